Source: an optimization exercise on an open RTL-to-GDS flow (aim: small area, a short achievable clock period and few clock cycles). Production flows keep margins and buffers that such runs may drop.
RTL that was checked went through simulation tests only; none was proved equivalent to the original.
The runs stand in the order in which they began. Some may have run side by side, so a run need not build on the results above it, and the first need not be the original design.
Some runs may be left out. An edit can pass the tests and still lose a function that they never use.
For runs 1 to 6, 9, 10, 19, 22 and 23, only the layout was checked, not whether the RTL still works.
Power figures rest on the tool's default switching activity, not on a simulated workload.

==> flow/design.v <==
module glk_scrambler (
    input  wire        clk,
    input  wire        step,       
    input  wire        load,       
    input  wire [57:0] seed,
    input  wire [9:0]  din,
    output wire [9:0]  dout        
);
    reg  [57:0] state;
    wire [57:0] cur = load ? seed : state;
    reg  [57:0] s;
    reg  [9:0]  ks;
    integer     b;
    always @(*) begin
        s  = cur;
        ks = 10'd0;
        for (b = 9; b >= 0; b = b - 1) begin
            ks[b] = s[57] ^ s[38];
            s     = {s[56:0], ks[b]};
        end
    end
    assign dout = din ^ ks;
    always @(posedge clk)
        if (step)
            state <= s;
endmodule
module glk_rs_enc (
    input  wire       clk,
    input  wire       rst,
    input  wire       msg,
    input  wire       shift,
    input  wire [9:0] din,
    output wire [9:0] par_top
);
    function [9:0] gf10_mul;
        input [9:0] a;
        input [9:0] b;
        reg   [19:0] p;
        integer i;
        begin
            p = 20'd0;
            for (i = 0; i < 10; i = i + 1)
                if (b[i])
                    p = p ^ ({10'd0, a} << i);
            for (i = 19; i >= 10; i = i - 1)
                if (p[i])
                    p = p ^ (20'h00409 << (i - 10));
            gf10_mul = p[9:0];
        end
    endfunction
    localparam [349:0] GEN = {
        10'h366, 10'h3fc, 10'h352, 10'h15b, 10'h23d, 10'h0d7, 10'h066,
        10'h0a7, 10'h308, 10'h27d, 10'h0e9, 10'h1cc, 10'h132, 10'h175,
        10'h0cc, 10'h20d, 10'h242, 10'h37e, 10'h3e3, 10'h2fd, 10'h382,
        10'h2fd, 10'h2e3, 10'h0af, 10'h3df, 10'h07e, 10'h036, 10'h2f3,
        10'h04c, 10'h00e, 10'h37d, 10'h34c, 10'h0a9, 10'h0bb, 10'h07b
    };
    reg  [349:0] par;                     
    wire [9:0]   fb = din ^ par[349:340];
    assign par_top = par[349:340];
    integer i;
    always @(posedge clk) begin
        if (rst) begin
            par <= 350'd0;
        end else if (msg) begin
            par[9:0] <= gf10_mul(fb, GEN[9:0]);
            for (i = 1; i < 35; i = i + 1)
                par[10*i +: 10] <= par[10*(i-1) +: 10] ^ gf10_mul(fb, GEN[10*i +: 10]);
        end else if (shift) begin
            par <= {par[339:0], 10'd0};
        end
    end
endmodule
module glk_rs_syn (
    input  wire         clk,
    input  wire         en,
    input  wire         first,
    input  wire [9:0]   din,
    output wire [349:0] syn       
);
    function [9:0] gf10_mul;
        input [9:0] a;
        input [9:0] b;
        reg   [19:0] p;
        integer i;
        begin
            p = 20'd0;
            for (i = 0; i < 10; i = i + 1)
                if (b[i])
                    p = p ^ ({10'd0, a} << i);
            for (i = 19; i >= 10; i = i - 1)
                if (p[i])
                    p = p ^ (20'h00409 << (i - 10));
            gf10_mul = p[9:0];
        end
    endfunction
    localparam [349:0] ROOT = {
        10'h0d1, 10'h26c, 10'h136, 10'h09b, 10'h249, 10'h320, 10'h190,
        10'h0c8, 10'h064, 10'h032, 10'h019, 10'h208, 10'h104, 10'h082,
        10'h041, 10'h224, 10'h112, 10'h089, 10'h240, 10'h120, 10'h090,
        10'h048, 10'h024, 10'h012, 10'h009, 10'h200, 10'h100, 10'h080,
        10'h040, 10'h020, 10'h010, 10'h008, 10'h004, 10'h002, 10'h001
    };
    reg [349:0] s;
    assign syn = s;
    integer j;
    always @(posedge clk)
        if (en)
            for (j = 0; j < 35; j = j + 1)
                s[10*j +: 10] <= first ? din
                                       : (gf10_mul(s[10*j +: 10], ROOT[10*j +: 10]) ^ din);
endmodule
module glk_fec (
    input  wire         clk,
    input  wire         rst,
    input  wire         tx_in_valid,
    output wire         tx_in_ready,
    input  wire [9:0]   tx_in_data,
    input  wire         tx_in_reseed,
    input  wire [57:0]  tx_seed,
    output reg          tx_out_valid,
    output reg  [9:0]   tx_out_data,
    input  wire         rx_in_valid,
    input  wire [9:0]   rx_in_data,
    input  wire         rx_in_reseed,
    input  wire [57:0]  rx_seed,
    output reg          rx_out_valid,
    output reg  [9:0]   rx_out_data,
    output reg          rx_done,
    output wire         rx_ok,
    output wire [349:0] rx_syn
);
    localparam [8:0] N_MSG  = 9'd325;
    localparam [8:0] N_LAST = 9'd359;
    reg  [8:0] tx_cnt;                    
    wire       tx_par   = (tx_cnt >= N_MSG);
    wire       tx_acc   = tx_in_valid & tx_in_ready;
    wire       tx_step  = tx_acc | tx_par;
    wire       tx_load  = tx_acc & tx_in_reseed & (tx_cnt == 9'd0);
    wire [9:0] tx_ptop;
    wire [9:0] tx_scr;
    assign tx_in_ready = ~tx_par;
    glk_rs_enc u_enc (
        .clk     (clk),
        .rst     (rst),
        .msg     (tx_acc),
        .shift   (tx_par),
        .din     (tx_in_data),
        .par_top (tx_ptop)
    );
    glk_scrambler u_tx_scr (
        .clk  (clk),
        .step (tx_step),
        .load (tx_load),
        .seed (tx_seed),
        .din  (tx_par ? tx_ptop : tx_in_data),
        .dout (tx_scr)
    );
    always @(posedge clk) begin
        if (rst) begin
            tx_cnt       <= 9'd0;
            tx_out_valid <= 1'b0;
        end else begin
            tx_out_valid <= tx_step;
            if (tx_step)
                tx_cnt <= (tx_cnt == N_LAST) ? 9'd0 : tx_cnt + 9'd1;
        end
        tx_out_data <= tx_scr;
    end
    reg  [8:0] rx_cnt;
    wire       rx_first = (rx_cnt == 9'd0);
    wire       rx_load  = rx_in_valid & rx_in_reseed & rx_first;
    wire [9:0] rx_dscr;
    glk_scrambler u_rx_scr (
        .clk  (clk),
        .step (rx_in_valid),
        .load (rx_load),
        .seed (rx_seed),
        .din  (rx_in_data),
        .dout (rx_dscr)
    );
    glk_rs_syn u_syn (
        .clk   (clk),
        .en    (rx_in_valid),
        .first (rx_first),
        .din   (rx_dscr),
        .syn   (rx_syn)
    );
    assign rx_ok = ~|rx_syn;
    always @(posedge clk) begin
        if (rst) begin
            rx_cnt       <= 9'd0;
            rx_out_valid <= 1'b0;
            rx_done      <= 1'b0;
        end else begin
            rx_out_valid <= rx_in_valid & (rx_cnt < N_MSG);
            rx_done      <= rx_in_valid & (rx_cnt == N_LAST);
            if (rx_in_valid)
                rx_cnt <= (rx_cnt == N_LAST) ? 9'd0 : rx_cnt + 9'd1;
        end
        rx_out_data <= rx_dscr;
    end
endmodule
==> flow/run.sh <==
#!/bin/bash
# synth_recipe.tcl (not shown) runs the flow's synth.tcl, then flattens the netlist and writes it again
# the make line also repeats each setting of config.mk as NAME=value (left out here)
make -C /OpenROAD-flow-scripts/flow DESIGN_CONFIG=/design/flow/config.mk WORK_HOME=/design/flow/orfs CLKGATE_MAP_FILE= SYNTH_SCRIPT=/design/flow/synth_recipe.tcl finish
==> flow/config.mk <==
export PLATFORM = sky130hd
export DESIGN_NAME = glk_fec
export DESIGN_NICKNAME = glk_fec
export VERILOG_FILES = /design/flow/design.v
export SDC_FILE = /design/flow/constraint.sdc
export NUM_CORES = 4
export LEC_CHECK = 0
export CAP_MARGIN = 20
export CORE_MARGIN = 2
export CORE_UTILIZATION = 40
export SLEW_MARGIN = 40
==> flow/constraint.sdc <==
create_clock -name core_clock -period 5.5 [get_ports {clk}]
set_input_delay 1.1000 -clock core_clock [delete_from_list [all_inputs] [get_ports {clk}]]
set_output_delay 1.1000 -clock core_clock [all_outputs]
set_load 0.01 [all_outputs]
==> results of run 1 <==
cell usage in the layout, fill, tap and decap left out, types with 80 or more instances in the layout:
| cell | n |
|---|---|
| edfxtp_1 | 466 |
| mux2_2 | 99 |
| clkbuf_16 | 105 |
| buf_4 | 88 |
| xor2_1 | 321 |
| xnor2_1 | 1000 |
| a21oi_1 | 98 |
| dfxtp_1 | 391 |
| nor2_1 | 445 |
| nand2_1 | 533 |
| a211oi_1 | 158 |
| nor4_1 | 80 |
| o21ai_0 | 119 |
| clkdlybuf4s50_1 | 513 |
cells by family after synthesis:
family | after synthesis | synth area share [%]
XOR/XNOR | 1399 | 26.9
AND/OR/NAND/NOR | 1325 | 12.1
flip-flops | 857 | 45.4
AO/OA/AOI/OAI | 634 | 8.90
buffers and inverters | 369 | 3.03
multiplexers | 122 | 2.80
adder cells (fa/ha/maj) | 33 | 0.860
path summary, 6_finish.rpt:
check	cells after the start	to	slack, ps
setup / recovery	7	rx_ok	120
hold / removal	2	u_enc.par[161]	470
setup reg to reg	11	u_syn.s[231]	1530
hold reg to reg	2	u_enc.par[161]	470
metrics by stage:
step / power [µW] / util [%]
after floorplan: 27600 / -
after CTS: 43600 / 49.4
after global routing: 46000 / 49.4
final: 43800 / 49.4
after detailed placement: 36400 / 46.5
after global placement: 36200 / 46.4
cell type report:
| class | instances | area share [%] |
|---|---|---|
| inverter | 70 | 0.471 |
| sequential | 857 | 37.0 |
| antenna | 1 | 0.00424 |
| multi-input combinational | 3513 | 42.6 |
| tap | 1612 | 3.42 |
| clock buffer | 133 | 4.85 |
| clock inverter | 55 | 0.945 |
| timing repair buffer | 630 | 10.8 |
power by group:
group / switching, µW / total [µW] / internal, µW
logic: 13600 / 24900 / 11300
clock network: 2910 / 6960 / 4050
registers: 2540 / 11900 / 9380
layer usage:
metal | global-route usage [%] | share of wire [%] | vias up
met3 | 4.32 | 7.7 | 321
li1 | - | - | 17200
met4 | 12.6 | 4.9 | 0
met5 | 0 | 0 | -
met2 | 41.7 | 45 | 1567
met1 | 35.5 | 42 | 18500
worst register-to-register path, delay by kind of cell, from the launching register on:
family | cells | cell delay (ps)
AO/OA/AOI/OAI | 1 | 230
AND/OR/NAND/NOR | 4 | 1570
buffers and inverters | 3 | 810
XOR/XNOR | 2 | 650
flip-flops | 1 | 350
adder cells (fa/ha/maj) | 1 | 130
sequential cells by signal, indices dropped and copies added (netlist names):
name            cells
u_enc.par         350
u_syn.s           350
u_rx_scr.state     58
u_tx_scr.state     58
rx_out_data        10
tx_out_data        10
rx_cnt              9
tx_cnt              9
rx_done             1
rx_out_valid        1
tx_out_valid        1
==> metrics.cfg, run 1 <==
[place]
port_buffers=516
pre_cts_ws_ps=526
place_hpwl_um=117000
dp.cells=6681
place_area_mm2=0.0555
place_congestion=0.927

[route]
vias=37500
first_iter_violations=3873
wirelength_um=168000
first_pass_iters=5
vias_per_cell=5.46
ant_nets=0
wl_per_cell_um=24.4
post-route-drc-count=0

[worst_setup_path]
required_ps=4400
cp_top_family=simple AND/OR/NAND/NOR gates
worstSetupStartpointType=flop
path_buf_inv=1
crit_type=reg2out
crit_arrival_ps=4280
cpPeakStageDelay_ps=690
r2r-start=rx_cnt[0]
crit_path_start=u_syn.s[260]
cp_cell_sequence=or4_1 > nor4_2 > nand4_1 > nor3_1 > nand4_1 > nor3_1 > clkdlybuf4s50_1
path_max_fanout=4
worstSetupEndpointType=primary output
slowest_stage=clkdlybuf4s50_1

[final_layout]
nFillCells=11000
fin_nets=5348
finalInstanceArea_mm2=0.0590
ff_latch_area_mm2=0.0218
stdcell_count=6871
syn_to_final_growth_pct=22.9
multi_input_area_mm2=0.0251
drive_gt1_share_pct=8.54

[clock_network]
path_clk_slew_ps=60
insertion_delay_ps=720
cts_tree=done
htreeDepth=3
cts.sinks=857
cts_made_buffers=101
post_cts_resized=1
hold_buffers=0
clk_path_buf_depth=3
cts_root_buf=clkbuf_16
post_cts_buffers=0

[timing]
relSlewSlack_pct=40.3
setup-tns-final_ps=0
report.final.slew_viol_count=0
min_period_ps=5380
finalCritPeriodShare_pct=97.9
fin_worst_skew_ps=38.0
holdWs_ps=469
worst_pin_slew_ps=890
setup_ws_ps=117
rsz0062_at_grt=false
fmax_mhz=186
setup_violations=0
hold_viol=0

[logic_synthesis]
yosys_warnings=4
syn_nets=4914
synth_cell_types=55
synth.most_common_cell=xnor2_1
yosys-top-cells-count=1015 x xnor2_1, 535 x nand2_1, 466 x edfxtp_1
synth-seq-cells=857
ys_seq_area_share_pct=45.4
synthesis.area_mm2=0.0480
synth_cells=4739
async_flop_share_pct=0
synthFlopType=edfxtp_1
synth_top_area_share_pct=29.1
synth_edf_count=466
synth_largest_area_cell=edfxtp_1
synth_area_leaders=edfxtp_1 29%, xnor2_1 19%, dfxtp_1 16%
syn_area_per_cell_um2=10.1

[die]
rows=127
die_x_um=351
pin_count=517
core_mm2=0.119
die_h_um=351
start_util_pct=40.2
dieArea_mm2=0.123

[hold_path]
hold_class=reg2reg
min-delay-start=u_enc.par[151]

[global_route]
grt_pass1_vias=35400
antenna_found_initial=1
grt_first_pass_wirelength_um=243000
track_usage_pct=26.5
grt_max_degree=128
grt_overflow=0

[power_and_ir_drop]
irDropWorstVdd_uv=367
power_density_mw_per_mm2=742
power_leakage_uw=0.0209

[run_status]
status=finished clean

[job]
maxCapViolations=0

==> run 2, diff against run 1 <==
--- a/flow/design.v
+++ b/flow/design.v
@@ -5,4 +5,3 @@
     input  wire [57:0] seed,
-    input  wire [9:0]  din,
-    output wire [9:0]  dout        
+    output wire [9:0]  ks          
 );
@@ -10,17 +9,6 @@
     wire [57:0] cur = load ? seed : state;
-    reg  [57:0] s;
-    reg  [9:0]  ks;
-    integer     b;
-    always @(*) begin
-        s  = cur;
-        ks = 10'd0;
-        for (b = 9; b >= 0; b = b - 1) begin
-            ks[b] = s[57] ^ s[38];
-            s     = {s[56:0], ks[b]};
-        end
-    end
-    assign dout = din ^ ks;
+    assign ks = cur[57:48] ^ cur[38:29];
     always @(posedge clk)
         if (step)
-            state <= s;
+            state <= {cur[47:0], ks};
 endmodule
@@ -28,3 +16,2 @@
     input  wire       clk,
-    input  wire       rst,
     input  wire       msg,
@@ -58,3 +45,3 @@
     reg  [349:0] par;                     
-    wire [9:0]   fb = din ^ par[349:340];
+    wire [9:0]   fb = (din ^ par[349:340]) & {10{msg}};
     assign par_top = par[349:340];
@@ -62,5 +49,3 @@
     always @(posedge clk) begin
-        if (rst) begin
-            par <= 350'd0;
-        end else if (msg) begin
+        if (msg | shift) begin
             par[9:0] <= gf10_mul(fb, GEN[9:0]);
@@ -68,4 +53,2 @@
                 par[10*i +: 10] <= par[10*(i-1) +: 10] ^ gf10_mul(fb, GEN[10*i +: 10]);
-        end else if (shift) begin
-            par <= {par[339:0], 10'd0};
         end
@@ -78,3 +61,4 @@
     input  wire [9:0]   din,
-    output wire [349:0] syn       
+    output wire [349:0] syn,      
+    output wire         zero
 );
@@ -103,10 +87,13 @@
     };
-    reg [349:0] s;
+    reg  [349:0] s;
+    reg  [349:0] nxt;
     assign syn = s;
     integer j;
+    always @(*)
+        for (j = 0; j < 35; j = j + 1)
+            nxt[10*j +: 10] = gf10_mul(s[10*j +: 10] & {10{~first}}, ROOT[10*j +: 10]) ^ din;
+    assign zero = ~|nxt;
     always @(posedge clk)
         if (en)
-            for (j = 0; j < 35; j = j + 1)
-                s[10*j +: 10] <= first ? din
-                                       : (gf10_mul(s[10*j +: 10], ROOT[10*j +: 10]) ^ din);
+            s <= nxt;
 endmodule
@@ -134,18 +121,11 @@
     localparam [8:0] N_LAST = 9'd359;
-    reg  [8:0] tx_cnt;                    
-    wire       tx_par   = (tx_cnt >= N_MSG);
-    wire       tx_acc   = tx_in_valid & tx_in_ready;
-    wire       tx_step  = tx_acc | tx_par;
+    reg  [8:0] tx_cnt;
+    reg        tx_rdy;
+    reg        tx_fl;
+    wire       tx_acc   = tx_in_valid & tx_rdy;
+    wire       tx_step  = tx_acc | ~tx_rdy;
     wire       tx_load  = tx_acc & tx_in_reseed & (tx_cnt == 9'd0);
-    wire [9:0] tx_ptop;
-    wire [9:0] tx_scr;
-    assign tx_in_ready = ~tx_par;
-    glk_rs_enc u_enc (
-        .clk     (clk),
-        .rst     (rst),
-        .msg     (tx_acc),
-        .shift   (tx_par),
-        .din     (tx_in_data),
-        .par_top (tx_ptop)
-    );
+    wire [8:0] tx_cnxt  = (tx_cnt == N_LAST) ? 9'd0 : tx_cnt + 9'd1;
+    wire [9:0] tx_ks;
+    assign tx_in_ready = tx_rdy;
     glk_scrambler u_tx_scr (
@@ -155,4 +135,16 @@
         .seed (tx_seed),
-        .din  (tx_par ? tx_ptop : tx_in_data),
-        .dout (tx_scr)
+        .ks   (tx_ks)
+    );
+    reg        tx_v1;                     
+    reg        tx_p1;                     
+    reg        tx_o1;                     
+    reg  [9:0] tx_d1;
+    reg  [9:0] tx_k1;
+    wire [9:0] tx_ptop;
+    glk_rs_enc u_enc (
+        .clk     (clk),
+        .msg     (tx_v1),
+        .shift   (tx_p1),
+        .din     (tx_d1),
+        .par_top (tx_ptop)
     );
@@ -160,15 +152,32 @@
         if (rst) begin
-            tx_cnt       <= 9'd0;
+            tx_cnt       <= N_MSG;
+            tx_rdy       <= 1'b0;
+            tx_fl        <= 1'b1;
+            tx_v1        <= 1'b0;
+            tx_p1        <= 1'b0;
+            tx_o1        <= 1'b0;
             tx_out_valid <= 1'b0;
         end else begin
-            tx_out_valid <= tx_step;
-            if (tx_step)
-                tx_cnt <= (tx_cnt == N_LAST) ? 9'd0 : tx_cnt + 9'd1;
-        end
-        tx_out_data <= tx_scr;
+            if (tx_step) begin
+                tx_cnt <= tx_cnxt;
+                tx_rdy <= (tx_cnxt < N_MSG);
+                if (tx_cnt == N_LAST)
+                    tx_fl <= 1'b0;
+            end
+            tx_v1        <= tx_acc;
+            tx_p1        <= ~tx_rdy;
+            tx_o1        <= tx_step & ~tx_fl;
+            tx_out_valid <= tx_o1;
+        end
+        tx_d1       <= tx_in_data;
+        tx_k1       <= tx_ks;
+        tx_out_data <= (tx_p1 ? tx_ptop : tx_d1) ^ tx_k1;
     end
     reg  [8:0] rx_cnt;
+    reg        rx_v1, rx_f1, rx_l1;
+    reg        rx_okr;
     wire       rx_first = (rx_cnt == 9'd0);
     wire       rx_load  = rx_in_valid & rx_in_reseed & rx_first;
-    wire [9:0] rx_dscr;
+    wire [9:0] rx_ks;
+    wire       rx_zero;
     glk_scrambler u_rx_scr (
@@ -178,4 +187,3 @@
         .seed (rx_seed),
-        .din  (rx_in_data),
-        .dout (rx_dscr)
+        .ks   (rx_ks)
     );
@@ -183,8 +191,9 @@
         .clk   (clk),
-        .en    (rx_in_valid),
-        .first (rx_first),
-        .din   (rx_dscr),
-        .syn   (rx_syn)
-    );
-    assign rx_ok = ~|rx_syn;
+        .en    (rx_v1),
+        .first (rx_f1),
+        .din   (rx_out_data),
+        .syn   (rx_syn),
+        .zero  (rx_zero)
+    );
+    assign rx_ok = rx_okr;
     always @(posedge clk) begin
@@ -193,2 +202,3 @@
             rx_out_valid <= 1'b0;
+            rx_v1        <= 1'b0;
             rx_done      <= 1'b0;
@@ -196,3 +206,4 @@
             rx_out_valid <= rx_in_valid & (rx_cnt < N_MSG);
-            rx_done      <= rx_in_valid & (rx_cnt == N_LAST);
+            rx_v1        <= rx_in_valid;
+            rx_done      <= rx_v1 & rx_l1;
             if (rx_in_valid)
@@ -200,3 +211,6 @@
         end
-        rx_out_data <= rx_dscr;
+        rx_f1       <= rx_first;
+        rx_l1       <= (rx_cnt == N_LAST);
+        rx_out_data <= rx_in_data ^ rx_ks;
+        rx_okr      <= rx_zero;
     end
==> run 2 against run 1 <==
Net effect: critical path depth up 1; die area up 1.8%; setup slack better by 930 ps; worst hold slack worse by 59 ps; critical path type is now reg2reg.
==> metrics.cfg, run 2 <==
[run_status]
status=finished clean

[worst_setup_path]
r2r-start=rx_out_data[1]
required_ps=6140  ; +1740 ps
cpPeakStageDelay_ps=850  ; +160 ps
worstSetupEndpointType=flop
crit_arrival_ps=5090  ; +810 ps
crit_path_start=rx_out_data[1]
path_max_fanout=33  ; +29
cp_cell_sequence=buf_4 > nor3_1 > nor4_2 > nand4_1 > nor4bb_1 > nand4_1 > nor4_1 > and4_1
cp_top_family=simple AND/OR/NAND/NOR gates
crit_type=reg2reg
crit_top_cell=nand4_1
slowest_stage=nor4bb_1
worstSetupStartpointType=flop
path_buf_inv=1  ; unchanged

[global_route]
grt_pass1_vias=30600  ; -14%
grt_max_degree=143  ; +12%
grt_overflow=0  ; unchanged
antenna_found_initial=8  ; +7
track_usage_pct=26.1  ; -0.43 points
grt_first_pass_wirelength_um=234000  ; -4.0%

[final_layout]
top_regs=u_enc.par: 350 flops, u_syn.s: 350 flops
drive_gt1_share_pct=9.60  ; +1.1 points
fin_nets=4476  ; -16%
final_common_cell=xnor2_1
syn_to_final_growth_pct=22.2
mostFrequentLayoutCells=937 x xnor2_1, 816 x edfxtp_1, 578 x xor2_1, 515 x clkdlybuf4s50_1, 338 x nor2_1

[timing]
setup-tns-final_ps=0  ; unchanged
report.final.slew_viol_count=0  ; unchanged
fmax_mhz=225  ; +21%
min_period_ps=4450  ; -929 ps
relSlewSlack_pct=32.0  ; -8.3 points
finalCritPeriodShare_pct=81.0  ; -17 points
hold_viol=0  ; unchanged
rsz0062_at_grt=false
holdWs_ps=410  ; -58.7 ps
fin_worst_skew_ps=22.6  ; -15.4 ps
worst_pin_slew_ps=994  ; +105 ps
setup_violations=0  ; unchanged

[route]
vias=31400  ; -16%
first_pass_iters=5  ; unchanged
wirelength_um=167000  ; -0.72%
wl_per_cell_um=27.6  ; +13%
post-route-drc-count=0  ; unchanged
ant_nets=0  ; unchanged
vias_per_cell=5.20  ; -4.7%
first_iter_violations=3601  ; -7.0%

[power_and_ir_drop]
total_power_uw=33100  ; -24%
power_density_mw_per_mm2=554  ; -25%
irDropWorstVdd_uv=341  ; -7.0%
power_leakage_uw=0.0209  ; +0.14%

[hold_path]
min-delay-start=rx_l1
hold_class=reg2reg

[logic_synthesis]
synth_edf_count=816  ; +75%
ys_seq_area_share_pct=53.0  ; +7.5 points
syn_area_per_cell_um2=12.9  ; +27%
synthesis.area_mm2=0.0489  ; +1.8%
synth.most_common_cell=xnor2_1
synth-seq-cells=886  ; +3.4%
yosys_warnings=4  ; unchanged
synth_largest_area_cell=edfxtp_1
syn_nets=3936  ; -20%
synth_cells=3790  ; -20%
synthFlopType=edfxtp_1
yosys-top-cells-count=942 x xnor2_1, 816 x edfxtp_1, 589 x xor2_1
async_flop_share_pct=0  ; unchanged
synth_area_leaders=edfxtp_1 50%, xnor2_1 17%, xor2_1 11%
synth_cell_types=70  ; +27%
synth_top_area_share_pct=50.1  ; +21 points

[clock_network]
hold_buffers=0  ; unchanged
cts_root_buf=clkbuf_16
post_cts_resized=0  ; -1
path_clk_slew_ps=60  ; about the same
clk_path_buf_depth=3  ; unchanged
cts_tree=done
cts.sinks=886  ; +3.4%
htreeDepth=3  ; unchanged
insertion_delay_ps=700  ; -20 ps
cts_made_buffers=100  ; -0.99%
post_cts_buffers=0  ; unchanged

[die]
core_mm2=0.122  ; +1.7%
dieArea_mm2=0.125  ; +1.8%
die_x_um=354  ; +0.90%
die_h_um=354  ; +0.90%
start_util_pct=40.2  ; about the same
pin_count=517  ; unchanged
rows=128  ; +0.79%

[place]
place_congestion=0.899  ; -3.0%
place_hpwl_um=122000  ; +4.7%
port_buffers=516  ; unchanged

[job]
maxCapViolations=0  ; unchanged

## run 2: cell types whose count changed after synthesis, moves of 158 or more
| cell | before | now |
|---|---|---|
| clkbuf_1 | 226 | 63 |
| xor2_1 | 323 | 589 |
| nand2_1 | 535 | 62 |
| edfxtp_1 | 466 | 816 |
| a211oi_1 | 158 | 0 |
| dfxtp_1 | 391 | 70 |
## run 2: area by class of cell
cell class	instances	area, µm²
fill	10700	61800
clock inverter	54	500
sequential	886	25900
antenna	2	5.00
multi-input combinational	2711	22400
clock buffer	134	2700
tap	1625	2030
timing repair buffer	612	6080
inverter	19	71.3
## run 2: final timing paths
path / endpoint / slack (ps) / depth (start not counted)
min reg2reg: rx_done / 410 / 2
min: rx_done / 410 / 2
max reg2reg: rx_okr / 1050 / 8
max: rx_okr / 1050 / 8
## run 2: cell families after synthesis
family | share of synthesized area (%)
xor gates and xnor gates | 32.0
AOI/OAI and AO/OA | 2.11
and+or+nand+nor | 7.78
buffers and inverters | 1.65
muxes | 3.34
adders and majority gates | 0.102
DFF | 53.0
## run 2: stage by stage
stage          utilization [%]  setup WS (ps)  std cells  cell area [µm²]
6_report                  49.2           1050       6043            59800
3_5_place_dp              46.5           1090       5850            56500
5_1_grt                   49.2           1140       6043            59800
4_1_cts                   49.1           1050       6038            59700
2_1_floorplan                -            577       3790            48900
3_3_place_gp              46.3            836       5848            56300
## run 2: worst min-delay path, delay by kind of cell, from the launching register on
| kind | cells | cell delay, ps |
|---|---|---|
| and+or+nand+nor | 2 | 80 |
| DFF | 1 | 290 |
## run 2: layer usage
metal / GRT usage (%) / up-vias / routed length, µm
li1: - / 14100 / -
met1: 33.9 / 15700 / 67500
met2: 42.5 / 1356 / 79200
met3: 6.12 / 259 / 13500
met4: 9.27 / 8 / 6170
met5: 0 / - / 45
## run 2: where the power goes
part	switching [µW]	internal [µW]
registers	2090	11200
logic	7110	6050
clock network	2880	3790
==> run 3, diff against run 2 <==
--- a/flow/config.mk
+++ b/flow/config.mk
@@ -7,2 +7,3 @@
 export LEC_CHECK = 0
+export ABC_CLOCK_PERIOD_IN_PS = 2500
 export CAP_MARGIN = 20
@@ -10,2 +11,3 @@
 export CORE_UTILIZATION = 40
+export SETUP_SLACK_MARGIN = 3.0
 export SLEW_MARGIN = 40
==> run 3 against run 2 <==
Net effect: still clean on timing, DRC and antenna; synthesized cell count unchanged; cell count increased by 14%; sequential power decreased by 5%; synthesized area unchanged; via count increased by 16%; die area unchanged; count of clock-buffer cells in the layout decreased by 9; non-clock buffer count increased by 840.
==> metrics.cfg, run 3 <==
[run_status]
status=finished clean

[die]
pin_count=517  ; unchanged
die_x_um=354  ; unchanged
core_mm2=0.122  ; unchanged
dieArea_mm2=0.125  ; unchanged
start_util_pct=40.2  ; unchanged
rows=128  ; unchanged
die_h_um=354  ; unchanged

[clock_network]
cts_tree=done
path_clk_slew_ps=70  ; about the same
cts_made_buffers=103  ; +3.0%
htreeDepth=3  ; unchanged
cts_root_buf=clkbuf_16
clk_path_buf_depth=3  ; unchanged
cts.sinks=886  ; unchanged
insertion_delay_ps=730  ; +30 ps

[timing]
worst_pin_slew_ps=908  ; -86.6 ps
setup_ws_ps=2580  ; +1540 ps
relSlewSlack_pct=38.9  ; +6.9 points
fin_worst_skew_ps=47.7  ; +25.1 ps
min_period_ps=2920  ; -1540 ps
finalCritPeriodShare_pct=53.1  ; -28 points
fmax_mhz=343  ; +53%
hold_viol=0  ; unchanged
report.final.slew_viol_count=0  ; unchanged
rsz0062_at_grt=true
setup_violations=0  ; unchanged
setup-tns-final_ps=0  ; unchanged

[global_route]
gr-usage-met3_pct=5.60  ; -0.52 points
grt_busiest_layer=met2
grt_util_met2_pct=47.5  ; +5.0 points
track_usage_pct=29.5  ; +3.5 points
grt_overflow=0  ; unchanged
antenna_found_initial=6  ; -2
grt_first_pass_wirelength_um=264000  ; +13%
grt_pass1_vias=35200  ; +15%
grt_use_met1_pct=37.8  ; +3.9 points
grt_max_degree=134  ; -6.3%

[route]
ant_nets=0  ; unchanged
vias=36600  ; +16%
post-route-drc-count=0  ; unchanged
first_iter_violations=4066  ; +13%
wl_per_cell_um=28.3  ; +2.7%
wirelength_um=195000  ; +17%
vias_per_cell=5.32  ; +2.2%
first_pass_iters=5  ; unchanged

[place]
place_hpwl_um=124000  ; +1.1%
place_congestion=0.912  ; +1.5%
pre_cts_ws_ps=1740  ; +654 ps
port_buffers=516  ; unchanged

[logic_synthesis]
synth.most_common_cell=xnor2_1
synth_largest_area_cell=edfxtp_1
synth_edf_count=816  ; unchanged
synth_cell_types=70  ; unchanged
synth-seq-cells=886  ; unchanged
synth_top_area_share_pct=50.1  ; unchanged
synth_area_leaders=edfxtp_1 50%, xnor2_1 17%, xor2_1 11%
yosys-top-cells-count=942 x xnor2_1, 816 x edfxtp_1, 589 x xor2_1
syn_area_per_cell_um2=12.9  ; unchanged
yosys_warnings=4  ; unchanged
synthFlopType=edfxtp_1
synth_cells=3790  ; unchanged
synthesis.area_mm2=0.0489  ; unchanged
async_flop_share_pct=0  ; unchanged
syn_nets=3936  ; unchanged
ys_seq_area_share_pct=53.0  ; unchanged

[final_layout]
fin_nets=5321  ; +19%
syn_to_final_growth_pct=44.6
top_regs=u_enc.par: 350 flops, u_syn.s: 350 flops
mostFrequentLayoutCells=816 x edfxtp_1, 794 x xnor2_1, 634 x buf_4, 498 x xor2_1, 335 x nor2_1
final_common_cell=edfxtp_1
drive_gt1_share_pct=36.2  ; +27 points

[worst_setup_path]
cp_cell_sequence=buf_4 > xnor3_1 > nor2_1 > xnor2_1 > nor3_1 > nand4_1 > or4_4 > nor4b_2 > and4_1
worstSetupEndpointType=flop
worstSetupStartpointType=flop
cpPeakStageDelay_ps=600  ; -250 ps
path_max_fanout=3  ; -91%
slowest_stage=or4_4
crit_type=reg2reg
crit_arrival_ps=3560  ; -1530 ps
required_ps=6140  ; about the same

[power_and_ir_drop]
irDropWorstVdd_uv=331  ; -3.0%
power_density_mw_per_mm2=545  ; -1.7%
power_leakage_uw=0.0273  ; +31%

[hold_path]
hold_class=reg2reg

[job]
maxCapViolations=0  ; unchanged

-- run 3: cell count changes in the layout (fill, tap and decap cells not counted), sizes merged --
cell and delta:
clkinvlp +1, clkdlybuf4s15 +38, clkbuf +6, dlygate4sd2 +11, or2 +1, clkdlybuf4s50 -375
nand3 +1, clkinv +2, diode +1, bufbuf +3, bufinv +5, inv -1
buf +1148
-- run 3: where the power goes --
group	internal (µW)	switching, µW	leakage [µW]
registers	11200	1510	0.00844
clock network	4170	3010	0.00169
logic	8830	9820	0.0172
total	24200	14300	0.0273
-- run 3: cell type report --
cell class / count / area [µm²]
fill: 9509 / 50900
clock buffer: 125 / 2790
antenna: 3 / 7.51
tap: 1625 / 2030
timing repair buffer: 1452 / 13300
sequential: 886 / 26000
clock inverter: 61 / 662
inverter: 19 / 91.3
multi-input combinational: 2713 / 25800
-- run 3: routing by layer --
metal / routed length [µm] / share of wire [%] / vias up
met5: 13 / 0.0067 / -
met4: 13300 / 6.9 / 2
met3: 17200 / 8.8 / 503
met2: 91000 / 47 / 2074
met1: 73200 / 38 / 18300
li1: - / - / 15700
-- run 3: kinds of logic (layout without fill, tap and decap cells) --
group,Yosys count,after routing,synth area share (%)
compound gates,163,163,2.11
xor+xnor,1635,1635,32.0
fa+ha+maj,4,4,0.102
buf+inv,193,1657,1.65
flops,886,886,53.0
mux,152,152,3.34
other cells,0,3,0
simple gates,757,759,7.78
-- run 3: path summary, 6_finish.rpt --
kind / from / to / slack (ps) / cells past startpoint
setup / recovery: u_syn.s[293] / rx_okr / 2580 / 9
hold reg to reg: tx_fl / tx_o1 / 420 / 1
setup reg to reg: u_syn.s[293] / rx_okr / 2580 / 9
hold / removal: tx_fl / tx_o1 / 420 / 1
-- run 3: worst max-delay path: cells and delay by family, from the launching register on --
family,cells,cell delay (ps)
xor gates and xnor gates,2,470
buffers and inverters,1,170
DFF,1,440
and+or+nand+nor,6,1770
-- run 3: repair_timing --
action,in CTS,in global routing
resized for setup,1878,404
setup buffers,677,168
pin swaps,83,137
hold buffers,0,0
cloned,5,2
endpoints found under the setup margin,794,467
-- run 3: per-stage QoR --
stage | utilization, % | power, µW | std cells | hold WS, ps | cell area [µm²]
2_1_floorplan | - | 21500 | 3790 | 394 | 49200
3_3_place_gp | 46.4 | 26400 | 5840 | 406 | 56400
3_5_place_dp | 46.5 | 26600 | 5843 | 413 | 56600
4_1_cts | 55.4 | 36500 | 6711 | 422 | 67300
5_1_grt | 58.2 | 39800 | 6883 | 454 | 70700
6_report | 58.2 | 38500 | 6884 | 422 | 70700
==> run 4, diff against run 3 <==
--- a/flow/design.v
+++ b/flow/design.v
@@ -18,3 +18,4 @@
     input  wire       shift,
-    input  wire [9:0] din,
+    input  wire       msg_n,
+    input  wire [9:0] din_n,
     output wire [9:0] par_top
@@ -45,11 +46,15 @@
     reg  [349:0] par;                     
-    wire [9:0]   fb = (din ^ par[349:340]) & {10{msg}};
+    reg  [9:0]   fb;                      
+    reg  [349:0] nxt;
     assign par_top = par[349:340];
     integer i;
+    always @(*) begin
+        nxt[9:0] = gf10_mul(fb, GEN[9:0]);
+        for (i = 1; i < 35; i = i + 1)
+            nxt[10*i +: 10] = par[10*(i-1) +: 10] ^ gf10_mul(fb, GEN[10*i +: 10]);
+    end
     always @(posedge clk) begin
-        if (msg | shift) begin
-            par[9:0] <= gf10_mul(fb, GEN[9:0]);
-            for (i = 1; i < 35; i = i + 1)
-                par[10*i +: 10] <= par[10*(i-1) +: 10] ^ gf10_mul(fb, GEN[10*i +: 10]);
-        end
+        if (msg | shift)
+            par <= nxt;
+        fb <= (din_n ^ ((msg | shift) ? nxt[349:340] : par[349:340])) & {10{msg_n}};
     end
@@ -88,3 +93,5 @@
     reg  [349:0] s;
+    reg  [349:0] t;                       
     reg  [349:0] nxt;
+    reg  [349:0] cmp;                     
     assign syn = s;
@@ -92,5 +99,8 @@
     always @(*)
-        for (j = 0; j < 35; j = j + 1)
-            nxt[10*j +: 10] = gf10_mul(s[10*j +: 10] & {10{~first}}, ROOT[10*j +: 10]) ^ din;
-    assign zero = ~|nxt;
+        for (j = 0; j < 35; j = j + 1) begin
+            t[10*j +: 10]   = gf10_mul(s[10*j +: 10], ROOT[10*j +: 10]);
+            cmp[10*j +: 10] = t[10*j +: 10] ^ din;
+            nxt[10*j +: 10] = (t[10*j +: 10] & {10{~first}}) ^ din;
+        end
+    assign zero = ~|cmp;
     always @(posedge clk)
@@ -147,3 +157,4 @@
         .shift   (tx_p1),
-        .din     (tx_d1),
+        .msg_n   (tx_acc & ~rst),
+        .din_n   (tx_in_data),
         .par_top (tx_ptop)
@@ -176,2 +187,3 @@
     reg  [8:0] rx_cnt;
+    reg  [9:0] rx_d1;
     reg        rx_v1, rx_f1, rx_l1;
@@ -193,3 +205,3 @@
         .first (rx_f1),
-        .din   (rx_out_data),
+        .din   (rx_d1),
         .syn   (rx_syn),
@@ -214,2 +226,3 @@
         rx_out_data <= rx_in_data ^ rx_ks;
+        rx_d1       <= (rx_in_data ^ rx_ks) & {10{rx_in_valid}};
         rx_okr      <= rx_zero;
--- a/flow/config.mk
+++ b/flow/config.mk
@@ -7,3 +7,2 @@
 export LEC_CHECK = 0
-export ABC_CLOCK_PERIOD_IN_PS = 2500
 export CAP_MARGIN = 20
==> run 4 against run 3 <==
Net effect: largest cell class unchanged; flip-flop and latch count is 20 higher; still clean on timing, DRC and antenna; register-to-register slack gained 99 ps; critical path depth unchanged; utilization decreased by 4.6 points.
==> metrics.cfg, run 4 <==
[logic_synthesis]
yosys.area_share.simple_pct=7.70  ; -0.076 points
yosys-top-cells-count=1203 x xnor2_1, 816 x edfxtp_1, 511 x xor2_1
synth-adder-area-share_pct=0.102  ; -0.00019 points
yosys_warnings=4  ; unchanged
synthFlopType=edfxtp_1
synth.mux.area_fraction_pct=3.03  ; -0.31 points
synth_cell_types=68  ; -2.9%
async_flop_share_pct=0  ; unchanged
synth_cells=3914  ; +3.3%
syn_nets=4060  ; +3.2%
synth_comb_area_leader=XOR/XNOR gates
synth-compound-area-share_pct=1.95  ; -0.16 points
syn_area_per_cell_um2=12.5  ; -3.0%
synth_edf_count=816  ; unchanged
synth_area_leaders=edfxtp_1 50%, xnor2_1 22%, xor2_1 9.1%
synth_largest_area_cell=edfxtp_1
synth_xor_area_share_pct=31.9  ; -0.19 points
synthesis.area_mm2=0.0490  ; +0.19%
synth.most_common_cell=xnor2_1
synth-seq-cells=906  ; +2.3%
ys_seq_area_share_pct=53.7  ; +0.72 points
synth_top_area_share_pct=50.0  ; -0.095 points

[worst_setup_path]
cp_cell_sequence=buf_12 > inv_12 > buf_6 > xnor2_1 > nor3_2 > o2111ai_1 > a2111oi_1 > nand3_1 > nor4_2
slowest_stage=a2111oi_1
cpPeakStageDelay_ps=490  ; -110 ps
worstSetupEndpointType=flop
required_ps=6100  ; -40 ps
crit_arrival_ps=3420  ; -140 ps
worstSetupStartpointType=flop
path_max_fanout=19  ; +16
crit_type=reg2reg

[clock_network]
cts_root_buf=clkbuf_16
cts_made_buffers=102  ; -0.97%
path_clk_slew_ps=70  ; about the same
cts_tree=done
htreeDepth=3  ; unchanged
cts.sinks=906  ; +2.3%
clk_path_buf_depth=3  ; unchanged
insertion_delay_ps=700  ; -30 ps

[timing]
setup_violations=0  ; unchanged
report.final.slew_viol_count=0  ; unchanged
min_period_ps=2820  ; -98.7 ps
fin_worst_skew_ps=19.1  ; -28.6 ps
hold_viol=0  ; unchanged
relSlewSlack_pct=39.6  ; +0.65 points
worst_pin_slew_ps=900  ; -7.79 ps
setup-tns-final_ps=0  ; unchanged
finalCritPeriodShare_pct=51.3  ; -1.8 points
rsz0062_at_grt=true
fmax_mhz=355  ; +3.5%

[final_layout]
mostFrequentLayoutCells=1111 x xnor2_1, 816 x edfxtp_1, 485 x buf_4, 474 x xor2_1, 338 x nor2_1
syn_to_final_growth_pct=33.1
top_regs=u_enc.par: 350 flops, u_syn.s: 350 flops
final_common_cell=xnor2_1
nFillCells=10500  ; +10%
drive_gt1_share_pct=28.4  ; -7.8 points
finalInstanceArea_mm2=0.0652  ; -7.7%
fin_nets=5135  ; -3.5%
stdcell_count=6695  ; -2.7%

[power_and_ir_drop]
irDropWorstVdd_uv=660  ; +99%
power_leakage_uw=0.0243  ; -11%
power_density_mw_per_mm2=519  ; -4.7%

[route]
wl_per_cell_um=28.1  ; -0.72%
first_iter_violations=3927  ; -3.4%
wirelength_um=188000  ; -3.4%
vias_per_cell=5.23  ; -1.6%
post-route-drc-count=0  ; unchanged
ant_nets=0  ; unchanged
first_pass_iters=7  ; +2
vias=35000  ; -4.3%

[hold_path]
hold_class=reg2reg

[place]
port_buffers=516  ; unchanged
place_hpwl_um=131000  ; +5.7%
dp.cells=5979  ; +2.3%
place_congestion=0.960  ; +5.2%
place_area_mm2=0.0566  ; about the same

[die]
die_h_um=354  ; about the same
rows=128  ; unchanged
pin_count=517  ; unchanged
core_mm2=0.122  ; +0.13%
die_x_um=354  ; about the same
dieArea_mm2=0.125  ; +0.19%
start_util_pct=40.3  ; about the same

[global_route]
track_usage_pct=29.1  ; -0.38 points
grt_first_pass_wirelength_um=260000  ; -1.4%
antenna_found_initial=3  ; -3
grt_overflow=0  ; unchanged
grt_max_degree=131  ; -2.2%
grt_pass1_vias=34000  ; -3.4%

[run_status]
status=finished clean

[job]
maxCapViolations=0  ; unchanged

==> run 4: cell count changes after synthesis, sizes merged, moves of 26 or more <==
cell,previous run,this run
clkbuf,63,93
mux2i,63,37
nor4,52,24
o21ai,51,24
xnor2,959,1213
xnor3,66,6
xor2,607,523
==> run 4: path summary, 6_finish.rpt <==
kind	start	to	slack (ps)	cells after the start
worst max-delay path	rx_d1[5]	rx_okr	2680	9
worst min register to register	tx_fl	tx_o1	430	1
worst max register to register	rx_d1[5]	rx_okr	2680	9
worst min-delay path	tx_fl	tx_o1	430	1
==> run 4: cell type report <==
class                      count  area (µm²)  area share [%]
tap                         1625        2030            3.12
multi-input combinational   2812       23600            36.2
sequential                   906       26400            40.4
inverter                      20         133           0.203
timing repair buffer        1146        9760            15.0
clock inverter                51         528           0.809
timing repair inverter         1        7.51          0.0115
clock buffer                 131        2780            4.27
antenna                        3        7.51          0.0115
==> run 4: through the flow <==
| stage | power [µW] | worst slack (ps) | hold WS [ps] | utilization, % |
|---|---|---|---|---|
| detailed placement | 25600 | 1650 | 415 | 46.5 |
| global placement | 25500 | 1270 | 416 | 46.4 |
| CTS | 33400 | 2740 | 423 | 52.3 |
| finish | 33900 | 2680 | 426 | 53.6 |
| global route | 35200 | 2600 | 429 | 53.6 |
| floorplan | 20800 | 2410 | 398 | - |
==> run 4: per-layer routing <==
metal,global-route usage [%],vias to the layer above,part of all wire (%)
li1,-,15400,-
met1,36.8,17500,38
met2,47.9,1780,47
met3,6.67,379,9.1
met4,12.6,0,5.3
met5,0,-,0
==> run 4: logic make-up (layout without fill, tap and decap cells) <==
group | Yosys count | after routing
compound gates | 144 | 144
fa+ha+maj | 4 | 4
flops | 906 | 906
other cells | 0 | 3
simple gates | 779 | 783
buf+inv | 200 | 1349
xor+xnor | 1745 | 1745
mux | 136 | 136
==> run 4: where the power goes <==
group,switching [µW],total (µW),internal [µW]
clock,2930,6920,3990
combinational,8070,14400,6350
sequential,1360,12500,11200
==> run 4: worst max-delay path: cells and delay by family, from the launching register on <==
kind / cells / cell delay (ps)
buf+inv: 3 / 690
xor+xnor: 1 / 150
compound gates: 2 / 790
flops: 1 / 390
simple gates: 3 / 680
==> run 4: repair_timing <==
| item | CTS | global route |
|---|---|---|
| hold buffers | 0 | 0 |
| resized for setup | 1677 | 244 |
| endpoints found under the setup margin | 1034 | 534 |
| hold endpoints to repair | 0 | 0 |
| pin swaps | 19 | 25 |
| cloned | 4 | 2 |
| setup buffers | 448 | 77 |
==> run 5, diff against run 4 <==
--- a/flow/config.mk
+++ b/flow/config.mk
@@ -10,3 +10,3 @@
 export CORE_UTILIZATION = 40
-export SETUP_SLACK_MARGIN = 3.0
+export SETUP_SLACK_MARGIN = 2.5
 export SLEW_MARGIN = 40
==> run 5 against run 4 <==
Net effect: global-route usage down 1.2 points; critical endpoint unchanged; register-to-register slack lost 320 ps; fmax fell by 10%; cell count down 6.8%; die area did not move; largest cell class unchanged; non-clock buffer count is 462 lower; routed wire length shrank 4.3%.
==> metrics.cfg, run 5 <==
[run_status]
status=finished clean

[clock_network]
insertion_delay_ps=710  ; about the same
cts_tree=done
cts_root_buf=clkbuf_16
cts_made_buffers=103  ; +0.98%
clk_path_buf_depth=3  ; unchanged
path_clk_slew_ps=70  ; about the same
cts.sinks=906  ; unchanged
htreeDepth=3  ; unchanged

[logic_synthesis]
syn_nets=4060  ; unchanged
yosys-top-cells-count=1203 x xnor2_1, 816 x edfxtp_1, 511 x xor2_1
synth_largest_area_cell=edfxtp_1
syn_area_per_cell_um2=12.5  ; unchanged
ys_seq_area_share_pct=53.7  ; unchanged
synth_edf_count=816  ; unchanged
synth_cell_types=68  ; unchanged
synth_area_leaders=edfxtp_1 50%, xnor2_1 22%, xor2_1 9.1%
synthesis.area_mm2=0.0490  ; unchanged
synth.most_common_cell=xnor2_1
synth_top_area_share_pct=50.0  ; unchanged
synth_cells=3914  ; unchanged
synth-seq-cells=906  ; unchanged
yosys_warnings=4  ; unchanged
synthFlopType=edfxtp_1
async_flop_share_pct=0  ; unchanged

[worst_setup_path]
cp_cell_sequence=buf_6 > xnor2_1 > or4_1 > a2111oi_2 > and3_1 > nand4_1 > nor4_2
cpPeakStageDelay_ps=600  ; +110 ps
path_buf_inv=1  ; -2
slowest_stage=or4_1
worstSetupEndpointType=flop
path_max_fanout=22  ; +3
worstSetupStartpointType=flop
required_ps=6130  ; +30 ps
cp_top_family=simple AND/OR/NAND/NOR gates
reg2reg_depth=7  ; -2
cp.depth=7  ; -2
crit_arrival_ps=3760  ; +340 ps
crit_type=reg2reg

[route]
wl_per_cell_um=28.8  ; +2.6%
first_iter_violations=3800  ; -3.2%
wirelength_um=180000  ; -4.3%
first_pass_iters=5  ; -2
ant_nets=0  ; unchanged
vias=33000  ; -5.8%
post-route-drc-count=0  ; unchanged
vias_per_cell=5.28  ; +1.0%

[final_layout]
fin_nets=4670  ; -9.1%
multi_input_area_mm2=0.0224  ; -5.3%
top_regs=u_enc.par: 350 flops, u_syn.s: 350 flops
nFillCells=10800  ; +3.0%
mostFrequentLayoutCells=1182 x xnor2_1, 816 x edfxtp_1, 497 x xor2_1, 470 x clkdlybuf4s50_1, 339 x nor2_1
final_common_cell=xnor2_1
ff_latch_area_mm2=0.0263  ; about the same
syn_to_final_growth_pct=24.4
stdcell_count=6241  ; -6.8%
drive_gt1_share_pct=11.3  ; -17 points

[place]
place_hpwl_um=130000  ; -0.24%
port_buffers=516  ; unchanged
dp.cells=5984  ; +0.084%
place_congestion=0.958  ; -0.17%

[timing]
min_period_ps=3140  ; +318 ps
report.final.slew_viol_count=0  ; unchanged
fmax_mhz=319  ; -10%
rsz0062_at_grt=true
worst_pin_slew_ps=950  ; +50.4 ps
setup_violations=0  ; unchanged
fin_worst_skew_ps=35.1  ; +15.9 ps
relSlewSlack_pct=36.2  ; -3.4 points
hold_viol=0  ; unchanged
finalCritPeriodShare_pct=57.0  ; +5.8 points
setup-tns-final_ps=0  ; unchanged

[global_route]
grt_first_pass_wirelength_um=248000  ; -4.5%
grt_max_degree=149  ; +14%
antenna_found_initial=3  ; unchanged
track_usage_pct=27.9  ; -1.2 points
grt_pass1_vias=31900  ; -6.2%
grt_overflow=0  ; unchanged

[die]
die_x_um=354  ; unchanged
rows=128  ; unchanged
core_mm2=0.122  ; unchanged
die_h_um=354  ; unchanged
dieArea_mm2=0.125  ; unchanged
pin_count=517  ; unchanged
start_util_pct=40.3  ; unchanged

[power_and_ir_drop]
irDropWorstVdd_uv=320  ; -51%
power_leakage_uw=0.0212  ; -13%
power_density_mw_per_mm2=542  ; +4.5%
total_power_uw=33100  ; -2.4%

[hold_path]
hold_class=reg2reg
hold_path_depth=2  ; +1

[job]
maxCapViolations=0  ; unchanged

-- run 5: cell counts after synthesis --
No cell type changed its count.
-- run 5: through the flow --
stage / instance area (µm²) / setup slack [ps] / hold slack [ps] / util, %
global route: 60900 / 2320 / 435 / 50.1
floorplan: 49000 / 2410 / 395 / -
detailed placement: 56700 / 1570 / 411 / 46.5
finish: 60900 / 2360 / 417 / 50.1
CTS: 60500 / 2310 / 420 / 49.7
global placement: 56500 / 1100 / 408 / 46.4
-- run 5: per-layer routing --
metal / routed length, µm / vias to the layer above / track usage, %
li1: - / 14500 / -
met1: 70600 / 16600 / 36.0
met2: 84700 / 1606 / 45.3
met3: 15900 / 330 / 6.14
met4: 8700 / 0 / 11.6
met5: 0 / - / 0
-- run 5: power by group --
part,leakage (µW),total [µW],switching (µW),internal [µW]
Clock,0.00172,7180,3020,4160
Combinational,0.0108,13200,7450,5710
Sequential,0.00864,12700,1550,11200
-- run 5: path summary, 6_finish.rpt --
check	start	endpoint	slack (ps)
setup reg to reg	rx_d1[6]	rx_okr	2360
hold / removal	rx_l1	rx_done	420
hold reg to reg	rx_l1	rx_done	420
setup / recovery	rx_d1[6]	rx_okr	2360
-- run 5: cell families (layout without fill, tap and decap cells) --
family | count (synthesis) | count (layout) | share of synthesized area [%]
and+or+nand+nor | 779 | 779 | 7.70
buffers and inverters | 200 | 901 | 1.67
adders and majority gates | 4 | 4 | 0.102
DFF | 906 | 906 | 53.7
xor gates and xnor gates | 1745 | 1745 | 31.9
muxes | 136 | 136 | 3.03
AOI/OAI and AO/OA | 144 | 144 | 1.95
other | 0 | 1 | 0
-- run 5: what timing repair did --
item,CTS,global route
gates cloned,1,0
endpoints found under the setup margin,112,51
pin swaps,0,3
hold buffers,0,0
endpoints found under the hold margin,0,0
resized for setup,60,36
setup buffers,31,28
-- run 5: worst reg2reg max path, delay by kind of cell (launching register included) --
| family | cells | cell delay, ps |
|---|---|---|
| xor+xnor | 1 | 270 |
| buf+inv | 1 | 450 |
| compound gates | 1 | 530 |
| simple gates | 4 | 1220 |
| flops | 1 | 580 |
-- run 5: final cells by class --
cell class | instances | area share (%)
flip-flops and latches | 906 | 43.2
multi-input cells | 2808 | 36.7
repair buffers | 684 | 10.8
clock buffers | 131 | 4.63
well taps | 1625 | 3.34
clock inverters | 65 | 1.11
inverters | 20 | 0.154
repair inverters | 1 | 0.00821
diodes | 1 | 0.00411
==> run 6, diff against run 5 <==
--- a/flow/design.v
+++ b/flow/design.v
@@ -95,3 +95,2 @@
     reg  [349:0] nxt;
-    reg  [349:0] cmp;                     
     assign syn = s;
@@ -101,6 +100,16 @@
             t[10*j +: 10]   = gf10_mul(s[10*j +: 10], ROOT[10*j +: 10]);
-            cmp[10*j +: 10] = t[10*j +: 10] ^ din;
             nxt[10*j +: 10] = (t[10*j +: 10] & {10{~first}}) ^ din;
         end
-    assign zero = ~|cmp;
+    reg  [9:0] all1, all0;
+    integer k;
+    always @(*)
+        for (k = 0; k < 10; k = k + 1) begin
+            all1[k] = 1'b1;
+            all0[k] = 1'b1;
+            for (j = 0; j < 35; j = j + 1) begin
+                all1[k] = all1[k] &  t[10*j + k];
+                all0[k] = all0[k] & ~t[10*j + k];
+            end
+        end
+    assign zero = &((din & all1) | (~din & all0));
     always @(posedge clk)
--- a/flow/config.mk
+++ b/flow/config.mk
@@ -10,3 +10,3 @@
 export CORE_UTILIZATION = 40
-export SETUP_SLACK_MARGIN = 2.5
+export SETUP_SLACK_MARGIN = 3.0
 export SLEW_MARGIN = 40
==> run 6 against run 5 <==
Net effect: still clean on timing, DRC and antenna; critical path depth up 1; non-clock buffer count grew 478; routed wire length down 2.7%; fmax rose by 4.6%; die area is 2.5% lower; critical endpoint unchanged; largest power group unchanged; highest routed layer is now met5.
==> metrics.cfg, run 6 <==
[worst_setup_path]
cp_cell_sequence=xnor3_1 > nor4_1 > nand4_1 > nor3_2 > nand4_1 > o41ai_2 > nand4_1 > nor4_2
required_ps=6120  ; about the same
timing.rr.end=rx_okr
slowest_stage=xnor3_1
r2r-start=u_syn.s[135]
path_max_fanout=4  ; -82%
rrSetupSlack_ps=2500  ; +140 ps
crit_type=reg2reg
worstSetupEndpointType=flop
crit_arrival_ps=3620  ; -140 ps
cpPeakStageDelay_ps=540  ; -60 ps
worstSetupStartpointType=flop
reg2reg_depth=8  ; +1
crit_top_cell=nand4_1

[global_route]
antenna_found_initial=2  ; -1
grt_overflow=0  ; unchanged
grt_first_pass_wirelength_um=242000  ; -2.5%
grt_max_degree=135  ; -9.4%
track_usage_pct=28.0  ; +0.13 points
grt_pass1_vias=32800  ; +2.7%

[die]
dieArea_mm2=0.122  ; -2.5%
core_mm2=0.118  ; -2.9%
start_util_pct=40.4  ; +0.13 points
die_h_um=350  ; -1.3%
rows=126  ; -1.6%
pin_count=517  ; unchanged
die_x_um=350  ; -1.3%

[clock_network]
cts_tree=done
cts_root_buf=clkbuf_16
htreeDepth=3  ; unchanged
cts.sinks=906  ; unchanged
cts_made_buffers=102  ; -0.97%
clk_path_buf_depth=3  ; unchanged
insertion_delay_ps=700  ; about the same
path_clk_slew_ps=60  ; about the same

[logic_synthesis]
synthFlopType=edfxtp_1
synth_area_leaders=edfxtp_1 51%, xnor2_1 20%, xor2_1 10%
synth_top_area_share_pct=51.3  ; +1.3 points
synth_edf_count=816  ; unchanged
synth_cell_types=54  ; -21%
syn_area_per_cell_um2=13.1  ; +4.3%
ys_seq_area_share_pct=55.1  ; +1.4 points
synth_cells=3658  ; -6.5%
async_flop_share_pct=0  ; unchanged
synthesis.area_mm2=0.0478  ; -2.5%
synth-seq-cells=906  ; unchanged
yosys-top-cells-count=1070 x xnor2_1, 816 x edfxtp_1, 560 x xor2_1
yosys_warnings=4  ; unchanged
syn_nets=3804  ; -6.3%
synth.most_common_cell=xnor2_1
synth_largest_area_cell=edfxtp_1

[route]
first_pass_iters=5  ; unchanged
vias_per_cell=5.19  ; -1.9%
vias=33200  ; +0.65%
first_iter_violations=3513  ; -7.6%
wl_per_cell_um=27.3  ; -5.1%
wirelength_um=175000  ; -2.7%
ant_nets=0  ; unchanged
post-route-drc-count=0  ; unchanged

[place]
port_buffers=516  ; unchanged
dp.cells=5662  ; -5.4%
place_hpwl_um=123000  ; -5.8%
place_congestion=1.01  ; +5.3%
place_area_mm2=0.0553  ; -2.4%

[timing]
hold_viol=0  ; unchanged
worst_pin_slew_ps=906  ; -44.6 ps
report.final.slew_viol_count=0  ; unchanged
setup-tns-final_ps=0  ; unchanged
holdWs_ps=417  ; +0.0740 ps
rsz0062_at_grt=true
finalCritPeriodShare_pct=54.5  ; -2.5 points
fmax_mhz=333  ; +4.6%
setup_violations=0  ; unchanged
min_period_ps=3000  ; -138 ps
relSlewSlack_pct=39.6  ; +3.4 points
fin_worst_skew_ps=34.4  ; -0.673 ps

[final_layout]
utilization_pct=53.8  ; +3.7 points
final_common_cell=xnor2_1
drive_gt1_share_pct=28.8  ; +17 points
syn_to_final_growth_pct=33.1
top_regs=u_enc.par: 350 flops, u_syn.s: 350 flops
stdcell_count=6400  ; +2.5%
mostFrequentLayoutCells=1040 x xnor2_1, 816 x edfxtp_1, 533 x xor2_1, 455 x buf_4, 316 x buf_6
finalInstanceArea_mm2=0.0636  ; +4.3%
fin_nets=4921  ; +5.4%

[hold_path]
min-delay-start=tx_fl
hold_class=reg2reg
hold_path_depth=1  ; -1
hold-path-endpoint=tx_o1

[job]
maxCapViolations=0  ; unchanged

[power_and_ir_drop]
irDropWorstVdd_uv=372  ; +16%
power_density_mw_per_mm2=541  ; -0.30%
power_leakage_uw=0.0239  ; +13%

[run_status]
status=finished clean

==> run 6: layout make-up <==
type                    count  area [µm²]
well taps                1536        1920
clock buffers             119        2720
diodes                      1        2.50
multi-input cells        2594       21600
repair buffers           1162       10100
flip-flops and latches    906       26300
clock inverters            73         815
inverters                   9        72.6
fillers                 10000       54700
==> run 6: metrics by stage <==
| stage | worst slack [ps] | power, µW |
|---|---|---|
| floorplan | 2410 | 21100 |
| global placement | 1770 | 25800 |
| detailed placement | 1890 | 26000 |
| CTS | 2580 | 34200 |
| global route | 2540 | 35700 |
| finish | 2500 | 34400 |
==> run 6: cells by family (layout without fill, tap and decap cells) <==
logic type | count (synthesis) | in the layout | share of synthesized area, %
adders and majority gates | 4 | 4 | 0.105
muxes | 126 | 126 | 2.90
and+or+nand+nor | 744 | 746 | 7.98
xor gates and xnor gates | 1674 | 1674 | 31.7
buffers and inverters | 160 | 1363 | 1.55
DFF | 906 | 906 | 55.1
other | 0 | 1 | 0
AOI/OAI and AO/OA | 44 | 44 | 0.655
==> run 6: how the worst max path moves through the flow <==
stage,startpoint,to,cells after the start
2_1_floorplan,rx_v1,u_syn.s[0],0
5_1_grt,u_syn.s[215],rx_okr,9
3_5_place_dp,rx_d1[4],rx_okr,9
4_1_cts,u_syn.s[248],rx_okr,8
6_report,u_syn.s[135],rx_okr,8
3_3_place_gp,u_enc.fb[2],u_enc.par[109],5
==> run 6: timing repair <==
item | in CTS | in global routing
setup endpoints to repair | 896 | 540
hold buffers | 0 | 0
setup buffers | 497 | 46
cloned | 2 | 0
gates resized for setup | 1714 | 156
pin swaps | 13 | 3
==> run 6: layer usage <==
| layer | part of all wire (%) | global-route usage (%) | up-vias |
|---|---|---|---|
| met3 | 7.8 | 4.96 | 334 |
| met4 | 5.4 | 13.3 | 2 |
| met2 | 48 | 47.2 | 1522 |
| met1 | 38 | 34.9 | 16600 |
| met5 | 0.0063 | 0 | - |
| li1 | - | - | 14700 |
==> run 6: critical path, delay by kind of cell, from the launching register on <==
kind	cells	cell delay, ps
simple gates	6	1450
compound gates	1	430
flops	1	480
xor+xnor	1	540
==> run 6: power breakdown <==
group	switching, µW	total [µW]	internal (µW)
combinational	8040	14500	6470
sequential	1340	12600	11300
clock	3060	7240	4190
total	12400	34400	21900
==> run 7, diff against run 6 <==
--- a/flow/design.v
+++ b/flow/design.v
@@ -67,3 +67,3 @@
     output wire [349:0] syn,      
-    output wire         zero
+    output wire [9:0]   zero
 );
@@ -113,3 +113,3 @@
         end
-    assign zero = &((din & all1) | (~din & all0));
+    assign zero = (din & all1) | (~din & all0);
     always @(posedge clk)
@@ -198,3 +198,3 @@
     reg        rx_v1, rx_f1, rx_l1;
-    reg        rx_okr;
+    reg  [9:0] rx_okr;                    
     wire       rx_first = (rx_cnt == 9'd0);
@@ -202,3 +202,3 @@
     wire [9:0] rx_ks;
-    wire       rx_zero;
+    wire [9:0] rx_zero;
     glk_scrambler u_rx_scr (
@@ -218,3 +218,3 @@
     );
-    assign rx_ok = rx_okr;
+    assign rx_ok = &rx_okr;
     always @(posedge clk) begin
==> flow/flow/run.sh (new file) <==
#!/bin/bash
# Standard layout, with smaller port buffers and a clock tree without dummy
# loads.  Each tool's output goes to a log file in this folder.
export BUFFER_PORTS_ARGS="-buffer_cell sky130_fd_sc_hd__buf_2"
export CTS_ARGS="-sink_clustering_enable -repair_clock_nets -dont_use_dummy_load"
bash standard.sh > standard.log 2>&1
==> flow/standard.sh (new file) <==
#!/bin/bash
# synth_recipe.tcl (not shown) runs the flow's synth.tcl, then flattens the netlist and writes it again
# the make line also repeats each setting of config.mk as NAME=value (left out here)
make -C /OpenROAD-flow-scripts/flow DESIGN_CONFIG=/design/flow/config.mk WORK_HOME=/design/flow/orfs CLKGATE_MAP_FILE= SYNTH_SCRIPT=/design/flow/synth_recipe.tcl "${@:-finish}"
removed: flow/run.sh
==> run 7 against run 6 <==
Net effect: routed wire length decreased by 4.8%; synthesized cell count is 0.14% higher; clock skew increased by 28 ps; utilization shrank 4.6 points; first-iteration DRC count fell by 5.9%; non-clock buffer count shrank 336; sequential share of layout area grew 3.7 points.
==> metrics.cfg, run 7 <==
[logic_synthesis]
ys_seq_area_share_pct=55.3  ; +0.17 points
syn_nets=3809  ; +0.13%
yosys.area_share.simple_pct=7.86  ; -0.12 points
synth_area_leaders=edfxtp_1 51%, xnor2_1 20%, xor2_1 11%
synth.mux.area_fraction_pct=2.91  ; +0.010 points
synthFlopType=edfxtp_1
yosys-top-cells-count=1068 x xnor2_1, 816 x edfxtp_1, 577 x xor2_1
synth-adder-area-share_pct=0.104  ; -0.00038 points
synth_xor_area_share_pct=32.0  ; +0.23 points
synth_comb_area_leader=XOR/XNOR gates
synthesis.area_mm2=0.0479  ; +0.37%
synth-compound-area-share_pct=0.582  ; -0.073 points
synth_top_area_share_pct=51.1  ; -0.19 points
synth.most_common_cell=xnor2_1
synth_cells=3663  ; +0.14%
synth-seq-cells=915  ; +0.99%
synth_edf_count=816  ; unchanged
synth_cell_types=50  ; -7.4%
synth_largest_area_cell=edfxtp_1
syn_area_per_cell_um2=13.1  ; +0.23%
yosys_warnings=4  ; unchanged
async_flop_share_pct=0  ; unchanged

[timing]
setup_ws_ps=2750  ; +252 ps
finalCritPeriodShare_pct=50.0  ; -4.6 points
rsz0062_at_grt=true
fmax_mhz=364  ; +9.2%
report.final.slew_viol_count=0  ; unchanged
worst_pin_slew_ps=866  ; -40.2 ps
relSlewSlack_pct=41.9  ; +2.3 points
setup_violations=0  ; unchanged
hold_viol=0  ; unchanged
fin_worst_skew_ps=61.9  ; +27.5 ps
holdWs_ps=425  ; +7.91 ps
min_period_ps=2750  ; -252 ps
setup-tns-final_ps=0  ; unchanged

[worst_setup_path]
cp_cell_sequence=nand4_1 > nor3_2 > buf_2
timing.rr.end=rx_okr[9]
cp.depth=3  ; -5
r2r-start=u_syn.s[273]
crit_arrival_ps=1650  ; -1970 ps
slowest_stage=dfxtp_1
path_buf_inv=1  ; +1
worstSetupStartpointType=flop
rrSetupSlack_ps=2980  ; +480 ps
cp_top_family=simple AND/OR/NAND/NOR gates
worstSetupEndpointType=primary output
cpPeakStageDelay_ps=360  ; -180 ps
reg2reg_depth=7  ; -1
crit_type=reg2out
path_max_fanout=1  ; -3
required_ps=4400  ; -1720 ps

[clock_network]
insertion_delay_ps=710  ; about the same
cts_root_buf=clkbuf_16
hold_buffers=0  ; unchanged
cts.sinks=915  ; +0.99%
clk_path_buf_depth=3  ; unchanged
htreeDepth=3  ; unchanged
cts_tree=done
path_clk_slew_ps=60  ; about the same
cts_made_buffers=104  ; +2.0%

[final_layout]
top_regs=u_enc.par: 350 flops, u_syn.s: 350 flops
fin_nets=4598  ; -6.6%
utilization_pct=49.2  ; -4.6 points
drive_gt1_share_pct=27.4  ; -1.4 points
mostFrequentLayoutCells=1000 x xnor2_1, 816 x edfxtp_1, 547 x xor2_1, 507 x buf_2, 273 x nor2_1
finalInstanceArea_mm2=0.0587  ; -7.6%
nFillCells=10600  ; +5.4%
syn_to_final_growth_pct=22.5
final_common_cell=xnor2_1

[die]
die_h_um=350  ; +0.18%
core_mm2=0.119  ; +0.93%
pin_count=517  ; unchanged
dieArea_mm2=0.123  ; +0.36%
die_x_um=350  ; +0.18%
start_util_pct=40.2  ; -0.22 points
rows=127  ; +0.79%

[route]
vias_per_cell=5.24  ; +0.96%
first_pass_iters=7  ; +2
post-route-drc-count=0  ; unchanged
wl_per_cell_um=27.5  ; +0.43%
first_iter_violations=3307  ; -5.9%
wirelength_um=167000  ; -4.8%
ant_nets=0  ; unchanged
vias=31800  ; -4.3%

[power_and_ir_drop]
irDropWorstVdd_uv=298  ; -20%
power_leakage_uw=0.0219  ; -8.6%
power_density_mw_per_mm2=539  ; -0.28%

[global_route]
grt_overflow=0  ; unchanged
grt_first_pass_wirelength_um=230000  ; -5.1%
track_usage_pct=26.5  ; -1.6 points
grt_max_degree=144  ; +6.7%
antenna_found_initial=4  ; +2
grt_pass1_vias=31100  ; -5.1%

[place]
place_area_mm2=0.0531  ; -3.9%
place_congestion=0.927  ; -8.1%
pre_cts_ws_ps=2020  ; +123 ps
place_hpwl_um=119000  ; -3.3%
port_buffers=516  ; unchanged

[hold_path]
min-delay-start=tx_fl
hold-path-endpoint=tx_o1
hold_class=reg2reg
hold_path_depth=1  ; unchanged

[run_status]
status=finished clean

[job]
maxCapViolations=0  ; unchanged

==> run 7: cell count changes in the layout (fill, tap and decap cells not counted), moves of 14 or more <==
cell,delta
buf_2,+338
buf_4,-183
buf_6,-295
clkbuf_2,-19
clkdlybuf4s15_1,-14
clkdlybuf4s50_1,-141
clkinv_1,-16
clkinv_2,-22
dlygate4sd2_1,-18
nand2b_1,-21
nor4_1,-15
xnor2_1,-40
xnor2_2,+30
xor2_1,+14
==> run 7: worst reg2reg max path: stages, from the launching register on <==
cell and delay, ps:
edfxtp_1 460, buf_4 190, xnor2_1 130, xnor2_1 590, nand4_1 350, nor4_2 490, nand3_1 120, o21ai_0 90
==> run 7: final cells by class <==
cell class / count / area (µm²) / share of cell area [%]
clock buffers: 104 / 2600 / 4.43
well taps: 1612 / 2020 / 3.43
multi-input cells: 2597 / 22100 / 37.7
diodes: 3 / 7.51 / 0.0128
inverters: 8 / 68.8 / 0.117
flip-flops and latches: 915 / 26500 / 45.2
repair buffers: 826 / 5360 / 9.13
==> run 7: per-stage QoR <==
| stage | cells | power [µW] |
|---|---|---|
| after floorplan | 3663 | 20600 |
| after global placement | 5732 | 24700 |
| after detailed placement | 5735 | 24900 |
| after CTS | 6003 | 31400 |
| after global routing | 6064 | 32900 |
| final | 6065 | 31700 |
==> run 7: what timing repair did <==
action                     CTS  global route
setup buffers              160            55
pin swaps                   13            21
resized for setup          109            74
setup endpoints to repair  630           112
cloned                       4             0
==> run 7: kinds of logic after synthesis <==
family	Yosys count
multiplexers	127
AND/OR/NAND/NOR	732
AO/OA/AOI/OAI	45
buffers and inverters	152
adder cells (fa/ha/maj)	4
flip-flops	915
XOR/XNOR	1688
==> run 7: metal layers <==
layer | wire length [µm] | GRT usage, %
met4 | 9800 | 14.0
met5 | 13 | 0
met2 | 79600 | 43.9
met1 | 65100 | 33.1
met3 | 12100 | 4.35
==> run 7: worst max path at each step <==
stage	from	to
6_report	rx_okr[6]	rx_ok
5_1_grt	rx_okr[3]	rx_ok
4_1_cts	rx_okr[3]	rx_ok
3_5_place_dp	tx_in_valid	tx_cnt[2]
3_3_place_gp	u_enc.fb[8]	u_enc.par[105]
2_1_floorplan	rx_v1	u_syn.s[0]
==> run 7: power breakdown <==
group	total [µW]	switching, µW	internal [µW]
Combinational	13000	7350	5620
Clock	5950	2660	3290
Sequential	12700	1490	11300
Testbench counts for the RTL of run 7, summed over its fixed seeds: cycles 46,376.
==> run 8, diff against run 7 <==
==> flow/flow/run.sh (replaced) <==
#!/bin/bash
# Standard layout, with smaller port buffers and a clock tree without dummy
# loads.  Each tool's output goes to a log file in this folder.
export BUFFER_PORTS_ARGS="-buffer_cell sky130_fd_sc_hd__buf_1"
export CTS_ARGS="-sink_clustering_enable -repair_clock_nets -dont_use_dummy_load"
bash standard.sh > standard.log 2>&1
==> run 8 against run 7 <==
Net effect: sequential share of layout area is 0.48 points higher; power rose by 0.40%; fmax is 2.1% higher; via count barely moved; synthesized cell count unchanged; synthesized area unchanged; count of clock-buffer cells in the layout is 2 higher; design area fell by 1.0%; setup slack better by 56 ps; cell count barely moved; clock skew is 11 ps higher; first-iteration DRC count increased by 3.7%; critical endpoint unchanged; largest cell class unchanged; largest power group unchanged.
==> metrics.cfg, run 8 <==
[logic_synthesis]
yosys-top-cells-count=1068 x xnor2_1, 816 x edfxtp_1, 577 x xor2_1
synthFlopType=edfxtp_1
synth-seq-cells=915  ; unchanged
synth.most_common_cell=xnor2_1
syn_nets=3809  ; unchanged
synth_largest_area_cell=edfxtp_1
synthesis.area_mm2=0.0479  ; unchanged
ys_seq_area_share_pct=55.3  ; unchanged
synth_area_leaders=edfxtp_1 51%, xnor2_1 20%, xor2_1 11%
synth_cell_types=50  ; unchanged
synth_cells=3663  ; unchanged
async_flop_share_pct=0  ; unchanged
synth_edf_count=816  ; unchanged
synth_top_area_share_pct=51.1  ; unchanged
syn_area_per_cell_um2=13.1  ; unchanged
yosys_warnings=4  ; unchanged

[timing]
relSlewSlack_pct=37.0  ; -4.8 points
fmax_mhz=372  ; +2.1%
finalCritPeriodShare_pct=48.9  ; -1.0 points
worst_pin_slew_ps=938  ; +72.1 ps
setup_violations=0  ; unchanged
min_period_ps=2690  ; -56.1 ps
rsz0062_at_grt=true
fin_worst_skew_ps=72.8  ; +10.9 ps
report.final.slew_viol_count=0  ; unchanged
setup-tns-final_ps=0  ; unchanged
hold_viol=0  ; unchanged

[clock_network]
hold_buffers=0  ; unchanged
cts.sinks=915  ; unchanged
cts_tree=done
htreeDepth=3  ; unchanged
insertion_delay_ps=710  ; about the same
path_clk_slew_ps=60  ; about the same
cts_made_buffers=106  ; +1.9%
clk_path_buf_depth=3  ; unchanged
cts_root_buf=clkbuf_16

[die]
pin_count=517  ; unchanged
rows=127  ; unchanged
die_h_um=350  ; unchanged
core_mm2=0.119  ; unchanged
die_x_um=350  ; unchanged
start_util_pct=40.2  ; unchanged
dieArea_mm2=0.123  ; unchanged

[final_layout]
syn_to_final_growth_pct=21.2
multi_input_area_mm2=0.0221  ; about the same
stdcell_count=6060  ; -0.082%
mostFrequentLayoutCells=1004 x xnor2_1, 816 x edfxtp_1, 545 x xor2_1, 437 x buf_1, 273 x nor2_1
nFillCells=10600  ; +0.55%
top_regs=u_enc.par: 350 flops, u_syn.s: 350 flops
final_common_cell=xnor2_1
drive_gt1_share_pct=17.6  ; -9.8 points
ff_latch_area_mm2=0.0265  ; unchanged
fin_nets=4595  ; -0.065%

[route]
drt-met1-wl_um=64800  ; -0.43%
first_iter_violations=3430  ; +3.7%
vias_per_cell=5.24  ; about the same
wl_per_cell_um=27.5  ; about the same
route.met2.wl_um=78800  ; -0.98%
first_pass_iters=7  ; unchanged
wirelength_um=166000  ; about the same
wl_met3_um=12800  ; +6.1%
ant_nets=0  ; unchanged
post-route-drc-count=0  ; unchanged
dr.max_layer_used=met5
vias=31700  ; -0.031%

[power_and_ir_drop]
power_density_mw_per_mm2=547  ; +1.5%
power_leakage_uw=0.0206  ; -5.8%
irDropWorstVdd_uv=296  ; -0.78%

[place]
port_buffers=516  ; unchanged
place_hpwl_um=119000  ; about the same
place_congestion=0.942  ; +1.7%
dp.cells=5740  ; +0.087%

[worst_setup_path]
cpPeakStageDelay_ps=350  ; about the same
path_buf_inv=1  ; unchanged
cp_top_family=simple AND/OR/NAND/NOR gates
path_max_fanout=1  ; unchanged
crit_type=reg2out
cp_cell_sequence=nand4_1 > nor3_2 > buf_2
crit_arrival_ps=1590  ; -60 ps
slowest_stage=dfxtp_2
worstSetupEndpointType=primary output
worstSetupStartpointType=flop
required_ps=4400  ; about the same

[global_route]
grt_first_pass_wirelength_um=229000  ; -0.23%
grt_pass1_vias=30800  ; -0.81%
antenna_found_initial=3  ; -1
grt_max_degree=156  ; +8.3%
track_usage_pct=26.3  ; -0.11 points
grt_overflow=0  ; unchanged

[run_status]
status=finished clean

[hold_path]
hold_class=reg2reg

[job]
maxCapViolations=0  ; unchanged

run 8: what timing repair did:
item | 4_1_cts | 5_1_grt
resized for setup | 177 | 106
setup buffers | 121 | 90
endpoints found under the setup margin | 645 | 116
cloned | 1 | 0
hold endpoints to repair | 0 | 0
pin swaps | 18 | 17
run 8: worst paths after layout:
kind | start | end | slack, ps | cells after the start
min reg2reg | tx_fl | tx_o1 | 420 | 1
min | tx_fl | tx_o1 | 420 | 1
max | rx_okr[6] | rx_ok | 2810 | 3
max reg2reg | u_syn.s[304] | rx_okr[4] | 2900 | 6
run 8: power breakdown:
part	leakage [µW]	switching [µW]	internal [µW]	total (µW)
logic	0.0106	7410	5570	13000
registers	0.00871	1520	11300	12800
clock network	0.00131	2680	3350	6020
run 8: cell families after synthesis:
group,count (synthesis),share of synthesized area (%)
xor gates and xnor gates,1688,32.0
DFF,915,55.3
AOI/OAI and AO/OA,45,0.582
adders and majority gates,4,0.104
and+or+nand+nor,732,7.86
muxes,127,2.91
buffers and inverters,152,1.32
run 8: cell type report:
| cell class | count | area share (%) |
|---|---|---|
| well taps | 1612 | 3.47 |
| multi-input cells | 2597 | 38.1 |
| clock buffers | 106 | 4.57 |
| diodes | 1 | 0.00431 |
| repair buffers | 821 | 8.07 |
| flip-flops and latches | 915 | 45.7 |
| inverters | 8 | 0.118 |
run 8: stage by stage:
stage | cell area (µm²) | setup WS (ps) | total power, µW | hold WS (ps) | util (%)
2_1_floorplan | 48000 | 2410 | 20600 | 394 | -
3_3_place_gp | 52100 | 1920 | 24600 | 407 | 43.7
3_5_place_dp | 52400 | 2070 | 24800 | 414 | 43.9
4_1_cts | 56800 | 2760 | 31500 | 422 | 47.6
5_1_grt | 58100 | 2760 | 33000 | 447 | 48.7
6_report | 58100 | 2810 | 31800 | 422 | 48.7
run 8: per-layer routing:
metal | vias up | GRT usage, %
li1 | 14000 | -
met1 | 15800 | 33.1
met2 | 1555 | 43.4
met3 | 361 | 4.63
met4 | 4 | 13.9
met5 | - | 0
==> run 9, diff against run 8 <==
--- a/flow/design.v
+++ b/flow/design.v
@@ -198,3 +198,3 @@
     reg        rx_v1, rx_f1, rx_l1;
-    reg  [9:0] rx_okr;                    
+    reg  [4:0] rx_okr;                    
     wire       rx_first = (rx_cnt == 9'd0);
@@ -236,4 +236,4 @@
         rx_d1       <= (rx_in_data ^ rx_ks) & {10{rx_in_valid}};
-        rx_okr      <= rx_zero;
-    end
-endmodule
+        rx_okr      <= rx_zero[9:5] & rx_zero[4:0];
+    end
+endmodule
--- a/flow/config.mk
+++ b/flow/config.mk
@@ -10,3 +10,3 @@
 export CORE_UTILIZATION = 40
-export SETUP_SLACK_MARGIN = 3.0
+export SETUP_SLACK_MARGIN = 3.3
 export SLEW_MARGIN = 40
==> run 9 against run 8 <==
Net effect: worst hold slack worse by 8.7 ps; first-iteration DRC count up 15%; sequential power about the same; still clean; critical path depth up 2; fmax up 2.5%; combinational power up 17%; largest power group unchanged; clock skew up 1.1 ps; power up 6.3%; synthesized cell count down 0.96%.
==> metrics.cfg, run 9 <==
[run_status]
status=finished clean

[timing]
rsz0062_at_grt=true
report.final.slew_viol_count=0  ; unchanged
hold_viol=0  ; unchanged
finalCritPeriodShare_pct=47.7  ; -1.2 points
setup-tns-final_ps=0  ; unchanged
worst_pin_slew_ps=951  ; +13.5 ps
fin_worst_skew_ps=74.0  ; +1.11 ps
min_period_ps=2630  ; -65.4 ps
relSlewSlack_pct=36.6  ; -0.45 points
setup_violations=0  ; unchanged
fmax_mhz=381  ; +2.5%

[clock_network]
clk_path_buf_depth=3  ; unchanged
path_clk_slew_ps=60  ; about the same
hold_buffers=0  ; unchanged
insertion_delay_ps=690  ; -20 ps
cts.sinks=910  ; -0.55%
cts_root_buf=clkbuf_16
cts_made_buffers=101  ; -4.7%
cts_tree=done
htreeDepth=3  ; unchanged

[logic_synthesis]
synth.mux.area_fraction_pct=3.11  ; +0.21 points
synthesis.area_mm2=0.0476  ; -0.76%
synth_cell_types=50  ; unchanged
ys_seq_area_share_pct=55.5  ; +0.21 points
synth_area_leaders=edfxtp_1 52%, xnor2_1 20%, xor2_1 11%
synth_edf_count=816  ; unchanged
synth_largest_area_cell=edfxtp_1
synth-adder-area-share_pct=0.105  ; +0.00080 points
syn_area_per_cell_um2=13.1  ; +0.20%
yosys_warnings=4  ; unchanged
async_flop_share_pct=0  ; unchanged
yosys.area_share.simple_pct=7.87  ; +0.013 points
synth_cells=3628  ; -0.96%
synth_comb_area_leader=XOR/XNOR gates
synth.most_common_cell=xnor2_1
synth-seq-cells=910  ; -0.55%
synth-compound-area-share_pct=0.389  ; -0.19 points
syn_nets=3774  ; -0.92%
synth_xor_area_share_pct=31.7  ; -0.25 points
synth_top_area_share_pct=51.5  ; +0.39 points
synthFlopType=edfxtp_1
yosys-top-cells-count=1066 x xnor2_1, 816 x edfxtp_1, 575 x xor2_1

[final_layout]
nFillCells=9912  ; -6.8%
final_common_cell=xnor2_1
ff_latch_area_mm2=0.0265  ; -0.24%
top_regs=u_enc.par: 350 flops, u_syn.s: 350 flops
syn_to_final_growth_pct=33.5
multi_input_area_mm2=0.0234  ; +5.5%
mostFrequentLayoutCells=964 x xnor2_1, 816 x edfxtp_1, 586 x buf_4, 502 x xor2_1, 273 x nor2_1
fin_nets=4938  ; +7.5%
drive_gt1_share_pct=31.5  ; +14 points

[worst_setup_path]
worstSetupStartpointType=flop
cpPeakStageDelay_ps=760  ; +410 ps
crit_arrival_ps=3240  ; +1650 ps
rrSetupSlack_ps=2870  ; -30 ps
r2r-start=u_syn.s[39]
required_ps=6120  ; +1720 ps
crit_type=reg2reg
slowest_stage=or4_1
path_max_fanout=4  ; +3
reg2reg_depth=5  ; -1
worstSetupEndpointType=flop
timing.rr.end=rx_okr[2]
cp_cell_sequence=nor3_1 > nand4_1 > or4_1 > nor4_1 > o2bb2a_4

[global_route]
grt_first_pass_wirelength_um=241000  ; +5.1%
grt_max_degree=181  ; +16%
grt_pass1_vias=33000  ; +6.9%
antenna_found_initial=1  ; -2
track_usage_pct=27.9  ; +1.6 points
grt_overflow=0  ; unchanged

[hold_path]
hold-path-endpoint=tx_o1
min-delay-start=tx_fl
hold_path_depth=1  ; unchanged
hold_class=reg2reg

[die]
dieArea_mm2=0.122  ; -0.75%
core_mm2=0.118  ; -1.1%
die_h_um=349  ; -0.38%
start_util_pct=40.3  ; +0.12 points
pin_count=517  ; unchanged
die_x_um=349  ; -0.38%
rows=126  ; -0.79%

[job]
maxCapViolations=0  ; unchanged

[route]
wirelength_um=176000  ; +5.6%
first_iter_violations=3950  ; +15%
vias=33700  ; +6.0%
vias_per_cell=5.32  ; +1.5%
wl_per_cell_um=27.8  ; +1.2%
first_pass_iters=6  ; -1
ant_nets=0  ; unchanged
post-route-drc-count=0  ; unchanged

[place]
port_buffers=516  ; unchanged
place_congestion=0.983  ; +4.3%
place_hpwl_um=120000  ; +1.2%

[power_and_ir_drop]
power_density_mw_per_mm2=532  ; -2.7%
total_power_uw=33800  ; +6.3%
seq_power_share_pct=37.9  ; -2.3 points
p_sw_share_pct=36.9  ; +0.32 points
irDropWorstVdd_uv=374  ; +26%
power_leakage_uw=0.0238  ; +15%
power_frac_comb_pct=44.9  ; +4.0 points
p_sw_uw=12500  ; +7.3%
internal_power_uw=21300  ; +5.8%
clkPwrFrac_pct=17.2  ; -1.8 points

## run 9: changes by cell type after synthesis, sizes merged, moves of 8 or more
cell   previous run  this run
mux2i            30        40
nand2            54        41
nand3            22        30
nor3             28        36
o21ai            18         5
## run 9: layer usage
metal | up-vias | track usage [%] | share of wire, %
met5 | - | 0 | 0.0040
met4 | 2 | 16.0 | 6.8
met3 | 465 | 5.12 | 9.0
met2 | 1814 | 45.1 | 47
met1 | 16800 | 35.1 | 38
li1 | 14600 | - | -
## run 9: critical path: cells and delay by family (launching register included)
family	cells	cell delay (ps)
and+or+nand+nor	4	1840
DFF	1	520
AOI/OAI and AO/OA	1	180
## run 9: cells by family after synthesis
kind of cell             Yosys count
AO/OA/AOI/OAI                     27
XOR/XNOR                        1676
adder cells (fa/ha/maj)            4
buffers and inverters            145
flip-flops                       910
multiplexers                     136
AND/OR/NAND/NOR                  730
## run 9: cell type report
cell class	count	share of cell area, %
Timing Repair Buffer	1194	14.4
Inverter	7	0.0887
Multi-Input combinational cell	2575	36.8
Sequential cell	910	41.7
Tap cell	1536	3.03
Clock buffer	101	3.98
Timing Repair inverter	3	0.0355
Antenna cell	1	0.00394
## run 9: worst max-delay path by stage
stage	start	to	cells after the start
finish	u_syn.s[39]	rx_okr[2]	5
detailed placement	tx_in_valid	u_tx_scr.state[9]	7
CTS	u_syn.s[104]	rx_syn[104]	2
global placement	u_enc.fb[9]	u_enc.par[298]	5
floorplan	rx_v1	u_syn.s[0]	0
global route	u_syn.s[104]	rx_okr[2]	6
## run 9: repair_timing
item / 4_1_cts / 5_1_grt
endpoints found under the setup margin: 1082 / 540
cloned: 11 / 1
gates resized for setup: 692 / 290
setup buffers: 463 / 108
pin swaps: 57 / 48
## run 9: metrics by stage
stage | hold slack (ps) | utilization [%] | worst slack (ps) | cell area [µm²] | std cells
after detailed placement | 408 | 44.3 | 2250 | 52300 | 5641
after global placement | 405 | 44.0 | 2090 | 52000 | 5636
after floorplan | 391 | - | 2410 | 48000 | 3628
after CTS | 416 | 52.1 | 2870 | 61500 | 6216
final | 414 | 53.8 | 2870 | 63500 | 6327
after global routing | 433 | 53.8 | 2870 | 63500 | 6326
## run 9: power groups by stage
stage          Sequential, µW  Clock (µW)  Combinational, µW
2_1_floorplan           12500           0               8510
3_3_place_gp            13100           0              12200
3_5_place_dp            13000           0              12500
4_1_cts                 12800        5900              14400
5_1_grt                 13000        6130              16000
6_report                12800        5810              15200
==> run 10, diff against run 9 <==
--- a/flow/config.mk
+++ b/flow/config.mk
@@ -10,3 +10,3 @@
 export CORE_UTILIZATION = 40
-export SETUP_SLACK_MARGIN = 3.3
+export SETUP_SLACK_MARGIN = 3.6
 export SLEW_MARGIN = 40
==> run 10 against run 9 <==
Net effect: still clean; fmax increased by 1.6%; count of clock-buffer cells in the layout unchanged; design area rose by 12%; power increased by 17%; utilization up 6.6 points; register-to-register slack improved by 40 ps; sequential power is essentially flat; via count rose by 7.6%; flip-flop and latch count did not move; largest power group unchanged.
==> metrics.cfg, run 10 <==
[run_status]
status=finished clean

[logic_synthesis]
synth_edf_count=816  ; unchanged
synth_cells=3628  ; unchanged
yosys_warnings=4  ; unchanged
synth-seq-cells=910  ; unchanged
ys_seq_area_share_pct=55.5  ; unchanged
synth_top_area_share_pct=51.5  ; unchanged
synth_largest_area_cell=edfxtp_1
synth.most_common_cell=xnor2_1
synthFlopType=edfxtp_1
async_flop_share_pct=0  ; unchanged
syn_nets=3774  ; unchanged
yosys-top-cells-count=1066 x xnor2_1, 816 x edfxtp_1, 575 x xor2_1
synth_cell_types=50  ; unchanged
synth_area_leaders=edfxtp_1 52%, xnor2_1 20%, xor2_1 11%
synthesis.area_mm2=0.0476  ; unchanged
syn_area_per_cell_um2=13.1  ; unchanged

[clock_network]
cts.sinks=910  ; unchanged
cts_root_buf=clkbuf_16
hold_buffers=0  ; unchanged
path_clk_slew_ps=60  ; about the same
cts_made_buffers=101  ; unchanged
cts_tree=done
insertion_delay_ps=710  ; +20 ps
htreeDepth=3  ; unchanged
clk_path_buf_depth=3  ; unchanged

[timing]
setup_violations=0  ; unchanged
holdWs_ps=410  ; -4.20 ps
hold_viol=0  ; unchanged
finalCritPeriodShare_pct=47.0  ; -0.75 points
fmax_mhz=387  ; +1.6%
report.final.slew_viol_count=0  ; unchanged
setup-tns-final_ps=0  ; unchanged
fin_worst_skew_ps=70.4  ; -3.51 ps
worst_pin_slew_ps=849  ; -102 ps
relSlewSlack_pct=43.4  ; +6.8 points
rsz0062_at_grt=true
min_period_ps=2580  ; -41.4 ps

[worst_setup_path]
path_max_fanout=3  ; -1
worstSetupStartpointType=flop
crit_type=reg2reg
required_ps=6130  ; about the same
crit_arrival_ps=3210  ; -30 ps
worstSetupEndpointType=flop

[place]
port_buffers=516  ; unchanged
place_hpwl_um=120000  ; -0.45%
place_congestion=0.984  ; about the same

[route]
vias=36200  ; +7.6%
post-route-drc-count=0  ; unchanged
vias_per_cell=5.43  ; +2.2%
ant_nets=0  ; unchanged
first_iter_violations=4238  ; +7.3%
wl_per_cell_um=29.7  ; +7.0%
wirelength_um=198000  ; +13%
first_pass_iters=6  ; unchanged

[global_route]
grt_overflow=0  ; unchanged
grt_first_pass_wirelength_um=259000  ; +7.3%
track_usage_pct=29.9  ; +2.0 points
antenna_found_initial=6  ; +5
grt_pass1_vias=34900  ; +5.9%
grt_max_degree=143  ; -21%

[die]
rows=126  ; unchanged
die_h_um=349  ; unchanged
die_x_um=349  ; unchanged
pin_count=517  ; unchanged
start_util_pct=40.3  ; unchanged
dieArea_mm2=0.122  ; unchanged
core_mm2=0.118  ; unchanged

[final_layout]
fin_nets=5275  ; +6.8%
syn_to_final_growth_pct=49.9
drive_gt1_share_pct=41.8  ; +10 points
top_regs=u_enc.par: 350 flops, u_syn.s: 350 flops
final_common_cell=edfxtp_1
mostFrequentLayoutCells=816 x edfxtp_1, 750 x xnor2_1, 687 x buf_4, 435 x xor2_1, 319 x buf_6
nFillCells=8730  ; -12%

[hold_path]
hold_class=reg2reg

[power_and_ir_drop]
power_density_mw_per_mm2=553  ; +3.8%
irDropWorstVdd_uv=314  ; -16%
power_leakage_uw=0.0274  ; +15%

[job]
maxCapViolations=0  ; unchanged

-- run 10: area by class of cell --
type / count / area, µm² / share of cell area, %
clock buffer: 101 / 2530 / 3.55
antenna: 2 / 5.00 / 0.00702
tap: 1536 / 1920 / 2.70
sequential: 910 / 26500 / 37.1
inverter: 7 / 56.3 / 0.0790
timing repair buffer: 1530 / 13300 / 18.7
timing repair inverter: 2 / 13.8 / 0.0193
multi-input combinational: 2577 / 27000 / 37.8
-- run 10: path summary, 6_finish.rpt --
kind | start | end | slack [ps] | cells after the start
max | u_syn.s[59] | rx_okr[2] | 2920 | 6
min | tx_fl | tx_o1 | 410 | 1
max reg2reg | u_syn.s[59] | rx_okr[2] | 2920 | 6
min reg2reg | tx_fl | tx_o1 | 410 | 1
-- run 10: kinds of logic (layout without fill, tap and decap cells) --
group	count (synthesis)	after routing	share of synthesized area, %
DFF	910	910	55.5
xor gates and xnor gates	1676	1676	31.7
other	0	2	0
AOI/OAI and AO/OA	27	27	0.389
and+or+nand+nor	730	734	7.87
adders and majority gates	4	4	0.105
muxes	136	136	3.11
buffers and inverters	145	1640	1.33
-- run 10: routing by layer --
layer / GRT usage [%] / vias to the layer above / part of all wire, %
met1: 36.5 / 18200 / 36
met3: 6.03 / 622 / 9.1
met5: 0 / - / 0.021
li1: - / 15200 / -
met4: 18.4 / 6 / 8.2
met2: 48.7 / 2208 / 47
-- run 10: critical path, stage by stage (launching register included) --
cell	delay, ps
edfxtp_1	450
xnor2_1	410
nand4_1	230
or4_1	480
nor4_2	500
nand4_1	220
o2bb2a_4	240
-- run 10: power breakdown --
| group | switching (µW) | internal (µW) | total [µW] |
|---|---|---|---|
| combinational | 10500 | 9900 | 20400 |
| clock | 2720 | 3200 | 5910 |
| sequential | 1780 | 11400 | 13100 |
-- run 10: through the flow --
step	util (%)	std cells	total power (µW)	area, µm²	setup WS, ps
floorplan	-	3628	21100	48200	2410
global placement	44.1	5629	25300	52100	1800
detailed placement	44.4	5636	25600	52400	2210
CTS	55.5	6450	35200	65600	2930
global route	60.4	6663	40400	71300	2930
finish	60.4	6665	39400	71300	2920
-- run 10: repair_timing --
action	4_1_cts	5_1_grt
hold endpoints to repair	0	0
endpoints found under the setup margin	1445	1040
setup buffers	698	207
pin swaps	147	233
gates resized for setup	945	697
gates cloned	15	5
==> run 11, diff against run 10 <==
--- a/flow/design.v
+++ b/flow/design.v
@@ -13,2 +13,17 @@
             state <= {cur[47:0], ks};
+endmodule
+module glk_scrambler_ld (
+    input  wire        clk,
+    input  wire        step,       
+    input  wire        load,       
+    input  wire [57:0] seed,
+    output wire [9:0]  ks          
+);
+    reg  [57:0] state;
+    assign ks = state[57:48] ^ state[38:29];
+    always @(posedge clk)
+        if (load)
+            state <= seed;
+        else if (step)
+            state <= {state[47:0], ks};
 endmodule
@@ -145,3 +160,3 @@
     wire       tx_step  = tx_acc | ~tx_rdy;
-    wire       tx_load  = tx_acc & tx_in_reseed & (tx_cnt == 9'd0);
+    wire       tx_load  = tx_acc & tx_in_reseed & (tx_cnt == 9'd0) & ~rst;
     wire [8:0] tx_cnxt  = (tx_cnt == N_LAST) ? 9'd0 : tx_cnt + 9'd1;
@@ -149,9 +164,2 @@
     assign tx_in_ready = tx_rdy;
-    glk_scrambler u_tx_scr (
-        .clk  (clk),
-        .step (tx_step),
-        .load (tx_load),
-        .seed (tx_seed),
-        .ks   (tx_ks)
-    );
     reg        tx_v1;                     
@@ -160,4 +168,10 @@
     reg  [9:0] tx_d1;
-    reg  [9:0] tx_k1;
     wire [9:0] tx_ptop;
+    glk_scrambler_ld u_tx_scr (
+        .clk  (clk),
+        .step (tx_v1 | tx_p1),
+        .load (tx_load),
+        .seed (tx_seed),
+        .ks   (tx_ks)
+    );
     glk_rs_enc u_enc (
@@ -192,4 +206,3 @@
         tx_d1       <= tx_in_data;
-        tx_k1       <= tx_ks;
-        tx_out_data <= (tx_p1 ? tx_ptop : tx_d1) ^ tx_k1;
+        tx_out_data <= (tx_p1 ? tx_ptop : tx_d1) ^ tx_ks;
     end
--- a/flow/flow/run.sh
+++ b/flow/flow/run.sh
@@ -4,3 +4,3 @@
 export BUFFER_PORTS_ARGS="-buffer_cell sky130_fd_sc_hd__buf_1"
-export CTS_ARGS="-sink_clustering_enable -repair_clock_nets -dont_use_dummy_load"
+export CTS_ARGS="-sink_clustering_enable -repair_clock_nets -dont_use_dummy_load -sink_clustering_size 20 -sink_clustering_max_diameter 100"
 bash standard.sh > standard.log 2>&1
--- a/flow/config.mk
+++ b/flow/config.mk
@@ -10,3 +10,3 @@
 export CORE_UTILIZATION = 40
-export SETUP_SLACK_MARGIN = 3.6
+export SETUP_SLACK_MARGIN = 3.0
 export SLEW_MARGIN = 40
==> run 11 against run 10 <==
Net effect: register-to-register slack worse by 90 ps; critical path depth is 1 higher; combinational power is 36% lower; worst hold slack better by 20 ps; first-iteration DRC count is 16% lower; flip-flop and latch count is 10 lower; synthesized area hardly changed; critical path type unchanged; clock skew is 13 ps higher; clock power is 33% lower; synthesized cell count is 0.41% higher.
==> metrics.cfg, run 11 <==
[clock_network]
cts_made_buffers=52  ; -49%
cts_tree=done
path_clk_slew_ps=90  ; +30 ps
clk_path_buf_depth=3  ; unchanged
htreeDepth=2  ; -1
insertion_delay_ps=700  ; about the same
cts_root_buf=clkbuf_16
cts.sinks=900  ; -1.1%

[timing]
setup-tns-final_ps=0  ; unchanged
setup_violations=0  ; unchanged
min_period_ps=2670  ; +85.2 ps
relSlewSlack_pct=38.9  ; -4.5 points
holdWs_ps=430  ; +20.2 ps
worst_pin_slew_ps=916  ; +67.4 ps
report.final.slew_viol_count=0  ; unchanged
finalCritPeriodShare_pct=48.5  ; +1.5 points
rsz0062_at_grt=true
hold_viol=0  ; unchanged
fin_worst_skew_ps=83.9  ; +13.5 ps
fmax_mhz=375  ; -3.2%

[logic_synthesis]
synth_cells=3643  ; +0.41%
synth_area_leaders=edfxtp_1 51%, xnor2_1 20%, xor2_1 10%
synth_top_area_share_pct=51.5  ; about the same
syn_nets=3789  ; +0.40%
ys_seq_area_share_pct=55.0  ; -0.47 points
synth_edf_count=816  ; unchanged
yosys_warnings=5  ; +1
synth_cell_types=50  ; unchanged
synth.most_common_cell=xnor2_1
synth-seq-cells=900  ; -1.1%
yosys-top-cells-count=1060 x xnor2_1, 816 x edfxtp_1, 558 x xor2_1
syn_area_per_cell_um2=13.1  ; -0.32%
synthesis.area_mm2=0.0476  ; about the same
async_flop_share_pct=0  ; unchanged
synth_largest_area_cell=edfxtp_1
synthFlopType=edfxtp_1

[die]
die_h_um=349  ; about the same
rows=126  ; unchanged
pin_count=517  ; unchanged
die_x_um=349  ; about the same
core_mm2=0.118  ; unchanged
dieArea_mm2=0.122  ; about the same
start_util_pct=40.3  ; about the same

[route]
vias_per_cell=5.32  ; -2.1%
wl_per_cell_um=27.7  ; -6.7%
wirelength_um=166000  ; -16%
ant_nets=0  ; unchanged
vias=31800  ; -12%
first_iter_violations=3552  ; -16%
post-route-drc-count=0  ; unchanged
first_pass_iters=7  ; +1

[power_and_ir_drop]
power_density_mw_per_mm2=509  ; -7.9%
total_power_uw=29200  ; -26%
power_leakage_uw=0.0201  ; -27%
irDropWorstVdd_uv=258  ; -18%

[worst_setup_path]
cpPeakStageDelay_ps=550  ; +50 ps
path_max_fanout=3  ; unchanged
crit_type=reg2reg
r2r-start=u_syn.s[170]
crit_path_start=u_syn.s[170]
cp_cell_sequence=buf_4 > xnor2_2 > nand4_1 > nor4_1 > nand4_1 > or4_1 > a22oi_1
crit_top_cell=nand4_1
worstSetupStartpointType=flop
slowest_stage=or4_1
rrSetupSlack_ps=2830  ; -90 ps
worstSetupEndpointType=flop
crit_arrival_ps=3230  ; +20 ps
path_buf_inv=1  ; +1
required_ps=6060  ; -70 ps
cp_top_family=simple AND/OR/NAND/NOR gates

[place]
place_hpwl_um=119000  ; -0.46%
place_congestion=0.980  ; -0.43%
port_buffers=516  ; unchanged

[final_layout]
drive_gt1_share_pct=18.5  ; -23 points
multi_input_area_mm2=0.0224  ; -17%
ff_latch_area_mm2=0.0262  ; -0.89%
final_common_cell=xnor2_1
fin_nets=4589  ; -13%
syn_to_final_growth_pct=20.3
nFillCells=10500  ; +20%
top_regs=u_enc.par: 350 flops, u_syn.s: 350 flops
mostFrequentLayoutCells=981 x xnor2_1, 816 x edfxtp_1, 522 x xor2_1, 442 x buf_1, 325 x buf_4

[global_route]
track_usage_pct=26.4  ; -3.5 points
grt_first_pass_wirelength_um=229000  ; -11%
grt_pass1_vias=30500  ; -13%
grt_max_degree=136  ; -4.9%
antenna_found_initial=5  ; -1
grt_overflow=0  ; unchanged

[run_status]
status=finished clean

[job]
maxCapViolations=0  ; unchanged

[hold_path]
hold_class=reg2reg
min-delay-start=rx_l1

[run 11: cell type report]
type,count,area share [%]
Inverter,6,0.0852
Multi-Input combinational cell,2597,39.2
Clock buffer,52,2.27
Antenna cell,4,0.0175
Tap cell,1536,3.36
Sequential cell,900,45.8
Timing Repair inverter,1,0.0153
Timing Repair Buffer,885,9.24
[run 11: power by group]
part / total, µW / switching [µW] / internal, µW
registers: 12200 / 1400 / 10800
clock network: 3960 / 2280 / 1680
logic: 13000 / 7420 / 5560
[run 11: cell families (layout without fill, tap and decap cells)]
| logic type | Yosys count | after routing | share of synthesized area [%] |
|---|---|---|---|
| adder cells (fa/ha/maj) | 4 | 4 | 0.105 |
| flip-flops | 900 | 900 | 55.0 |
| AO/OA/AOI/OAI | 46 | 46 | 0.604 |
| multiplexers | 126 | 126 | 2.90 |
| other | 0 | 4 | 0 |
| AND/OR/NAND/NOR | 743 | 747 | 7.94 |
| XOR/XNOR | 1674 | 1674 | 32.1 |
| buffers and inverters | 150 | 944 | 1.36 |
[run 11: final timing paths]
path	end	cells past startpoint
worst max-delay path	rx_okr[2]	7
worst min-delay path	rx_done	2
worst max register to register	rx_okr[2]	7
worst min register to register	rx_done	2
[run 11: repair_timing]
| action | CTS | global route |
|---|---|---|
| hold buffers | 0 | 0 |
| pin swaps | 21 | 20 |
| resized for setup | 214 | 124 |
| setup endpoints to repair | 789 | 219 |
| setup buffers | 163 | 99 |
| cloned | 6 | 0 |
[run 11: worst min-delay path, cell delays in order (launching register included)]
cell     delay, ps
dfxtp_1        300
nand2_1         50
nor2_1          40
[run 11: metrics by stage]
stage / instance area, µm² / util, % / worst slack, ps / instances
finish: 57300 / 48.5 / 2830 / 5981
global route: 57200 / 48.5 / 2870 / 5978
CTS: 55900 / 47.3 / 2700 / 5878
detailed placement: 52100 / 44.1 / 1950 / 5657
global placement: 51800 / 43.9 / 1470 / 5649
floorplan: 47700 / - / 2410 / 3643
[run 11: metal layers]
layer  wire [µm]  vias to the layer above  track usage, %
li1            -                    14000               -
met1       64500                    16000            34.2
met2       78600                     1547            43.7
met3       13100                      316            3.64
met4        9610                        4            12.9
met5          27                        -               0
Testbench counts for the RTL of run 11, summed over its fixed seeds: cycles 46,376.
==> run 12, diff against run 11 <==
--- a/flow/config.mk
+++ b/flow/config.mk
@@ -7,6 +7,6 @@
 export LEC_CHECK = 0
-export CAP_MARGIN = 20
+export CAP_MARGIN = 0
 export CORE_MARGIN = 2
 export CORE_UTILIZATION = 40
-export SETUP_SLACK_MARGIN = 3.0
-export SLEW_MARGIN = 40
+export SETUP_SLACK_MARGIN = 2.9
+export SLEW_MARGIN = 0
==> run 12 against run 11 <==
Net effect: via count fell by 3.3%; highest routed layer unchanged; register-to-register slack lost 70 ps; sequential power about the same; die area unchanged; non-clock buffer count down 220; critical path type unchanged; global-route usage down 0.62 points; largest cell class unchanged; critical path depth is 1 lower.
==> metrics.cfg, run 12 <==
[timing]
finalCritPeriodShare_pct=49.8  ; +1.3 points
fmax_mhz=365  ; -2.6%
hold_viol=0  ; unchanged
fin_worst_skew_ps=56.2  ; -27.7 ps
relSlewSlack_pct=31.2  ; -7.7 points
setup-tns-final_ps=0  ; unchanged
worst_pin_slew_ps=1030  ; +116 ps
min_period_ps=2740  ; +71.8 ps
report.final.slew_viol_count=0  ; unchanged
rsz0062_at_grt=true
setup_violations=0  ; unchanged

[logic_synthesis]
synth_top_area_share_pct=51.5  ; unchanged
synth.most_common_cell=xnor2_1
ys_seq_area_share_pct=55.0  ; unchanged
synthFlopType=edfxtp_1
yosys_warnings=5  ; unchanged
async_flop_share_pct=0  ; unchanged
syn_area_per_cell_um2=13.1  ; unchanged
synth-seq-cells=900  ; unchanged
synth_area_leaders=edfxtp_1 51%, xnor2_1 20%, xor2_1 10%
synth_cells=3643  ; unchanged
syn_nets=3789  ; unchanged
synthesis.area_mm2=0.0476  ; unchanged
synth_edf_count=816  ; unchanged
yosys-top-cells-count=1060 x xnor2_1, 816 x edfxtp_1, 558 x xor2_1
synth_largest_area_cell=edfxtp_1
synth_cell_types=50  ; unchanged

[route]
first_pass_iters=9  ; +2
first_iter_violations=3548  ; -0.11%
wl_per_cell_um=28.2  ; +1.7%
vias_per_cell=5.35  ; +0.46%
vias=30800  ; -3.3%
post-route-drc-count=0  ; unchanged
ant_nets=0  ; unchanged
wirelength_um=162000  ; -2.0%

[final_layout]
drive_gt1_share_pct=10.9  ; -7.6 points
syn_to_final_growth_pct=15.0
mostFrequentLayoutCells=1021 x xnor2_1, 816 x edfxtp_1, 536 x xor2_1, 508 x buf_1, 283 x nor2_1
stdcell_count=5759  ; -3.7%
fin_nets=4370  ; -4.8%
top_regs=u_enc.par: 350 flops, u_syn.s: 350 flops
final_common_cell=xnor2_1

[clock_network]
cts_made_buffers=52  ; unchanged
htreeDepth=2  ; unchanged
cts_root_buf=clkbuf_16
cts_tree=done
cts.sinks=900  ; unchanged
insertion_delay_ps=690  ; about the same
path_clk_slew_ps=90  ; about the same
hold_buffers=0  ; unchanged
clk_path_buf_depth=3  ; unchanged

[worst_setup_path]
crit_arrival_ps=3340  ; +110 ps
worstSetupStartpointType=flop
required_ps=6100  ; +40 ps
path_max_fanout=4  ; +1
worstSetupEndpointType=flop
crit_type=reg2reg

[die]
rows=126  ; unchanged
dieArea_mm2=0.122  ; unchanged
core_mm2=0.118  ; unchanged
start_util_pct=40.3  ; unchanged
die_h_um=349  ; unchanged
pin_count=517  ; unchanged
die_x_um=349  ; unchanged

[global_route]
antenna_found_initial=2  ; -3
grt_first_pass_wirelength_um=224000  ; -2.1%
grt_pass1_vias=29600  ; -2.7%
grt_max_degree=178  ; +31%
track_usage_pct=25.8  ; -0.62 points
grt_overflow=0  ; unchanged

[run_status]
status=finished clean

[hold_path]
hold_class=reg2reg

[place]
port_buffers=516  ; unchanged
place_hpwl_um=117000  ; -1.5%
place_congestion=0.951  ; -3.0%
dp.cells=5643  ; -0.25%

[power_and_ir_drop]
total_power_uw=28600  ; -2.0%
power_leakage_uw=0.0185  ; -8.1%
irDropWorstVdd_uv=300  ; +16%
power_density_mw_per_mm2=522  ; +2.5%

[job]
maxCapViolations=0  ; unchanged

run 12: cell count changes in the layout (fill, tap and decap cells not counted), moves of 6 or more:
cell and delta:
buf_4 -208, buf_1 +66, xnor2_1 +40, buf_2 -36
xnor2_2 -35, clkbuf_2 -18, buf_6 -16, xor2_1 +14
xor2_2 -10, buf_12 -6
run 12: critical path, stage by stage (launching register included):
cell      delay, ps
edfxtp_1        510
xor2_1          230
xnor2_2         540
nand4_1         170
nor4_1          790
nand3_1         190
a22oi_1         240
run 12: per-layer routing:
layer / global-route usage (%) / vias up / wire (µm)
met5: 0 / - / 13
met3: 3.29 / 299 / 11800
met4: 12.0 / 2 / 8660
met1: 33.7 / 15500 / 64600
met2: 42.8 / 1460 / 77400
li1: - / 13500 / -
run 12: layout make-up:
cell class	instances	area [µm²]
fill	10700	63300
sequential	900	26200
multi-input combinational	2598	21900
timing repair buffer	665	3360
tap	1536	1920
clock buffer	52	1300
inverter	6	48.8
timing repair inverter	1	8.76
antenna	1	2.50
run 12: what timing repair did:
item	in CTS	in global routing
setup buffers	37	18
setup endpoints to repair	675	169
pin swaps	16	11
gates resized for setup	120	52
cloned	5	3
run 12: cell families (layout without fill, tap and decap cells):
logic type               count (synthesis)  after routing  synth area share (%)
adder cells (fa/ha/maj)                  4              4                 0.105
AO/OA/AOI/OAI                           46             46                 0.604
multiplexers                           126            126                  2.90
flip-flops                             900            900                  55.0
other                                    0              1                     0
XOR/XNOR                              1674           1674                  32.1
buffers and inverters                  150            724                  1.36
AND/OR/NAND/NOR                        743            748                  7.94
run 12: path summary, 6_finish.rpt:
check	from	slack [ps]	depth (start not counted)	endpoint
setup / recovery	u_syn.s[308]	2760	6	rx_okr[3]
hold / removal	rx_l1	430	2	rx_done
setup reg to reg	u_syn.s[308]	2760	6	rx_okr[3]
hold reg to reg	rx_l1	430	2	rx_done
run 12: stage by stage:
step | utilization, % | area [µm²] | setup WS [ps] | hold slack (ps)
floorplan | - | 47700 | 2410 | 398
global placement | 43.8 | 51700 | 1540 | 410
detailed placement | 43.8 | 51700 | 1530 | 421
CTS | 45.9 | 54200 | 2840 | 431
global route | 46.4 | 54700 | 2830 | 460
finish | 46.4 | 54700 | 2760 | 431
run 12: power by group:
group          switching (µW)  internal, µW  total [µW]
registers                1500         10800       12300
logic                    7110          5170       12300
clock network            2290          1680        3970
==> run 13, diff against run 12 <==
--- a/flow/config.mk
+++ b/flow/config.mk
@@ -7,6 +7,6 @@
 export LEC_CHECK = 0
-export CAP_MARGIN = 0
+export CAP_MARGIN = 20
 export CORE_MARGIN = 2
 export CORE_UTILIZATION = 40
-export SETUP_SLACK_MARGIN = 2.9
-export SLEW_MARGIN = 0
+export SETUP_SLACK_MARGIN = 2.7
+export SLEW_MARGIN = 40
==> run 13 against run 12 <==
Net effect: synthesized cell count did not move; non-clock buffer count fell by 35; global-route usage fell by 0.22 points; first-iteration DRC count rose by 8.3%; cell count fell by 0.68%; utilization fell by 0.68 points; largest cell class unchanged.
==> metrics.cfg, run 13 <==
[global_route]
grt_max_degree=154  ; -13%
antenna_found_initial=4  ; +2
track_usage_pct=25.6  ; -0.22 points
grt_first_pass_wirelength_um=222000  ; -0.99%
grt_pass1_vias=29300  ; -1.2%
grt_overflow=0  ; unchanged

[timing]
rsz0062_at_grt=true
hold_viol=0  ; unchanged
report.final.slew_viol_count=0  ; unchanged
worst_pin_slew_ps=932  ; -101 ps
finalCritPeriodShare_pct=51.8  ; +2.0 points
holdWs_ps=435  ; +3.67 ps
setup_violations=0  ; unchanged
setup-tns-final_ps=0  ; unchanged
fmax_mhz=351  ; -3.8%
relSlewSlack_pct=37.4  ; +6.3 points
fin_worst_skew_ps=58.7  ; +2.51 ps
min_period_ps=2850  ; +108 ps

[power_and_ir_drop]
irDropWorstVdd_uv=311  ; +3.7%
power_density_mw_per_mm2=524  ; +0.36%
power_leakage_uw=0.0182  ; -1.9%

[clock_network]
insertion_delay_ps=670  ; -20 ps
cts.sinks=900  ; unchanged
cts_root_buf=clkbuf_16
htreeDepth=2  ; unchanged
cts_made_buffers=52  ; unchanged
clk_path_buf_depth=3  ; unchanged
cts_tree=done
path_clk_slew_ps=90  ; about the same
hold_buffers=0  ; unchanged

[logic_synthesis]
yosys_warnings=5  ; unchanged
synth_cells=3643  ; unchanged
synth_top_area_share_pct=51.5  ; unchanged
synthesis.area_mm2=0.0476  ; unchanged
syn_nets=3789  ; unchanged
synth_edf_count=816  ; unchanged
synth_area_leaders=edfxtp_1 51%, xnor2_1 20%, xor2_1 10%
synth_cell_types=50  ; unchanged
synth.most_common_cell=xnor2_1
yosys-top-cells-count=1060 x xnor2_1, 816 x edfxtp_1, 558 x xor2_1
synth-compound-area-share_pct=0.604  ; unchanged
synthFlopType=edfxtp_1
synth_comb_area_leader=XOR/XNOR gates
ys_seq_area_share_pct=55.0  ; unchanged
synth_xor_area_share_pct=32.1  ; unchanged
async_flop_share_pct=0  ; unchanged
synth.mux.area_fraction_pct=2.90  ; unchanged
yosys.area_share.simple_pct=7.94  ; unchanged
synth-seq-cells=900  ; unchanged
synth_largest_area_cell=edfxtp_1
synth-adder-area-share_pct=0.105  ; unchanged
syn_area_per_cell_um2=13.1  ; unchanged

[worst_setup_path]
crit_arrival_ps=3400  ; +60 ps
cp_top_family=simple AND/OR/NAND/NOR gates
worstSetupStartpointType=flop
path_max_fanout=3  ; -1
crit_top_cell=nand4_1
reg2reg_depth=6  ; unchanged
r2r-start=u_syn.s[79]
path_buf_inv=0  ; unchanged
rrSetupSlack_ps=2650  ; -110 ps
cpPeakStageDelay_ps=600  ; -190 ps
cp_cell_sequence=xnor2_1 > nand4_1 > nor4_1 > nand4_1 > or3_1 > a22oi_1
worstSetupEndpointType=flop
crit_type=reg2reg
required_ps=6060  ; -40 ps
slowest_stage=nor4_1
timing.rr.end=rx_okr[4]

[place]
place_area_mm2=0.0520  ; +0.61%
dp.cells=5642  ; -0.018%
place_congestion=0.962  ; +1.2%
port_buffers=516  ; unchanged
place_hpwl_um=119000  ; +1.3%

[final_layout]
final_common_cell=xnor2_1
utilization_pct=45.7  ; -0.68 points
drive_gt1_share_pct=9.06  ; -1.9 points
finalInstanceArea_mm2=0.0539  ; -1.5%
top_regs=u_enc.par: 350 flops, u_syn.s: 350 flops
fin_nets=4332  ; -0.87%
mostFrequentLayoutCells=1034 x xnor2_1, 816 x edfxtp_1, 544 x xor2_1, 515 x buf_1, 286 x nor2_1
num_antenna_cells=0  ; -1
syn_to_final_growth_pct=13.3
stdcell_count=5720  ; -0.68%
nFillCells=10800  ; +0.32%

[route]
vias=30600  ; -0.78%
post-route-drc-count=0  ; unchanged
first_pass_iters=6  ; -3
wl_per_cell_um=28.2  ; about the same
ant_nets=0  ; unchanged
vias_per_cell=5.34  ; -0.10%
first_iter_violations=3844  ; +8.3%
wirelength_um=161000  ; -0.68%

[hold_path]
hold-path-endpoint=tx_o1
hold_class=reg2reg
min-delay-start=tx_fl
hold_path_depth=1  ; -1

[die]
pin_count=517  ; unchanged
core_mm2=0.118  ; unchanged
rows=126  ; unchanged
dieArea_mm2=0.122  ; unchanged
die_h_um=349  ; unchanged
die_x_um=349  ; unchanged
start_util_pct=40.3  ; unchanged

[job]
maxCapViolations=0  ; unchanged

[run_status]
status=finished clean

[run 13: kinds of logic after synthesis]
group                      count (synthesis)
AOI/OAI and AO/OA                         46
xor gates and xnor gates                1674
adders and majority gates                  4
buffers and inverters                    150
DFF                                      900
muxes                                    126
and+or+nand+nor                          743
[run 13: timing repair]
item                                    in CTS  in global routing
setup buffers                               11                 11
cloned                                       1                  2
gates resized for setup                     33                 20
endpoints found under the setup margin     236                321
pin swaps                                    4                  4
[run 13: through the flow]
stage               total power [µW]  setup WS [ps]
global placement               23800           1440
floorplan                      19900           2410
finish                         28200           2650
CTS                            28200           2700
global route                   29400           2640
detailed placement             24100           1990
[run 13: final cells by class]
type	count	area, µm²	area share (%)
clock buffers	52	1300	2.41
well taps	1536	1920	3.56
repair buffers	630	3030	5.61
inverters	6	48.8	0.0905
multi-input cells	2595	21400	39.7
repair inverters	1	8.76	0.0162
flip-flops and latches	900	26200	48.6
[run 13: power breakdown]
| group | switching, µW | internal, µW | total (µW) |
|---|---|---|---|
| clock network | 2280 | 1680 | 3960 |
| logic | 6930 | 4990 | 11900 |
| registers | 1550 | 10800 | 12400 |
| total | 10800 | 17500 | 28200 |
[run 13: worst max path at each step]
stage                start           endpoint  slack [ps]  cells after the start
6_report       u_syn.s[79]          rx_okr[4]        2650                      6
5_1_grt        u_enc.fb[9]     u_enc.par[215]        2640                      7
4_1_cts        u_enc.fb[5]     u_enc.par[123]        2700                      8
3_3_place_gp           rst  u_tx_scr.state[8]        1440                      6
2_1_floorplan        rx_v1         u_syn.s[0]        2410                      0
3_5_place_dp   u_enc.fb[5]       u_enc.par[4]        1990                      6
[run 13: layer usage]
| metal | wire [µm] | up-vias | global-route usage (%) | part of all wire, % |
|---|---|---|---|---|
| li1 | - | 13400 | - | - |
| met1 | 64000 | 15400 | 33.0 | 40 |
| met2 | 78200 | 1445 | 43.1 | 48 |
| met3 | 11700 | 277 | 3.70 | 7.2 |
| met4 | 7520 | 0 | 10.4 | 4.7 |
| met5 | 0 | - | 0 | 0 |
==> run 14, diff against run 13 <==
--- a/flow/config.mk
+++ b/flow/config.mk
@@ -10,3 +10,3 @@
 export CORE_UTILIZATION = 40
-export SETUP_SLACK_MARGIN = 2.7
+export SETUP_SLACK_MARGIN = 2.9
 export SLEW_MARGIN = 40
==> run 14 against run 13 <==
Net effect: synthesized area stayed put; clock power about the same; register-to-register slack gained 210 ps; count of clock-buffer cells in the layout shrank 1; global-route usage increased by 0.19 points; die area stayed put; fmax grew 8.1%; power grew 1.1%; cell count grew 0.59%; highest routed layer is now met5.
==> metrics.cfg, run 14 <==
[run_status]
status=finished clean

[route]
post-route-drc-count=0  ; unchanged
vias=30700  ; +0.43%
vias_per_cell=5.33  ; -0.16%
ant_nets=0  ; unchanged
first_iter_violations=3520  ; -8.4%
wirelength_um=162000  ; +0.26%
first_pass_iters=7  ; +1
wl_per_cell_um=28.1  ; -0.33%

[logic_synthesis]
syn_nets=3789  ; unchanged
ys_seq_area_share_pct=55.0  ; unchanged
synth_edf_count=816  ; unchanged
synthesis.area_mm2=0.0476  ; unchanged
synthFlopType=edfxtp_1
async_flop_share_pct=0  ; unchanged
synth_cell_types=50  ; unchanged
synth_area_leaders=edfxtp_1 51%, xnor2_1 20%, xor2_1 10%
synth_cells=3643  ; unchanged
yosys-top-cells-count=1060 x xnor2_1, 816 x edfxtp_1, 558 x xor2_1
synth.most_common_cell=xnor2_1
synth-seq-cells=900  ; unchanged
synth_largest_area_cell=edfxtp_1
syn_area_per_cell_um2=13.1  ; unchanged
yosys_warnings=5  ; unchanged
synth_top_area_share_pct=51.5  ; unchanged

[place]
place_area_mm2=0.0520  ; -0.11%
port_buffers=516  ; unchanged
place_hpwl_um=118000  ; -0.94%
place_congestion=0.951  ; -1.2%

[timing]
worst_pin_slew_ps=942  ; +10.2 ps
hold_viol=0  ; unchanged
holdWs_ps=434  ; -0.850 ps
relSlewSlack_pct=37.2  ; -0.23 points
setup-tns-final_ps=0  ; unchanged
finalCritPeriodShare_pct=47.9  ; -3.9 points
fmax_mhz=379  ; +8.1%
fin_worst_skew_ps=55.8  ; -2.93 ps
setup_violations=0  ; unchanged
min_period_ps=2640  ; -214 ps
rsz0062_at_grt=true
report.final.slew_viol_count=0  ; unchanged

[worst_setup_path]
crit_top_cell=nand4_1
worstSetupStartpointType=flop
crit_type=reg2reg
cpPeakStageDelay_ps=590  ; about the same
slowest_stage=xnor2_1
worstSetupEndpointType=flop
path_max_fanout=4  ; +1
required_ps=6090  ; +30 ps
cp_cell_sequence=xnor2_1 > nand4_1 > nor4_1 > nand4_1 > or4_1 > a22oi_1
crit_arrival_ps=3220  ; -180 ps

[final_layout]
ff_latch_area_mm2=0.0262  ; about the same
syn_to_final_growth_pct=14.9
num_antenna_cells=0  ; unchanged
nFillCells=10700  ; -0.48%
fin_nets=4366  ; +0.78%
top_regs=u_enc.par: 350 flops, u_syn.s: 350 flops
multi_input_area_mm2=0.0218  ; +1.9%
finalInstanceArea_mm2=0.0547  ; +1.5%
mostFrequentLayoutCells=1022 x xnor2_1, 816 x edfxtp_1, 535 x xor2_1, 508 x buf_1, 284 x nor2_1
utilization_pct=46.3  ; +0.67 points
drive_gt1_share_pct=10.9  ; +1.8 points
final_common_cell=xnor2_1

[die]
start_util_pct=40.3  ; unchanged
rows=126  ; unchanged
die_x_um=349  ; unchanged
pin_count=517  ; unchanged
dieArea_mm2=0.122  ; unchanged
core_mm2=0.118  ; unchanged
die_h_um=349  ; unchanged

[clock_network]
insertion_delay_ps=680  ; about the same
cts_made_buffers=51  ; -1.9%
cts_tree=done
clk_path_buf_depth=3  ; unchanged
cts.sinks=900  ; unchanged
cts_root_buf=clkbuf_16
htreeDepth=2  ; unchanged
path_clk_slew_ps=90  ; about the same

[global_route]
grt_pass1_vias=29400  ; +0.26%
grt_first_pass_wirelength_um=223000  ; +0.56%
antenna_found_initial=5  ; +1
grt_overflow=0  ; unchanged
grt_max_degree=178  ; +16%
track_usage_pct=25.8  ; +0.19 points

[hold_path]
hold_class=reg2reg

[power_and_ir_drop]
power_leakage_uw=0.0185  ; +2.1%
total_power_uw=28600  ; +1.1%
irDropWorstVdd_uv=288  ; -7.6%
power_density_mw_per_mm2=522  ; -0.33%

[job]
maxCapViolations=0  ; unchanged

-- run 14: metrics by stage --
step           worst slack [ps]  cells
4_1_cts                    2810   5729
2_1_floorplan              2410   3643
6_report                   2860   5754
3_5_place_dp               1970   5647
3_3_place_gp               1540   5643
5_1_grt                    2840   5754
-- run 14: worst max-delay path, delay by kind of cell (launching register included) --
| kind | cells | cell delay (ps) |
|---|---|---|
| AOI/OAI and AO/OA | 1 | 170 |
| xor gates and xnor gates | 1 | 590 |
| DFF | 1 | 490 |
| and+or+nand+nor | 4 | 1310 |
-- run 14: report_power, final --
part           internal, µW  leakage (µW)  total, µW  switching (µW)
registers             10800       0.00853      12300            1490
clock network          1650      0.000628       3960            2310
logic                  5200       0.00936      12300            7090
-- run 14: cell type report --
class / count / area share (%)
Sequential cell: 900 / 47.9
Multi-Input combinational cell: 2596 / 39.9
Timing Repair Buffer: 665 / 6.29
Tap cell: 1536 / 3.51
Clock buffer: 51 / 2.33
Inverter: 6 / 0.0892
-- run 14: timing repair --
action | 4_1_cts | 5_1_grt
endpoints found under the setup margin | 612 | 110
hold buffers | 0 | 0
setup buffers | 26 | 24
cloned | 5 | 0
pin swaps | 10 | 10
gates resized for setup | 96 | 44
-- run 14: worst paths after layout --
check / start / to / slack (ps) / depth (start not counted)
worst max register to register: u_syn.s[189] / rx_okr[2] / 2860 / 6
worst min-delay path: tx_fl / tx_o1 / 430 / 1
worst max-delay path: u_syn.s[189] / rx_okr[2] / 2860 / 6
worst min register to register: tx_fl / tx_o1 / 430 / 1
-- run 14: kinds of logic after synthesis --
group | Yosys count | synth area share [%]
adder cells (fa/ha/maj) | 4 | 0.105
AND/OR/NAND/NOR | 743 | 7.94
XOR/XNOR | 1674 | 32.1
AO/OA/AOI/OAI | 46 | 0.604
flip-flops | 900 | 55.0
buffers and inverters | 150 | 1.36
multiplexers | 126 | 2.90
-- run 14: metal layers --
layer	track usage, %	wire [µm]
met5	0	27
met4	11.5	8430
met3	3.64	11900
met2	42.7	76600
met1	33.7	64900
==> run 15, diff against run 14 <==
--- a/flow/config.mk
+++ b/flow/config.mk
@@ -9,4 +9,4 @@
 export CORE_MARGIN = 2
-export CORE_UTILIZATION = 40
-export SETUP_SLACK_MARGIN = 2.9
+export CORE_UTILIZATION = 60
+export SETUP_SLACK_MARGIN = 3.1
 export SLEW_MARGIN = 40
==> run 15 against run 14 <==
Net effect: sequential power barely moved; die area fell by 33%; routed wire length decreased by 0.10%; clock skew rose by 3.2 ps; flip-flop and latch count is the same; first-iteration DRC count up 11%; critical path type unchanged; largest cell class unchanged; highest routed layer unchanged.
==> metrics.cfg, run 15 <==
[clock_network]
hold_buffers=0  ; unchanged
path_clk_slew_ps=90  ; about the same
cts.sinks=900  ; unchanged
clk_path_buf_depth=3  ; unchanged
cts_root_buf=clkbuf_16
insertion_delay_ps=650  ; -30 ps
htreeDepth=2  ; unchanged
cts_made_buffers=50  ; -2.0%
cts_tree=done

[timing]
min_period_ps=2560  ; -77.8 ps
setup_violations=0  ; unchanged
rsz0062_at_grt=true
relSlewSlack_pct=38.7  ; +1.5 points
hold_viol=0  ; unchanged
fin_worst_skew_ps=59.0  ; +3.19 ps
setup-tns-final_ps=0  ; unchanged
finalCritPeriodShare_pct=46.5  ; -1.4 points
worst_pin_slew_ps=913  ; -28.5 ps
fmax_mhz=391  ; +3.0%
report.final.slew_viol_count=0  ; unchanged

[logic_synthesis]
synth_top_area_share_pct=51.5  ; unchanged
synthFlopType=edfxtp_1
syn_nets=3789  ; unchanged
synth_cell_types=50  ; unchanged
async_flop_share_pct=0  ; unchanged
syn_area_per_cell_um2=13.1  ; unchanged
synthesis.area_mm2=0.0476  ; unchanged
synth_edf_count=816  ; unchanged
synth_largest_area_cell=edfxtp_1
ys_seq_area_share_pct=55.0  ; unchanged
synth_area_leaders=edfxtp_1 51%, xnor2_1 20%, xor2_1 10%
yosys_warnings=5  ; unchanged
synth_cells=3643  ; unchanged
synth-seq-cells=900  ; unchanged
yosys-top-cells-count=1060 x xnor2_1, 816 x edfxtp_1, 558 x xor2_1
synth.most_common_cell=xnor2_1

[worst_setup_path]
worstSetupEndpointType=flop
cp_top_family=simple AND/OR/NAND/NOR gates
crit_type=reg2reg
crit_arrival_ps=3080  ; -140 ps
cp_cell_sequence=buf_4 > xnor2_1 > nand2_1 > nor3_2 > nand4_1 > or4_1 > a22oi_2
slowest_stage=or4_1
path_max_fanout=3  ; -1
required_ps=6020  ; -70 ps
worstSetupStartpointType=flop
cpPeakStageDelay_ps=580  ; about the same
path_buf_inv=1  ; +1

[final_layout]
utilization_pct=74.2  ; +28 points
top_regs=u_enc.par: 350 flops, u_syn.s: 350 flops
num_antenna_cells=0  ; unchanged
fin_nets=4691  ; +7.4%
syn_to_final_growth_pct=22.7
drive_gt1_share_pct=23.3  ; +12 points
mostFrequentLayoutCells=958 x xnor2_1, 816 x edfxtp_1, 507 x xor2_1, 412 x buf_4, 369 x buf_1
final_common_cell=xnor2_1

[die]
rows=103  ; -18%
core_mm2=0.0787  ; -33%
die_x_um=286  ; -18%
dieArea_mm2=0.0816  ; -33%
die_h_um=286  ; -18%
pin_count=517  ; unchanged
start_util_pct=60.5  ; +20 points

[route]
first_iter_violations=3897  ; +11%
wirelength_um=162000  ; -0.10%
vias_per_cell=5.87  ; +10%
first_pass_iters=8  ; +1
ant_nets=0  ; unchanged
post-route-drc-count=0  ; unchanged
vias=32800  ; +7.0%
wl_per_cell_um=28.9  ; +2.8%

[global_route]
track_usage_pct=38.2  ; +12 points
grt_overflow=0  ; unchanged
grt_pass1_vias=30900  ; +5.4%
grt_max_degree=195  ; +9.6%
grt_first_pass_wirelength_um=222000  ; -0.46%
antenna_found_initial=3  ; -2

[job]
maxCapViolations=0  ; unchanged

[place]
place_congestion=0.990  ; +4.2%
port_buffers=516  ; unchanged
place_hpwl_um=112000  ; -4.6%

[power_and_ir_drop]
power_density_mw_per_mm2=503  ; -3.6%
irDropWorstVdd_uv=490  ; +70%
power_leakage_uw=0.0211  ; +14%

[run_status]
status=finished clean

[hold_path]
hold_class=reg2reg

==> run 15: worst reg2reg max path, cell delays in order, from the launching register on <==
cell	delay [ps]
edfxtp_1	560
buf_4	210
xnor2_1	260
nand2_1	110
nor3_2	220
nand4_1	320
or4_1	590
a22oi_2	180
==> run 15: power breakdown <==
group / internal, µW / switching [µW] / total (µW)
Sequential: 10800 / 1370 / 12200
Combinational: 5760 / 7600 / 13400
Clock: 1620 / 2220 / 3840
==> run 15: area by class of cell <==
| type | count | area [µm²] |
|---|---|---|
| Clock buffer | 50 | 1250 |
| Tap cell | 1050 | 1310 |
| Sequential cell | 900 | 26200 |
| Timing Repair Buffer | 991 | 6540 |
| Timing Repair inverter | 1 | 8.76 |
| Fill cell | 5375 | 20300 |
| Multi-Input combinational cell | 2595 | 23000 |
| Inverter | 6 | 48.8 |
==> run 15: kinds of logic (layout without fill, tap and decap cells) <==
group	count (synthesis)	in the layout	share of synthesized area [%]
muxes	126	126	2.90
adders and majority gates	4	4	0.105
DFF	900	900	55.0
AOI/OAI and AO/OA	46	46	0.604
xor gates and xnor gates	1674	1674	32.1
and+or+nand+nor	743	745	7.94
buffers and inverters	150	1048	1.36
==> run 15: final timing paths <==
kind,cells past startpoint,slack [ps],to,start
max reg2reg,7,2940,rx_okr[2],u_syn.s[161]
min reg2reg,1,420,tx_o1,tx_fl
min,1,420,tx_o1,tx_fl
max,7,2940,rx_okr[2],u_syn.s[161]
==> run 15: metal layers <==
metal | global-route usage, % | routed length (µm)
met5 | 0 | 5
met3 | 6.63 | 15400
met2 | 62.6 | 77100
met1 | 48.7 | 58000
met4 | 20.8 | 11000
==> run 15: timing repair <==
item | CTS | global route
setup buffers | 275 | 114
gates cloned | 3 | 1
pin swaps | 34 | 50
gates resized for setup | 373 | 247
endpoints found under the hold margin | 0 | 0
setup endpoints to repair | 800 | 311
==> run 15: stage by stage <==
stage	hold slack (ps)	total power (µW)	setup WS (ps)	cell area, µm²	instances
6_report	421	29400	2940	58400	5593
5_1_grt	447	30300	2930	58400	5593
4_1_cts	427	28600	2990	56300	5476
3_5_place_dp	415	23900	1990	51200	5148
3_3_place_gp	407	23700	2030	51000	5147
2_1_floorplan	398	19900	2410	47700	3643
==> run 16, diff against run 15 <==
--- a/flow/config.mk
+++ b/flow/config.mk
@@ -10,3 +10,3 @@
 export CORE_UTILIZATION = 60
-export SETUP_SLACK_MARGIN = 3.1
+export SETUP_SLACK_MARGIN = 2.9
 export SLEW_MARGIN = 40
==> run 16 against run 15 <==
Net effect: routed wire length is 6.0% lower; clock power hardly changed; synthesized cell count stayed put; sequential power hardly changed; critical path type unchanged; critical endpoint is now rx_okr[0]; highest routed layer unchanged.
==> metrics.cfg, run 16 <==
[route]
vias=30800  ; -6.2%
vias_per_cell=5.88  ; +0.24%
wirelength_um=152000  ; -6.0%
post-route-drc-count=0  ; unchanged
ant_nets=0  ; unchanged
first_pass_iters=5  ; -3
first_iter_violations=3912  ; +0.38%
wl_per_cell_um=29.0  ; +0.48%

[global_route]
antenna_found_initial=1  ; -2
grt_first_pass_wirelength_um=212000  ; -4.6%
grt_max_degree=157  ; -19%
grt_overflow=0  ; unchanged
track_usage_pct=36.5  ; -1.7 points
grt_pass1_vias=29400  ; -5.1%

[logic_synthesis]
synthesis.area_mm2=0.0476  ; unchanged
yosys-top-cells-count=1060 x xnor2_1, 816 x edfxtp_1, 558 x xor2_1
synth_top_area_share_pct=51.5  ; unchanged
synth.most_common_cell=xnor2_1
synth_cells=3643  ; unchanged
synth_cell_types=50  ; unchanged
ys_seq_area_share_pct=55.0  ; unchanged
synth_area_leaders=edfxtp_1 51%, xnor2_1 20%, xor2_1 10%
yosys_warnings=5  ; unchanged
synth-seq-cells=900  ; unchanged
synth_largest_area_cell=edfxtp_1
async_flop_share_pct=0  ; unchanged
synth_edf_count=816  ; unchanged
syn_area_per_cell_um2=13.1  ; unchanged
syn_nets=3789  ; unchanged
synthFlopType=edfxtp_1

[worst_setup_path]
r2r-start=u_syn.s[93]
timing.rr.end=rx_okr[0]
required_ps=6040  ; +20 ps
reg2reg_depth=5  ; -2
crit_arrival_ps=3200  ; +120 ps
path_max_fanout=5  ; +2
worstSetupEndpointType=flop
cp_cell_sequence=xnor2_1 > nand4_1 > or4_1 > or4_1 > a22oi_1
worstSetupStartpointType=flop
endpoint=rx_okr[0]
crit_path_start=u_syn.s[93]
rrSetupSlack_ps=2840  ; -100 ps
crit_type=reg2reg
cpPeakStageDelay_ps=630  ; +50 ps
crit_top_cell=or4_1
slowest_stage=edfxtp_1

[power_and_ir_drop]
power_leakage_uw=0.0182  ; -14%
power_density_mw_per_mm2=524  ; +4.2%
irDropWorstVdd_uv=484  ; -1.1%

[clock_network]
path_clk_slew_ps=100  ; about the same
cts_root_buf=clkbuf_16
htreeDepth=2  ; unchanged
clk_path_buf_depth=3  ; unchanged
cts_tree=done
insertion_delay_ps=640  ; about the same
cts.sinks=900  ; unchanged
cts_made_buffers=50  ; unchanged

[place]
place_congestion=0.999  ; +0.90%
place_hpwl_um=110000  ; -1.7%
port_buffers=516  ; unchanged
pre_cts_ws_ps=1810  ; -178 ps

[final_layout]
final_common_cell=xnor2_1
syn_to_final_growth_pct=12.4
num_antenna_cells=0  ; unchanged
ff_latch_area_mm2=0.0262  ; about the same
top_regs=u_enc.par: 350 flops, u_syn.s: 350 flops
fin_nets=4331  ; -7.7%
nFillCells=5925  ; +10%
drive_gt1_share_pct=9.85  ; -13 points
multi_input_area_mm2=0.0217  ; -5.8%
mostFrequentLayoutCells=1028 x xnor2_1, 816 x edfxtp_1, 530 x xor2_1, 513 x buf_1, 286 x nor2_1

[timing]
setup_ws_ps=2840  ; -102 ps
finalCritPeriodShare_pct=48.4  ; +1.9 points
worst_pin_slew_ps=930  ; +16.9 ps
hold_viol=0  ; unchanged
fin_worst_skew_ps=39.4  ; -19.6 ps
setup_violations=0  ; unchanged
min_period_ps=2660  ; +102 ps
setup-tns-final_ps=0  ; unchanged
fmax_mhz=376  ; -3.8%
relSlewSlack_pct=38.0  ; -0.69 points
rsz0062_at_grt=true
report.final.slew_viol_count=0  ; unchanged

[run_status]
status=finished clean

[die]
dieArea_mm2=0.0816  ; unchanged
pin_count=517  ; unchanged
start_util_pct=60.5  ; unchanged
die_h_um=286  ; unchanged
core_mm2=0.0787  ; unchanged
die_x_um=286  ; unchanged
rows=103  ; unchanged

[hold_path]
hold_class=reg2reg

[job]
maxCapViolations=0  ; unchanged

run 16: cell counts after synthesis:
Identical to the previous run, type by type.
run 16: worst min path at each step:
| stage | startpoint | end | slack [ps] | cells past startpoint |
|---|---|---|---|---|
| 3_5_place_dp | tx_fl | tx_o1 | 420 | 1 |
| 4_1_cts | tx_fl | tx_o1 | 430 | 1 |
| 6_report | tx_fl | tx_o1 | 420 | 1 |
| 3_3_place_gp | tx_fl | tx_o1 | 410 | 1 |
| 5_1_grt | tx_fl | tx_o1 | 450 | 1 |
| 2_1_floorplan | tx_fl | tx_o1 | 400 | 1 |
run 16: worst max-delay path: cells and delay by family (launching register included):
kind            cells  cell delay, ps
compound gates      1             170
xor+xnor            1             500
flops               1             630
simple gates        3            1280
run 16: kinds of logic (layout without fill, tap and decap cells):
| family | count (synthesis) | after routing | share of synthesized area (%) |
|---|---|---|---|
| multiplexers | 126 | 126 | 2.90 |
| flip-flops | 900 | 900 | 55.0 |
| buffers and inverters | 150 | 686 | 1.36 |
| adder cells (fa/ha/maj) | 4 | 4 | 0.105 |
| AO/OA/AOI/OAI | 46 | 46 | 0.604 |
| AND/OR/NAND/NOR | 743 | 747 | 7.94 |
| XOR/XNOR | 1674 | 1674 | 32.1 |
run 16: where the power goes:
group	switching (µW)	internal (µW)
clock	2200	1620
sequential	1480	10800
combinational	6920	5020
total	10600	17500
run 16: what timing repair did:
| item | 4_1_cts | 5_1_grt |
|---|---|---|
| setup buffers | 15 | 18 |
| setup endpoints to repair | 617 | 191 |
| resized for setup | 84 | 39 |
| hold buffers | 0 | 0 |
| gates cloned | 3 | 1 |
| pin swaps | 9 | 7 |
run 16: area by class of cell:
cell class	instances	area share, %
well taps	1050	2.45
inverters	6	0.0912
multi-input cells	2597	40.5
flip-flops and latches	900	49.0
repair buffers	630	5.63
clock buffers	50	2.34
run 16: through the flow:
stage	area [µm²]	util [%]	power [µW]	hold WS [ps]	cells
floorplan	47700	-	19900	398	3643
global placement	51000	64.8	23600	408	5143
detailed placement	51100	64.9	23800	415	5144
CTS	53100	67.4	27800	427	5212
global route	53500	68.0	29100	449	5233
finish	53500	68.0	28100	424	5233
run 16: per-layer routing:
| metal | vias up | GRT usage, % | part of all wire [%] |
|---|---|---|---|
| li1 | 13400 | - | - |
| met5 | - | 0 | 0.0086 |
| met2 | 1633 | 60.4 | 48 |
| met1 | 15400 | 47.7 | 37 |
| met4 | 2 | 18.0 | 6.0 |
| met3 | 303 | 4.94 | 8.7 |
==> run 17, diff against run 16 <==
--- a/flow/config.mk
+++ b/flow/config.mk
@@ -9,4 +9,5 @@
 export CORE_MARGIN = 2
-export CORE_UTILIZATION = 60
-export SETUP_SLACK_MARGIN = 2.9
+export CORE_UTILIZATION = 40
+export GPL_TIMING_DRIVEN = 0
+export SETUP_SLACK_MARGIN = 3.1
 export SLEW_MARGIN = 40
==> run 17 against run 16 <==
Net effect: largest cell class unchanged; critical path type unchanged; routed wire length increased by 19%; critical path depth increased by 1; cell count increased by 19%; utilization decreased by 17 points; largest power group is now combinational logic; design area increased by 13%; die area increased by 49%; highest routed layer unchanged; critical endpoint unchanged; count of clock-buffer cells in the layout increased by 1; global-route usage decreased by 7.9 points; clock skew increased by 2.6 ps; still clean on timing, DRC and antenna.
==> metrics.cfg, run 17 <==
[timing]
rsz0062_at_grt=true
setup_violations=0  ; unchanged
min_period_ps=2600  ; -57.6 ps
worst_pin_slew_ps=979  ; +49.2 ps
relSlewSlack_pct=34.2  ; -3.7 points
fin_worst_skew_ps=42.0  ; +2.57 ps
report.final.slew_viol_count=0  ; unchanged
fmax_mhz=384  ; +2.2%
hold_viol=0  ; unchanged
setup-tns-final_ps=0  ; unchanged
finalCritPeriodShare_pct=47.3  ; -1.0 points
setup_ws_ps=2900  ; +57.6 ps

[logic_synthesis]
yosys_warnings=5  ; unchanged
synth_cells=3643  ; unchanged
synth.most_common_cell=xnor2_1
syn_nets=3789  ; unchanged
syn_area_per_cell_um2=13.1  ; unchanged
synth-seq-cells=900  ; unchanged
synthFlopType=edfxtp_1
synth_top_area_share_pct=51.5  ; unchanged
yosys-top-cells-count=1060 x xnor2_1, 816 x edfxtp_1, 558 x xor2_1
ys_seq_area_share_pct=55.0  ; unchanged
synth_edf_count=816  ; unchanged
synthesis.area_mm2=0.0476  ; unchanged
synth_cell_types=50  ; unchanged
synth_largest_area_cell=edfxtp_1
async_flop_share_pct=0  ; unchanged
synth_area_leaders=edfxtp_1 51%, xnor2_1 20%, xor2_1 10%

[worst_setup_path]
path_max_fanout=4  ; -1
crit_top_cell=or4_1
crit_path_start=u_syn.s[39]
cpPeakStageDelay_ps=570  ; -60 ps
crit_arrival_ps=3160  ; -40 ps
slowest_stage=edfxtp_1
crit_type=reg2reg
endpoint=rx_okr[0]
worstSetupStartpointType=flop
cp_cell_sequence=buf_4 > xnor2_1 > nand4_1 > or4_1 > or4_1 > a22oi_1
required_ps=6060  ; +20 ps
reg2reg_depth=6  ; +1
worstSetupEndpointType=flop
r2r-start=u_syn.s[39]
rrSetupSlack_ps=2900  ; +60 ps
timing.rr.end=rx_okr[0]

[clock_network]
cts_made_buffers=51  ; +2.0%
cts_root_buf=clkbuf_16
cts.sinks=900  ; unchanged
insertion_delay_ps=670  ; +30 ps
htreeDepth=2  ; unchanged
cts_tree=done
path_clk_slew_ps=100  ; about the same
clk_path_buf_depth=3  ; unchanged

[final_layout]
fin_nets=4843  ; +12%
final_common_cell=xnor2_1
stdcell_count=6233  ; +19%
drive_gt1_share_pct=24.9  ; +15 points
mostFrequentLayoutCells=944 x xnor2_1, 816 x edfxtp_1, 508 x xor2_1, 454 x buf_4, 341 x buf_1
syn_to_final_growth_pct=26.6
top_regs=u_enc.par: 350 flops, u_syn.s: 350 flops
finalInstanceArea_mm2=0.0603  ; +13%

[run_status]
status=finished clean

[route]
vias=33700  ; +9.5%
wirelength_um=181000  ; +19%
post-route-drc-count=0  ; unchanged
first_pass_iters=5  ; unchanged
ant_nets=0  ; unchanged
first_iter_violations=4024  ; +2.9%
wl_per_cell_um=29.0  ; about the same
vias_per_cell=5.41  ; -8.1%

[global_route]
grt_max_degree=97  ; -38%
grt_first_pass_wirelength_um=245000  ; +15%
track_usage_pct=28.6  ; -7.9 points
grt_pass1_vias=32000  ; +9.0%
grt_overflow=0  ; unchanged
antenna_found_initial=4  ; +3

[die]
die_h_um=349  ; +22%
die_x_um=349  ; +22%
rows=126  ; +22%
dieArea_mm2=0.122  ; +49%
pin_count=517  ; unchanged
core_mm2=0.118  ; +50%
start_util_pct=40.3  ; -20 points

[place]
place_congestion=0.991  ; -0.77%
pre_cts_ws_ps=2190  ; +382 ps
place_hpwl_um=131000  ; +19%
place_area_mm2=0.0525  ; +2.7%
dp.cells=5715  ; +11%
port_buffers=516  ; unchanged

[hold_path]
hold_class=reg2reg

[power_and_ir_drop]
power_density_mw_per_mm2=495  ; -5.5%
power_leakage_uw=0.0220  ; +21%
irDropWorstVdd_uv=340  ; -30%

[job]
maxCapViolations=0  ; unchanged

==> run 17: cell count changes in the layout (fill, tap and decap cells not counted), sizes merged <==
cell    delta
and3       -3
bufinv     -1
nand3      -1
inv        +1
bufbuf     +2
diode      +2
clkbuf   +143
buf      +371
==> run 17: report_power, final <==
| group | internal [µW] | switching (µW) |
|---|---|---|
| clock network | 1650 | 2320 |
| registers | 10800 | 1180 |
| logic | 5950 | 7950 |
| total | 18400 | 11500 |
==> run 17: per-stage QoR <==
stage | util [%] | power (µW) | hold WS [ps]
finish | 51.1 | 29900 | 417
global route | 51.0 | 30900 | 441
CTS | 49.4 | 29200 | 425
detailed placement | 44.5 | 24100 | 416
global placement | 43.7 | 23800 | 408
floorplan | - | 19900 | 398
==> run 17: timing repair <==
| action | in CTS | in global routing |
|---|---|---|
| setup buffers | 338 | 120 |
| gates cloned | 5 | 2 |
| resized for setup | 385 | 235 |
| setup endpoints to repair | 1041 | 357 |
| pin swaps | 41 | 32 |
| hold buffers | 0 | 0 |
==> run 17: layout make-up <==
cell class              count  area, µm²
multi-input cells        2593      23200
well taps                1536       1920
inverters                   6       22.5
flip-flops and latches    900      26200
clock buffers              51       1280
fillers                 10400      57800
repair buffers           1001       6680
plain buffers             144        966
diodes                      2       5.00
==> run 17: routing by layer <==
| metal | global-route usage, % | vias to the layer above | wire length, µm |
|---|---|---|---|
| met3 | 4.73 | 443 | 16100 |
| met5 | 0 | - | 41 |
| met1 | 36.0 | 16900 | 68000 |
| met2 | 47.3 | 1891 | 85700 |
| li1 | - | 14500 | - |
| met4 | 14.8 | 6 | 11200 |
==> run 17: worst max-delay path, delay by kind of cell, from the launching register on <==
family	cells	cell delay, ps
xor+xnor	1	420
flops	1	570
simple gates	3	1100
buf+inv	1	220
compound gates	1	180
==> run 17: how the worst min path moves through the flow <==
stage,slack [ps],cells past startpoint,endpoint,start
2_1_floorplan,400,1,tx_o1,tx_fl
3_3_place_gp,410,1,tx_o1,tx_fl
3_5_place_dp,420,1,tx_o1,tx_fl
4_1_cts,430,2,rx_done,rx_l1
5_1_grt,440,1,tx_o1,tx_fl
6_report,420,2,rx_done,rx_l1
==> run 17: cells by family (layout without fill, tap and decap cells) <==
| group | after synthesis | count (layout) | synth area share, % |
|---|---|---|---|
| XOR/XNOR | 1674 | 1674 | 32.1 |
| flip-flops | 900 | 900 | 55.0 |
| AND/OR/NAND/NOR | 743 | 743 | 7.94 |
| buffers and inverters | 150 | 1202 | 1.36 |
| multiplexers | 126 | 126 | 2.90 |
| AO/OA/AOI/OAI | 46 | 46 | 0.604 |
| adder cells (fa/ha/maj) | 4 | 4 | 0.105 |
| other | 0 | 2 | 0 |
==> run 18, diff against run 17 <==
--- a/flow/config.mk
+++ b/flow/config.mk
@@ -11,3 +11,3 @@
 export GPL_TIMING_DRIVEN = 0
-export SETUP_SLACK_MARGIN = 3.1
+export SETUP_SLACK_MARGIN = 2.9
 export SLEW_MARGIN = 40
==> run 18 against run 17 <==
Net effect: still clean; register-to-register slack lost 80 ps; die area unchanged; sequential power hardly changed; fmax fell by 3.0%; worst hold slack better by 5.7 ps; first-iteration DRC count shrank 0.82%; clock power about the same; largest cell class unchanged.
==> metrics.cfg, run 18 <==
[run_status]
status=finished clean

[hold_path]
hold_path_depth=1  ; -1
hold_class=reg2reg

[final_layout]
nFillCells=10700  ; +3.7%
multi_input_area_mm2=0.0221  ; -4.7%
fin_nets=4444  ; -8.2%
drive_gt1_share_pct=11.3  ; -14 points
top_regs=u_enc.par: 350 flops, u_syn.s: 350 flops
mostFrequentLayoutCells=1004 x xnor2_1, 816 x edfxtp_1, 530 x xor2_1, 510 x buf_1, 285 x nor2_1
finalInstanceArea_mm2=0.0554  ; -8.1%
final_common_cell=xnor2_1
ff_latch_area_mm2=0.0262  ; about the same
syn_to_final_growth_pct=16.3

[power_and_ir_drop]
irDropWorstVdd_uv=294  ; -14%
total_power_uw=28700  ; -3.7%
power_density_mw_per_mm2=519  ; +4.8%
power_leakage_uw=0.0188  ; -14%

[logic_synthesis]
synth_xor_area_share_pct=32.1  ; unchanged
syn_nets=3789  ; unchanged
yosys_warnings=5  ; unchanged
ys_seq_area_share_pct=55.0  ; unchanged
yosys-top-cells-count=1060 x xnor2_1, 816 x edfxtp_1, 558 x xor2_1
synth_largest_area_cell=edfxtp_1
yosys.area_share.simple_pct=7.94  ; unchanged
synth.mux.area_fraction_pct=2.90  ; unchanged
syn_area_per_cell_um2=13.1  ; unchanged
synth-compound-area-share_pct=0.604  ; unchanged
synth-adder-area-share_pct=0.105  ; unchanged
synthesis.area_mm2=0.0476  ; unchanged
synth_comb_area_leader=XOR/XNOR gates
synth_area_leaders=edfxtp_1 51%, xnor2_1 20%, xor2_1 10%
synthFlopType=edfxtp_1
synth_cells=3643  ; unchanged
synth_top_area_share_pct=51.5  ; unchanged
synth-seq-cells=900  ; unchanged
synth_edf_count=816  ; unchanged
synth.most_common_cell=xnor2_1
synth_cell_types=50  ; unchanged
async_flop_share_pct=0  ; unchanged

[timing]
relSlewSlack_pct=34.4  ; +0.20 points
finalCritPeriodShare_pct=48.8  ; +1.4 points
worst_pin_slew_ps=976  ; -2.96 ps
fin_worst_skew_ps=43.3  ; +1.33 ps
holdWs_ps=422  ; +5.70 ps
setup-tns-final_ps=0  ; unchanged
min_period_ps=2680  ; +79.2 ps
setup_violations=0  ; unchanged
rsz0062_at_grt=true
report.final.slew_viol_count=0  ; unchanged
hold_viol=0  ; unchanged
fmax_mhz=373  ; -3.0%
setup_ws_ps=2820  ; -79.2 ps

[global_route]
grt_first_pass_wirelength_um=236000  ; -3.4%
grt_overflow=0  ; unchanged
grt_pass1_vias=30500  ; -4.7%
grt_max_degree=105  ; +8.2%
track_usage_pct=27.7  ; -0.90 points
antenna_found_initial=5  ; +1

[clock_network]
cts_root_buf=clkbuf_16
path_clk_slew_ps=90  ; about the same
cts_made_buffers=51  ; unchanged
htreeDepth=2  ; unchanged
hold_buffers=0  ; unchanged
clk_path_buf_depth=3  ; unchanged
cts.sinks=900  ; unchanged
insertion_delay_ps=670  ; about the same
cts_tree=done

[worst_setup_path]
slowest_stage=or4_1
crit_type=reg2reg
path_max_fanout=3  ; -1
worstSetupStartpointType=flop
reg2reg_depth=6  ; unchanged
cp_cell_sequence=xnor2_1 > nand3_1 > nor4_1 > nand4_1 > or4_1 > a22oi_1
worstSetupEndpointType=flop
cpPeakStageDelay_ps=540  ; -30 ps
crit_arrival_ps=3280  ; +120 ps
required_ps=6090  ; +30 ps

[route]
vias=31700  ; -5.9%
first_iter_violations=3991  ; -0.82%
ant_nets=0  ; unchanged
route.met2.wl_um=83400  ; -2.6%
drt-met1-wl_um=67300  ; -1.1%
wl_met3_um=14400  ; -10%
post-route-drc-count=0  ; unchanged
wl_per_cell_um=29.9  ; +2.9%
dr.max_layer_used=met5
vias_per_cell=5.44  ; +0.56%
wirelength_um=174000  ; -3.7%
first_pass_iters=6  ; +1

[die]
die_x_um=349  ; unchanged
core_mm2=0.118  ; unchanged
die_h_um=349  ; unchanged
pin_count=517  ; unchanged
dieArea_mm2=0.122  ; unchanged
rows=126  ; unchanged
start_util_pct=40.3  ; unchanged

[place]
pre_cts_ws_ps=1750  ; -449 ps
port_buffers=516  ; unchanged
place_congestion=1.00  ; +1.1%
place_hpwl_um=132000  ; +0.63%
place_area_mm2=0.0525  ; about the same

[job]
maxCapViolations=0  ; unchanged

==> run 18: changes by cell type in the layout (fill, tap and decap cells not counted), moves of 53 or more <==
| cell | delta |
|---|---|
| buf_4 | -376 |
| buf_1 | +169 |
| buf_6 | -67 |
| clkbuf_2 | -66 |
| xnor2_1 | +60 |
| buf_2 | -53 |
==> run 18: final cells by class <==
type                    count  share of cell area (%)
diodes                      3                  0.0136
plain buffers             144                    1.53
clock buffers              51                    2.30
inverters                   6                  0.0407
multi-input cells        2593                    39.9
flip-flops and latches    900                    47.3
well taps                1536                    3.47
repair buffers            602                    5.41
==> run 18: where the power goes <==
group | internal [µW] | switching (µW)
combinational | 5170 | 7490
sequential | 10800 | 1300
clock | 1650 | 2330
==> run 18: worst paths after layout <==
path                     from         to  slack, ps
setup / recovery  u_syn.s[68]  rx_okr[2]       2820
hold / removal          tx_fl      tx_o1        420
setup reg to reg  u_syn.s[68]  rx_okr[2]       2820
hold reg to reg         tx_fl      tx_o1        420
==> run 18: timing repair <==
item | 4_1_cts | 5_1_grt
endpoints found under the hold margin | 0 | 0
cloned | 2 | 0
setup buffers | 35 | 28
endpoints found under the setup margin | 403 | 91
pin swaps | 15 | 16
gates resized for setup | 113 | 53
==> run 18: cells by family after synthesis <==
group           Yosys count
simple gates            743
mux                     126
fa+ha+maj                 4
flops                   900
buf+inv                 150
compound gates           46
xor+xnor               1674
==> run 18: per-layer routing <==
layer  global-route usage (%)  vias to the layer above
met5                        0                        -
met4                     12.6                        4
met3                     4.06                      365
met2                     46.4                     1631
met1                     35.4                    16100
li1                         -                    13700
==> run 18: per-stage QoR <==
stage | cells | util (%)
after floorplan | 3643 | -
after global placement | 5695 | 43.6
after detailed placement | 5716 | 44.4
after CTS | 5804 | 46.4
after global routing | 5832 | 46.9
final | 5835 | 46.9
==> run 18: worst max-delay path: cells and delay by family, from the launching register on <==
family	cells	cell delay, ps
AND/OR/NAND/NOR	4	1410
flip-flops	1	510
XOR/XNOR	1	510
AO/OA/AOI/OAI	1	170
==> run 19, diff against run 18 <==
--- a/flow/design.v
+++ b/flow/design.v
@@ -209,3 +209,2 @@
     reg  [8:0] rx_cnt;
-    reg  [9:0] rx_d1;
     reg        rx_v1, rx_f1, rx_l1;
@@ -227,3 +226,3 @@
         .first (rx_f1),
-        .din   (rx_d1),
+        .din   (rx_out_data),
         .syn   (rx_syn),
@@ -248,3 +247,2 @@
         rx_out_data <= rx_in_data ^ rx_ks;
-        rx_d1       <= (rx_in_data ^ rx_ks) & {10{rx_in_valid}};
         rx_okr      <= rx_zero[9:5] & rx_zero[4:0];
--- a/flow/config.mk
+++ b/flow/config.mk
@@ -10,3 +10,2 @@
 export CORE_UTILIZATION = 40
-export GPL_TIMING_DRIVEN = 0
 export SETUP_SLACK_MARGIN = 2.9
==> run 19 against run 18 <==
Net effect: cell count is 1.3% lower; largest power group unchanged; sequential share of layout area is 0.28 points higher; routed wire length is 5.9% lower; largest cell class unchanged; combinational power is 15% higher; setup slack worse by 200 ps; power is 9.2% higher; non-clock buffer count is 69 lower.
==> metrics.cfg, run 19 <==
[clock_network]
hold_buffers=0  ; unchanged
path_clk_slew_ps=100  ; about the same
insertion_delay_ps=680  ; about the same
clk_path_buf_depth=3  ; unchanged
cts_made_buffers=51  ; unchanged
cts_root_buf=clkbuf_16
cts_tree=done
cts.sinks=890  ; -1.1%
htreeDepth=2  ; unchanged

[worst_setup_path]
crit_arrival_ps=3490  ; +210 ps
slowest_stage=edfxtp_1
crit_type=reg2reg
timing.rr.end=rx_okr[4]
rrSetupSlack_ps=2620  ; -200 ps
endpoint=rx_okr[4]
r2r-start=u_syn.s[279]
crit_path_start=u_syn.s[279]
cp_cell_sequence=xor2_1 > xnor2_1 > buf_4 > nor2_1 > nand4_1 > nor3_1 > o2bb2a_4
required_ps=6110  ; +20 ps
path_buf_inv=1  ; +1
worstSetupEndpointType=flop
reg2reg_depth=7  ; +1
path_max_fanout=3  ; unchanged
worstSetupStartpointType=flop
cpPeakStageDelay_ps=520  ; -20 ps
cp_top_family=simple AND/OR/NAND/NOR gates
cp.depth=7  ; +1

[logic_synthesis]
synth_area_leaders=edfxtp_1 52%, xnor2_1 19%, xor2_1 11%
synth.most_common_cell=xnor2_1
synth_xor_area_share_pct=32.2  ; +0.15 points
synth_cells=3639  ; -0.11%
synth-compound-area-share_pct=0.537  ; -0.068 points
synth-adder-area-share_pct=0.106  ; +0.00066 points
synth_edf_count=816  ; unchanged
yosys_warnings=5  ; unchanged
synth_comb_area_leader=XOR/XNOR gates
ys_seq_area_share_pct=54.9  ; -0.076 points
syn_area_per_cell_um2=13.0  ; -0.52%
yosys.area_share.simple_pct=7.87  ; -0.079 points
syn_nets=3785  ; -0.11%
async_flop_share_pct=0  ; unchanged
yosys-top-cells-count=1047 x xnor2_1, 816 x edfxtp_1, 598 x xor2_1
synth_top_area_share_pct=51.8  ; +0.33 points
synth_cell_types=52  ; +4.0%
synth_largest_area_cell=edfxtp_1
synth.mux.area_fraction_pct=2.97  ; +0.066 points
synth-seq-cells=890  ; -1.1%
synthesis.area_mm2=0.0473  ; -0.63%
synthFlopType=edfxtp_1

[timing]
setup-tns-final_ps=0  ; unchanged
worst_pin_slew_ps=950  ; -26.7 ps
report.final.slew_viol_count=0  ; unchanged
fin_worst_skew_ps=52.7  ; +9.37 ps
hold_viol=0  ; unchanged
min_period_ps=2880  ; +198 ps
setup_violations=0  ; unchanged
fmax_mhz=347  ; -6.9%
relSlewSlack_pct=36.2  ; +1.8 points
finalCritPeriodShare_pct=52.4  ; +3.6 points
rsz0062_at_grt=true

[die]
rows=126  ; unchanged
die_h_um=348  ; -0.31%
start_util_pct=40.2  ; -0.092 points
core_mm2=0.118  ; -0.40%
dieArea_mm2=0.121  ; -0.62%
die_x_um=348  ; -0.31%
pin_count=517  ; unchanged

[place]
place_congestion=0.962  ; -4.0%
place_hpwl_um=119000  ; -10%
port_buffers=516  ; unchanged

[route]
first_iter_violations=3679  ; -7.8%
wirelength_um=164000  ; -5.9%
vias=30700  ; -3.4%
vias_per_cell=5.33  ; -2.1%
ant_nets=0  ; unchanged
wl_per_cell_um=28.5  ; -4.7%
first_pass_iters=8  ; +2
post-route-drc-count=0  ; unchanged

[job]
maxCapViolations=0  ; unchanged

[global_route]
track_usage_pct=26.3  ; -1.4 points
grt_first_pass_wirelength_um=226000  ; -4.5%
grt_overflow=0  ; unchanged
grt_max_degree=148  ; +41%
antenna_found_initial=1  ; -4
grt_pass1_vias=29400  ; -3.8%

[final_layout]
top_regs=u_enc.par: 350 flops, u_syn.s: 350 flops
syn_to_final_growth_pct=15.7
final_common_cell=xnor2_1
mostFrequentLayoutCells=989 x xnor2_1, 816 x edfxtp_1, 569 x xor2_1, 500 x buf_1, 294 x nor2_1
fin_nets=4370  ; -1.7%
utilization_pct=46.5  ; -0.38 points
drive_gt1_share_pct=11.8  ; +0.44 points

[power_and_ir_drop]
irDropWorstVdd_uv=385  ; +31%
power_density_mw_per_mm2=573  ; +11%
power_leakage_uw=0.0183  ; -2.7%

[hold_path]
hold_class=reg2reg

[run_status]
status=finished clean

==> run 19: cell families after synthesis <==
family,Yosys count
xor+xnor,1686
flops,890
simple gates,737
buf+inv,155
mux,127
compound gates,40
fa+ha+maj,4
==> run 19: worst min-delay path by stage <==
stage,slack [ps],from,endpoint,depth (start not counted)
global route,460,tx_fl,tx_o1,1
global placement,420,tx_fl,tx_o1,1
detailed placement,430,tx_fl,tx_o1,1
finish,450,tx_fl,tx_o1,1
CTS,440,rx_l1,rx_done,2
floorplan,390,tx_fl,tx_o1,1
==> run 19: worst reg2reg max path, cell delays in order (launching register included) <==
cell and delay (ps):
edfxtp_1 520, xor2_1 400, xnor2_1 380, buf_4 290
nor2_1 300, nand4_1 440, nor3_1 350, o2bb2a_4 150
==> run 19: metrics by stage <==
stage          total power [µW]  instances  cell area, µm²  setup slack [ps]  hold WS [ps]
2_1_floorplan             21800       3639           47400              2410           391
3_3_place_gp              26400       5627           51500              1930           424
3_5_place_dp              26700       5630           51800              2120           425
4_1_cts                   31100       5738           54200              2740           444
5_1_grt                   32600       5758           54700              2730           461
6_report                  31400       5759           54700              2620           445
==> run 19: what timing repair did <==
item / 4_1_cts / 5_1_grt
gates cloned: 7 / 1
pin swaps: 19 / 11
gates resized for setup: 110 / 57
setup endpoints to repair: 532 / 77
setup buffers: 50 / 18
==> run 19: layout make-up <==
| cell class | instances | area [µm²] |
|---|---|---|
| clock buffers | 51 | 1280 |
| repair buffers | 677 | 3620 |
| diodes | 1 | 2.50 |
| multi-input cells | 2596 | 21800 |
| flip-flops and latches | 890 | 26000 |
| repair inverters | 1 | 8.76 |
| well taps | 1536 | 1920 |
| fillers | 10700 | 62900 |
| inverters | 7 | 52.6 |
==> run 19: report_power, final <==
part	total (µW)	internal, µW	leakage (µW)	switching, µW
clock network	3930	1650	0.000628	2290
logic	14600	6080	0.00930	8470
registers	12900	11200	0.00840	1710
total	31400	18900	0.0183	12500
==> run 19: routing by layer <==
metal	GRT usage [%]	up-vias	share of wire (%)
li1	-	13500	-
met1	34.4	15400	40
met2	42.8	1481	47
met3	4.27	287	8.1
met4	11.9	2	5.1
met5	0	-	0.0079
==> run 20, diff against run 19 <==
--- a/flow/design.v
+++ b/flow/design.v
@@ -209,2 +209,3 @@
     reg  [8:0] rx_cnt;
+    reg  [9:0] rx_d1;
     reg        rx_v1, rx_f1, rx_l1;
@@ -226,3 +227,3 @@
         .first (rx_f1),
-        .din   (rx_out_data),
+        .din   (rx_d1),
         .syn   (rx_syn),
@@ -247,2 +248,3 @@
         rx_out_data <= rx_in_data ^ rx_ks;
+        rx_d1       <= (rx_in_data ^ rx_ks) & {10{rx_in_valid}};
         rx_okr      <= rx_zero[9:5] & rx_zero[4:0];
--- a/flow/config.mk
+++ b/flow/config.mk
@@ -12 +12,2 @@
 export SLEW_MARGIN = 40
+export TNS_END_PERCENT = 20
==> run 20 against run 19 <==
Net effect: highest routed layer unchanged; combinational power shrank 17%; worst hold slack lost 16 ps; register-to-register slack gained 140 ps; synthesized area grew 0.63%; critical path depth shrank 2; sequential share of layout area grew 0.86 points; synthesized cell count grew 0.11%.
==> metrics.cfg, run 20 <==
[job]
maxCapViolations=0  ; unchanged

[route]
ant_nets=0  ; unchanged
vias=30600  ; -0.21%
vias_per_cell=5.33  ; +0.12%
first_pass_iters=6  ; -2
wirelength_um=163000  ; -0.53%
post-route-drc-count=0  ; unchanged
first_iter_violations=3435  ; -6.6%
wl_per_cell_um=28.4  ; -0.20%

[logic_synthesis]
syn_area_per_cell_um2=13.1  ; +0.52%
yosys_warnings=5  ; unchanged
synth_top_area_share_pct=51.5  ; -0.33 points
synth_area_leaders=edfxtp_1 51%, xnor2_1 20%, xor2_1 10%
synth_cells=3643  ; +0.11%
synth-seq-cells=900  ; +1.1%
syn_nets=3789  ; +0.11%
yosys-top-cells-count=1060 x xnor2_1, 816 x edfxtp_1, 558 x xor2_1
synth_cell_types=50  ; -3.8%
synth.most_common_cell=xnor2_1
synthesis.area_mm2=0.0476  ; +0.63%
async_flop_share_pct=0  ; unchanged
synth_largest_area_cell=edfxtp_1
ys_seq_area_share_pct=55.0  ; +0.076 points
synth_edf_count=816  ; unchanged
synthFlopType=edfxtp_1

[place]
place_congestion=0.982  ; +2.1%
port_buffers=516  ; unchanged
place_hpwl_um=120000  ; +1.4%

[timing]
setup-tns-final_ps=0  ; unchanged
rsz0062_at_grt=true
worst_pin_slew_ps=1010  ; +62.7 ps
report.final.slew_viol_count=0  ; unchanged
relSlewSlack_pct=32.0  ; -4.2 points
finalCritPeriodShare_pct=49.8  ; -2.6 points
fin_worst_skew_ps=73.1  ; +20.4 ps
hold_viol=0  ; unchanged
min_period_ps=2740  ; -142 ps
fmax_mhz=365  ; +5.2%
holdWs_ps=429  ; -16.0 ps
setup_violations=0  ; unchanged

[run_status]
status=finished clean

[global_route]
antenna_found_initial=5  ; +4
grt_first_pass_wirelength_um=225000  ; -0.30%
grt_overflow=0  ; unchanged
grt_max_degree=136  ; -8.1%
track_usage_pct=26.0  ; -0.27 points
grt_pass1_vias=29500  ; +0.43%

[power_and_ir_drop]
internal_power_uw=17500  ; -7.2%
power_frac_comb_pct=42.6  ; -3.8 points
power_density_mw_per_mm2=524  ; -8.5%
p_sw_uw=10800  ; -13%
seq_power_share_pct=43.3  ; +2.2 points
p_sw_share_pct=38.2  ; -1.5 points
power_leakage_uw=0.0183  ; -0.41%
irDropWorstVdd_uv=463  ; +20%
clkPwrFrac_pct=14.1  ; +1.6 points

[worst_setup_path]
path_max_fanout=4  ; +1
rrSetupSlack_ps=2760  ; +140 ps
crit_type=reg2reg
worstSetupStartpointType=flop
worstSetupEndpointType=flop
required_ps=6070  ; -40 ps
crit_path_start=u_syn.s[145]
crit_arrival_ps=3310  ; -180 ps
endpoint=rx_okr[0]
reg2reg_depth=5  ; -2
timing.rr.end=rx_okr[0]
r2r-start=u_syn.s[145]

[die]
start_util_pct=40.3  ; +0.092 points
pin_count=517  ; unchanged
rows=126  ; unchanged
dieArea_mm2=0.122  ; +0.63%
die_x_um=349  ; +0.31%
die_h_um=349  ; +0.31%
core_mm2=0.118  ; +0.40%

[final_layout]
final_common_cell=xnor2_1
drive_gt1_share_pct=9.45  ; -2.3 points
syn_to_final_growth_pct=13.7
top_regs=u_enc.par: 350 flops, u_syn.s: 350 flops
mostFrequentLayoutCells=1042 x xnor2_1, 816 x edfxtp_1, 543 x xor2_1, 515 x buf_1, 286 x nor2_1
fin_nets=4350  ; -0.46%

[clock_network]
cts.sinks=900  ; +1.1%
clk_path_buf_depth=3  ; unchanged
insertion_delay_ps=690  ; about the same
cts_made_buffers=52  ; +2.0%
path_clk_slew_ps=90  ; about the same
cts_root_buf=clkbuf_16
cts_tree=done
htreeDepth=2  ; unchanged

[hold_path]
hold_class=reg2reg
hold_path_depth=1  ; unchanged

==> run 20: cell count changes in the layout (fill, tap and decap cells not counted), moves of 9 or more <==
cell / before / now
xnor2_2: 57 / 26
xor2_1: 569 / 543
buf_4: 128 / 105
nand2b_1: 109 / 125
dfxtp_1: 53 / 65
and2_1: 2 / 11
xnor2_1: 989 / 1042
buf_1: 500 / 515
mux2_2: 106 / 96
a21oi_1: 9 / 19
==> run 20: power groups by stage <==
stage	clock, µW	sequential [µW]	combinational [µW]
after floorplan	0	12000	7940
after global placement	0	12400	11500
after detailed placement	0	12400	11700
after CTS	4080	12300	12000
after global routing	4270	12500	12800
final	4000	12300	12100
==> run 20: logic make-up after synthesis <==
kind of cell    Yosys count  synth area share, %
xor+xnor               1674                 32.1
flops                   900                 55.0
mux                     126                 2.90
fa+ha+maj                 4                0.105
buf+inv                 150                 1.36
simple gates            743                 7.94
compound gates           46                0.604
==> run 20: per-stage QoR <==
step	instances	setup slack [ps]	util [%]	total power, µW	area [µm²]
floorplan	3643	2410	-	19900	47600
finish	5740	2760	45.9	28400	54100
CTS	5735	2670	45.7	28300	53900
global route	5739	2690	45.9	29500	54100
detailed placement	5657	1860	44.1	24100	52000
global placement	5652	1930	43.9	23900	51800
==> run 20: layer usage <==
metal  track usage [%]  vias to the layer above  wire length [µm]
met3              3.39                      270             11900
met5                 0                        -                32
met4              10.8                        6              7400
met1              33.7                    15400             65000
li1                  -                    13500                 -
met2              43.8                     1433             78700
==> run 20: worst min path at each step <==
stage / from / to / slack (ps)
after floorplan: rx_l1 / rx_done / 400
after global placement: tx_fl / tx_o1 / 410
after detailed placement: tx_fl / tx_o1 / 420
after CTS: tx_fl / tx_o1 / 430
after global routing: tx_fl / tx_o1 / 450
final: tx_fl / tx_o1 / 430
==> run 20: worst max-delay path: stages (launching register included) <==
cell and delay (ps):
edfxtp_1 480, xnor2_1 580, nand4_1 220, or4_1 640
or4_1 500, a22oi_1 180
==> run 20: repair_timing <==
| action | 4_1_cts | 5_1_grt |
|---|---|---|
| hold buffers | 0 | 0 |
| cloned | 4 | 0 |
| endpoints found under the setup margin | 492 | 340 |
| pin swaps | 8 | 1 |
| setup buffers | 22 | 3 |
| resized for setup | 46 | 24 |
==> run 20: final cells by class <==
type	count	area [µm²]
fill	10800	63900
sequential	900	26200
multi-input combinational	2595	21400
timing repair buffer	649	3270
tap	1536	1920
clock buffer	52	1300
inverter	6	48.8
antenna	2	5.00
Testbench counts for the RTL of run 20, summed over its fixed seeds: cycles 46,376.
==> run 21, diff against run 20 <==
--- a/flow/config.mk
+++ b/flow/config.mk
@@ -10,3 +10,3 @@
 export CORE_UTILIZATION = 40
-export SETUP_SLACK_MARGIN = 2.9
+export SETUP_SLACK_MARGIN = 3.1
 export SLEW_MARGIN = 40
==> run 21 against run 20 <==
Net effect: still clean; flip-flop and latch count unchanged; synthesized area did not move; critical path depth down 3; power is 2.7% higher; critical path type is now reg2out.
==> metrics.cfg, run 21 <==
[timing]
fmax_mhz=384  ; +5.1%
hold_viol=0  ; unchanged
setup-tns-final_ps=0  ; unchanged
relSlewSlack_pct=33.0  ; +0.96 points
fin_worst_skew_ps=70.1  ; -3.02 ps
worst_pin_slew_ps=998  ; -14.3 ps
finalCritPeriodShare_pct=47.4  ; -2.4 points
setup_violations=0  ; unchanged
rsz0062_at_grt=true
min_period_ps=2600  ; -133 ps
report.final.slew_viol_count=0  ; unchanged

[global_route]
grt_max_degree=136  ; unchanged
grt_first_pass_wirelength_um=226000  ; +0.58%
antenna_found_initial=8  ; +3
grt_pass1_vias=29600  ; +0.46%
track_usage_pct=26.1  ; +0.17 points
grt_overflow=0  ; unchanged

[final_layout]
stdcell_count=5929  ; +3.3%
final_common_cell=xnor2_1
utilization_pct=48.5  ; +2.7 points
syn_to_final_growth_pct=20.4
nFillCells=10600  ; -2.3%
drive_gt1_share_pct=17.7  ; +8.3 points
fin_nets=4539  ; +4.3%
mostFrequentLayoutCells=984 x xnor2_1, 816 x edfxtp_1, 512 x xor2_1, 453 x buf_1, 285 x nor2_1
top_regs=u_enc.par: 350 flops, u_syn.s: 350 flops

[logic_synthesis]
synth_cells=3643  ; unchanged
async_flop_share_pct=0  ; unchanged
synth-seq-cells=900  ; unchanged
synth_edf_count=816  ; unchanged
yosys-top-cells-count=1060 x xnor2_1, 816 x edfxtp_1, 558 x xor2_1
synth_cell_types=50  ; unchanged
syn_area_per_cell_um2=13.1  ; unchanged
ys_seq_area_share_pct=55.0  ; unchanged
synthFlopType=edfxtp_1
syn_nets=3789  ; unchanged
synthesis.area_mm2=0.0476  ; unchanged
synth.most_common_cell=xnor2_1
synth_area_leaders=edfxtp_1 51%, xnor2_1 20%, xor2_1 10%
synth_largest_area_cell=edfxtp_1
synth_top_area_share_pct=51.5  ; unchanged
yosys_warnings=5  ; unchanged

[clock_network]
insertion_delay_ps=690  ; about the same
cts_made_buffers=52  ; unchanged
htreeDepth=2  ; unchanged
cts_tree=done
hold_buffers=0  ; unchanged
cts.sinks=900  ; unchanged
clk_path_buf_depth=3  ; unchanged
path_clk_slew_ps=90  ; about the same
cts_root_buf=clkbuf_16

[place]
place_hpwl_um=120000  ; unchanged
place_congestion=0.982  ; unchanged
port_buffers=516  ; unchanged
dp.cells=5657  ; unchanged

[worst_setup_path]
slowest_stage=edfxtp_1
required_ps=4400  ; -1670 ps
rrSetupSlack_ps=2950  ; +190 ps
crit_type=reg2out
cp_top_family=flip-flops
path_buf_inv=2  ; +2
crit_arrival_ps=1500  ; -1810 ps
worstSetupEndpointType=primary output
cpPeakStageDelay_ps=510  ; -130 ps
cp_cell_sequence=buf_4 > buf_1
worstSetupStartpointType=flop
path_max_fanout=3  ; -1

[power_and_ir_drop]
total_power_uw=29200  ; +2.7%
power_density_mw_per_mm2=509  ; -2.9%
irDropWorstVdd_uv=463  ; about the same
power_leakage_uw=0.0199  ; +9.2%

[job]
maxCapViolations=0  ; unchanged

[hold_path]
hold_class=reg2reg

[route]
vias=31600  ; +3.4%
first_pass_iters=5  ; -1
vias_per_cell=5.34  ; about the same
post-route-drc-count=0  ; unchanged
wl_per_cell_um=28.0  ; -1.3%
ant_nets=0  ; unchanged
wirelength_um=166000  ; +2.0%
first_iter_violations=3667  ; +6.8%

[run_status]
status=finished clean

[die]
pin_count=517  ; unchanged
core_mm2=0.118  ; unchanged
start_util_pct=40.3  ; unchanged
die_x_um=349  ; unchanged
die_h_um=349  ; unchanged
dieArea_mm2=0.122  ; unchanged
rows=126  ; unchanged

run 21: cell counts after synthesis:
Identical to the previous run, type by type.
run 21: area by class of cell:
class / count / area [µm²] / share of cell area (%)
Antenna cell: 2 / 5.00 / 0.00873
Clock buffer: 52 / 1300 / 2.27
Inverter: 6 / 51.3 / 0.0895
Multi-Input combinational cell: 2595 / 22600 / 39.5
Sequential cell: 900 / 26200 / 45.8
Tap cell: 1536 / 1920 / 3.35
Timing Repair Buffer: 837 / 5150 / 9.00
Timing Repair inverter: 1 / 8.76 / 0.0153
run 21: kinds of logic (layout without fill, tap and decap cells):
kind of cell | count (synthesis) | after routing | share of synthesized area, %
xor gates and xnor gates | 1674 | 1674 | 32.1
buffers and inverters | 150 | 896 | 1.36
and+or+nand+nor | 743 | 745 | 7.94
other | 0 | 2 | 0
muxes | 126 | 126 | 2.90
DFF | 900 | 900 | 55.0
adders and majority gates | 4 | 4 | 0.105
AOI/OAI and AO/OA | 46 | 46 | 0.604
run 21: worst reg2reg max path: cells and delay by family, from the launching register on:
| kind | cells | cell delay [ps] |
|---|---|---|
| flip-flops | 1 | 490 |
| XOR/XNOR | 1 | 600 |
| AND/OR/NAND/NOR | 4 | 1160 |
| AO/OA/AOI/OAI | 1 | 180 |
run 21: metal layers:
metal | track usage [%] | vias up | part of all wire [%]
met5 | 0 | - | 0.027
met4 | 10.6 | 8 | 4.5
met3 | 3.43 | 287 | 7.4
met2 | 44.0 | 1514 | 48
met1 | 34.0 | 16000 | 39
li1 | - | 13800 | -
run 21: where the power goes:
part / switching, µW / total (µW) / internal (µW)
registers: 1480 / 12300 / 10800
clock network: 2320 / 4000 / 1680
logic: 7340 / 12900 / 5540
total: 11100 / 29200 / 18000
run 21: stage by stage:
| stage | hold WS, ps | instance area, µm² | worst slack [ps] |
|---|---|---|---|
| 2_1_floorplan | 395 | 47600 | 2410 |
| 3_3_place_gp | 409 | 51800 | 1930 |
| 3_5_place_dp | 416 | 52000 | 1860 |
| 4_1_cts | 428 | 54600 | 2840 |
| 5_1_grt | 455 | 57300 | 2850 |
| 6_report | 429 | 57300 | 2900 |
run 21: timing repair:
| item | in CTS | in global routing |
|---|---|---|
| cloned | 6 | 0 |
| setup buffers | 33 | 179 |
| setup endpoints to repair | 950 | 692 |
| pin swaps | 14 | 40 |
| gates resized for setup | 146 | 337 |
run 21: worst paths after layout:
path           startpoint          end  cells after the start
max          u_syn.s[183]  rx_syn[183]                      2
min                 tx_fl        tx_o1                      1
max reg2reg  u_syn.s[143]    rx_okr[2]                      6
min reg2reg         tx_fl        tx_o1                      1
==> run 22, diff against run 21 <==
--- a/flow/design.v
+++ b/flow/design.v
@@ -211,3 +211,3 @@
     reg        rx_v1, rx_f1, rx_l1;
-    reg  [4:0] rx_okr;                    
+    reg  [9:0] rx_okr;                    
     wire       rx_first = (rx_cnt == 9'd0);
@@ -249,4 +249,4 @@
         rx_d1       <= (rx_in_data ^ rx_ks) & {10{rx_in_valid}};
-        rx_okr      <= rx_zero[9:5] & rx_zero[4:0];
-    end
-endmodule
+        rx_okr      <= rx_zero;
+    end
+endmodule
--- a/flow/config.mk
+++ b/flow/config.mk
@@ -10,4 +10,3 @@
 export CORE_UTILIZATION = 40
-export SETUP_SLACK_MARGIN = 3.1
+export SETUP_SLACK_MARGIN = 2.9
 export SLEW_MARGIN = 40
-export TNS_END_PERCENT = 20
==> run 22 against run 21 <==
Net effect: critical path type unchanged; clock skew fell by 16 ps; global-route usage fell by 0.35 points; highest routed layer unchanged; non-clock buffer count fell by 163; fmax fell by 5.1%; clock power barely moved; worst hold slack got worse by 5.4 ps; largest cell class unchanged; utilization fell by 2.2 points; still clean; routed wire length fell by 3.0%; cell count fell by 3.2%.
==> metrics.cfg, run 22 <==
[worst_setup_path]
slowest_stage=dfxtp_2
timing.rr.end=rx_okr[9]
cpPeakStageDelay_ps=370  ; -140 ps
cp_cell_sequence=nand4_1 > nor3_4 > buf_2
required_ps=4400  ; about the same
endpoint=rx_ok
rrSetupSlack_ps=2830  ; -120 ps
worstSetupEndpointType=primary output
crit_path_start=rx_okr[3]
path_max_fanout=1  ; -2
crit_arrival_ps=1640  ; +140 ps
reg2reg_depth=5  ; -1
worstSetupStartpointType=flop
crit_type=reg2out
r2r-start=rx_d1[9]

[die]
dieArea_mm2=0.121  ; -0.35%
core_mm2=0.118  ; -0.13%
die_h_um=348  ; -0.18%
pin_count=517  ; unchanged
start_util_pct=40.2  ; -0.090 points
rows=126  ; unchanged
die_x_um=348  ; -0.18%

[timing]
fmax_mhz=364  ; -5.1%
relSlewSlack_pct=41.1  ; +8.1 points
report.final.slew_viol_count=0  ; unchanged
setup_ws_ps=2760  ; -140 ps
setup-tns-final_ps=0  ; unchanged
hold_viol=0  ; unchanged
worst_pin_slew_ps=884  ; -114 ps
finalCritPeriodShare_pct=49.9  ; +2.5 points
rsz0062_at_grt=true
setup_violations=0  ; unchanged
min_period_ps=2740  ; +140 ps
fin_worst_skew_ps=54.5  ; -15.7 ps

[logic_synthesis]
async_flop_share_pct=0  ; unchanged
syn_area_per_cell_um2=13.1  ; +0.14%
synth-seq-cells=905  ; +0.56%
synth_cells=3625  ; -0.49%
synth_edf_count=816  ; unchanged
yosys-top-cells-count=1013 x xnor2_1, 816 x edfxtp_1, 619 x xor2_1
synth_largest_area_cell=edfxtp_1
synth_cell_types=51  ; +2.0%
synthFlopType=edfxtp_1
synthesis.area_mm2=0.0474  ; -0.36%
syn_nets=3771  ; -0.48%
yosys_warnings=5  ; unchanged
synth_top_area_share_pct=51.7  ; +0.18 points
synth_area_leaders=edfxtp_1 52%, xnor2_1 19%, xor2_1 11%
synth.most_common_cell=xnor2_1
ys_seq_area_share_pct=55.4  ; +0.41 points

[clock_network]
cts_root_buf=clkbuf_16
htreeDepth=2  ; unchanged
cts_made_buffers=52  ; unchanged
insertion_delay_ps=680  ; about the same
cts_tree=done
clk_path_buf_depth=3  ; unchanged
path_clk_slew_ps=90  ; about the same
hold_buffers=0  ; unchanged
cts.sinks=905  ; +0.56%

[final_layout]
top_regs=u_enc.par: 350 flops, u_syn.s: 350 flops
syn_to_final_growth_pct=15.2
drive_gt1_share_pct=11.6  ; -6.1 points
mostFrequentLayoutCells=964 x xnor2_1, 816 x edfxtp_1, 586 x xor2_1, 509 x buf_1, 302 x nor2_1
final_common_cell=xnor2_1
fin_nets=4352  ; -4.1%
finalInstanceArea_mm2=0.0547  ; -4.6%

[power_and_ir_drop]
p_sw_uw=10900  ; -1.9%
clkPwrFrac_pct=13.9  ; +0.2 points
internal_power_uw=17800  ; -1.0%
power_density_mw_per_mm2=527  ; +3.5%
irDropWorstVdd_uv=504  ; +8.9%
power_frac_comb_pct=42.5  ; -1.7 points
seq_power_share_pct=43.6  ; +1.5 points
p_sw_share_pct=38.0  ; -0.20 points
power_leakage_uw=0.0188  ; -5.9%

[global_route]
antenna_found_initial=3  ; -5
track_usage_pct=25.8  ; -0.35 points
grt_pass1_vias=29300  ; -1.0%
grt_overflow=0  ; unchanged
grt_first_pass_wirelength_um=223000  ; -1.6%
grt_max_degree=168  ; +24%

[route]
first_pass_iters=18  ; +13
post-route-drc-count=0  ; unchanged
vias_per_cell=5.32  ; -0.39%
ant_nets=0  ; unchanged
first_iter_violations=3674  ; +0.19%
wl_per_cell_um=28.1  ; +0.20%
vias=30500  ; -3.5%
wirelength_um=161000  ; -3.0%

[place]
port_buffers=516  ; unchanged
pre_cts_ws_ps=1850  ; -5.10 ps
place_area_mm2=0.0518  ; -0.39%
place_hpwl_um=118000  ; -1.6%
place_congestion=0.935  ; -4.8%

[run_status]
status=finished clean

[hold_path]
hold_class=reg2reg

[job]
maxCapViolations=0  ; unchanged

-- run 22: cell types whose count changed after synthesis, moves of 15 or more --
cell | previous run | this run
nand2b_1 | 125 | 104
buf_1 | 33 | 16
clkbuf_1 | 73 | 88
nor3_1 | 41 | 22
xnor2_1 | 1060 | 1013
xor2_1 | 558 | 619
nor2_1 | 286 | 302
-- run 22: worst min-delay path by stage --
| stage | startpoint | to | cells after the start |
|---|---|---|---|
| after global routing | rx_l1 | rx_done | 2 |
| after floorplan | tx_fl | tx_o1 | 1 |
| after CTS | tx_fl | tx_o1 | 1 |
| after global placement | tx_fl | tx_o1 | 1 |
| final | rx_l1 | rx_done | 2 |
| after detailed placement | tx_fl | tx_o1 | 1 |
-- run 22: cell families after synthesis --
family / share of synthesized area [%]
mux: 3.17
simple gates: 7.77
xor+xnor: 31.7
fa+ha+maj: 0.106
compound gates: 0.475
buf+inv: 1.41
flops: 55.4
-- run 22: metrics by stage --
| step | hold WS (ps) | total power [µW] | util, % | std cells |
|---|---|---|---|---|
| 3_3_place_gp | 407 | 24000 | 43.8 | 5627 |
| 3_5_place_dp | 411 | 24200 | 44.0 | 5630 |
| 5_1_grt | 463 | 29900 | 46.3 | 5740 |
| 4_1_cts | 423 | 28600 | 45.9 | 5719 |
| 2_1_floorplan | 398 | 20100 | - | 3625 |
| 6_report | 424 | 28800 | 46.3 | 5742 |
-- run 22: power by group through the flow --
stage                     clock network [µW]  logic (µW)  registers, µW
after floorplan                            0        7880          12200
after global placement                     0       11400          12600
after detailed placement                   0       11600          12600
after CTS                               4080       12000          12500
after global routing                    4270       13000          12700
final                                   4000       12200          12600
-- run 22: repair_timing --
action / in CTS / in global routing
pin swaps: 19 / 11
cloned: 1 / 1
resized for setup: 103 / 54
setup buffers: 36 / 19
setup endpoints to repair: 699 / 169
-- run 22: critical path: cells and delay by family (launching register included) --
family	cells	cell delay, ps
simple gates	2	420
flops	1	370
buf+inv	1	170
-- run 22: routing by layer --
layer	up-vias	GRT usage, %	part of all wire (%)
li1	13400	-	-
met1	15500	33.6	40
met2	1344	43.0	48
met3	277	3.27	7.0
met4	4	11.8	5.0
met5	-	0	0.014
-- run 22: layout make-up --
type | instances | area (µm²)
antenna | 2 | 5.00
clock buffer | 52 | 1300
fill | 10800 | 63300
inverter | 7 | 33.8
multi-input combinational | 2566 | 21600
sequential | 905 | 26300
tap | 1536 | 1920
timing repair buffer | 674 | 3430
==> run 23, diff against run 22 <==
--- a/flow/design.v
+++ b/flow/design.v
@@ -62,3 +62,5 @@
     reg  [9:0]   fb;                      
+    reg  [9:0]   fb_lo;                   
     reg  [349:0] nxt;
+    wire [9:0]   top_n;                   
     assign par_top = par[349:340];
@@ -66,6 +68,9 @@
     always @(*) begin
-        nxt[9:0] = gf10_mul(fb, GEN[9:0]);
-        for (i = 1; i < 35; i = i + 1)
+        nxt[9:0] = gf10_mul(fb_lo, GEN[9:0]);
+        for (i = 1; i < 17; i = i + 1)
+            nxt[10*i +: 10] = par[10*(i-1) +: 10] ^ gf10_mul(fb_lo, GEN[10*i +: 10]);
+        for (i = 17; i < 35; i = i + 1)
             nxt[10*i +: 10] = par[10*(i-1) +: 10] ^ gf10_mul(fb, GEN[10*i +: 10]);
     end
+    assign top_n = (msg | shift) ? nxt[349:340] : par[349:340];
     always @(posedge clk) begin
@@ -73,3 +78,4 @@
             par <= nxt;
-        fb <= (din_n ^ ((msg | shift) ? nxt[349:340] : par[349:340])) & {10{msg_n}};
+        fb    <= (din_n ^ top_n) & {10{msg_n}};
+        fb_lo <= (din_n & {10{msg_n}}) ^ (top_n & {10{msg_n}});
     end
@@ -211,3 +217,3 @@
     reg        rx_v1, rx_f1, rx_l1;
-    reg  [9:0] rx_okr;                    
+    reg  [4:0] rx_okr;                    
     wire       rx_first = (rx_cnt == 9'd0);
@@ -249,4 +255,4 @@
         rx_d1       <= (rx_in_data ^ rx_ks) & {10{rx_in_valid}};
-        rx_okr      <= rx_zero;
-    end
-endmodule
+        rx_okr      <= rx_zero[9:5] & rx_zero[4:0];
+    end
+endmodule
==> run 23 against run 22 <==
Net effect: utilization hardly changed; synthesized area grew 1.6%; sequential power about the same; clock power is 2% higher; largest power group unchanged; fmax increased by 3.4%; first-iteration DRC count is 3.0% higher.
==> metrics.cfg, run 23 <==
[run_status]
status=finished clean

[timing]
setup-tns-final_ps=0  ; unchanged
worst_pin_slew_ps=916  ; +31.3 ps
fmax_mhz=377  ; +3.4%
setup_violations=0  ; unchanged
relSlewSlack_pct=38.5  ; -2.6 points
finalCritPeriodShare_pct=48.3  ; -1.6 points
report.final.slew_viol_count=0  ; unchanged
fin_worst_skew_ps=104  ; +49.1 ps
rsz0062_at_grt=true
min_period_ps=2650  ; -90.2 ps
hold_viol=0  ; unchanged

[global_route]
grt_max_degree=191  ; +14%
antenna_found_initial=5  ; +2
grt_pass1_vias=29600  ; +1.1%
grt_first_pass_wirelength_um=220000  ; -1.2%
grt_overflow=0  ; unchanged
track_usage_pct=25.0  ; -0.81 points

[clock_network]
path_clk_slew_ps=90  ; about the same
cts_tree=done
cts_root_buf=clkbuf_16
htreeDepth=2  ; unchanged
cts.sinks=910  ; +0.55%
insertion_delay_ps=690  ; about the same
clk_path_buf_depth=3  ; unchanged
cts_made_buffers=54  ; +3.8%

[die]
pin_count=517  ; unchanged
start_util_pct=40.2  ; about the same
rows=127  ; +0.79%
die_h_um=351  ; +0.80%
core_mm2=0.120  ; +1.6%
dieArea_mm2=0.123  ; +1.6%
die_x_um=351  ; +0.80%

[logic_synthesis]
synth_area_leaders=edfxtp_1 51%, xnor2_1 20%, xor2_1 11%
synthesis.area_mm2=0.0482  ; +1.6%
synthFlopType=edfxtp_1
syn_area_per_cell_um2=12.9  ; -1.4%
synth-seq-cells=910  ; +0.55%
synth_edf_count=816  ; unchanged
synth.most_common_cell=xnor2_1
synth_top_area_share_pct=50.8  ; -0.82 points
ys_seq_area_share_pct=54.7  ; -0.67 points
yosys_warnings=5  ; unchanged
synth_cells=3735  ; +3.0%
async_flop_share_pct=0  ; unchanged
synth_largest_area_cell=edfxtp_1
synth_cell_types=49  ; -3.9%
yosys-top-cells-count=1088 x xnor2_1, 816 x edfxtp_1, 610 x xor2_1
syn_nets=3881  ; +2.9%

[place]
place_hpwl_um=114000  ; -3.8%
place_congestion=0.963  ; +3.1%
port_buffers=516  ; unchanged

[worst_setup_path]
rrSetupSlack_ps=2850  ; +20 ps
worstSetupStartpointType=flop
crit_arrival_ps=3270  ; +1630 ps
r2r-start=u_syn.s[312]
reg2reg_depth=7  ; +2
path_max_fanout=4  ; +3
crit_type=reg2reg
required_ps=6120  ; +1720 ps
worstSetupEndpointType=flop
timing.rr.end=rx_okr[0]

[hold_path]
min-delay-start=tx_fl
hold_path_depth=1  ; -1
hold-path-endpoint=tx_o1
hold_class=reg2reg

[power_and_ir_drop]
power_leakage_uw=0.0190  ; +1.3%
irDropWorstVdd_uv=277  ; -45%
total_power_uw=28700  ; -0.41%
power_density_mw_per_mm2=516  ; -2.1%

[route]
wirelength_um=159000  ; -1.6%
ant_nets=0  ; unchanged
vias_per_cell=5.26  ; -1.0%
wl_per_cell_um=26.7  ; -4.8%
post-route-drc-count=0  ; unchanged
vias=31200  ; +2.3%
first_iter_violations=3786  ; +3.0%
first_pass_iters=5  ; -13

[final_layout]
multi_input_area_mm2=0.0223  ; +3.1%
mostFrequentLayoutCells=1040 x xnor2_1, 816 x edfxtp_1, 590 x xor2_1, 486 x buf_1, 310 x nor2_1
utilization_pct=46.4  ; about the same
syn_to_final_growth_pct=15.3  ; about the same
final_common_cell=xnor2_1
drive_gt1_share_pct=10.8  ; -0.83 points
nFillCells=11000  ; +2.1%
top_regs=u_enc.par: 350 flops, u_syn.s: 350 flops
num_antenna_cells=0  ; -2
ff_latch_area_mm2=0.0264  ; +0.34%
fin_nets=4473  ; +2.8%

[job]
maxCapViolations=0  ; unchanged

[run 23: critical path, stage by stage (launching register included)]
cell and delay [ps]:
edfxtp_1 520, xnor2_1 250, xnor2_1 140, buf_4 230, nand4_1 310, or4_4 640
or3_1 370, a22oi_2 150
[run 23: what timing repair did]
item / 4_1_cts / 5_1_grt
resized for setup: 91 / 63
pin swaps: 15 / 19
cloned: 5 / 0
hold buffers: 0 / 0
setup buffers: 28 / 37
endpoints found under the setup margin: 537 / 155
[run 23: cell families after synthesis]
group | after synthesis | share of synthesized area (%)
XOR/XNOR | 1739 | 32.5
flip-flops | 910 | 54.7
AND/OR/NAND/NOR | 763 | 8.02
buffers and inverters | 152 | 1.27
multiplexers | 127 | 2.89
AO/OA/AOI/OAI | 40 | 0.506
adder cells (fa/ha/maj) | 4 | 0.104
[run 23: metrics by stage]
| stage | hold WS, ps | setup WS (ps) | instances | instance area [µm²] |
|---|---|---|---|---|
| final | 425 | 2850 | 5937 | 55600 |
| after global routing | 458 | 2790 | 5937 | 55600 |
| after CTS | 424 | 2900 | 5896 | 54700 |
| after detailed placement | 411 | 1580 | 5809 | 52600 |
| after global placement | 405 | 1630 | 5809 | 52400 |
| after floorplan | 391 | 2410 | 3735 | 48300 |
[run 23: worst max path at each step]
stage                                    end         start  cells past startpoint  slack [ps]
after floorplan                   u_syn.s[0]         rx_v1                      0        2410
after global placement    u_tx_scr.state[11]           rst                      8        1630
after detailed placement  u_tx_scr.state[53]           rst                      8        1580
after CTS                     u_enc.par[333]   u_enc.fb[7]                      6        2900
after global routing             rx_syn[322]  u_syn.s[322]                      2        2790
final                              rx_okr[0]  u_syn.s[312]                      7        2850
[run 23: layout make-up]
class / count / area share, %
flip-flops and latches: 910 / 47.5
well taps: 1612 / 3.63
inverters: 8 / 0.101
clock buffers: 54 / 2.43
multi-input cells: 2677 / 40.1
repair inverters: 1 / 0.0158
repair buffers: 675 / 6.17
[run 23: where the power goes]
part | leakage [µW] | internal, µW | switching, µW
logic | 0.00973 | 5210 | 6980
registers | 0.00862 | 11000 | 1400
clock network | 0.000665 | 1740 | 2320
[run 23: routing by layer]
metal / global-route usage [%] / vias to the layer above / share of wire (%)
met4: 8.55 / 6 / 3.8
met5: 0 / - / 0.033
met3: 6.21 / 235 / 11
met1: 35.5 / 15600 / 42
met2: 37.1 / 1565 / 43
li1: - / 13800 / -

## re-timing with driven ports
The results above use ideal ports. As a check the final layouts listed here were re-extracted and re-timed, cells and wires unchanged. Step 1: set_driving_cell puts a clkbuf_16 on clk and a buf_2 on each other input, an assumption about the parent block. Step 2 moves the port delays by t, midway between the first and last clock arrival at a register: inputs arrive t later, outputs are due t later. That takes back most of the time a late clock gives input paths. a / b / c = ideal / step 1 / step 2; a / b = the first two.
| run | t, ns | slack for setup (ns) | hold WS [ns] | worst setup path after step 2 | slew at the worst register clock pin (ns) |
|---|---|---|---|---|---|
| run 1 | 0.764 | 0.117 / 0.048 / 0.652 | 0.469 / 0.469 / 0.469 | input to register | 0.07 / 0.07 |
| run 2 | 0.760 | 1.046 / 1.046 / 1.046 | 0.410 / 0.410 / 0.410 | register to register | 0.07 / 0.07 |
| run 3 | 0.778 | 2.581 / 2.581 / 2.300 | 0.422 / 0.422 / 0.422 | input to register | 0.08 / 0.08 |
| run 4 | 0.759 | 2.680 / 2.680 / 2.295 | 0.426 / 0.426 / 0.426 | input to register | 0.07 / 0.07 |
| run 5 | 0.766 | 2.362 / 2.362 / 1.964 | 0.417 / 0.417 / 0.417 | input to register | 0.07 / 0.07 |
| run 6 | 0.762 | 2.500 / 2.500 / 2.343 | 0.417 / 0.417 / 0.417 | input to register | 0.07 / 0.07 |
| run 7 | 0.748 | 2.752 / 2.684 / 2.605 | 0.425 / 0.425 / 0.425 | input to register | 0.07 / 0.07 |
| run 8 | 0.740 | 2.808 / 2.738 / 2.557 | 0.422 / 0.422 / 0.422 | input to register | 0.06 / 0.06 |
| run 9 | 0.729 | 2.874 / 2.827 / 2.746 | 0.414 / 0.414 / 0.414 | input to register | 0.06 / 0.06 |
| run 10 | 0.752 | 2.915 / 2.888 / 2.775 | 0.410 / 0.410 / 0.410 | input to register | 0.07 / 0.07 |
| run 11 | 0.729 | 2.830 / 2.813 / 2.618 | 0.430 / 0.430 / 0.430 | input to register | 0.10 / 0.10 |
| run 12 | 0.739 | 2.758 / 2.758 / 2.427 | 0.431 / 0.431 / 0.431 | input to register | 0.10 / 0.10 |
| run 13 | 0.714 | 2.651 / 2.651 / 2.187 | 0.435 / 0.435 / 0.435 | input to register | 0.10 / 0.10 |
| run 14 | 0.727 | 2.864 / 2.851 / 2.496 | 0.434 / 0.434 / 0.434 | input to register | 0.10 / 0.10 |
| run 15 | 0.691 | 2.942 / 2.902 / 2.634 | 0.421 / 0.421 / 0.421 | input to register | 0.10 / 0.10 |
| run 16 | 0.685 | 2.840 / 2.820 / 2.545 | 0.424 / 0.424 / 0.424 | input to register | 0.10 / 0.10 |
| run 17 | 0.726 | 2.898 / 2.855 / 2.428 | 0.417 / 0.417 / 0.417 | input to register | 0.10 / 0.10 |
| run 18 | 0.728 | 2.818 / 2.814 / 2.279 | 0.422 / 0.422 / 0.422 | input to register | 0.10 / 0.10 |
| run 19 | 0.734 | 2.621 / 2.621 / 2.403 | 0.445 / 0.445 / 0.445 | input to register | 0.10 / 0.10 |
| run 20 | 0.727 | 2.763 / 2.695 / 2.418 | 0.429 / 0.429 / 0.429 | input to register | 0.10 / 0.10 |
| run 21 | 0.725 | 2.896 / 2.823 / 2.409 | 0.429 / 0.429 / 0.429 | input to register | 0.10 / 0.10 |
| run 22 | 0.730 | 2.755 / 2.686 / 2.353 | 0.424 / 0.424 / 0.424 | input to register | 0.10 / 0.10 |
| run 23 | 0.713 | 2.845 / 2.790 / 2.336 | 0.425 / 0.425 / 0.425 | input to register | 0.10 / 0.10 |
After both steps every run listed still meets setup and hold. The setup slack of run 18, which loses most, moves by -0.004 ns with the drivers and by -0.539 ns with both steps.
